What follows belongs to an exercise in optimizing a design on an open flow for small area, a short achievable clock period and few clock cycles per item; a production flow would make more cautious choices.
Where RTL was checked, it was by simulation tests only, not by an equivalence proof against the original.
The runs stand in the order in which they began. Some may have run side by side, so a run need not build on the results above it, and the first need not be the original design.
The series may have gaps, and a smaller design here may also do less where the tests do not look.
For runs 2, 4 to 9, 12 to 14 and 19, only the layout was checked, not whether the RTL still works.
Power figures rest on the tool's default switching activity, not on a simulated workload.

File: design/flow/config.mk
export PLATFORM = sky130hd
export DESIGN_NAME = pack_enc
export DESIGN_NICKNAME = pack_enc
export VERILOG_FILES = /design/flow/design.v
export SDC_FILE = /design/flow/constraint.sdc
export NUM_CORES = 4
export LEC_CHECK = 0
export CAP_MARGIN = 20
export CORE_MARGIN = 2
export CORE_UTILIZATION = 40
export SLEW_MARGIN = 20
File: design/flow/constraint.sdc
create_clock -name core_clock -period 16.0 [get_ports {clk}]
set_input_delay 3.2000 -clock core_clock [delete_from_list [all_inputs] [get_ports {clk}]]
set_output_delay 3.2000 -clock core_clock [all_outputs]
set_load 0.01 [all_outputs]
File: design/flow/design.v
module pack_enc (
    input  wire        clk,
    input  wire        rst,
    input  wire        in_valid,
    output wire        in_ready,
    input  wire [15:0] in_pix,      
    input  wire [15:0] in_up,       
    input  wire        in_first,    
    input  wire        in_last,     
    input  wire        in_noprev,   
    input  wire        in_eos,      
    output wire        out_valid,
    input  wire        out_ready,
    output wire [31:0] out_data,
    output wire        out_last
);
    localparam S_COLLECT = 2'd0;
    localparam S_CHOOSE  = 2'd1;
    localparam S_EMIT    = 2'd2;
    localparam S_FLUSH   = 2'd3;
    reg  [1:0]  state;
    reg  [15:0] rbuf [0:63];       
    reg  [5:0]  cnt;               
    reg  [6:0]  blk_n;             
    reg         seg_end;           
    reg  [15:0] a_prev;            
    reg  [15:0] c_prev;            
    reg  [11:0] sums [0:15];       
    reg  [3:0]  k_sel;
    reg  [6:0]  idx;               
    reg  [71:0] acc;               
    reg  [6:0]  nacc;              
    wire [15:0] pa = in_first ? (in_noprev ? 16'd0 : in_up) : a_prev;
    wire [15:0] pb = in_noprev ? pa : in_up;
    wire [15:0] pc = in_noprev ? pa : (in_first ? in_up : c_prev);
    wire [15:0] mx = (pa > pb) ? pa : pb;
    wire [15:0] mn = (pa > pb) ? pb : pa;
    wire [15:0] pp = (pc >= mx) ? mn :
                     (pc <= mn) ? mx : (pa + pb - pc);
    wire [15:0] r  = in_pix - pp;
    wire [15:0] e  = r[15] ? ~{r[14:0], 1'b0} : {r[14:0], 1'b0};   
    function [5:0] clen;
        input [15:0] v;
        input [3:0]  k;
        reg   [15:0] q;
        begin
            q = v >> k;
            clen = (q < 16'd24) ? (q[5:0] + 6'd1 + {2'b00, k}) : 6'd40;
        end
    endfunction
    reg [3:0]  tk [0:30];
    reg [11:0] ts [0:30];
    integer i;
    always @* begin
        for (i = 0; i < 16; i = i + 1) begin
            tk[15 + i] = i[3:0];
            ts[15 + i] = sums[i];
        end
        for (i = 14; i >= 0; i = i - 1) begin
            if (ts[2 * i + 2] < ts[2 * i + 1]) begin
                tk[i] = tk[2 * i + 2];
                ts[i] = ts[2 * i + 2];
            end else begin
                tk[i] = tk[2 * i + 1];
                ts[i] = ts[2 * i + 1];
            end
        end
    end
    wire [3:0] best_k = tk[0];
    wire [15:0] ce   = rbuf[idx[5:0] - 6'd1];
    wire [15:0] cq   = ce >> k_sel;
    wire        cesc = (cq >= 16'd24);
    wire [15:0] kmask = ~(16'hFFFF << k_sel);
    wire [39:0] ones = ~(40'hFF_FFFF_FFFF << cq[4:0]);
    wire [39:0] ccode = cesc ? {ce, 24'hFF_FFFF}
                             : (ones | ({24'd0, ce & kmask} << (cq[4:0] + 5'd1)));
    wire [5:0]  clen_e = cesc ? 6'd40 : (cq[5:0] + 6'd1 + {2'b00, k_sel});
    wire [39:0] item     = (idx == 7'd0) ? {36'd0, k_sel} : ccode;
    wire [5:0]  item_len = (idx == 7'd0) ? 6'd4 : clen_e;
    assign out_valid = (nacc >= 7'd32) || (state == S_FLUSH && nacc != 7'd0);
    assign out_last  = (state == S_FLUSH) && (nacc <= 7'd32);
    assign out_data  = acc[31:0];
    assign in_ready  = (state == S_COLLECT);
    wire        out_fire = out_valid && out_ready;
    wire [71:0] acc_sh   = out_fire ? {32'd0, acc[71:32]} : acc;
    wire [6:0]  nacc_sh  = out_fire ? ((nacc >= 7'd32) ? nacc - 7'd32 : 7'd0) : nacc;
    wire        do_app   = (state == S_EMIT) && ({1'b0, nacc_sh} + {2'b00, item_len} <= 8'd72);
    always @(posedge clk) begin
        if (rst) begin
            state   <= S_COLLECT;
            cnt     <= 6'd0;
            blk_n   <= 7'd0;
            seg_end <= 1'b0;
            a_prev  <= 16'd0;
            c_prev  <= 16'd0;
            k_sel   <= 4'd0;
            idx     <= 7'd0;
            acc     <= 72'd0;
            nacc    <= 7'd0;
            for (i = 0; i < 16; i = i + 1)
                sums[i] <= 12'd0;
        end else begin
            acc  <= acc_sh;
            nacc <= nacc_sh;
            case (state)
                S_COLLECT: begin
                    if (in_valid) begin
                        rbuf[cnt] <= e;
                        for (i = 0; i < 16; i = i + 1)
                            sums[i] <= sums[i] + {6'd0, clen(e, i[3:0])};
                        a_prev <= in_pix;
                        c_prev <= in_up;
                        cnt    <= cnt + 6'd1;
                        if (in_last || cnt == 6'd63) begin
                            blk_n   <= {1'b0, cnt} + 7'd1;
                            seg_end <= in_last && in_eos;
                            state   <= S_CHOOSE;
                        end
                    end
                end
                S_CHOOSE: begin
                    k_sel <= best_k;
                    idx   <= 7'd0;
                    cnt   <= 6'd0;
                    for (i = 0; i < 16; i = i + 1)
                        sums[i] <= 12'd0;
                    state <= S_EMIT;
                end
                S_EMIT: begin
                    if (do_app) begin
                        acc  <= acc_sh | ({32'd0, item} << nacc_sh);
                        nacc <= nacc_sh + {1'b0, item_len};
                        idx  <= idx + 7'd1;
                        if (idx == blk_n)
                            state <= seg_end ? S_FLUSH : S_COLLECT;
                    end
                end
                S_FLUSH: begin
                    if (out_fire && out_last) begin
                        acc   <= 72'd0;
                        nacc  <= 7'd0;
                        state <= S_COLLECT;
                    end
                end
            endcase
        end
    end
endmodule
File: design/flow/run.sh
#!/bin/bash
# synth_recipe.tcl (not shown) runs the flow's synth.tcl, then flattens the netlist and writes it again
# the make line also repeats each setting of config.mk as NAME=value (left out here)
make -C /OpenROAD-flow-scripts/flow DESIGN_CONFIG=/design/flow/config.mk WORK_HOME=/design/flow/orfs CLKGATE_MAP_FILE= SYNTH_SCRIPT=/design/flow/synth_recipe.tcl finish
==> impl_metrics.json, run 1 <==
{
  "status": "complete, no violations",
  "critPathKind": "input port to register",
  "grt_usage": 0.235,
  "coreArea_um2": 185000,
  "rr_startpoint": "idx[0]$_SDFFE_PP0P_",
  "ios": 75,
  "synth_compound_area_frac": 0.127,
  "synth_comb_area_leader": "compound AO/OA/AOI/OAI gates",
  "worstPathArrival_ps": 15680,
  "viasPerCell": 5.88,
  "tightest_slew_ps": 1060,
  "max-slew-margin-rel": 0.276,
  "htree_levels": 4,
  "synth-simple-area-share": 0.117,
  "worstHoldEndpoint": "acc[57]$_SDFF_PP0_",
  "clk_pin_slew_ps": 70,
  "whs_path_depth": 2,
  "slowest_delay_ps": 650,
  "fmax_ghz": 0.0665,
  "crit_fanout": 23,
  "tritoncts": "done",
  "skew_ps": 70.4,
  "maxCapViolCount": 0,
  "crit_path_frequent_cell": "a21o_1",
  "critPathCaptureType": "register",
  "fp.dieW_um": 436,
  "drtIter0Drc": 5332,
  "cp-start-kind": "input port",
  "drt_wl_total_um": 227000,
  "syn_nets": 7017,
  "rsz0062_at_grt": "no",
  "worstPathRequired_ps": 16650,
  "clockBufferDepth": 3,
  "r2r_slack_ps": 3270,
  "vias": 54613,
  "finalMaxSlewViolations": 0,
  "syn_inst": 6579,
  "synth_xor_area_frac": 0.0301,
  "hold_viol": 0,
  "antenna_left": 0,
  "synth_area_um2": 74500,
  "portBuffers": 74,
  "rows": 158,
  "cts_hold_buf": 0,
  "min_path_type": "register to register",
  "cts-root-buf": "clkbuf_16",
  "min_from": "acc[57]$_SDFF_PP0_",
  "ys_ff_latch": 1354,
  "nets": 7116,
  "syn_area_per_cell_um2": 11.3,
  "grt_overflow": 0,
  "setup_viol": 0,
  "cts.sinks": 1354,
  "antenna_found_initial": 7,
  "fp.dieArea_um2": 190000,
  "area_growth_pct": 12.5,
  "route.detailed.drc": 0,
  "grt_pass1_vias": 52912,
  "post-place-cells": 9009,
  "grt_pass1_wl_um": 341000,
  "synth_cell_types": 111,
  "ys.flop_type": "edfxtp_1",
  "hpwl_um": 156000,
  "post-route-period-util": 0.940,
  "grt_max_degree": 108,
  "fin_tns_setup_ps": 0,
  "start_util": 0.402,
  "gp_congestion": 0.950,
  "yosysWarnings": 4,
  "critical-path-slowest-cell": "or4_1",
  "instances_no_fill": 9283,
  "cts_buffers": 147,
  "synth_edf_count": 1024,
  "insertion_delay_ps": 820,
  "drive_gt1_frac": 0.132,
  "reg2reg_to": "acc[55]$_SDFF_PP0_",
  "muxShareOfSynthArea": 0.114,
  "synth_adder_area_share": 0.0703,
  "firstDrtPassIters": 6,
  "routedWlPerCell_um": 24.5,
  "reg2regPathDepth": 32,
  "synth-async-reset-ratio": 0,
  "fin_crit_ps": 15030,
  "die_h_um": 436,
  "yosysSeqAreaShare": 0.501
}
==> per-layer routing <==
layer,up-vias,GRT usage,wire length [um]
met3,375,0.0304,13900
met2,1963,0.378,106000
li1,24908,-,-
met5,-,0,0
met4,0,0.0711,6640
met1,27367,0.330,101000
==> stage by stage <==
step | worst slack [ps] | hold WS [ps] | area (um^2) | utilization
floorplan | 15.5 | 424 | 74600 | -
global placement | 20.3 | 436 | 78900 | 0.426
detailed placement | -357 | 451 | 78900 | 0.426
CTS | 444 | 459 | 83800 | 0.452
global route | 30.7 | 484 | 83800 | 0.453
finish | 967 | 455 | 83800 | 0.453
==> synthesized netlist by cell type (38+ instances only) <==
library cell / n / area share
and3_1: 43 / 0.0036
a21o_1: 179 / 0.018
inv_1: 298 / 0.015
nor2b_1: 47 / 0.0039
a22oi_1: 115 / 0.012
dfxtp_1: 330 / 0.089
mux2_2: 38 / 0.0057
clkbuf_1: 236 / 0.012
mux2i_1: 216 / 0.029
xor2_1: 82 / 0.0096
xnor2_1: 169 / 0.020
mux4_2: 259 / 0.078
a21oi_1: 352 / 0.024
o21ai_0: 289 / 0.019
nor3_1: 85 / 0.0057
nand4_1: 142 / 0.012
nor2_1: 624 / 0.031
a211oi_1: 40 / 0.0040
buf_4: 62 / 0.0062
nand2_1: 616 / 0.031
a31oi_1: 48 / 0.0040
ha_1: 367 / 0.062
nand2b_1: 50 / 0.0042
buf_2: 50 / 0.0034
nand3_1: 165 / 0.011
o22ai_1: 86 / 0.0072
edfxtp_1: 1024 / 0.41
==> final cells by class <==
class | instances | area (um^2)
clock buffers | 196 | 4000
repair buffers | 344 | 2850
well taps | 2480 | 3100
inverters | 306 | 1150
fillers | 16889 | 101000
flip-flops and latches | 1354 | 37400
diodes | 4 | 10.0
clock inverters | 74 | 870
multi-input cells | 4525 | 34500
==> worst max-delay path: cells and delay by family <==
| family | cells | cell delay (ps) |
|---|---|---|
| AOI/OAI and AO/OA | 35 | 6050 |
| and+or+nand+nor | 13 | 2510 |
| buffers and inverters | 10 | 1880 |
| adders and majority gates | 5 | 1300 |
| muxes | 2 | 390 |
| xor gates and xnor gates | 2 | 310 |
==> cells in the final DEF (no fill, tap or decap), types with 158 or more instances in the layout <==
master	netlist	routed
nand2_1	616	614
mux4_2	259	259
a21oi_1	352	347
nor2_1	624	623
dfxtp_1	330	329
ha_1	367	366
xnor2_1	169	158
a21o_1	179	179
o21ai_0	289	282
nand3_1	165	165
buf_4	62	263
inv_1	298	292
edfxtp_1	1024	1024
mux2i_1	216	215
==> cells by family after synthesis <==
logic type | after synthesis
multiplexers | 515
adder cells (fa/ha/maj) | 401
XOR/XNOR | 253
buffers and inverters | 700
AO/OA/AOI/OAI | 1441
AND/OR/NAND/NOR | 1915
flip-flops | 1354
==> how the worst max path moves through the flow <==
stage                          from  slack [ps]                  endpoint  cells after the start
final                     in_noprev         970   sums[2][9]$_SDFFE_PP0P_                     67
after global routing      in_noprev          30   sums[2][8]$_SDFFE_PP0P_                     71
after CTS                 in_noprev         440   sums[2][9]$_SDFFE_PP0P_                     67
after detailed placement  in_noprev        -360   sums[2][9]$_SDFFE_PP0P_                     67
after global placement    in_noprev          20  sums[2][11]$_SDFFE_PP0P_                     66
after floorplan            in_first          20  sums[2][11]$_SDFFE_PP0P_                     69
==> registers in the layout (all words and copies together), names as in the netlist, 4 cells and up <==
signal / count
a_prev: 16
acc: 72
blk_n: 7
c_prev: 16
cnt: 6
idx: 7
k_sel: 4
nacc: 7
rbuf: 1024
sums: 192
==> timing repair <==
| action | 4_1_cts | 5_1_grt |
|---|---|---|
| setup endpoints to repair | 0 | 96 |
| setup buffers | 0 | 0 |
| resized for setup | 0 | 14 |
Testbench counts, summed over its fixed seeds: cycles 156,810, items 76,898.
Power of run 1 is not shown: the default activity estimate is doubtful for this run.
==> run 2, diff against run 1 <==
==> design/flow/design.v (replaced) <==
module pack_enc (
    input  wire        clk,
    input  wire        rst,
    input  wire        in_valid,
    output wire        in_ready,
    input  wire [15:0] in_pix,      
    input  wire [15:0] in_up,       
    input  wire        in_first,    
    input  wire        in_last,     
    input  wire        in_noprev,   
    input  wire        in_eos,      
    output wire        out_valid,
    input  wire        out_ready,
    output wire [31:0] out_data,
    output wire        out_last
);
    localparam N  = 67;            
    localparam DQ = 4;             
    integer i;
    reg        rdy_r;
    reg        p0v;
    reg [15:0] p0_A, p0_B, p0_a, p0_b, p0_c;    
    reg        p0_be, p0_se;        
    reg [5:0]  acnt;                
    wire        take = in_valid & rdy_r;
    wire [15:0] sa   = in_first ? (in_noprev ? 16'd0 : in_up) : p0_A;
    wire [15:0] sb   = in_noprev ? sa : in_up;
    wire [15:0] sc   = in_noprev ? sa : (in_first ? in_up : p0_B);
    wire        be_in = in_last | (acnt == 6'd63);
    wire gt_ab = p0_a > p0_b;
    wire gt_ac = p0_a > p0_c;
    wire gt_ca = p0_c > p0_a;
    wire gt_bc = p0_b > p0_c;
    wire gt_cb = p0_c > p0_b;
    wire hi    = ~gt_ac & ~gt_bc;           
    wire lo    = ~gt_ca & ~gt_cb;           
    wire sel_a = hi ? ~gt_ab : (lo &  gt_ab);
    wire sel_b = hi ?  gt_ab : (lo & ~gt_ab);
    wire [15:0] r_a = p0_A - p0_a;
    wire [15:0] r_b = p0_A - p0_b;
    wire [15:0] r_g = p0_A - p0_a - p0_b + p0_c;
    wire [15:0] r   = sel_a ? r_a : (sel_b ? r_b : r_g);
    wire [15:0] e   = r[15] ? ~{r[14:0], 1'b0} : {r[14:0], 1'b0};
    reg        qv;
    reg [15:0] q_e;
    reg        q_be, q_se;
    wire        have = qv | p0v;
    wire [15:0] w_e  = qv ? q_e  : e;
    wire        w_be = qv ? q_be : p0_be;
    wire        w_se = qv ? q_se : p0_se;
    reg [16*N-1:0] ring;
    reg [6:0]      nlive;           
    reg [6:0]      hp;              
    reg [6:0]      np;              
    wire [15:0]    head = ring[16*N-1 -: 16];
    wire [15:0]    r0   = ring[15:0];
    reg [5:0]  d_len [0:DQ-1];
    reg        d_se  [0:DQ-1];
    reg [3:0]  d_k   [0:DQ-1];
    reg [1:0]  dwp, kwp, drp;
    reg [2:0]  dcnt;
    reg [5:0]  wcnt;                
    reg [5:0]  rcnt;                
    wire [5:0] h_len = d_len[drp];
    wire       h_se  = d_se[drp];
    wire [3:0] h_k   = d_k[drp];
    wire       rlast = (rcnt == h_len);
    wire e1_rdy;
    wire rd      = (nlive != 7'd0) & (hp == N - 1) & (dcnt != 3'd0) & e1_rdy;
    wire ring_ok = (nlive == 7'd0) | ((np == 7'd0) & ((nlive != N) | rd));
    wire wr      = have & ring_ok & (~w_be | (dcnt != DQ));
    wire push    = wr & w_be;
    wire pop     = rd & rlast;
    wire p0_mv = p0v & (~qv | wr);
    wire q_ld  = p0v & (qv ? wr : ~wr);
    wire qv_n  = qv ? (~wr | p0v) : (p0v & ~wr);
    wire p0v_n = take | (p0v & ~p0_mv);
    wire [6:0] nlive_rd = nlive - {6'd0, rd};
    always @(posedge clk) begin
        ring <= {ring[16*(N-1)-1:0], wr ? w_e : head};
        if (q_ld) begin
            q_e  <= e;
            q_be <= p0_be;
            q_se <= p0_se;
        end
        if (take) begin
            p0_A  <= in_pix;
            p0_B  <= in_up;
            p0_a  <= sa;
            p0_b  <= sb;
            p0_c  <= sc;
            p0_be <= be_in;
            p0_se <= in_last & in_eos;
        end
        np <= wr ? 7'd0 : ((np == N - 1) ? 7'd0 : np + 7'd1);
        if (nlive_rd == 7'd0)
            hp <= 7'd0;
        else if (!rd)
            hp <= (hp == N - 1) ? 7'd0 : hp + 7'd1;
        if (push) begin
            d_len[dwp] <= wcnt;
            d_se[dwp]  <= w_se;
        end
        if (rst) begin
            rdy_r <= 1'b1;
            p0v   <= 1'b0;
            qv    <= 1'b0;
            acnt  <= 6'd0;
            p0_A  <= 16'd0;
            p0_B  <= 16'd0;
            nlive <= 7'd0;
            wcnt  <= 6'd0;
            rcnt  <= 6'd0;
            dcnt  <= 3'd0;
            dwp   <= 2'd0;
            drp   <= 2'd0;
        end else begin
            rdy_r <= ~(p0v_n & qv_n);
            p0v   <= p0v_n;
            qv    <= qv_n;
            if (take)
                acnt <= be_in ? 6'd0 : acnt + 6'd1;
            nlive <= nlive_rd + {6'd0, wr};
            if (wr)
                wcnt <= w_be ? 6'd0 : wcnt + 6'd1;
            if (rd)
                rcnt <= rlast ? 6'd0 : rcnt + 6'd1;
            dcnt <= dcnt + {2'd0, push} - {2'd0, pop};
            if (push)
                dwp <= dwp + 2'd1;
            if (pop)
                drp <= drp + 2'd1;
        end
    end
    function [5:0] clen;
        input [15:0] v;
        input [3:0]  k;
        reg   [15:0] q;
        begin
            q = v >> k;
            clen = (q < 16'd24) ? (q[5:0] + 6'd1 + {2'b00, k}) : 6'd40;
        end
    endfunction
    reg          s_v, s_be, sclr;
    reg  [191:0] sums;
    reg          am0, am1;
    reg  [47:0]  as_;               
    reg  [7:0]   ai_;
    wire [95:0] l1s;
    wire [7:0]  l1i;
    wire [47:0] l2s;
    wire [7:0]  l2i;
    genvar g;
    generate
        for (g = 0; g < 8; g = g + 1) begin : g_l1
            wire [11:0] s0 = sums[24 * g +: 12];
            wire [11:0] s1 = sums[24 * g + 12 +: 12];
            assign l1i[g] = s1 < s0;
            assign l1s[12 * g +: 12] = l1i[g] ? s1 : s0;
        end
        for (g = 0; g < 4; g = g + 1) begin : g_l2
            wire [11:0] s0 = l1s[24 * g +: 12];
            wire [11:0] s1 = l1s[24 * g + 12 +: 12];
            wire        b  = s1 < s0;
            assign l2s[12 * g +: 12] = b ? s1 : s0;
            assign l2i[2 * g +: 2]   = b ? {1'b1, l1i[2 * g + 1]} : {1'b0, l1i[2 * g]};
        end
        for (g = 0; g < 16; g = g + 1) begin : g_sum
            always @(posedge clk)
                sums[12 * g +: 12] <= (sclr ? 12'd0 : sums[12 * g +: 12]) +
                                      (s_v ? {6'd0, clen(r0, g)} : 12'd0);
        end
    endgenerate
    wire [11:0] a0 = as_[11:0], a1 = as_[23:12], a2 = as_[35:24], a3 = as_[47:36];
    wire        b0 = a1 < a0;
    wire        b1 = a3 < a2;
    wire [11:0] bs0 = b0 ? a1 : a0;
    wire [11:0] bs1 = b1 ? a3 : a2;
    wire [3:0]  bk0 = b0 ? {2'd1, ai_[3:2]} : {2'd0, ai_[1:0]};
    wire [3:0]  bk1 = b1 ? {2'd3, ai_[7:6]} : {2'd2, ai_[5:4]};
    wire [3:0]  kbest = (bs1 < bs0) ? bk1 : bk0;
    always @(posedge clk) begin
        as_  <= l2s;
        ai_  <= l2i;
        s_be <= w_be;
        if (am1)
            d_k[kwp] <= kbest;
        if (rst) begin
            s_v  <= 1'b0;
            sclr <= 1'b1;
            am0  <= 1'b0;
            am1  <= 1'b0;
            kwp  <= 2'd0;
        end else begin
            s_v <= wr;
            if (s_v)
                sclr <= s_be;
            am0 <= s_v & s_be;
            am1 <= am0;
            if (am1)
                kwp <= kwp + 2'd1;
        end
    end
    reg        e1v, e1_esc, e1_f, e1_l;
    reg [4:0]  e1_q;
    reg [15:0] e1_m;
    reg [3:0]  e1_k;
    wire [15:0] hq   = head >> h_k;
    wire        hesc = (|hq[15:5]) | (hq[4] & hq[3]);
    reg        e2v, e2_l;
    reg [43:0] e2_item;
    reg [5:0]  e2_len;
    wire [4:0]  sh    = e1_esc ? 5'd24 : e1_q + 5'd1;
    wire [23:0] ones  = e1_esc ? 24'hFF_FFFF : ~(24'hFF_FFFF << e1_q);
    wire [39:0] code  = {16'd0, ones} | ({24'd0, e1_m} << sh);
    wire [5:0]  clen1 = e1_esc ? 6'd40 : ({1'b0, e1_q} + 6'd1 + {2'b00, e1_k});
    wire [43:0] item  = e1_f ? {code, e1_k} : {4'd0, code};
    wire [5:0]  ilen  = clen1 + (e1_f ? 6'd4 : 6'd0);
    reg [75:0] acc;
    reg [6:0]  nacc;
    reg [2:0]  lf;                  
    reg [31:0] w0, w1;
    reg        w0v, w1v, w0l, w1l;
    wire        xfer = (nacc[6] | nacc[5]) & ~(w0v & w1v);
    wire [6:0]  p    = xfer ? nacc - 7'd32 : nacc;
    wire [75:0] accx = xfer ? {32'd0, acc[75:32]} : acc;
    wire [2:0]  lfx  = xfer ? {1'b0, lf[2:1]} : lf;
    wire [7:0]  pend = {1'b0, p} + {2'b00, e2_len};
    wire        app  = e2v & ~p[6] & (pend <= 8'd76);
    wire [75:0] ins  = {32'd0, e2_item} << p[5:0];
    wire [6:0]  pend1 = pend[6:0] - 7'd1;
    wire [6:0]  rup  = {pend1[6:5] + 2'd1, 5'd0};
    assign e1_rdy = ~e1v | ~e2v | app;
    wire   e2_rdy = ~e2v | app;
    wire   e1_mv  = e1v & e2_rdy;
    wire pop_w = w0v & out_ready;
    wire w0_free = ~w0v | pop_w;
    always @(posedge clk) begin
        if (rd) begin
            e1_q   <= hq[4:0];
            e1_esc <= hesc;
            e1_m   <= hesc ? head : (head & ~(16'hFFFF << h_k));
            e1_k   <= h_k;
            e1_f   <= (rcnt == 6'd0);
            e1_l   <= rlast & h_se;
        end
        if (e1_mv) begin
            e2_item <= item;
            e2_len  <= ilen;
            e2_l    <= e1_l;
        end
        if (w0_free) begin
            if (w1v) begin
                w0  <= w1;
                w0l <= w1l;
            end else begin
                w0  <= acc[31:0];
                w0l <= lf[0];
            end
        end else if (xfer) begin
            w1  <= acc[31:0];
            w1l <= lf[0];
        end
        if (rst) begin
            e1v  <= 1'b0;
            e2v  <= 1'b0;
            acc  <= 76'd0;
            nacc <= 7'd0;
            lf   <= 3'd0;
            w0v  <= 1'b0;
            w1v  <= 1'b0;
        end else begin
            e1v <= rd | (e1v & ~e2_rdy);
            e2v <= e1_mv | (e2v & ~app);
            acc <= accx | (app ? ins : 76'd0);
            if (app & e2_l) begin
                nacc <= rup;
                lf   <= lfx | (3'd1 << pend1[6:5]);
            end else begin
                nacc <= app ? pend[6:0] : p;
                lf   <= lfx;
            end
            if (w0_free) begin
                w0v <= w1v | xfer;
                w1v <= 1'b0;
            end else if (xfer) begin
                w1v <= 1'b1;
            end
        end
    end
    assign in_ready  = rdy_r;
    assign out_valid = w0v;
    assign out_data  = w0;
    assign out_last  = w0l;
endmodule
==> impl_metrics.json, run 2 <==
{
  "status": "complete, no violations",
  "whs_path_depth": 0,
  "reg_top3": "ring x1072, sums x192, acc x76",
  "critPathKind": "register to register",
  "synth_cell_types": 107,
  "skew_ps": 56.7,
  "placed_cell_area_um2": 69400,
  "clockBufferDepth": 3,
  "syn_nets": 6569,
  "rows": 149,
  "hold_slack_ps": 311,
  "rsz0062_at_grt": "no",
  "crit_path_frequent_cell": "inv_1",
  "start_util": 0.403,
  "drtIter0Drc": 2633,
  "multi_input_area_um2": 26400,
  "htree_levels": 4,
  "switching_share": 0.301,
  "r2r_slack_ps": 9350,
  "worstPathArrival_ps": 7300,
  "synth_area_leader_cell": "dfxtp_1",
  "grt_max_degree": 129,
  "antenna_left": 0,
  "p_seq_frac": 0.454,
  "fmax_ghz": 0.150,
  "viasPerCell": 4.98,
  "tightest_slew_ps": 1080,
  "final_common_cell": "dfxtp_1",
  "yosysSeqAreaShare": 0.568,
  "synthTopCellsByArea": "dfxtp_1 (45%), edfxtp_1 (12%), ha_1 (8.0%)",
  "gp_congestion": 0.881,
  "min_from": "ring[658]$_DFF_P_",
  "switching_power_mw": 3.86,
  "cts_setup_buffers": 0,
  "antenna_found_initial": 4,
  "synth-async-reset-ratio": 0,
  "routedWlPerCell_um": 16.4,
  "crit_fanout": 47,
  "final_cell_mix": "dfxtp_1 (1497), nor2_1 (483), nand2_1 (469), ha_1 (425), a21oi_1 (400)",
  "fin_area_um2": 75300,
  "maxCapViolCount": 0,
  "yosysMostFrequentCell": "dfxtp_1",
  "seqCellArea_um2": 37800,
  "critical-path-slowest-cell": "buf_4",
  "instances_no_fill": 8478,
  "max-slew-margin-rel": 0.280,
  "grt_pass1_wl_um": 225000,
  "yosysWarnings": 1,
  "pwr-share-clk": 0.317,
  "largest_reg_flops": 1072,
  "fin_crit_ps": 6650,
  "grt_pass1_vias": 41671,
  "drt_wl_total_um": 139000,
  "synth_edf_count": 257,
  "slowest_delay_ps": 460,
  "fp.dieW_um": 412,
  "nets": 6644,
  "hold_viol": 0,
  "largest-register": "ring",
  "netlist.area_leader.share": 0.452,
  "clk_pin_slew_ps": 70,
  "leakage_nw": 30.7,
  "tritoncts": "done",
  "fin_tns_setup_ps": 0,
  "finalMaxSlewViolations": 0,
  "cts_hold_buf": 0,
  "ctsResizeCount": 0,
  "firstDrtPassIters": 24,
  "fp.dieArea_um2": 169000,
  "grt_usage": 0.164,
  "die_h_um": 412,
  "reg2reg_to": "dcnt[2]$_SDFF_PP0_",
  "area_growth_pct": 13.3,
  "coreArea_um2": 165000,
  "reg2regPathDepth": 27,
  "cts_buffers": 170,
  "drive_gt1_frac": 0.0752,
  "hpwl_um": 98900,
  "cts-root-buf": "clkbuf_16",
  "p_per_area_nw_per_um2": 171,
  "portBuffers": 74,
  "worstPathRequired_ps": 16650,
  "synth_area_um2": 66400,
  "syn_area_per_cell_um2": 10.9,
  "ios": 75,
  "vias": 42230,
  "rr_startpoint": "nacc[5]$_SDFF_PP0_",
  "route.detailed.drc": 0,
  "cts.sinks": 1757,
  "utilization": 0.456,
  "insertion_delay_ps": 810,
  "post-place-cells": 8161,
  "critPathCaptureType": "register",
  "final.fill_count": 15253,
  "min_path_type": "register to register",
  "grt_overflow": 0,
  "power.internal_mw": 8.99,
  "critPathBufInv": 8,
  "ys.flop_type": "dfxtp_1",
  "syn_inst": 6069,
  "synthTopCellsByCount": "dfxtp_1 (1500), nor2_1 (486), nand2_1 (469), ha_1 (425), a21oi_1 (401)",
  "cp_top_family": "buffers and inverters",
  "worstHoldEndpoint": "ring[674]$_DFF_P_",
  "ir_drop_v": 0.000129,
  "ys_ff_latch": 1757,
  "cp-start-kind": "register",
  "post-route-period-util": 0.416,
  "setup_viol": 0,
  "p_comb_frac": 0.229
}
==> run 2: cell count changes in the layout (fill, tap and decap cells not counted), moves of 81 or more <==
| cell | before | now |
|---|---|---|
| dfxtp_1 | 329 | 1497 |
| edfxtp_1 | 1024 | 257 |
| buf_4 | 263 | 35 |
| mux4_2 | 259 | 37 |
| nand2_1 | 614 | 469 |
| nor2_1 | 623 | 483 |
| nand4_1 | 142 | 41 |
| inv_1 | 292 | 392 |
| a22oi_1 | 115 | 19 |
| a21o_1 | 179 | 98 |
==> run 2: routing by layer <==
layer	vias up	part of all wire	track usage
li1	21068	-	-
met1	20135	0.48	0.221
met2	776	0.46	0.267
met3	249	0.041	0.0284
met4	2	0.024	0.0501
met5	-	0.000094	0
==> run 2: worst max-delay path by stage <==
stage                             from                 end  slack (ps)  cells past startpoint
floorplan                    out_ready     w1[0]$_DFFE_PP_       10000                      2
global placement    nacc[5]$_SDFF_PP0_  dcnt[2]$_SDFF_PP0_        9350                     27
detailed placement  nacc[5]$_SDFF_PP0_  dcnt[2]$_SDFF_PP0_        9320                     27
CTS                 nacc[5]$_SDFF_PP0_  dcnt[2]$_SDFF_PP0_        9290                     27
global route        nacc[5]$_SDFF_PP0_  dcnt[2]$_SDFF_PP0_        8810                     27
finish              nacc[5]$_SDFF_PP0_  dcnt[2]$_SDFF_PP0_        9350                     27
==> run 2: cell type report <==
| type | count | share of cell area |
|---|---|---|
| antenna | 2 | 0.0000665 |
| clock buffer | 231 | 0.0634 |
| clock inverter | 84 | 0.0144 |
| inverter | 404 | 0.0202 |
| multi-input combinational | 3702 | 0.351 |
| sequential | 1757 | 0.501 |
| tap | 2189 | 0.0364 |
| timing repair buffer | 109 | 0.0134 |
==> run 2: stage by stage <==
step | total power [mW] | worst slack [ps]
after floorplan | 8.00 | 10000
after global placement | 8.79 | 9350
after detailed placement | 8.86 | 9320
after CTS | 13.0 | 9290
after global routing | 13.6 | 8810
final | 12.8 | 9350
==> run 2: cells by family after synthesis <==
family,Yosys count,synth area share
xor gates and xnor gates,267,0.0352
DFF,1757,0.568
AOI/OAI and AO/OA,1093,0.102
buffers and inverters,610,0.0353
adders and majority gates,460,0.0906
muxes,367,0.0639
and+or+nand+nor,1515,0.105
==> run 2: power groups by stage <==
stage                     Clock, mW  Combinational (mW)  Sequential (mW)
final                          4.08                2.94             5.83
after global routing           4.38                3.25             5.93
after CTS                      4.20                2.95             5.85
after detailed placement          0                2.93             5.93
after global placement            0                2.87             5.91
after floorplan                   0                2.22             5.78
==> run 3, diff against run 2 <==
--- a/design/flow/design.v
+++ b/design/flow/design.v
@@ -40,5 +40,8 @@
     wire [15:0] r_b = p0_A - p0_b;
-    wire [15:0] r_g = p0_A - p0_a - p0_b + p0_c;
+    wire [15:0] r_g = (p0_A + p0_c) - (p0_a + p0_b);
     wire [15:0] r   = sel_a ? r_a : (sel_b ? r_b : r_g);
-    wire [15:0] e   = r[15] ? ~{r[14:0], 1'b0} : {r[14:0], 1'b0};
+    reg        p1v;
+    reg [15:0] p1_r;
+    reg        p1_be, p1_se;
+    wire [15:0] e   = p1_r[15] ? ~{p1_r[14:0], 1'b0} : {p1_r[14:0], 1'b0};
     reg        qv;
@@ -46,6 +49,6 @@
     reg        q_be, q_se;
-    wire        have = qv | p0v;
+    wire        have = qv | p1v;
     wire [15:0] w_e  = qv ? q_e  : e;
-    wire        w_be = qv ? q_be : p0_be;
-    wire        w_se = qv ? q_se : p0_se;
+    wire        w_be = qv ? q_be : p1_be;
+    wire        w_se = qv ? q_se : p1_se;
     reg [16*N-1:0] ring;
@@ -67,13 +70,23 @@
     wire       rlast = (rcnt == h_len);
+    reg  z_r;                       
+    reg  f_r;                       
+    reg  a_r;                       
+    reg  rdp_r;                     
+    reg  room_r;                    
     wire e1_rdy;
-    wire rd      = (nlive != 7'd0) & (hp == N - 1) & (dcnt != 3'd0) & e1_rdy;
-    wire ring_ok = (nlive == 7'd0) | ((np == 7'd0) & ((nlive != N) | rd));
-    wire wr      = have & ring_ok & (~w_be | (dcnt != DQ));
+    wire rd      = rdp_r & e1_rdy;
+    wire ring_ok = z_r | (a_r & (~f_r | rd));
+    wire wr      = have & ring_ok & (~w_be | room_r);
     wire push    = wr & w_be;
     wire pop     = rd & rlast;
-    wire p0_mv = p0v & (~qv | wr);
-    wire q_ld  = p0v & (qv ? wr : ~wr);
-    wire qv_n  = qv ? (~wr | p0v) : (p0v & ~wr);
+    wire p1_mv = p1v & (~qv | wr);
+    wire q_ld  = p1v & (qv ? wr : ~wr);
+    wire qv_n  = qv ? (~wr | p1v) : (p1v & ~wr);
+    wire p0_mv = p0v & (~p1v | p1_mv);
+    wire p1v_n = p0_mv | (p1v & ~p1_mv);
     wire p0v_n = take | (p0v & ~p0_mv);
     wire [6:0] nlive_rd = nlive - {6'd0, rd};
+    wire [6:0] nlive_n  = nlive_rd + {6'd0, wr};
+    wire [2:0] dcnt_n   = dcnt + {2'd0, push} - {2'd0, pop};
+    wire       hp_last  = (nlive_rd != 7'd0) & (rd | (hp == N - 2));
     always @(posedge clk) begin
@@ -82,4 +95,9 @@
             q_e  <= e;
-            q_be <= p0_be;
-            q_se <= p0_se;
+            q_be <= p1_be;
+            q_se <= p1_se;
+        end
+        if (p0_mv) begin
+            p1_r  <= r;
+            p1_be <= p0_be;
+            p1_se <= p0_se;
         end
@@ -95,2 +113,3 @@
         np <= wr ? 7'd0 : ((np == N - 1) ? 7'd0 : np + 7'd1);
+        a_r <= wr | (np == N - 1);
         if (nlive_rd == 7'd0)
@@ -106,2 +125,7 @@
             p0v   <= 1'b0;
+            p1v   <= 1'b0;
+            z_r   <= 1'b1;
+            f_r   <= 1'b0;
+            rdp_r <= 1'b0;
+            room_r <= 1'b1;
             qv    <= 1'b0;
@@ -117,4 +141,9 @@
         end else begin
-            rdy_r <= ~(p0v_n & qv_n);
+            rdy_r <= ~(p0v_n & p1v_n & qv_n);
             p0v   <= p0v_n;
+            p1v   <= p1v_n;
+            z_r   <= (nlive_n == 7'd0);
+            f_r   <= (nlive_n == N);
+            rdp_r <= (nlive_n != 7'd0) & hp_last & (dcnt_n != 3'd0);
+            room_r <= (dcnt_n != DQ);
             qv    <= qv_n;
@@ -122,3 +151,3 @@
                 acnt <= be_in ? 6'd0 : acnt + 6'd1;
-            nlive <= nlive_rd + {6'd0, wr};
+            nlive <= nlive_n;
             if (wr)
@@ -127,3 +156,3 @@
                 rcnt <= rlast ? 6'd0 : rcnt + 6'd1;
-            dcnt <= dcnt + {2'd0, push} - {2'd0, pop};
+            dcnt <= dcnt_n;
             if (push)
@@ -223,4 +252,5 @@
     reg        w0v, w1v, w0l, w1l;
-    wire        xfer = (nacc[6] | nacc[5]) & ~(w0v & w1v);
-    wire [6:0]  p    = xfer ? nacc - 7'd32 : nacc;
+    reg         xfer;               
+    reg  [6:0]  p;                  
+    reg         app;                
     wire [75:0] accx = xfer ? {32'd0, acc[75:32]} : acc;
@@ -228,3 +258,2 @@
     wire [7:0]  pend = {1'b0, p} + {2'b00, e2_len};
-    wire        app  = e2v & ~p[6] & (pend <= 8'd76);
     wire [75:0] ins  = {32'd0, e2_item} << p[5:0];
@@ -237,2 +266,14 @@
     wire w0_free = ~w0v | pop_w;
+    wire [6:0] nacc_n = (app & e2_l) ? rup : (app ? pend[6:0] : p);
+    wire       w0v_n  = w0_free ? (w1v | xfer) : w0v;
+    wire       w1v_n  = w0_free ? 1'b0 : (w1v | xfer);
+    wire       e2v_n  = e1_mv | (e2v & ~app);
+    wire [5:0] len_n  = e1_mv ? ilen : e2_len;
+    wire       xfer_n = (nacc_n[6] | nacc_n[5]) & ~(w0v_n & w1v_n);
+    wire [6:0] nacc_m = nacc_n - 7'd32;
+    wire [7:0] end_x  = {1'b0, nacc_m} + {2'b00, len_n};
+    wire [7:0] end_n  = {1'b0, nacc_n} + {2'b00, len_n};
+    wire       fit_x  = ~nacc_m[6] & (end_x <= 8'd76);
+    wire       fit_n  = ~nacc_n[6] & (end_n <= 8'd76);
+    wire       app_n  = e2v_n & (xfer_n ? fit_x : fit_n);
     always @(posedge clk) begin
@@ -269,2 +310,5 @@
             lf   <= 3'd0;
+            xfer <= 1'b0;
+            p    <= 7'd0;
+            app  <= 1'b0;
             w0v  <= 1'b0;
@@ -275,9 +319,7 @@
             acc <= accx | (app ? ins : 76'd0);
-            if (app & e2_l) begin
-                nacc <= rup;
-                lf   <= lfx | (3'd1 << pend1[6:5]);
-            end else begin
-                nacc <= app ? pend[6:0] : p;
-                lf   <= lfx;
-            end
+            nacc <= nacc_n;
+            lf   <= (app & e2_l) ? (lfx | (3'd1 << pend1[6:5])) : lfx;
+            xfer <= xfer_n;
+            p    <= xfer_n ? nacc_m : nacc_n;
+            app  <= app_n;
             if (w0_free) begin
==> impl_metrics.json, run 3 <==
{
  "ys.flop_type": "dfxtp_1",
  "gp_congestion": 0.870,
  "drive_gt1_frac": 0.0827,
  "met2_usage": 0.269,
  "clk_pin_slew_ps": 60,
  "multi_input_area_um2": 27100,
  "vias": 41803,
  "syn_nets": 6533,
  "cts_setup_buffers": 0,
  "hold_viol": 0,
  "top_usage_layer": "met2",
  "coreArea_um2": 168000,
  "post-route-period-util": 0.328,
  "reg_top3": "ring x1072, sums x192, acc x76",
  "syn_area_per_cell_um2": 11.3,
  "p_per_area_nw_per_um2": 135,
  "synth_xor_area_frac": 0.0370,
  "synth_compound_area_frac": 0.0940,
  "switching_power_mw": 2.52,
  "netlist.area_leader.share": 0.448,
  "finalMaxSlewViolations": 0,
  "largest_reg_flops": 1072,
  "rsz0062_at_grt": "no",
  "synthTopCellsByArea": "dfxtp_1 (45%), edfxtp_1 (12%), ha_1 (8.2%)",
  "clockBufferDepth": 3,
  "setup_viol": 0,
  "tightest_slew_ps": 1120,
  "diodes": 0,
  "leakage_nw": 31.1,
  "cts.sinks": 1783,
  "switching_share": 0.242,
  "utilization": 0.460,
  "max-slew-margin-rel": 0.256,
  "synth_adder_area_share": 0.0975,
  "ios": 75,
  "min_path_type": "register to register",
  "ir_drop_v": 0.000111,
  "grt_pass1_wl_um": 225000,
  "synth_cell_types": 95,
  "syn_inst": 5997,
  "worstPathArrival_ps": 5920,
  "synthTopCellsByCount": "dfxtp_1 (1514), ha_1 (445), nor2_1 (439), nand2_1 (419), inv_1 (375)",
  "start_util": 0.404,
  "viasPerCell": 4.96,
  "p_comb_frac": 0.101,
  "skew_ps": 60.9,
  "cts_hold_buf": 0,
  "antenna_found_initial": 0,
  "routedWlPerCell_um": 16.5,
  "grt_util_met1": 0.214,
  "route.detailed.drc": 0,
  "status": "complete, no violations",
  "antenna_left": 0,
  "critPathKind": "register to register",
  "fp.dieArea_um2": 172000,
  "fp.dieW_um": 415,
  "portBuffers": 74,
  "die_h_um": 415,
  "fin_tns_setup_ps": 0,
  "largest-register": "ring",
  "htree_levels": 4,
  "tritoncts": "done",
  "synth_area_um2": 67700,
  "yosysMostFrequentCell": "dfxtp_1",
  "rows": 150,
  "critPathCaptureType": "register",
  "fmax_ghz": 0.191,
  "insertion_delay_ps": 790,
  "grt_overflow": 0,
  "r2r_slack_ps": 10750,
  "final.fill_count": 15266,
  "grt_pass1_vias": 41671,
  "synth-simple-area-share": 0.0962,
  "seqCellArea_um2": 38400,
  "p_seq_frac": 0.476,
  "cp-start-kind": "register",
  "grt_max_degree": 147,
  "crit_fanout": 13,
  "final_common_cell": "dfxtp_1",
  "ctsResizeCount": 0,
  "ys_ff_latch": 1783,
  "grt_usage": 0.161,
  "synth_edf_count": 269,
  "firstDrtPassIters": 8,
  "worstPathRequired_ps": 16680,
  "nets": 6619,
  "drt_wl_total_um": 139000,
  "yosysSeqAreaShare": 0.567,
  "cts-root-buf": "clkbuf_16",
  "pwr-share-clk": 0.423,
  "use_met3": 0.0257,
  "muxShareOfSynthArea": 0.0740,
  "synth-async-reset-ratio": 0,
  "hpwl_um": 99600,
  "drtIter0Drc": 2388,
  "synth_area_leader_cell": "dfxtp_1",
  "power.internal_mw": 7.88,
  "area_growth_pct": 14.0,
  "final_cell_mix": "dfxtp_1 (1510), ha_1 (445), nor2_1 (436), nand2_1 (419), inv_1 (374)",
  "synth_comb_area_leader": "adder cells",
  "fin_crit_ps": 5250,
  "yosysWarnings": 1,
  "maxCapViolCount": 0,
  "hold_slack_ps": 290,
  "cts_buffers": 177
}
## run 3: changes by cell type after synthesis, moves of 20 or more
cell and delta:
nor2_1 -47, nand2_1 -50, o21a_1 +21, xor2_1 +23, mux2i_1 +46, ha_1 +20
a21oi_1 -46, buf_1 -23, a21o_1 -20, nand3_1 -21, nand2b_1 +24, a31oi_1 -34
## run 3: worst paths after layout
kind                                        from           endpoint  cells after the start
worst max-delay path             sums[5]$_DFF_P_     ai_[0]$_DFF_P_                     17
worst min-delay path            ring[98]$_DFF_P_  ring[114]$_DFF_P_                      0
worst max register to register   sums[5]$_DFF_P_     ai_[0]$_DFF_P_                     17
worst min register to register  ring[98]$_DFF_P_  ring[114]$_DFF_P_                      0
## run 3: per-layer routing
layer	wire, um	vias up
li1	-	20891
met1	64800	19923
met2	65700	758
met3	5450	231
met4	3520	0
met5	0	-
## run 3: stage by stage
stage / power, mW / area, um^2 / instances / setup slack, ps
finish: 10.4 / 77100 / 8435 / 10750
global route: 10.9 / 77100 / 8435 / 10380
CTS: 10.5 / 77100 / 8435 / 10820
detailed placement: 6.10 / 70700 / 8108 / 10530
global placement: 6.08 / 70700 / 8108 / 10590
floorplan: 5.78 / 67700 / 5997 / 9980
## run 3: critical path, stage by stage, from the launching register on
cell and delay (ps):
dfxtp_1 330, inv_1 60, ha_1 330, a21o_1 190, a211oi_1 230, o211ai_1 130
a221o_1 320, a21oi_2 710, mux2i_1 350, ha_1 390, a21o_1 110, a21o_1 100
a21oi_1 60, o211ai_1 300, a31oi_1 80, nor2_1 580, o31a_1 600, mux2i_1 250
## run 3: logic make-up after synthesis
logic type               Yosys count
AO/OA/AOI/OAI                   1011
XOR/XNOR                         286
adder cells (fa/ha/maj)          497
AND/OR/NAND/NOR                 1400
buffers and inverters            590
multiplexers                     430
flip-flops                      1783
## run 3: final cells by class
cell class                 instances  share of cell area
sequential                      1783               0.498
clock inverter                    86              0.0170
timing repair buffer             115              0.0138
multi-input combinational       3624               0.351
inverter                         382              0.0186
tap                             2204              0.0357
clock buffer                     241              0.0665
## run 3: power by group through the flow
stage,registers (mW),logic (mW),clock network [mW]
final,4.95,1.05,4.40
after CTS,4.96,1.06,4.53
after floorplan,4.99,0.790,0
after global placement,5.05,1.03,0
after global routing,4.98,1.17,4.71
after detailed placement,5.05,1.05,0
Testbench counts for the RTL of run 3, summed over its fixed seeds: cycles 77,551, items 76,898.
==> run 4, diff against run 3 <==
--- a/design/flow/design.v
+++ b/design/flow/design.v
@@ -21,3 +21,4 @@
     reg        p0v;
-    reg [15:0] p0_A, p0_B, p0_a, p0_b, p0_c;    
+    reg [15:0] p0_A, p0_B, p0_Ap, p0_Bp;
+    reg        p0_f, p0_n;          
     reg        p0_be, p0_se;        
@@ -25,19 +26,18 @@
     wire        take = in_valid & rdy_r;
-    wire [15:0] sa   = in_first ? (in_noprev ? 16'd0 : in_up) : p0_A;
-    wire [15:0] sb   = in_noprev ? sa : in_up;
-    wire [15:0] sc   = in_noprev ? sa : (in_first ? in_up : p0_B);
     wire        be_in = in_last | (acnt == 6'd63);
-    wire gt_ab = p0_a > p0_b;
-    wire gt_ac = p0_a > p0_c;
-    wire gt_ca = p0_c > p0_a;
-    wire gt_bc = p0_b > p0_c;
-    wire gt_cb = p0_c > p0_b;
-    wire hi    = ~gt_ac & ~gt_bc;           
-    wire lo    = ~gt_ca & ~gt_cb;           
-    wire sel_a = hi ? ~gt_ab : (lo &  gt_ab);
-    wire sel_b = hi ?  gt_ab : (lo & ~gt_ab);
-    wire [15:0] r_a = p0_A - p0_a;
-    wire [15:0] r_b = p0_A - p0_b;
-    wire [15:0] r_g = (p0_A + p0_c) - (p0_a + p0_b);
-    wire [15:0] r   = sel_a ? r_a : (sel_b ? r_b : r_g);
+    wire        gt_ab = p0_Ap > p0_B;
+    wire [16:0] dca   = {1'b0, p0_Bp} - {1'b0, p0_Ap};   
+    wire [16:0] dcb   = {1'b0, p0_Bp} - {1'b0, p0_B};    
+    wire        hi    = ~dca[16] & ~dcb[16];            
+    wire        lo    = (dca[16] | (dca[15:0] == 16'd0)) &
+                        (dcb[16] | (dcb[15:0] == 16'd0));   
+    wire        med_a = hi ? ~gt_ab : (lo &  gt_ab);
+    wire        med_b = hi ?  gt_ab : (lo & ~gt_ab);
+    wire        sel_0 = p0_n & p0_f;                     
+    wire        sel_a = p0_n ? ~p0_f : (~p0_f & med_a);  
+    wire        sel_b = ~p0_n & (p0_f | med_b);          
+    wire [15:0] r_a = p0_A - p0_Ap;
+    wire [15:0] r_b = p0_A - p0_B;
+    wire [15:0] r_g = r_a + dcb[15:0];                   
+    wire [15:0] r   = sel_0 ? p0_A : (sel_a ? r_a : (sel_b ? r_b : r_g));
     reg        p1v;
@@ -106,5 +106,6 @@
             p0_B  <= in_up;
-            p0_a  <= sa;
-            p0_b  <= sb;
-            p0_c  <= sc;
+            p0_Ap <= p0_A;
+            p0_Bp <= p0_B;
+            p0_f  <= in_first;
+            p0_n  <= in_noprev;
             p0_be <= be_in;
@@ -177,4 +178,2 @@
     reg  [7:0]   ai_;
-    wire [95:0] l1s;
-    wire [7:0]  l1i;
     wire [47:0] l2s;
@@ -183,19 +182,30 @@
     generate
-        for (g = 0; g < 8; g = g + 1) begin : g_l1
-            wire [11:0] s0 = sums[24 * g +: 12];
-            wire [11:0] s1 = sums[24 * g + 12 +: 12];
-            assign l1i[g] = s1 < s0;
-            assign l1s[12 * g +: 12] = l1i[g] ? s1 : s0;
-        end
         for (g = 0; g < 4; g = g + 1) begin : g_l2
-            wire [11:0] s0 = l1s[24 * g +: 12];
-            wire [11:0] s1 = l1s[24 * g + 12 +: 12];
-            wire        b  = s1 < s0;
-            assign l2s[12 * g +: 12] = b ? s1 : s0;
-            assign l2i[2 * g +: 2]   = b ? {1'b1, l1i[2 * g + 1]} : {1'b0, l1i[2 * g]};
+            wire [11:0] s0 = sums[48 * g +: 12];
+            wire [11:0] s1 = sums[48 * g + 12 +: 12];
+            wire [11:0] s2 = sums[48 * g + 24 +: 12];
+            wire [11:0] s3 = sums[48 * g + 36 +: 12];
+            wire c01 = s1 < s0;
+            wire c23 = s3 < s2;
+            wire c02 = s2 < s0;
+            wire c03 = s3 < s0;
+            wire c12 = s2 < s1;
+            wire c13 = s3 < s1;
+            wire hi  = c01 ? (c23 ? c13 : c12) : (c23 ? c03 : c02);
+            wire [1:0] w = {hi, hi ? c23 : c01};
+            assign l2i[2 * g +: 2]   = w;
+            assign l2s[12 * g +: 12] = (w == 2'd0) ? s0 : (w == 2'd1) ? s1 : (w == 2'd2) ? s2 : s3;
         end
         for (g = 0; g < 16; g = g + 1) begin : g_sum
-            always @(posedge clk)
-                sums[12 * g +: 12] <= (sclr ? 12'd0 : sums[12 * g +: 12]) +
-                                      (s_v ? {6'd0, clen(r0, g)} : 12'd0);
+            if (g < 12) begin : g_w
+                always @(posedge clk)
+                    sums[12 * g +: 12] <= (sclr ? 12'd0 : sums[12 * g +: 12]) +
+                                          (s_v ? {6'd0, clen(r0, g)} : 12'd0);
+            end else begin : g_n
+                always @(posedge clk) begin
+                    sums[12 * g +: 11] <= (sclr ? 11'd0 : sums[12 * g +: 11]) +
+                                          (s_v ? {5'd0, clen(r0, g)} : 11'd0);
+                    sums[12 * g + 11]  <= 1'b0;
+                end
+            end
         end
==> impl_metrics.json, run 4 <==
{
  "utilization": 0.456,
  "instances_no_fill": 8698,
  "leakage_nw": 31.5,
  "worstPathRequired_ps": 16700,
  "pwr-share-clk": 0.420,
  "crit_path_frequent_cell": "buf_4",
  "clockBufferDepth": 3,
  "coreArea_um2": 171000,
  "final.fill_count": 15822,
  "htree_levels": 4,
  "skew_ps": 61.7,
  "yosysWarnings": 1,
  "start_util": 0.402,
  "die_h_um": 419,
  "hold_viol": 0,
  "portBuffers": 74,
  "tritoncts": "done",
  "fin_tns_setup_ps": 0,
  "firstDrtPassIters": 6,
  "cts_hold_buf": 0,
  "maxCapViolCount": 0,
  "finalMaxSlewViolations": 0,
  "fin_crit_ps": 5080,
  "synth_cell_types": 94,
  "drt_wl_total_um": 150000,
  "grt_overflow": 0,
  "grt_usage": 0.170,
  "viasPerCell": 5.07,
  "grt_pass1_wl_um": 240000,
  "hpwl_um": 108000,
  "syn_area_per_cell_um2": 11.1,
  "critPathCaptureType": "register",
  "antenna_found_initial": 3,
  "syn_inst": 6216,
  "synthTopCellsByArea": "dfxtp_1 (44%), edfxtp_1 (11%), ha_1 (10%)",
  "grt_max_degree": 92,
  "final_cell_mix": "dfxtp_1 (1505), ha_1 (555), nor2_1 (457), nand2_1 (440), a21oi_1 (403)",
  "fp.dieArea_um2": 175000,
  "vias": 44084,
  "post-route-period-util": 0.318,
  "antenna_left": 0,
  "cts-root-buf": "clkbuf_16",
  "critical-path-slowest-cell": "buf_4",
  "post-place-cells": 8365,
  "rsz0062_at_grt": "no",
  "total_power_mw": 9.97,
  "tightest_slew_ps": 1160,
  "fmax_ghz": 0.197,
  "p_comb_frac": 0.098,
  "slowest_delay_ps": 530,
  "cp-start-kind": "input port",
  "yosysMostFrequentCell": "dfxtp_1",
  "worstPathArrival_ps": 5780,
  "nets": 6931,
  "routedWlPerCell_um": 17.2,
  "crit_fanout": 43,
  "switching_share": 0.245,
  "insertion_delay_ps": 820,
  "yosysSeqAreaShare": 0.551,
  "power.internal_mw": 7.52,
  "min_path_type": "register to register",
  "cts_buffers": 177,
  "clk_pin_slew_ps": 60,
  "synth_edf_count": 255,
  "route.detailed.drc": 0,
  "switching_power_mw": 2.44,
  "cts_setup_buffers": 0,
  "synth_area_um2": 68700,
  "largest_reg_flops": 1072,
  "ys_ff_latch": 1764,
  "ios": 75,
  "drive_gt1_frac": 0.0766,
  "ctsResizeCount": 0,
  "synth_area_leader_cell": "dfxtp_1",
  "largest-register": "ring",
  "final_common_cell": "dfxtp_1",
  "r2r_slack_ps": 11150,
  "syn_nets": 6835,
  "reg_top3": "ring x1072, acc x76",
  "synth-async-reset-ratio": 0,
  "cts.sinks": 1764,
  "setup_viol": 0,
  "gp_congestion": 0.909,
  "ys.flop_type": "dfxtp_1",
  "fp.dieW_um": 419,
  "ir_drop_v": 0.0000935,
  "status": "complete, no violations",
  "critPathKind": "input port to register",
  "drtIter0Drc": 2788,
  "p_seq_frac": 0.482,
  "synthTopCellsByCount": "dfxtp_1 (1509), ha_1 (555), nor2_1 (460), nand2_1 (440), a21oi_1 (403)",
  "p_per_area_nw_per_um2": 128,
  "crit_chain": "clkdlybuf4s50_1 -> nand2_1 -> buf_4 -> inv_2 -> buf_4 -> nand4_1 -> or2_2 -> xor2_1 -> nor2_1",
  "netlist.area_leader.share": 0.440,
  "area_growth_pct": 13.5,
  "grt_pass1_vias": 43575,
  "rows": 152,
  "max-slew-margin-rel": 0.222
}
-- run 4: changes by cell type in the layout (fill, tap and decap cells not counted), moves of 17 or more --
cell and change:
ha_1 +110, mux2i_1 -77, a21oi_1 +48, a21o_1 +46, a22oi_1 +39, o21ai_0 -33, fa_1 -27, a211oi_1 +24
nand2_1 +21, nor2_1 +21, nor2b_1 -18, clkbuf_1 +17, inv_1 -17
-- run 4: power groups by stage --
stage | Combinational [mW] | Clock [mW] | Sequential (mW)
after CTS | 0.970 | 4.33 | 4.81
after global placement | 0.948 | 0 | 4.90
after detailed placement | 0.963 | 0 | 4.90
final | 0.975 | 4.19 | 4.80
after global routing | 1.07 | 4.50 | 4.82
after floorplan | 0.707 | 0 | 4.86
-- run 4: cell families (layout without fill, tap and decap cells) --
kind of cell | count (synthesis) | in the layout | synth area share
adder cells (fa/ha/maj) | 580 | 580 | 0.108
XOR/XNOR | 304 | 304 | 0.0389
buffers and inverters | 565 | 812 | 0.0313
flip-flops | 1764 | 1764 | 0.551
other | 1 | 3 | 0.0000546
AND/OR/NAND/NOR | 1443 | 1443 | 0.0971
AO/OA/AOI/OAI | 1216 | 1216 | 0.115
multiplexers | 343 | 343 | 0.0588
-- run 4: final cells by class --
type | count | area, um^2 | area share
inverters | 366 | 1370 | 0.0176
clock buffers | 255 | 5160 | 0.0661
multi-input cells | 3887 | 28800 | 0.369
repair buffers | 116 | 1060 | 0.0136
well taps | 2233 | 2790 | 0.0358
diodes | 2 | 5.00 | 0.0000642
flip-flops and latches | 1764 | 37900 | 0.486
clock inverters | 75 | 987 | 0.0127
-- run 4: metal layers --
layer | share of wire | GRT usage | vias up
met5 | 0.000087 | 0 | -
met2 | 0.47 | 0.284 | 895
li1 | - | - | 21941
met1 | 0.47 | 0.226 | 20958
met3 | 0.041 | 0.0263 | 288
met4 | 0.027 | 0.0545 | 2
-- run 4: final timing paths --
kind / start / to / cells after the start
worst max-delay path: in_valid / acnt[5]$_SDFFE_PP0P_ / 9
worst min-delay path: ring[88]$_DFF_P_ / ring[104]$_DFF_P_ / 0
worst max register to register: as_[25]$_DFF_P_ / d_k[1][0]$_DFFE_PP_ / 18
worst min register to register: ring[88]$_DFF_P_ / ring[104]$_DFF_P_ / 0
-- run 4: critical path, delay by kind of cell --
| kind | cells | cell delay [ps] |
|---|---|---|
| xor gates and xnor gates | 1 | 140 |
| buffers and inverters | 4 | 1740 |
| and+or+nand+nor | 4 | 650 |
-- run 4: metrics by stage --
step / setup slack (ps) / area, um^2 / hold WS [ps]
global placement: 10090 / 71800 / 310
detailed placement: 10070 / 71800 / 312
CTS: 10890 / 78000 / 282
floorplan: 9980 / 68700 / 310
finish: 10920 / 78000 / 284
global route: 10740 / 78000 / 286
==> run 5, diff against run 4 <==
--- a/design/flow/config.mk
+++ b/design/flow/config.mk
@@ -10,2 +10,3 @@
 export CORE_UTILIZATION = 40
+export CTS_BUF_LIST = sky130_fd_sc_hd__clkbuf_4 sky130_fd_sc_hd__clkbuf_8
 export SLEW_MARGIN = 20
==> impl_metrics.json, run 5 <==
{
  "status": "complete, no violations",
  "firstDrtPassIters": 8,
  "crit_fanout": 2,
  "grt_pass1_wl_um": 242000,
  "grt_util_met1": 0.225,
  "insertion_delay_ps": 980,
  "cts-root-buf": "clkbuf_8",
  "critPathBufInv": 1,
  "syn_area_per_cell_um2": 11.1,
  "die_h_um": 419,
  "viasPerCell": 5.04,
  "pre_cts_slack_ps": 10070,
  "rsz0062_at_grt": "no",
  "clockBufferDepth": 4,
  "p_comb_frac": 0.099,
  "fin_area_um2": 77900,
  "hpwl_um": 108000,
  "hold_viol": 0,
  "largest_reg_flops": 1072,
  "max-slew-margin-rel": 0.224,
  "htree_levels": 5,
  "instances_no_fill": 8874,
  "use_met3": 0.0302,
  "placed_cell_area_um2": 71800,
  "min_path_type": "register to register",
  "top_usage_layer": "met2",
  "total_power_mw": 9.83,
  "fp.dieArea_um2": 175000,
  "grt_usage": 0.172,
  "synth-simple-area-share": 0.0971,
  "met2_usage": 0.283,
  "grt_overflow": 0,
  "cts_buffers": 299,
  "antenna_found_initial": 3,
  "netlist.area_leader.share": 0.440,
  "switching_share": 0.241,
  "rr_startpoint": "as_[25]$_DFF_P_",
  "largest-register": "ring",
  "setup_slack_ps": 10820,
  "rows": 152,
  "gp_congestion": 0.909,
  "routedWlPerCell_um": 17.1,
  "synthTopCellsByArea": "dfxtp_1 (44%), edfxtp_1 (11%), ha_1 (10%)",
  "coreArea_um2": 171000,
  "fin_crit_ps": 5180,
  "tightest_slew_ps": 1160,
  "worstPathArrival_ps": 1980,
  "synth-async-reset-ratio": 0,
  "cts_setup_buffers": 0,
  "synth_comb_area_leader": "compound AO/OA/AOI/OAI gates",
  "critPathKind": "register to primary output",
  "crit_chain": "clkdlybuf4s50_1",
  "cp-start-kind": "register",
  "synthTopCellsByCount": "dfxtp_1 (1509), ha_1 (555), nor2_1 (460), nand2_1 (440), a21oi_1 (403)",
  "worstPathRequired_ps": 12800,
  "critical-path-slowest-cell": "clkdlybuf4s50_1",
  "switching_power_mw": 2.37,
  "maxCapViolCount": 0,
  "grt_max_degree": 92,
  "synth_area_leader_cell": "dfxtp_1",
  "cp_top_family": "buffers and inverters",
  "skew_ps": 84.7,
  "cp-startpoint": "w0v$_SDFF_PP0_",
  "tritoncts": "done",
  "synth_compound_area_frac": 0.115,
  "cts.sinks": 1764,
  "critPathCaptureType": "primary output",
  "synth_area_um2": 68700,
  "synth_cell_types": 94,
  "synth_edf_count": 255,
  "drtIter0Drc": 2807,
  "ir_drop_v": 0.0000882,
  "final.fill_count": 15946,
  "post-place-cells": 8365,
  "setup_viol": 0,
  "syn_nets": 6835,
  "slowest_delay_ps": 570,
  "ios": 75,
  "fp.dieW_um": 419,
  "muxShareOfSynthArea": 0.0588,
  "grt_pass1_vias": 44443,
  "p_per_area_nw_per_um2": 126,
  "reg_top3": "ring x1072, acc x76",
  "pwr-share-clk": 0.412,
  "syn_inst": 6216,
  "fmax_ghz": 0.193,
  "drt_wl_total_um": 152000,
  "post-route-period-util": 0.324,
  "yosysMostFrequentCell": "dfxtp_1",
  "nets": 7053,
  "yosysWarnings": 1,
  "final_common_cell": "dfxtp_1",
  "yosysSeqAreaShare": 0.551,
  "min_from": "ring[802]$_DFF_P_",
  "vias": 44727,
  "finalMaxSlewViolations": 0,
  "leakage_nw": 31.7,
  "p_seq_frac": 0.489,
  "final_cell_mix": "dfxtp_1 (1505), ha_1 (555), nor2_1 (457), nand2_1 (440), a21oi_1 (403)",
  "synth_xor_area_frac": 0.0389,
  "area_growth_pct": 13.4,
  "antenna_left": 0,
  "fin_tns_setup_ps": 0,
  "clk_pin_slew_ps": 60,
  "ys.flop_type": "dfxtp_1",
  "cts_hold_buf": 0,
  "portBuffers": 74,
  "ys_ff_latch": 1764,
  "drive_gt1_frac": 0.106,
  "power.internal_mw": 7.46,
  "route.detailed.drc": 0,
  "start_util": 0.402,
  "synth_adder_area_share": 0.108,
  "ctsResizeCount": 0
}
==> run 5: cell types whose count changed in the layout (fill, tap and decap cells not counted), moves of 6 or more <==
cell and delta:
clkbuf_8 +327, clkbuf_16 -182, clkbuf_4 +93, clkbuf_1 -40
clkinv_16 -13, clkinv_1 +8, clkinv_4 -6, inv_4 -6
==> run 5: cells by family (layout without fill, tap and decap cells) <==
kind of cell               count (synthesis)  in the layout
DFF                                     1764           1764
and+or+nand+nor                         1443           1443
AOI/OAI and AO/OA                       1216           1216
adders and majority gates                580            580
buffers and inverters                    565            987
muxes                                    343            343
xor gates and xnor gates                 304            304
other                                      1              4
==> run 5: power by group through the flow <==
stage                     Sequential, mW  Combinational, mW  Clock (mW)
final                               4.80              0.973        4.05
after global routing                4.82               1.07        4.38
after CTS                           4.81              0.969        4.20
after detailed placement            4.90              0.963           0
after global placement              4.90              0.948           0
after floorplan                     4.86              0.707           0
==> run 5: final cells by class <==
cell class                 instances  area (um^2)  area share
clock inverter                    52          435     0.00559
clock buffer                     453         5650      0.0725
sequential                      1764        37900       0.486
tap                             2233         2790      0.0358
antenna                            3         7.51   0.0000963
multi-input combinational       3887        28800       0.369
inverter                         366         1370      0.0176
timing repair buffer             116         1060      0.0136
==> run 5: worst paths after layout <==
kind	end	slack (ps)	cells after the start
min	ring[818]$_DFF_P_	260	0
max reg2reg	d_k[1][0]$_DFFE_PP_	11170	18
max	out_valid	10820	1
min reg2reg	ring[818]$_DFF_P_	260	0
==> run 5: routing by layer <==
metal | part of all wire | up-vias
li1 | - | 22233
met1 | 0.46 | 21209
met2 | 0.47 | 944
met3 | 0.043 | 341
met4 | 0.031 | 0
met5 | 0 | -
==> run 5: stage by stage <==
stage | util | hold slack [ps]
2_1_floorplan | - | 310
3_3_place_gp | 0.420 | 310
3_5_place_dp | 0.420 | 312
4_1_cts | 0.455 | 243
5_1_grt | 0.455 | 236
6_report | 0.455 | 257
==> run 6, diff against run 5 <==
--- a/design/flow/design.v
+++ b/design/flow/design.v
@@ -23,6 +23,7 @@
     reg        p0_f, p0_n;          
-    reg        p0_be, p0_se;        
+    reg        p0_l, p0_e;          
     reg [5:0]  acnt;                
     wire        take = in_valid & rdy_r;
-    wire        be_in = in_last | (acnt == 6'd63);
+    wire        p0_be = p0_l | (acnt == 6'd63);      
+    wire        p0_se = p0_l & p0_e;                 
     wire        gt_ab = p0_Ap > p0_B;
@@ -110,4 +111,4 @@
             p0_n  <= in_noprev;
-            p0_be <= be_in;
-            p0_se <= in_last & in_eos;
+            p0_l  <= in_last;
+            p0_e  <= in_eos;
         end
@@ -150,4 +151,4 @@
             qv    <= qv_n;
-            if (take)
-                acnt <= be_in ? 6'd0 : acnt + 6'd1;
+            if (p0_mv)
+                acnt <= p0_be ? 6'd0 : acnt + 6'd1;
             nlive <= nlive_n;
@@ -213,9 +214,12 @@
     wire [11:0] a0 = as_[11:0], a1 = as_[23:12], a2 = as_[35:24], a3 = as_[47:36];
-    wire        b0 = a1 < a0;
-    wire        b1 = a3 < a2;
-    wire [11:0] bs0 = b0 ? a1 : a0;
-    wire [11:0] bs1 = b1 ? a3 : a2;
-    wire [3:0]  bk0 = b0 ? {2'd1, ai_[3:2]} : {2'd0, ai_[1:0]};
-    wire [3:0]  bk1 = b1 ? {2'd3, ai_[7:6]} : {2'd2, ai_[5:4]};
-    wire [3:0]  kbest = (bs1 < bs0) ? bk1 : bk0;
+    wire        b01 = a1 < a0;
+    wire        b23 = a3 < a2;
+    wire        b02 = a2 < a0;
+    wire        b03 = a3 < a0;
+    wire        b12 = a2 < a1;
+    wire        b13 = a3 < a1;
+    wire        bhi = b01 ? (b23 ? b13 : b12) : (b23 ? b03 : b02);
+    wire [1:0]  bw  = {bhi, bhi ? b23 : b01};
+    wire [3:0]  kbest = {bw, (bw == 2'd0) ? ai_[1:0] : (bw == 2'd1) ? ai_[3:2] :
+                             (bw == 2'd2) ? ai_[5:4] : ai_[7:6]};
     always @(posedge clk) begin
--- a/design/flow/config.mk
+++ b/design/flow/config.mk
@@ -10,3 +10,2 @@
 export CORE_UTILIZATION = 40
-export CTS_BUF_LIST = sky130_fd_sc_hd__clkbuf_4 sky130_fd_sc_hd__clkbuf_8
 export SLEW_MARGIN = 20
==> impl_metrics.json, run 6 <==
{
  "ctsResizeCount": 0,
  "rsz0062_at_grt": "no",
  "switching_share": 0.244,
  "tritoncts": "done",
  "utilization": 0.457,
  "netlist.area_leader.share": 0.436,
  "synth-simple-area-share": 0.101,
  "antenna_left": 0,
  "critical-path-slowest-cell": "clkdlybuf4s50_1",
  "final.fill_count": 15914,
  "grt_usage": 0.168,
  "skew_ps": 56.1,
  "die_h_um": 420,
  "leakage_nw": 31.7,
  "fin_crit_ps": 4940,
  "muxShareOfSynthArea": 0.0563,
  "clockBufferDepth": 3,
  "largest-register": "ring",
  "crit_chain": "clkdlybuf4s50_1",
  "tightest_slew_ps": 1210,
  "yosysWarnings": 1,
  "cp_top_family": "buffers and inverters",
  "grt_pass1_vias": 43546,
  "ys_ff_latch": 1764,
  "crit_fanout": 2,
  "post-route-period-util": 0.309,
  "htree_levels": 4,
  "worstPathRequired_ps": 12800,
  "reg_top3": "ring x1072, acc x76",
  "max-slew-margin-rel": 0.187,
  "worstPathArrival_ps": 1740,
  "grt_max_degree": 171,
  "fp.dieArea_um2": 177000,
  "power.internal_mw": 7.48,
  "hold_slack_ps": 290,
  "start_util": 0.403,
  "status": "complete, no violations",
  "critPathCaptureType": "primary output",
  "vias": 44527,
  "finalMaxSlewViolations": 0,
  "final_cell_mix": "dfxtp_1 (1505), ha_1 (586), nor2_1 (488), nand2_1 (413)",
  "synth_xor_area_frac": 0.0385,
  "maxCapViolCount": 0,
  "antenna_found_initial": 2,
  "p_seq_frac": 0.484,
  "met2_usage": 0.283,
  "synth_comb_area_leader": "adder cells",
  "cts_buffers": 172,
  "synthTopCellsByArea": "dfxtp_1 (44%), edfxtp_1 (11%), ha_1 (11%)",
  "use_met3": 0.0263,
  "synth_edf_count": 255,
  "clk_pin_slew_ps": 60,
  "top_usage_layer": "met2",
  "drtIter0Drc": 2734,
  "drt_wl_total_um": 149000,
  "hold_viol": 0,
  "synth_adder_area_share": 0.113,
  "grt_util_met1": 0.219,
  "drive_gt1_frac": 0.0790,
  "synth-async-reset-ratio": 0,
  "rows": 152,
  "insertion_delay_ps": 810,
  "firstDrtPassIters": 7,
  "ys.flop_type": "dfxtp_1",
  "pwr-share-clk": 0.419,
  "final_common_cell": "dfxtp_1",
  "cts-root-buf": "clkbuf_16",
  "routedWlPerCell_um": 16.8,
  "synth_compound_area_frac": 0.111,
  "syn_nets": 6968,
  "largest_reg_flops": 1072,
  "cts_setup_buffers": 0,
  "yosysSeqAreaShare": 0.546,
  "grt_pass1_wl_um": 238000,
  "switching_power_mw": 2.41,
  "setup_viol": 0,
  "critPathKind": "register to primary output",
  "gp_congestion": 0.888,
  "critPathBufInv": 1,
  "min_path_type": "register to register",
  "cts.sinks": 1764,
  "ios": 75,
  "cp-start-kind": "register",
  "synth_area_um2": 69300,
  "fmax_ghz": 0.203,
  "viasPerCell": 5.02,
  "route.detailed.drc": 0,
  "synth_cell_types": 86,
  "ir_drop_v": 0.000110,
  "p_per_area_nw_per_um2": 126,
  "portBuffers": 74,
  "p_comb_frac": 0.097,
  "hpwl_um": 108000,
  "area_growth_pct": 13.4,
  "yosysMostFrequentCell": "dfxtp_1",
  "syn_inst": 6318,
  "coreArea_um2": 172000,
  "cts_hold_buf": 0,
  "fin_tns_setup_ps": 0,
  "slowest_delay_ps": 570,
  "synthTopCellsByCount": "dfxtp_1 (1509), ha_1 (586), nor2_1 (492), nand2_1 (413), inv_1 (404)",
  "synth_area_leader_cell": "dfxtp_1",
  "syn_area_per_cell_um2": 11.0,
  "grt_overflow": 0,
  "fp.dieW_um": 420,
  "nets": 7060
}
[run 6: routing by layer]
layer	wire, um	vias up	share of wire
li1	-	22242	-
met1	68100	21155	0.46
met3	6090	270	0.041
met2	70500	860	0.47
met5	0	-	0
met4	4020	0	0.027
[run 6: logic make-up after synthesis]
logic type                 after synthesis
xor gates and xnor gates               305
and+or+nand+nor                       1516
muxes                                  331
AOI/OAI and AO/OA                     1176
buffers and inverters                  615
adders and majority gates              611
DFF                                   1764
[run 6: worst paths after layout]
kind	start	to	slack, ps	cells after the start
worst max register to register	p0_Bp[0]$_DFFE_PP_	p1_r[9]$_DFFE_PP_	11150	16
worst max-delay path	w0v$_SDFF_PP0_	out_valid	11060	1
worst min register to register	ring[935]$_DFF_P_	ring[951]$_DFF_P_	290	0
worst min-delay path	ring[935]$_DFF_P_	ring[951]$_DFF_P_	290	0
[run 6: layout make-up]
cell class                      instances  area, um^2  share of cell area
Multi-Input combinational cell       3939       29100               0.371
Antenna cell                            1        2.50           0.0000318
Inverter                              413        1550              0.0197
Timing Repair Buffer                  120        1100              0.0140
Sequential cell                      1764       37900               0.482
Tap cell                             2310        2890              0.0368
Clock inverter                         84        1080              0.0137
Clock buffer                          238        4970              0.0632
[run 6: power groups by stage]
stage / logic [mW] / registers (mW) / clock network (mW)
6_report: 0.961 / 4.78 / 4.15
5_1_grt: 1.06 / 4.80 / 4.45
4_1_cts: 0.955 / 4.79 / 4.28
3_5_place_dp: 0.949 / 4.88 / 0
3_3_place_gp: 0.936 / 4.88 / 0
2_1_floorplan: 0.699 / 4.84 / 0
[run 6: metrics by stage]
step	std cells	cell area [um^2]	setup slack [ps]	power (mW)
floorplan	6318	69300	9980	5.54
global placement	8542	72500	10660	5.82
detailed placement	8542	72500	10640	5.83
CTS	8864	78500	10870	10.0
global route	8868	78600	10800	10.3
finish	8869	78600	11060	9.89
==> run 7, diff against run 6 <==
==> design/flow/flow/run.sh (new file) <==
#!/bin/bash
# The standard layout, with faster port buffers and no dummy clock loads.
set -euo pipefail
export BUFFER_PORTS_ARGS="-buffer_cell sky130_fd_sc_hd__buf_4"
export CTS_ARGS="-sink_clustering_enable -repair_clock_nets -dont_use_dummy_load"
bash standard.sh > standard.log 2>&1
==> design/flow/standard.sh (new file) <==
#!/bin/bash
# synth_recipe.tcl (not shown) runs the flow's synth.tcl, then flattens the netlist and writes it again
# the make line also repeats each setting of config.mk as NAME=value (left out here)
make -C /OpenROAD-flow-scripts/flow DESIGN_CONFIG=/design/flow/config.mk WORK_HOME=/design/flow/orfs CLKGATE_MAP_FILE= SYNTH_SCRIPT=/design/flow/synth_recipe.tcl "${@:-finish}"
removed: design/flow/run.sh
==> impl_metrics.json, run 7 <==
{
  "route.detailed.drc": 0,
  "critPathCaptureType": "register",
  "rsz0062_at_grt": "no",
  "setup_viol": 0,
  "ir_drop_v": 0.000102,
  "clockBufferDepth": 3,
  "yosysMostFrequentCell": "dfxtp_1",
  "cts_hold_buf": 0,
  "htree_levels": 4,
  "maxCapViolCount": 0,
  "grt_pass1_vias": 44208,
  "clk_pin_slew_ps": 50,
  "gp_congestion": 0.887,
  "ys.flop_type": "dfxtp_1",
  "synth_area_leader_cell": "dfxtp_1",
  "insertion_delay_ps": 780,
  "fin_crit_ps": 4810,
  "firstDrtPassIters": 6,
  "ctsResizeCount": 0,
  "antenna_left": 0,
  "hold_viol": 0,
  "coreArea_um2": 172000,
  "nets": 7062,
  "synth_edf_count": 255,
  "antenna_found_initial": 3,
  "drtIter0Drc": 2701,
  "cts-root-buf": "clkbuf_16",
  "grt_overflow": 0,
  "yosysSeqAreaShare": 0.546,
  "synth_cell_types": 86,
  "crit_fanout": 12,
  "fp.dieW_um": 420,
  "vias": 44388,
  "skew_ps": 82.7,
  "cts_buffers": 171,
  "cts.sinks": 1764,
  "rows": 152,
  "largest-register": "ring",
  "start_util": 0.403,
  "grt_pass1_wl_um": 240000,
  "ios": 75,
  "setup_slack_ps": 11190,
  "leakage_nw": 30.9,
  "worstPathArrival_ps": 5340,
  "post-route-period-util": 0.301,
  "area_growth_pct": 10.6,
  "critPathKind": "register to register",
  "fmax_ghz": 0.208,
  "final_cell_mix": "dfxtp_1 (1505), ha_1 (586), nor2_1 (488), nand2_1 (413), a21oi_1 (403)",
  "fp.dieArea_um2": 177000,
  "synthTopCellsByArea": "dfxtp_1 (44%), edfxtp_1 (11%), ha_1 (11%)",
  "syn_inst": 6318,
  "synth-async-reset-ratio": 0,
  "cts_setup_buffers": 0,
  "drt_wl_total_um": 149000,
  "synth_area_um2": 69300,
  "yosysWarnings": 1,
  "worstPathRequired_ps": 16530,
  "viasPerCell": 5.09,
  "largest_reg_flops": 1072,
  "status": "complete, no violations",
  "portBuffers": 74,
  "reg_top3": "ring x1072, acc x76",
  "netlist.area_leader.share": 0.436,
  "drive_gt1_frac": 0.0739,
  "min_path_type": "register to register",
  "tritoncts": "done",
  "tightest_slew_ps": 1230,
  "finalMaxSlewViolations": 0,
  "p_per_area_nw_per_um2": 119,
  "syn_nets": 6968,
  "pre_cts_slack_ps": 10970,
  "hpwl_um": 109000,
  "fin_tns_setup_ps": 0,
  "routedWlPerCell_um": 17.1,
  "die_h_um": 420,
  "grt_max_degree": 89,
  "max-slew-margin-rel": 0.182,
  "synthTopCellsByCount": "dfxtp_1 (1509), ha_1 (586), nor2_1 (492), nand2_1 (413), inv_1 (404)",
  "grt_usage": 0.169,
  "cp-start-kind": "register",
  "final_common_cell": "dfxtp_1",
  "ys_ff_latch": 1764,
  "syn_area_per_cell_um2": 11.0
}
## run 7: cell counts after synthesis
Identical to the previous run, type by type.
## run 7: kinds of logic (layout without fill, tap and decap cells)
logic type,count (synthesis),in the layout,share of synthesized area
mux,331,331,0.0563
other cells,0,1,0
simple gates,1516,1516,0.101
buf+inv,615,707,0.0342
compound gates,1176,1176,0.111
flops,1764,1764,0.546
fa+ha+maj,611,611,0.113
xor+xnor,305,305,0.0385
## run 7: layout make-up
cell class | count | area, um^2
clock buffers | 171 | 4280
repair buffers | 123 | 927
flip-flops and latches | 1764 | 37900
diodes | 1 | 2.50
multi-input cells | 3939 | 29100
fillers | 16116 | 95300
inverters | 413 | 1550
well taps | 2310 | 2890
## run 7: worst paths after layout
| check | start | end | slack, ps | depth (start not counted) |
|---|---|---|---|---|
| max | p0_Bp[0]$_DFFE_PP_ | p1_r[9]$_DFFE_PP_ | 11190 | 16 |
| min | ring[725]$_DFF_P_ | ring[741]$_DFF_P_ | 260 | 0 |
| max reg2reg | p0_Bp[0]$_DFFE_PP_ | p1_r[9]$_DFFE_PP_ | 11190 | 16 |
| min reg2reg | ring[725]$_DFF_P_ | ring[741]$_DFF_P_ | 260 | 0 |
## run 7: report_power, final
part,switching (mW),internal (mW)
Clock,1.48,1.86
Combinational,0.575,0.381
Sequential,0.0907,4.70
Total,2.15,6.94
## run 7: routing by layer
layer | part of all wire | global-route usage
met1 | 0.46 | 0.222
met2 | 0.47 | 0.284
met3 | 0.040 | 0.0257
met4 | 0.028 | 0.0537
met5 | 0 | 0
## run 7: per-stage QoR
step	instances	hold slack [ps]	area [um^2]	util	total power, mW
2_1_floorplan	6318	310	69300	-	5.54
5_1_grt	8720	261	76600	0.446	9.51
3_3_place_gp	8547	310	72300	0.421	5.81
6_report	8721	263	76600	0.446	9.09
4_1_cts	8718	252	76600	0.446	9.22
3_5_place_dp	8547	312	72300	0.421	5.83
## run 7: worst max-delay path, cell delays in order, from the launching register on
cell      delay, ps
edfxtp_1        370
inv_1            90
ha_1            170
inv_1            50
fa_1            390
a21o_1          210
a221oi_1        730
a211oi_1        180
xor2_1          200
o21bai_1        190
nor4b_1         290
nor4b_4         290
a21oi_2          80
a221oi_4        440
buf_6           260
mux2_2          350
a221oi_1        300
==> run 8, diff against run 7 <==
--- a/design/flow/design.v
+++ b/design/flow/design.v
@@ -29,7 +29,4 @@
     wire        gt_ab = p0_Ap > p0_B;
-    wire [16:0] dca   = {1'b0, p0_Bp} - {1'b0, p0_Ap};   
-    wire [16:0] dcb   = {1'b0, p0_Bp} - {1'b0, p0_B};    
-    wire        hi    = ~dca[16] & ~dcb[16];            
-    wire        lo    = (dca[16] | (dca[15:0] == 16'd0)) &
-                        (dcb[16] | (dcb[15:0] == 16'd0));   
+    wire        hi    = (p0_Bp >= p0_Ap) & (p0_Bp >= p0_B);    
+    wire        lo    = (p0_Bp <= p0_Ap) & (p0_Bp <= p0_B);    
     wire        med_a = hi ? ~gt_ab : (lo &  gt_ab);
@@ -41,3 +38,9 @@
     wire [15:0] r_b = p0_A - p0_B;
-    wire [15:0] r_g = r_a + dcb[15:0];                   
+    wire [15:0] na  = ~p0_Ap;
+    wire [15:0] nb  = ~p0_B;
+    wire [15:0] cs1 = p0_A ^ na ^ nb;
+    wire [15:0] cc1 = {(p0_A[14:0] & na[14:0]) | (p0_A[14:0] & nb[14:0]) | (na[14:0] & nb[14:0]), 1'b0};
+    wire [15:0] cs2 = cs1 ^ cc1 ^ p0_Bp;
+    wire [15:0] cc2 = {(cs1[14:0] & cc1[14:0]) | (cs1[14:0] & p0_Bp[14:0]) | (cc1[14:0] & p0_Bp[14:0]), 1'b0};
+    wire [15:0] r_g = cs2 + cc2 + 16'd2;
     wire [15:0] r   = sel_0 ? p0_A : (sel_a ? r_a : (sel_b ? r_b : r_g));
==> design/flow/flow/run.sh (replaced) <==
#!/bin/bash
# The standard layout, with faster port buffers, larger clock sink clusters and no dummy clock loads.
set -euo pipefail
export BUFFER_PORTS_ARGS="-buffer_cell sky130_fd_sc_hd__buf_4"
export CTS_ARGS="-sink_clustering_enable -repair_clock_nets -dont_use_dummy_load -sink_clustering_size 24 -sink_clustering_max_diameter 100"
bash standard.sh > standard.log 2>&1
==> impl_metrics.json, run 8 <==
{
  "max-slew-margin-rel": 0.231,
  "cp_top_family": "compound AO/OA/AOI/OAI gates",
  "syn_area_per_cell_um2": 11.2,
  "cp-start-kind": "register",
  "tritoncts": "done",
  "skew_ps": 104,
  "start_util": 0.403,
  "area_growth_pct": 7.58,
  "whs_path_depth": 0,
  "rr_startpoint": "p0_Ap[3]$_DFFE_PP_",
  "synth-simple-area-share": 0.0981,
  "cts_buffers": 89,
  "p_per_area_nw_per_um2": 109,
  "syn_inst": 6204,
  "drt_wl_total_um": 151000,
  "grt_pass1_wl_um": 240000,
  "syn_nets": 6909,
  "rows": 152,
  "synth_comb_area_leader": "adder cells",
  "drtIter0Drc": 2586,
  "maxCapViolCount": 0,
  "ios": 75,
  "crit_chain": "inv_1 -> fa_1 -> fa_1 -> ha_1 -> ha_1 -> a211oi_1 -> o21bai_1 -> a21o_1 -> a21o_1 -> a41o_1 -> o41ai_1 -> mux2i_1 -> o32ai_1 -> a211oi_1",
  "fin_crit_ps": 4670,
  "viasPerCell": 5.07,
  "firstDrtPassIters": 8,
  "setup_slack_ps": 11330,
  "cp.depth": 14,
  "synth_area_leader_cell": "dfxtp_1",
  "utilization": 0.434,
  "synth_edf_count": 255,
  "yosysWarnings": 1,
  "largest-register": "ring",
  "portBuffers": 74,
  "synthTopCellsByCount": "dfxtp_1 (1509), ha_1 (614), nor2_1 (499), nand2_1 (410), a21oi_1 (357)",
  "muxShareOfSynthArea": 0.0614,
  "synth_adder_area_share": 0.126,
  "route.detailed.drc": 0,
  "ctsResizeCount": 0,
  "routedWlPerCell_um": 17.7,
  "insertion_delay_ps": 750,
  "critPathKind": "register to register",
  "reg_top3": "ring x1072, acc x76",
  "ir_drop_v": 0.0000787,
  "tightest_slew_ps": 1140,
  "final_common_cell": "dfxtp_1",
  "yosysSeqAreaShare": 0.545,
  "final.fill_count": 16062,
  "netlist.area_leader.share": 0.435,
  "largest_reg_flops": 1072,
  "synth_compound_area_frac": 0.103,
  "grt_overflow": 0,
  "grt_pass1_vias": 42733,
  "synth_area_um2": 69400,
  "min_path_type": "register to register",
  "antenna_left": 0,
  "crit_fanout": 4,
  "ys.flop_type": "dfxtp_1",
  "post-route-period-util": 0.292,
  "final_cell_mix": "dfxtp_1 (1505), ha_1 (614), nor2_1 (496), nand2_1 (410), a21oi_1 (356)",
  "pre_cts_slack_ps": 10880,
  "cts_hold_buf": 0,
  "fin_tns_setup_ps": 0,
  "worstPathArrival_ps": 5090,
  "grt_max_degree": 91,
  "rsz0062_at_grt": "no",
  "slowest_delay_ps": 560,
  "fmax_ghz": 0.214,
  "critical-path-slowest-cell": "o41ai_1",
  "finalMaxSlewViolations": 0,
  "synth_cell_types": 85,
  "setup_viol": 0,
  "status": "complete, no violations",
  "critPathCaptureType": "register",
  "worstPathRequired_ps": 16420,
  "coreArea_um2": 172000,
  "min_from": "ring[597]$_DFF_P_",
  "grt_usage": 0.171,
  "die_h_um": 421,
  "cts.sinks": 1764,
  "nets": 6924,
  "clk_pin_slew_ps": 90,
  "synth-async-reset-ratio": 0,
  "vias": 43212,
  "cp-startpoint": "p0_Ap[3]$_DFFE_PP_",
  "fp.dieArea_um2": 177000,
  "critPathBufInv": 1,
  "clockBufferDepth": 3,
  "ys_ff_latch": 1764,
  "reg2regPathDepth": 14,
  "synthTopCellsByArea": "dfxtp_1 (44%), ha_1 (11%), edfxtp_1 (11%)",
  "cts_setup_buffers": 0,
  "drive_gt1_frac": 0.0592,
  "gp_congestion": 0.908,
  "htree_levels": 3,
  "antenna_found_initial": 1,
  "fp.dieW_um": 421,
  "hpwl_um": 112000,
  "yosysMostFrequentCell": "dfxtp_1",
  "hold_viol": 0,
  "leakage_nw": 29.9,
  "cts-root-buf": "clkbuf_16",
  "synth_xor_area_frac": 0.0362
}
[run 8: changes by cell type after synthesis, moves of 20 or more]
cell,change
o21ai_0,+27
inv_1,-51
nand3_1,-73
ha_1,+28
fa_1,+27
a21oi_1,-46
o2111ai_1,-29
clkbuf_1,-20
a21o_1,-51
[run 8: power breakdown]
part,switching [mW],leakage (nW),internal [mW]
clock network,1.32,1.10,0.991
logic,0.602,14.2,0.420
registers,0.104,14.6,4.71
[run 8: final timing paths]
kind	slack, ps	end
worst max-delay path	11330	p1_r[15]$_DFFE_PP_
worst min-delay path	280	ring[613]$_DFF_P_
worst max register to register	11330	p1_r[15]$_DFFE_PP_
worst min register to register	280	ring[613]$_DFF_P_
[run 8: metrics by stage]
stage,power (mW),instances,area (um^2),hold slack (ps)
after detailed placement,5.93,8438,72500,312
after CTS,8.26,8527,74700,278
final,8.15,8529,74700,277
after global routing,8.55,8527,74700,280
after global placement,5.91,8438,72400,310
after floorplan,5.62,6204,69400,310
[run 8: cell type report]
| type | instances | area (um^2) | share of cell area |
|---|---|---|---|
| clock buffers | 89 | 2230 | 0.0298 |
| flip-flops and latches | 1764 | 37900 | 0.507 |
| multi-input cells | 3888 | 29500 | 0.395 |
| well taps | 2310 | 2890 | 0.0387 |
| repair buffers | 115 | 867 | 0.0116 |
| diodes | 2 | 5.00 | 0.0000670 |
| inverters | 361 | 1360 | 0.0182 |
[run 8: logic make-up (layout without fill, tap and decap cells)]
kind of cell	after synthesis	count (layout)
compound gates	1104	1104
xor+xnor	287	287
fa+ha+maj	666	666
buf+inv	552	565
flops	1764	1764
mux	354	354
other cells	0	2
simple gates	1477	1477
[run 8: metal layers]
layer	GRT usage	wire (um)
met4	0.0607	5090
met5	0	0
met2	0.289	71100
met1	0.224	69200
met3	0.0198	5580
==> run 9, diff against run 8 <==
==> design/flow/flow/run.sh (replaced) <==
#!/bin/bash
# The standard layout, with faster port buffers, larger clock sink clusters and no dummy clock loads.
set -euo pipefail
export BUFFER_PORTS_ARGS="-buffer_cell sky130_fd_sc_hd__buf_4"
export CTS_ARGS="-sink_clustering_enable -repair_clock_nets -dont_use_dummy_load -sink_clustering_size 30 -sink_clustering_max_diameter 60"
bash standard.sh > standard.log 2>&1
==> impl_metrics.json, run 9 <==
{
  "status": "complete, no violations",
  "grt_usage": 0.172,
  "clk_pin_slew_ps": 90,
  "synthTopCellsByArea": "dfxtp_1 (44%), ha_1 (11%), edfxtp_1 (11%)",
  "whs_path_depth": 0,
  "drive_gt1_frac": 0.0655,
  "slowest_delay_ps": 500,
  "post-place-cells": 8438,
  "total_power_mw": 8.68,
  "min_path_type": "register to register",
  "antenna_left": 0,
  "yosysMostFrequentCell": "dfxtp_1",
  "fp.dieArea_um2": 177000,
  "maxCapViolCount": 0,
  "synth_cell_types": 85,
  "fp.dieW_um": 421,
  "drtIter0Drc": 2546,
  "crit_fanout": 2,
  "critical-path-slowest-cell": "dfxtp_1",
  "reg_top3": "ring x1072, acc x76",
  "start_util": 0.403,
  "grt_max_degree": 91,
  "setup_viol": 0,
  "nets": 6966,
  "fin_crit_ps": 4650,
  "grt_pass1_vias": 42995,
  "area_growth_pct": 9.09,
  "insertion_delay_ps": 780,
  "syn_inst": 6204,
  "fmax_ghz": 0.215,
  "ir_drop_v": 0.000108,
  "final_cell_mix": "dfxtp_1 (1505), ha_1 (614), nor2_1 (496), nand2_1 (410), a21oi_1 (356)",
  "diodes": 0,
  "viasPerCell": 5.05,
  "ios": 75,
  "yosysSeqAreaShare": 0.545,
  "rsz0062_at_grt": "no",
  "critPathBufInv": 1,
  "netlist.area_leader.share": 0.435,
  "syn_area_per_cell_um2": 11.2,
  "gp_congestion": 0.908,
  "tightest_slew_ps": 1080,
  "cts_setup_buffers": 0,
  "grt_overflow": 0,
  "routedWlPerCell_um": 17.7,
  "yosysWarnings": 1,
  "htree_levels": 4,
  "die_h_um": 421,
  "ctsResizeCount": 0,
  "worstPathArrival_ps": 1450,
  "reg2regPathDepth": 14,
  "cp_top_family": "flip-flops",
  "finalMaxSlewViolations": 0,
  "skew_ps": 88.9,
  "ys.flop_type": "dfxtp_1",
  "synth-async-reset-ratio": 0,
  "syn_nets": 6909,
  "leakage_nw": 30.4,
  "p_per_area_nw_per_um2": 115,
  "critPathCaptureType": "primary output",
  "synth_area_um2": 69400,
  "firstDrtPassIters": 5,
  "max-slew-margin-rel": 0.276,
  "route.detailed.drc": 0,
  "cp.depth": 1,
  "post-route-period-util": 0.290,
  "synth_edf_count": 255,
  "worstPathRequired_ps": 12800,
  "instances_no_fill": 8569,
  "vias": 43282,
  "clockBufferDepth": 3,
  "cp-start-kind": "register",
  "grt_pass1_wl_um": 240000,
  "cts-root-buf": "clkbuf_16",
  "largest_reg_flops": 1072,
  "coreArea_um2": 172000,
  "synth_area_leader_cell": "dfxtp_1",
  "hpwl_um": 112000,
  "synthTopCellsByCount": "dfxtp_1 (1509), ha_1 (614), nor2_1 (499), nand2_1 (410), a21oi_1 (357)",
  "cts_buffers": 131,
  "ys_ff_latch": 1764,
  "critPathKind": "register to primary output",
  "hold_viol": 0,
  "antenna_found_initial": 4,
  "drt_wl_total_um": 151000,
  "cts_hold_buf": 0,
  "largest-register": "ring",
  "crit_chain": "buf_4",
  "tritoncts": "done",
  "fin_tns_setup_ps": 0,
  "portBuffers": 74,
  "final_common_cell": "dfxtp_1",
  "cts.sinks": 1764,
  "rows": 152
}
run 9: final timing paths:
kind | from | to | slack (ps)
max | rdy_r$_SDFF_PP1_ | in_ready | 11350
min | ring[58]$_DFF_P_ | ring[74]$_DFF_P_ | 260
max reg2reg | p0_B[3]$_SDFFE_PP0P_ | p1_r[15]$_DFFE_PP_ | 11410
min reg2reg | ring[58]$_DFF_P_ | ring[74]$_DFF_P_ | 260
run 9: power by group:
part,switching [mW],internal [mW]
Combinational,0.599,0.420
Clock,1.41,1.44
Sequential,0.104,4.71
run 9: stage by stage:
| stage | util | hold WS [ps] | area (um^2) | setup WS, ps |
|---|---|---|---|---|
| detailed placement | 0.421 | 312 | 72500 | 10880 |
| finish | 0.440 | 264 | 75700 | 11350 |
| floorplan | - | 310 | 69400 | 9980 |
| global placement | 0.421 | 310 | 72400 | 10920 |
| CTS | 0.440 | 262 | 75700 | 11200 |
| global route | 0.440 | 265 | 75700 | 11080 |
run 9: layer usage:
layer	global-route usage	wire [um]	vias up
met5	0	0	-
met4	0.0556	4500	0
met3	0.0266	6090	262
met2	0.291	71700	772
met1	0.223	69000	20611
li1	-	-	21637
run 9: area by class of cell:
cell class,count,area [um^2]
Clock buffer,131,3280
Tap cell,2310,2890
Inverter,361,1360
Multi-Input combinational cell,3888,29500
Fill cell,15967,96400
Sequential cell,1764,37900
Timing Repair Buffer,115,867
run 9: cell families (layout without fill, tap and decap cells):
family / after synthesis / after routing / share of synthesized area
compound gates: 1104 / 1104 / 0.103
xor+xnor: 287 / 287 / 0.0362
fa+ha+maj: 666 / 666 / 0.126
buf+inv: 552 / 607 / 0.0308
flops: 1764 / 1764 / 0.545
mux: 354 / 354 / 0.0614
simple gates: 1477 / 1477 / 0.0981
==> run 10, diff against run 9 <==
--- a/design/flow/design.v
+++ b/design/flow/design.v
@@ -19,3 +19,6 @@
     integer i;
-    reg        rdy_r;
+    reg        rdy_r;               
+    reg        full_r;              
+    reg [15:0] p0_D;                
+    reg        p0_cga, p0_cla;      
     reg        p0v;
@@ -25,3 +28,3 @@
     reg [5:0]  acnt;                
-    wire        take = in_valid & rdy_r;
+    wire        take = in_valid & ~full_r;
     wire        p0_be = p0_l | (acnt == 6'd63);      
@@ -29,4 +32,4 @@
     wire        gt_ab = p0_Ap > p0_B;
-    wire        hi    = (p0_Bp >= p0_Ap) & (p0_Bp >= p0_B);    
-    wire        lo    = (p0_Bp <= p0_Ap) & (p0_Bp <= p0_B);    
+    wire        hi    = p0_cga & (p0_Bp >= p0_B);    
+    wire        lo    = p0_cla & (p0_Bp <= p0_B);    
     wire        med_a = hi ? ~gt_ab : (lo &  gt_ab);
@@ -38,9 +41,7 @@
     wire [15:0] r_b = p0_A - p0_B;
-    wire [15:0] na  = ~p0_Ap;
     wire [15:0] nb  = ~p0_B;
-    wire [15:0] cs1 = p0_A ^ na ^ nb;
-    wire [15:0] cc1 = {(p0_A[14:0] & na[14:0]) | (p0_A[14:0] & nb[14:0]) | (na[14:0] & nb[14:0]), 1'b0};
-    wire [15:0] cs2 = cs1 ^ cc1 ^ p0_Bp;
-    wire [15:0] cc2 = {(cs1[14:0] & cc1[14:0]) | (cs1[14:0] & p0_Bp[14:0]) | (cc1[14:0] & p0_Bp[14:0]), 1'b0};
-    wire [15:0] r_g = cs2 + cc2 + 16'd2;
+    wire [15:0] nd  = ~p0_D;
+    wire [15:0] cs1 = p0_A ^ nb ^ nd;
+    wire [15:0] cc1 = {(p0_A[14:0] & nb[14:0]) | (p0_A[14:0] & nd[14:0]) | (nb[14:0] & nd[14:0]), 1'b0};
+    wire [15:0] r_g = cs1 + cc1 + 16'd2;
     wire [15:0] r   = sel_0 ? p0_A : (sel_a ? r_a : (sel_b ? r_b : r_g));
@@ -112,2 +113,5 @@
             p0_Bp <= p0_B;
+            p0_D  <= p0_A - p0_B;
+            p0_cga <= p0_B >= p0_A;
+            p0_cla <= p0_B <= p0_A;
             p0_f  <= in_first;
@@ -129,2 +133,3 @@
             rdy_r <= 1'b1;
+            full_r <= 1'b0;
             p0v   <= 1'b0;
@@ -147,2 +152,3 @@
             rdy_r <= ~(p0v_n & p1v_n & qv_n);
+            full_r <= p0v_n & p1v_n & qv_n;
             p0v   <= p0v_n;
==> design/flow/flow/run.sh (replaced) <==
#!/bin/bash
# The standard layout, with faster port buffers, larger clock sink clusters and no dummy clock loads.
set -euo pipefail
export BUFFER_PORTS_ARGS="-buffer_cell sky130_fd_sc_hd__buf_4"
export CTS_ARGS="-sink_clustering_enable -repair_clock_nets -dont_use_dummy_load -sink_clustering_size 24 -sink_clustering_max_diameter 100"
bash standard.sh > standard.log 2>&1
==> impl_metrics.json, run 10 <==
{
  "synth-async-reset-ratio": 0,
  "p_per_area_nw_per_um2": 108,
  "fmax_ghz": 0.217,
  "insertion_delay_ps": 720,
  "worstPathRequired_ps": 16580,
  "nets": 6781,
  "synth_area_um2": 68900,
  "cp-start-kind": "input port",
  "cts_hold_buf": 0,
  "fp.dieW_um": 419,
  "final_common_cell": "dfxtp_1",
  "largest_reg_flops": 1072,
  "synthTopCellsByCount": "dfxtp_1 (1510), ha_1 (583), nor2_1 (466), nand2_1 (424), a21oi_1 (392)",
  "grt_max_degree": 87,
  "portBuffers": 74,
  "critPathKind": "input port to register",
  "utilization": 0.432,
  "crit_chain": "buf_4 -> buf_4 -> or2_2 -> a21oi_1",
  "hpwl_um": 103000,
  "antenna_found_initial": 4,
  "post-route-period-util": 0.289,
  "clockBufferDepth": 3,
  "synth_area_leader_cell": "dfxtp_1",
  "hold_viol": 0,
  "leakage_nw": 29.6,
  "rsz0062_at_grt": "no",
  "ys_ff_latch": 1783,
  "critPathCaptureType": "register",
  "switching_power_mw": 1.91,
  "grt_overflow": 0,
  "yosysMostFrequentCell": "dfxtp_1",
  "drtIter0Drc": 2698,
  "firstDrtPassIters": 8,
  "drive_gt1_frac": 0.0610,
  "skew_ps": 78.1,
  "cts-root-buf": "clkbuf_16",
  "power.internal_mw": 6.10,
  "ir_drop_v": 0.0000861,
  "final.fill_count": 16052,
  "crit_fanout": 85,
  "htree_levels": 3,
  "netlist.area_leader.share": 0.439,
  "setup_viol": 0,
  "clk_pin_slew_ps": 90,
  "fin_tns_setup_ps": 0,
  "ios": 75,
  "critical-path-slowest-cell": "buf_4",
  "grt_usage": 0.161,
  "syn_area_per_cell_um2": 11.3,
  "start_util": 0.402,
  "critPathBufInv": 2,
  "largest-register": "ring",
  "ys.flop_type": "dfxtp_1",
  "drt_wl_total_um": 142000,
  "tritoncts": "done",
  "coreArea_um2": 171000,
  "area_growth_pct": 7.47,
  "min_path_type": "register to register",
  "synth_cell_types": 91,
  "die_h_um": 419,
  "grt_pass1_wl_um": 229000,
  "tightest_slew_ps": 1170,
  "cp.depth": 4,
  "route.detailed.drc": 0,
  "fp.dieArea_um2": 176000,
  "cts.sinks": 1783,
  "antenna_left": 0,
  "worstPathArrival_ps": 5200,
  "fin_crit_ps": 4620,
  "hold_slack_ps": 297,
  "crit_path_frequent_cell": "buf_4",
  "cp_top_family": "buffers and inverters",
  "pwr-share-clk": 0.286,
  "synthTopCellsByArea": "dfxtp_1 (44%), edfxtp_1 (12%), ha_1 (11%)",
  "final_cell_mix": "dfxtp_1 (1506), ha_1 (583), nor2_1 (463), nand2_1 (424), a21oi_1 (392)",
  "switching_share": 0.238,
  "yosysWarnings": 1,
  "cts_buffers": 88,
  "reg2regPathDepth": 12,
  "max-slew-margin-rel": 0.212,
  "yosysSeqAreaShare": 0.557,
  "p_seq_frac": 0.605,
  "viasPerCell": 4.98,
  "status": "complete, no violations",
  "gp_congestion": 0.882,
  "synth_edf_count": 273,
  "p_comb_frac": 0.109,
  "whs_path_depth": 0,
  "vias": 42003,
  "grt_pass1_vias": 41697,
  "routedWlPerCell_um": 16.9,
  "cts_setup_buffers": 0,
  "reg_top3": "ring x1072, acc x76",
  "maxCapViolCount": 0,
  "rows": 152,
  "syn_nets": 6780,
  "syn_inst": 6120,
  "ctsResizeCount": 0,
  "slowest_delay_ps": 790,
  "finalMaxSlewViolations": 0
}
==> run 10: cell families after synthesis <==
| logic type | Yosys count | share of synthesized area |
|---|---|---|
| adders and majority gates | 621 | 0.117 |
| DFF | 1783 | 0.557 |
| AOI/OAI and AO/OA | 1124 | 0.105 |
| buffers and inverters | 564 | 0.0318 |
| and+or+nand+nor | 1394 | 0.0930 |
| xor gates and xnor gates | 290 | 0.0368 |
| muxes | 344 | 0.0594 |
==> run 10: power by group through the flow <==
stage                     logic, mW  registers (mW)  clock network, mW
after global placement        0.855            4.95                  0
after detailed placement      0.867            4.95                  0
after CTS                     0.873            4.85               2.40
after global routing          0.976            4.87               2.55
after floorplan               0.647            4.91                  0
final                         0.875            4.84               2.29
==> run 10: area by class of cell <==
cell class,instances,area (um^2),area share
Multi-Input combinational cell,3773,28400,0.383
Antenna cell,5,12.5,0.000169
Inverter,368,1380,0.0186
Sequential cell,1783,38400,0.519
Clock buffer,88,2200,0.0297
Timing Repair Buffer,107,807,0.0109
Tap cell,2310,2890,0.0390
==> run 10: path summary, 6_finish.rpt <==
| check | to | from | slack, ps |
|---|---|---|---|
| worst min register to register | ring[1018]$_DFF_P_ | ring[1002]$_DFF_P_ | 300 |
| worst max-delay path | rcnt[5]$_SDFFE_PP0P_ | rst | 11380 |
| worst min-delay path | ring[1018]$_DFF_P_ | ring[1002]$_DFF_P_ | 300 |
| worst max register to register | g_l2[2].s2[8]$_DFF_P_ | sclr$_SDFFE_PP1P_ | 11550 |
==> run 10: per-stage QoR <==
stage / instances / area [um^2] / power [mW] / setup WS [ps]
after floorplan: 6120 / 68900 / 5.56 / 9980
after global placement: 8340 / 71800 / 5.80 / 10690
after detailed placement: 8340 / 71900 / 5.82 / 10690
after CTS: 8428 / 74100 / 8.12 / 11450
after global routing: 8429 / 74100 / 8.39 / 11170
final: 8434 / 74100 / 8.01 / 11380
==> run 10: routing by layer <==
layer  global-route usage  wire [um]  up-vias
met5                    0          0        -
met1                0.219      67100    20065
met4               0.0357       2600        0
met2                0.275      67300      630
li1                     -          -    21152
met3               0.0191       5160      156
==> run 10: worst reg2reg max path: stages, from the launching register on <==
cell      delay [ps]
dfxtp_4          650
buf_4            740
buf_4            910
nor2b_1          180
ha_1             250
fa_1             400
a21o_1           190
a21oi_1          230
o21bai_1         100
a21oi_1          350
nor3_1           110
xnor2_1          150
nor2_1            50
Testbench counts for the RTL of run 10, summed over its fixed seeds: cycles 77,551, items 76,898.
==> run 11, diff against run 10 <==
==> design/flow/flow/run.sh (replaced) <==
#!/bin/bash
# The standard layout, with faster port buffers, larger clock sink clusters and no dummy clock loads.
set -euo pipefail
export BUFFER_PORTS_ARGS="-buffer_cell sky130_fd_sc_hd__buf_4"
export CTS_ARGS="-sink_clustering_enable -repair_clock_nets -dont_use_dummy_load -sink_clustering_size 28 -sink_clustering_max_diameter 80"
bash standard.sh > standard.log 2>&1
==> impl_metrics.json, run 11 <==
{
  "final.fill_count": 16042,
  "fin_area_um2": 74300,
  "cts.sinks": 1783,
  "instances_no_fill": 8439,
  "finalMaxSlewViolations": 0,
  "htree_levels": 3,
  "multi_input_area_um2": 28400,
  "crit_fanout": 85,
  "yosysMostFrequentCell": "dfxtp_1",
  "drt_wl_total_um": 142000,
  "hold_viol": 0,
  "largest_reg_flops": 1072,
  "status": "complete, no violations",
  "maxCapViolCount": 0,
  "leakage_nw": 29.7,
  "synth_area_leader_cell": "dfxtp_1",
  "portBuffers": 74,
  "rows": 152,
  "clockBufferDepth": 3,
  "synthTopCellsByArea": "dfxtp_1 (44%), edfxtp_1 (12%), ha_1 (11%)",
  "tritoncts": "done",
  "fp.dieArea_um2": 176000,
  "final_cell_mix": "dfxtp_1 (1506), ha_1 (583), nor2_1 (463), nand2_1 (424), a21oi_1 (392)",
  "post-place-cells": 8340,
  "seqCellArea_um2": 38400,
  "placed_cell_area_um2": 71900,
  "synth-async-reset-ratio": 0,
  "area_growth_pct": 7.72,
  "grt_pass1_vias": 41645,
  "clk_pin_slew_ps": 90,
  "firstDrtPassIters": 6,
  "skew_ps": 115,
  "critPathCaptureType": "register",
  "setup_viol": 0,
  "critPathKind": "input port to register",
  "vias": 42073,
  "worstPathArrival_ps": 5170,
  "grt_overflow": 0,
  "max-slew-margin-rel": 0.178,
  "fmax_ghz": 0.218,
  "synthTopCellsByCount": "dfxtp_1 (1510), ha_1 (583), nor2_1 (466), nand2_1 (424), a21oi_1 (392)",
  "routedWlPerCell_um": 16.8,
  "start_util": 0.402,
  "cts_buffers": 95,
  "final_common_cell": "dfxtp_1",
  "fp.dieW_um": 419,
  "cts-root-buf": "clkbuf_16",
  "antenna_found_initial": 5,
  "route.detailed.drc": 0,
  "grt_max_degree": 87,
  "hpwl_um": 103000,
  "die_h_um": 419,
  "grt_pass1_wl_um": 228000,
  "ios": 75,
  "gp_congestion": 0.882,
  "ctsResizeCount": 0,
  "p_per_area_nw_per_um2": 109,
  "cts_setup_buffers": 0,
  "insertion_delay_ps": 760,
  "syn_area_per_cell_um2": 11.3,
  "worstPathRequired_ps": 16580,
  "syn_inst": 6120,
  "synth_area_um2": 68900,
  "tightest_slew_ps": 1220,
  "coreArea_um2": 171000,
  "synth_cell_types": 91,
  "min_path_type": "register to register",
  "netlist.area_leader.share": 0.439,
  "drive_gt1_frac": 0.0620,
  "yosysSeqAreaShare": 0.557,
  "yosysWarnings": 1,
  "fin_crit_ps": 4590,
  "reg_top3": "ring x1072, acc x76",
  "cp-start-kind": "input port",
  "viasPerCell": 4.99,
  "ir_drop_v": 0.0000954,
  "syn_nets": 6780,
  "post-route-period-util": 0.287,
  "nets": 6788,
  "cts_hold_buf": 0,
  "utilization": 0.433,
  "fin_tns_setup_ps": 0,
  "rsz0062_at_grt": "no",
  "synth_edf_count": 273,
  "antenna_left": 0,
  "largest-register": "ring",
  "grt_usage": 0.161,
  "ys.flop_type": "dfxtp_1",
  "ys_ff_latch": 1783,
  "drtIter0Drc": 2661
}
## run 11: cell families after synthesis
| logic type | after synthesis | synth area share |
|---|---|---|
| AND/OR/NAND/NOR | 1394 | 0.0930 |
| flip-flops | 1783 | 0.557 |
| XOR/XNOR | 290 | 0.0368 |
| AO/OA/AOI/OAI | 1124 | 0.105 |
| adder cells (fa/ha/maj) | 621 | 0.117 |
| multiplexers | 344 | 0.0594 |
| buffers and inverters | 564 | 0.0318 |
## run 11: routing by layer
| layer | GRT usage | share of wire |
|---|---|---|
| met3 | 0.0216 | 0.038 |
| met5 | 0 | 0 |
| met1 | 0.218 | 0.47 |
| met2 | 0.273 | 0.47 |
| met4 | 0.0365 | 0.020 |
## run 11: area by class of cell
cell class                 instances  share of cell area
inverter                         368              0.0186
sequential                      1783               0.518
antenna                            3            0.000101
tap                             2310              0.0389
multi-input combinational       3773               0.382
timing repair buffer             107              0.0109
clock buffer                      95              0.0320
## run 11: power by group
| part | switching, mW | internal [mW] |
|---|---|---|
| logic | 0.511 | 0.364 |
| registers | 0.0917 | 4.75 |
| clock network | 1.32 | 1.05 |
| total | 1.93 | 6.17 |
## run 11: metrics by stage
stage               hold slack, ps  total power [mW]  worst slack, ps
global route                   263              8.47            11150
detailed placement             312              5.82            10690
CTS                            261              8.20            11410
floorplan                      310              5.56             9980
global placement               310              5.80            10690
finish                         263              8.10            11410
## run 11: critical path, cell delays in order
cell,delay [ps]
buf_4,660
buf_4,790
or2_2,300
a21oi_1,60
## run 11: final timing paths
check | from | end | slack, ps | depth (start not counted)
hold reg to reg | ring[234]$_DFF_P_ | ring[250]$_DFF_P_ | 260 | 0
setup reg to reg | sclr$_SDFFE_PP1P_ | g_l2[2].s2[8]$_DFF_P_ | 11540 | 12
setup / recovery | rst | rcnt[5]$_SDFFE_PP0P_ | 11410 | 4
hold / removal | ring[234]$_DFF_P_ | ring[250]$_DFF_P_ | 260 | 0
==> run 12, diff against run 11 <==
--- a/design/flow/design.v
+++ b/design/flow/design.v
@@ -19,2 +19,5 @@
     integer i;
+    reg rst_r;
+    always @(posedge clk)
+        rst_r <= rst;
     reg        rdy_r;               
@@ -95,3 +98,14 @@
     wire [2:0] dcnt_n   = dcnt + {2'd0, push} - {2'd0, pop};
-    wire       hp_last  = (nlive_rd != 7'd0) & (rd | (hp == N - 2));
+    wire       nl0  = (nlive == 7'd0);
+    wire       nl1  = (nlive == 7'd1);
+    wire       nlN1 = (nlive == N - 1);
+    wire       z_n  = ~wr & (rd ? nl1 : nl0);
+    wire       f_n  = wr ? (rd ? f_r : nlN1) : (~rd & f_r);
+    wire       hp_last = (rd ? ~nl1 : ~nl0) & (rd | (hp == N - 2));
+    wire       d0   = (dcnt == 3'd0);
+    wire       d1   = (dcnt == 3'd1);
+    wire       dN   = (dcnt == DQ);
+    wire       dN1  = (dcnt == DQ - 1);
+    wire       dnz_n  = push | (pop ? ~(d0 | d1) : ~d0);
+    wire       room_n = (push == pop) ? ~dN : (pop | ~(dN | dN1));
     always @(posedge clk) begin
@@ -131,5 +145,5 @@
         end
-        if (rst) begin
-            rdy_r <= 1'b1;
-            full_r <= 1'b0;
+        if (rst_r) begin
+            rdy_r <= 1'b0;
+            full_r <= 1'b1;
             p0v   <= 1'b0;
@@ -155,6 +169,6 @@
             p1v   <= p1v_n;
-            z_r   <= (nlive_n == 7'd0);
-            f_r   <= (nlive_n == N);
-            rdp_r <= (nlive_n != 7'd0) & hp_last & (dcnt_n != 3'd0);
-            room_r <= (dcnt_n != DQ);
+            z_r   <= z_n;
+            f_r   <= f_n;
+            rdp_r <= ~z_n & hp_last & dnz_n;
+            room_r <= room_n;
             qv    <= qv_n;
@@ -173,2 +187,6 @@
         end
+        if (rst) begin
+            rdy_r  <= 1'b0;
+            full_r <= 1'b1;
+        end
     end
@@ -239,3 +257,3 @@
             d_k[kwp] <= kbest;
-        if (rst) begin
+        if (rst_r) begin
             s_v  <= 1'b0;
@@ -327,3 +345,3 @@
         end
-        if (rst) begin
+        if (rst_r) begin
             e1v  <= 1'b0;
@@ -354,2 +372,4 @@
         end
+        if (rst)
+            w0v <= 1'b0;
     end
==> impl_metrics.json, run 12 <==
{
  "status": "complete, no violations",
  "grt_overflow": 0,
  "skew_ps": 112,
  "die_h_um": 420,
  "worstPathRequired_ps": 12800,
  "syn_area_per_cell_um2": 11.2,
  "ir_drop_v": 0.0000948,
  "critPathKind": "register to primary output",
  "gp_congestion": 0.891,
  "ys.flop_type": "dfxtp_1",
  "antenna_found_initial": 3,
  "use_met3": 0.0192,
  "clk_pin_slew_ps": 90,
  "cp-start-kind": "register",
  "insertion_delay_ps": 730,
  "grt_usage": 0.163,
  "synthTopCellsByCount": "dfxtp_1 (1511), ha_1 (583), nor2_1 (484), a21oi_1 (425), nand2_1 (402)",
  "fp.dieW_um": 420,
  "p_per_area_nw_per_um2": 101,
  "grt_pass1_wl_um": 231000,
  "yosysMostFrequentCell": "dfxtp_1",
  "total_power_mw": 7.55,
  "finalMaxSlewViolations": 0,
  "grt_util_met1": 0.226,
  "synth-async-reset-ratio": 0,
  "fp.dieArea_um2": 177000,
  "syn_inst": 6181,
  "largest-register": "ring",
  "syn_nets": 6841,
  "fin_crit_ps": 4550,
  "nets": 6853,
  "instances_no_fill": 8502,
  "grt_max_degree": 94,
  "final_common_cell": "dfxtp_1",
  "cts.sinks": 1784,
  "synthTopCellsByArea": "dfxtp_1 (44%), edfxtp_1 (12%), ha_1 (11%)",
  "area_growth_pct": 7.75,
  "whs_path_depth": 0,
  "placed_cell_area_um2": 72200,
  "ys_ff_latch": 1784,
  "cts_buffers": 97,
  "tritoncts": "done",
  "start_util": 0.403,
  "critPathBufInv": 1,
  "rows": 152,
  "synth_area_leader_cell": "dfxtp_1",
  "reg_top3": "ring x1072, acc x76",
  "netlist.area_leader.share": 0.436,
  "min_path_type": "register to register",
  "worstPathArrival_ps": 1350,
  "setup_viol": 0,
  "cts_setup_buffers": 0,
  "cts_hold_buf": 0,
  "route.detailed.drc": 0,
  "clockBufferDepth": 3,
  "leakage_nw": 30.1,
  "coreArea_um2": 172000,
  "tightest_slew_ps": 1080,
  "reg2regPathDepth": 17,
  "crit_fanout": 2,
  "yosysSeqAreaShare": 0.555,
  "critPathCaptureType": "primary output",
  "r2r_slack_ps": 11510,
  "critical-path-slowest-cell": "dfxtp_1",
  "portBuffers": 74,
  "drtIter0Drc": 2632,
  "grt_pass1_vias": 41679,
  "drive_gt1_frac": 0.0611,
  "ios": 75,
  "reg2reg_to": "dcnt[2]$_SDFF_PP0_",
  "drt_wl_total_um": 144000,
  "rsz0062_at_grt": "no",
  "post-route-period-util": 0.284,
  "synth_cell_types": 88,
  "synth_edf_count": 273,
  "final.fill_count": 16119,
  "met2_usage": 0.269,
  "firstDrtPassIters": 8,
  "fin_area_um2": 74700,
  "cp_top_family": "flip-flops",
  "cts-root-buf": "clkbuf_16",
  "hpwl_um": 106000,
  "max-slew-margin-rel": 0.258,
  "post-place-cells": 8404,
  "worstHoldEndpoint": "ring[595]$_DFF_P_",
  "fin_tns_setup_ps": 0,
  "yosysWarnings": 1,
  "crit_chain": "buf_4",
  "seqCellArea_um2": 38500,
  "maxCapViolCount": 0,
  "ctsResizeCount": 0,
  "fmax_ghz": 0.220,
  "rr_startpoint": "app$_SDFF_PP0_",
  "hold_viol": 0,
  "viasPerCell": 5.02,
  "top_usage_layer": "met2",
  "multi_input_area_um2": 28700,
  "antenna_left": 0,
  "vias": 42652,
  "htree_levels": 3,
  "routedWlPerCell_um": 17.0,
  "final_cell_mix": "dfxtp_1 (1506), ha_1 (583), nor2_1 (482), a21oi_1 (425), nand2_1 (402)",
  "slowest_delay_ps": 450,
  "synth_area_um2": 69300,
  "largest_reg_flops": 1072,
  "min_from": "ring[579]$_DFF_P_"
}
run 12: cell count changes in the layout (fill, tap and decap cells not counted), moves of 11 or more:
cell	previous run	this run
mux2i_1	219	265
nand4_1	39	53
a22oi_1	46	16
nand2_1	424	402
mux2_2	80	67
nor2_1	463	482
o211ai_1	44	15
a21oi_1	392	425
nand2b_1	78	67
o22ai_1	18	35
a21o_1	135	158
run 12: worst max-delay path by stage:
| stage | slack, ps | cells past startpoint | end | from |
|---|---|---|---|---|
| CTS | 11300 | 1 | out_valid | w0v$_SDFF_PP0_ |
| detailed placement | 10920 | 5 | w1[30]$_DFFE_PP_ | out_ready |
| global route | 11060 | 17 | dcnt[2]$_SDFF_PP0_ | app$_SDFF_PP0_ |
| floorplan | 9980 | 2 | w1[0]$_DFFE_PP_ | out_ready |
| global placement | 10950 | 5 | w1[27]$_DFFE_PP_ | out_ready |
| finish | 11450 | 1 | out_valid | w0v$_SDFF_PP0_ |
run 12: layout make-up:
type / instances / area share
Inverter: 366 / 0.0184
Clock buffer: 97 / 0.0325
Multi-Input combinational cell: 3833 / 0.384
Sequential cell: 1784 / 0.515
Timing Repair Buffer: 111 / 0.0112
Antenna cell: 1 / 0.0000335
Tap cell: 2310 / 0.0387
run 12: report_power, final:
| group | internal, mW | switching (mW) | total, mW |
|---|---|---|---|
| registers | 4.62 | 0.0446 | 4.67 |
| logic | 0.206 | 0.268 | 0.474 |
| clock network | 1.07 | 1.33 | 2.41 |
run 12: layer usage:
metal / part of all wire / vias up
li1: - / 21353
met2: 0.46 / 609
met5: 0 / -
met1: 0.48 / 20489
met3: 0.032 / 201
met4: 0.028 / 0
run 12: cell families after synthesis:
group                    share of synthesized area
flip-flops                                   0.555
AND/OR/NAND/NOR                             0.0947
AO/OA/AOI/OAI                                0.102
adder cells (fa/ha/maj)                      0.116
buffers and inverters                       0.0317
multiplexers                                0.0635
XOR/XNOR                                    0.0370
run 12: stage by stage:
step | utilization | hold WS (ps) | setup WS (ps)
floorplan | - | 310 | 9980
global placement | 0.420 | 310 | 10950
detailed placement | 0.420 | 312 | 10920
CTS | 0.434 | 261 | 11300
global route | 0.434 | 258 | 11060
finish | 0.434 | 263 | 11450
==> run 13, diff against run 12 <==
==> design/flow/flow/run.sh (replaced) <==
#!/bin/bash
# The standard layout, with faster port buffers, larger clock sink clusters, no dummy clock
# loads, and adders left to ABC instead of the library's full/half-adder cells.
set -euo pipefail
export ADDER_MAP_FILE=
export BUFFER_PORTS_ARGS="-buffer_cell sky130_fd_sc_hd__buf_4"
export CTS_ARGS="-sink_clustering_enable -repair_clock_nets -dont_use_dummy_load -sink_clustering_size 28 -sink_clustering_max_diameter 80"
bash standard.sh > standard.log 2>&1
==> impl_metrics.json, run 13 <==
{
  "status": "complete, no violations",
  "setup_viol": 0,
  "cts.sinks": 1784,
  "drt_wl_total_um": 144000,
  "tightest_slew_ps": 1180,
  "maxCapViolCount": 0,
  "routedWlPerCell_um": 17.2,
  "p_per_area_nw_per_um2": 102,
  "cts_buffers": 95,
  "synth_area_um2": 66800,
  "htree_levels": 3,
  "crit_path_frequent_cell": "maj3_1",
  "ir_drop_v": 0.0000806,
  "tritoncts": "done",
  "gp_congestion": 0.890,
  "ys_ff_latch": 1784,
  "fmax_ghz": 0.194,
  "vias": 43705,
  "hold_slack_ps": 215,
  "crit_chain": "and2b_1 -> maj3_1 -> maj3_1 -> maj3_1 -> maj3_1 -> o221ai_1 -> a41o_1 -> o21ai_0 -> o21ai_0 -> o41ai_1 -> nor4b_4 -> or2_1 -> o21ai_2",
  "syn_nets": 6362,
  "final_common_cell": "dfxtp_1",
  "worstPathRequired_ps": 16570,
  "drtIter0Drc": 3363,
  "critPathKind": "register to register",
  "synth_cell_types": 95,
  "instances_no_fill": 8390,
  "crit_fanout": 24,
  "min_path_type": "register to register",
  "post-route-period-util": 0.322,
  "grt_overflow": 0,
  "area_growth_pct": 7.21,
  "synth_edf_count": 273,
  "slowest_delay_ps": 830,
  "final_cell_mix": "dfxtp_1 (1504), nor2_1 (561), nand2_1 (494), a21oi_1 (362), xnor2_1 (301)",
  "hpwl_um": 101000,
  "post-place-cells": 8295,
  "ys.flop_type": "dfxtp_1",
  "placed_cell_area_um2": 69200,
  "die_h_um": 413,
  "syn_inst": 6322,
  "cts-root-buf": "clkbuf_16",
  "fp.dieW_um": 413,
  "clockBufferDepth": 3,
  "cts_setup_buffers": 0,
  "worstPathArrival_ps": 5730,
  "portBuffers": 74,
  "synth_area_leader_cell": "dfxtp_1",
  "fin_crit_ps": 5160,
  "yosysSeqAreaShare": 0.576,
  "fp.dieArea_um2": 170000,
  "grt_usage": 0.166,
  "synthTopCellsByCount": "dfxtp_1 (1511), nor2_1 (564), nand2_1 (494), a21oi_1 (364), xnor2_1 (301)",
  "clk_pin_slew_ps": 100,
  "antenna_found_initial": 4,
  "diodes": 0,
  "yosysWarnings": 1,
  "synth-async-reset-ratio": 0,
  "firstDrtPassIters": 6,
  "largest_reg_flops": 1072,
  "pre_cts_slack_ps": 10690,
  "viasPerCell": 5.21,
  "coreArea_um2": 165000,
  "fin_area_um2": 71600,
  "grt_max_degree": 126,
  "critPathCaptureType": "register",
  "synthTopCellsByArea": "dfxtp_1 (45%), edfxtp_1 (12%), xnor2_1 (3.9%)",
  "total_power_mw": 7.29,
  "skew_ps": 103,
  "start_util": 0.404,
  "syn_area_per_cell_um2": 10.6,
  "nets": 6243,
  "ctsResizeCount": 0,
  "yosysMostFrequentCell": "dfxtp_1",
  "utilization": 0.433,
  "grt_pass1_wl_um": 230000,
  "grt_pass1_vias": 41307,
  "largest-register": "ring",
  "hold_viol": 0,
  "antenna_left": 0,
  "rsz0062_at_grt": "no",
  "cp-start-kind": "register",
  "setup_slack_ps": 10840,
  "netlist.area_leader.share": 0.453,
  "leakage_nw": 25.5,
  "ios": 75,
  "reg_top3": "ring x1072, acc x76",
  "critical-path-slowest-cell": "nor4b_4",
  "finalMaxSlewViolations": 0,
  "cts_hold_buf": 0,
  "fin_tns_setup_ps": 0,
  "rows": 149,
  "drive_gt1_frac": 0.0716,
  "insertion_delay_ps": 750,
  "max-slew-margin-rel": 0.212,
  "route.detailed.drc": 0
}
run 13: cell count changes in the layout (fill, tap and decap cells not counted), sizes merged, moves of 37 or more:
cell	previous run	this run
maj3	0	246
o21ai	192	294
xor2	86	132
nor2	487	564
inv	359	256
o22ai	35	74
fa	37	0
mux2i	266	197
a21oi	435	365
nand2	403	494
a21o	158	28
xnor2	207	301
ha	583	0
a22oi	16	58
run 13: final timing paths:
kind	startpoint	endpoint	slack, ps	depth (start not counted)
setup / recovery	g_l2[2].s3[0]$_DFF_P_	as_[32]$_DFF_P_	10840	13
hold / removal	ring[703]$_DFF_P_	ring[719]$_DFF_P_	220	0
setup reg to reg	g_l2[2].s3[0]$_DFF_P_	as_[32]$_DFF_P_	10840	13
hold reg to reg	ring[703]$_DFF_P_	ring[719]$_DFF_P_	220	0
run 13: area by class of cell:
class | instances | area [um^2]
repair buffers | 129 | 981
flip-flops and latches | 1784 | 38500
clock buffers | 95 | 2380
multi-input cells | 3930 | 26000
inverters | 263 | 988
well taps | 2189 | 2740
fillers | 15583 | 93800
run 13: logic make-up after synthesis:
| family | share of synthesized area |
|---|---|
| AOI/OAI and AO/OA | 0.122 |
| xor gates and xnor gates | 0.0581 |
| adders and majority gates | 0.0374 |
| buffers and inverters | 0.0350 |
| DFF | 0.576 |
| muxes | 0.0569 |
| and+or+nand+nor | 0.115 |
run 13: critical path: cells and delay by family (launching register included):
| kind | cells | cell delay, ps |
|---|---|---|
| and+or+nand+nor | 3 | 1600 |
| AOI/OAI and AO/OA | 6 | 1510 |
| adders and majority gates | 4 | 1450 |
| DFF | 1 | 450 |
run 13: power by group:
| part | internal (mW) | switching (mW) | leakage (nW) |
|---|---|---|---|
| combinational | 0.110 | 0.159 | 9.34 |
| sequential | 4.60 | 0.0387 | 15.0 |
| clock | 1.05 | 1.33 | 1.17 |
| total | 5.76 | 1.53 | 25.5 |
run 13: layer usage:
layer / routed length [um] / GRT usage / vias up
li1: - / - / 21641
met1: 66700 / 0.226 / 20928
met2: 67700 / 0.277 / 908
met3: 5390 / 0.0205 / 224
met4: 4050 / 0.0487 / 4
met5: 30 / 0 / -
==> run 14, diff against run 13 <==
--- a/design/flow/design.v
+++ b/design/flow/design.v
@@ -32,2 +32,3 @@
     wire        take = in_valid & ~full_r;
+    wire [16:0] dAB  = {1'b0, p0_A} - {1'b0, p0_B};   
     wire        p0_be = p0_l | (acnt == 6'd63);      
@@ -97,3 +98,5 @@
     wire [6:0] nlive_n  = nlive_rd + {6'd0, wr};
-    wire [2:0] dcnt_n   = dcnt + {2'd0, push} - {2'd0, pop};
+    wire [2:0] dcnt_p   = dcnt + 3'd1;
+    wire [2:0] dcnt_m   = dcnt - 3'd1;
+    wire [2:0] dcnt_n   = (push == pop) ? dcnt : (push ? dcnt_p : dcnt_m);
     wire       nl0  = (nlive == 7'd0);
@@ -127,5 +130,5 @@
             p0_Bp <= p0_B;
-            p0_D  <= p0_A - p0_B;
-            p0_cga <= p0_B >= p0_A;
-            p0_cla <= p0_B <= p0_A;
+            p0_D  <= dAB[15:0];
+            p0_cga <= dAB[16] | (dAB[15:0] == 16'd0);
+            p0_cla <= ~dAB[16];
             p0_f  <= in_first;
@@ -296,2 +299,3 @@
     reg         app;                
+    reg         napp;               
     wire [75:0] accx = xfer ? {32'd0, acc[75:32]} : acc;
@@ -354,2 +358,3 @@
             app  <= 1'b0;
+            napp <= 1'b1;
             w0v  <= 1'b0;
@@ -359,3 +364,3 @@
             e2v <= e1_mv | (e2v & ~app);
-            acc <= accx | (app ? ins : 76'd0);
+            acc <= accx | (napp ? 76'd0 : ins);
             nacc <= nacc_n;
@@ -365,2 +370,3 @@
             app  <= app_n;
+            napp <= ~app_n;
             if (w0_free) begin
==> design/flow/flow/run.sh (replaced) <==
#!/bin/bash
# The standard layout, with faster port buffers, larger clock sink clusters and no dummy clock loads.
set -euo pipefail
export BUFFER_PORTS_ARGS="-buffer_cell sky130_fd_sc_hd__buf_4"
export CTS_ARGS="-sink_clustering_enable -repair_clock_nets -dont_use_dummy_load -sink_clustering_size 28 -sink_clustering_max_diameter 80"
bash standard.sh > standard.log 2>&1
==> impl_metrics.json, run 14 <==
{
  "status": "complete, no violations",
  "max-slew-margin-rel": 0.231,
  "synth_area_um2": 69000,
  "drive_gt1_frac": 0.0584,
  "insertion_delay_ps": 760,
  "clk_pin_slew_ps": 100,
  "ios": 75,
  "ys.flop_type": "dfxtp_1",
  "finalMaxSlewViolations": 0,
  "fin_crit_ps": 4840,
  "final_common_cell": "dfxtp_1",
  "start_util": 0.402,
  "firstDrtPassIters": 8,
  "reg_top3": "ring x1072, acc x76",
  "netlist.area_leader.share": 0.438,
  "ir_drop_v": 0.0000867,
  "syn_nets": 6800,
  "synth_cell_types": 89,
  "largest_reg_flops": 1072,
  "hold_viol": 0,
  "instances_no_fill": 8458,
  "grt_overflow": 0,
  "area_growth_pct": 7.87,
  "grt_pass1_wl_um": 228000,
  "cts.sinks": 1785,
  "antenna_found_initial": 1,
  "grt_max_degree": 94,
  "route.detailed.drc": 0,
  "fp.dieArea_um2": 176000,
  "cp-start-kind": "input port",
  "die_h_um": 419,
  "worstPathRequired_ps": 16510,
  "rsz0062_at_grt": "no",
  "grt_pass1_vias": 41699,
  "synth_edf_count": 273,
  "antenna_left": 0,
  "synth_area_leader_cell": "dfxtp_1",
  "total_power_mw": 7.46,
  "cts_setup_buffers": 0,
  "rows": 152,
  "maxCapViolCount": 0,
  "ctsResizeCount": 0,
  "syn_area_per_cell_um2": 11.2,
  "yosysWarnings": 1,
  "gp_congestion": 0.878,
  "viasPerCell": 5.01,
  "ys_ff_latch": 1785,
  "worstPathArrival_ps": 5350,
  "critPathKind": "input port to register",
  "synthTopCellsByCount": "dfxtp_1 (1512), ha_1 (585), nor2_1 (488), a21oi_1 (403), nand2_1 (395)",
  "diodes": 0,
  "routedWlPerCell_um": 16.7,
  "drtIter0Drc": 2529,
  "crit_fanout": 51,
  "largest-register": "ring",
  "post-route-period-util": 0.302,
  "p_per_area_nw_per_um2": 100,
  "cts_buffers": 95,
  "fp.dieW_um": 419,
  "syn_inst": 6139,
  "cts_hold_buf": 0,
  "tightest_slew_ps": 1140,
  "post-place-cells": 8363,
  "hpwl_um": 104000,
  "min_path_type": "register to register",
  "htree_levels": 3,
  "leakage_nw": 29.8,
  "fin_tns_setup_ps": 0,
  "portBuffers": 74,
  "setup_viol": 0,
  "clockBufferDepth": 3,
  "synthTopCellsByArea": "dfxtp_1 (44%), edfxtp_1 (12%), ha_1 (11%)",
  "final.fill_count": 16179,
  "skew_ps": 108,
  "yosysSeqAreaShare": 0.557,
  "tritoncts": "done",
  "synth-async-reset-ratio": 0,
  "nets": 6811,
  "fmax_ghz": 0.207,
  "drt_wl_total_um": 141000,
  "grt_usage": 0.161,
  "coreArea_um2": 172000,
  "cts-root-buf": "clkbuf_16",
  "vias": 42350,
  "critPathCaptureType": "register",
  "final_cell_mix": "dfxtp_1 (1507), ha_1 (585), nor2_1 (485), a21oi_1 (403), nand2_1 (395)",
  "yosysMostFrequentCell": "dfxtp_1"
}
[run 14: worst paths after layout]
kind	endpoint	start	cells after the start	slack, ps
max	full_r$_SDFF_PP1_	in_valid	8	11160
min	ring[992]$_DFF_P_	ring[976]$_DFF_P_	0	260
max reg2reg	p[6]$_SDFF_PP0_	p[0]$_SDFF_PP0_	15	11580
min reg2reg	ring[992]$_DFF_P_	ring[976]$_DFF_P_	0	260
[run 14: metal layers]
layer | up-vias | routed length (um) | track usage
li1 | 21307 | - | -
met1 | 20213 | 65100 | 0.211
met2 | 624 | 68000 | 0.276
met3 | 206 | 4640 | 0.0181
met4 | 0 | 3740 | 0.0499
met5 | - | 0 | 0
[run 14: cell families (layout without fill, tap and decap cells)]
kind of cell	Yosys count	after routing	synth area share
multiplexers	339	339	0.0585
AND/OR/NAND/NOR	1400	1400	0.0932
AO/OA/AOI/OAI	1142	1142	0.107
adder cells (fa/ha/maj)	621	621	0.116
buffers and inverters	566	575	0.0310
XOR/XNOR	286	286	0.0363
flip-flops	1785	1785	0.557
[run 14: stage by stage]
step	setup slack, ps	util	area (um^2)	hold WS, ps
detailed placement	10370	0.420	72100	312
global route	10930	0.434	74500	262
global placement	10390	0.420	72100	310
finish	11160	0.434	74500	256
floorplan	9980	-	69000	310
CTS	11170	0.434	74500	255
[run 14: layout make-up]
cell class	count	area, um^2	area share
multi-input combinational	3788	28500	0.382
timing repair buffer	118	886	0.0119
sequential	1785	38500	0.517
tap	2310	2890	0.0388
inverter	362	1360	0.0183
clock buffer	95	2380	0.0319
[run 14: power by group]
group / internal, mW / total (mW) / switching [mW]
clock network: 1.05 / 2.38 / 1.33
logic: 0.178 / 0.421 / 0.243
registers: 4.62 / 4.66 / 0.0412
total: 5.85 / 7.46 / 1.61
[run 14: worst max-delay path: stages]
cell	delay, ps
buf_4	110
nand2b_1	60
buf_4	320
clkinv_2	590
buf_4	530
o21ai_0	210
and2_0	140
o221ai_1	140
==> run 15, diff against run 14 <==
--- a/design/flow/design.v
+++ b/design/flow/design.v
@@ -98,5 +98,3 @@
     wire [6:0] nlive_n  = nlive_rd + {6'd0, wr};
-    wire [2:0] dcnt_p   = dcnt + 3'd1;
-    wire [2:0] dcnt_m   = dcnt - 3'd1;
-    wire [2:0] dcnt_n   = (push == pop) ? dcnt : (push ? dcnt_p : dcnt_m);
+    wire [2:0] dcnt_n   = dcnt + {2'd0, push} - {2'd0, pop};
     wire       nl0  = (nlive == 7'd0);
@@ -299,3 +297,2 @@
     reg         app;                
-    reg         napp;               
     wire [75:0] accx = xfer ? {32'd0, acc[75:32]} : acc;
@@ -358,3 +355,2 @@
             app  <= 1'b0;
-            napp <= 1'b1;
             w0v  <= 1'b0;
@@ -364,3 +360,3 @@
             e2v <= e1_mv | (e2v & ~app);
-            acc <= accx | (napp ? 76'd0 : ins);
+            acc <= accx | (app ? ins : 76'd0);
             nacc <= nacc_n;
@@ -370,3 +366,2 @@
             app  <= app_n;
-            napp <= ~app_n;
             if (w0_free) begin
==> impl_metrics.json, run 15 <==
{
  "synthTopCellsByArea": "dfxtp_1 (44%), edfxtp_1 (12%), ha_1 (11%)",
  "critical-path-slowest-cell": "dfxtp_1",
  "hpwl_um": 106000,
  "synthTopCellsByCount": "dfxtp_1 (1511), ha_1 (583), nor2_1 (467), nand2_1 (407), a21oi_1 (381)",
  "routedWlPerCell_um": 17.4,
  "tritoncts": "done",
  "synth_edf_count": 273,
  "hold_viol": 0,
  "critPathCaptureType": "primary output",
  "fp.dieArea_um2": 175000,
  "grt_usage": 0.164,
  "coreArea_um2": 171000,
  "cts-root-buf": "clkbuf_16",
  "rr_startpoint": "app$_SDFF_PP0_",
  "switching_share": 0.216,
  "instances_no_fill": 8331,
  "htree_levels": 3,
  "synth_cell_types": 79,
  "critPathBufInv": 1,
  "fin_tns_setup_ps": 0,
  "switching_power_mw": 1.62,
  "post-place-cells": 8233,
  "final_cell_mix": "dfxtp_1 (1506), ha_1 (583), nor2_1 (465), nand2_1 (407), a21oi_1 (381)",
  "cts.sinks": 1784,
  "cts_hold_buf": 0,
  "critPathKind": "register to primary output",
  "p_seq_frac": 0.622,
  "pwr-share-clk": 0.323,
  "cts_buffers": 97,
  "rsz0062_at_grt": "no",
  "p_comb_frac": 0.055,
  "min_from": "ring[1045]$_DFF_P_",
  "grt_max_degree": 77,
  "worstPathArrival_ps": 1280,
  "firstDrtPassIters": 8,
  "clockBufferDepth": 3,
  "portBuffers": 74,
  "yosysMostFrequentCell": "dfxtp_1",
  "max-slew-margin-rel": 0.187,
  "min_path_type": "register to register",
  "clk_pin_slew_ps": 100,
  "synth-async-reset-ratio": 0,
  "reg_top3": "ring x1072, acc x76",
  "status": "complete, no violations",
  "gp_congestion": 0.868,
  "yosysSeqAreaShare": 0.560,
  "setup_viol": 0,
  "nets": 6759,
  "area_growth_pct": 7.82,
  "fmax_ghz": 0.223,
  "syn_area_per_cell_um2": 11.3,
  "fp.dieW_um": 418,
  "ios": 75,
  "slowest_delay_ps": 410,
  "grt_overflow": 0,
  "grt_pass1_wl_um": 232000,
  "syn_inst": 6075,
  "final_common_cell": "dfxtp_1",
  "vias": 42307,
  "fin_crit_ps": 4480,
  "leakage_nw": 29.4,
  "p_per_area_nw_per_um2": 101,
  "route.detailed.drc": 0,
  "netlist.area_leader.share": 0.441,
  "crit_chain": "buf_4",
  "viasPerCell": 5.08,
  "rows": 152,
  "cp_top_family": "flip-flops",
  "finalMaxSlewViolations": 0,
  "die_h_um": 418,
  "synth_area_um2": 68700,
  "drtIter0Drc": 3041,
  "tightest_slew_ps": 1210,
  "maxCapViolCount": 0,
  "post-route-period-util": 0.280,
  "ir_drop_v": 0.0000852,
  "largest-register": "ring",
  "grt_pass1_vias": 41672,
  "drive_gt1_frac": 0.0587,
  "crit_fanout": 1,
  "power.internal_mw": 5.85,
  "start_util": 0.401,
  "syn_nets": 6735,
  "synth_area_leader_cell": "dfxtp_1",
  "antenna_found_initial": 2,
  "yosysWarnings": 1,
  "largest_reg_flops": 1072,
  "insertion_delay_ps": 740,
  "antenna_left": 0,
  "ys.flop_type": "dfxtp_1",
  "worstPathRequired_ps": 12800,
  "ys_ff_latch": 1784,
  "cp-start-kind": "register",
  "drt_wl_total_um": 145000,
  "ctsResizeCount": 0,
  "skew_ps": 100,
  "cp-startpoint": "rdy_r$_SDFF_PP0_",
  "cts_setup_buffers": 0
}
## run 15: power groups by stage
| stage | clock network, mW | logic, mW | registers, mW |
|---|---|---|---|
| final | 2.41 | 0.411 | 4.65 |
| after global routing | 2.66 | 0.460 | 4.66 |
| after CTS | 2.51 | 0.414 | 4.65 |
| after global placement | 0 | 0.403 | 4.75 |
| after floorplan | 0 | 0.295 | 4.74 |
| after detailed placement | 0 | 0.409 | 4.75 |
## run 15: routing by layer
metal  vias to the layer above  GRT usage  share of wire
met5                         -          0              0
met3                       194     0.0193          0.034
met4                         0     0.0424          0.024
met2                       680      0.270           0.46
li1                      21211          -              -
met1                     20222      0.229           0.48
## run 15: cell type report
class | count | area [um^2]
inverters | 362 | 1360
diodes | 1 | 2.50
multi-input cells | 3736 | 28100
repair buffers | 118 | 886
fillers | 16025 | 97100
flip-flops and latches | 1784 | 38500
well taps | 2233 | 2790
clock buffers | 97 | 2430
## run 15: logic make-up (layout without fill, tap and decap cells)
family / count (synthesis) / in the layout / share of synthesized area
flops: 1784 / 1784 / 0.560
simple gates: 1383 / 1383 / 0.0928
compound gates: 1148 / 1148 / 0.109
fa+ha+maj: 620 / 620 / 0.117
buf+inv: 555 / 577 / 0.0310
mux: 299 / 299 / 0.0535
xor+xnor: 286 / 286 / 0.0365
other cells: 0 / 1 / 0
## run 15: worst paths after layout
path | endpoint | slack, ps | depth (start not counted)
setup / recovery | in_ready | 11520 | 1
hold / removal | ring[1061]$_DFF_P_ | 270 | 0
setup reg to reg | dcnt[2]$_SDFF_PP0_ | 11610 | 15
hold reg to reg | ring[1061]$_DFF_P_ | 270 | 0
## run 15: through the flow
stage	util	cell area [um^2]	hold slack, ps	setup slack [ps]	power (mW)
3_5_place_dp	0.418	71600	312	10900	5.16
6_report	0.433	74000	267	11520	7.47
4_1_cts	0.433	74000	266	11420	7.58
5_1_grt	0.433	74000	274	11110	7.78
2_1_floorplan	-	68700	310	9980	5.04
3_3_place_gp	0.418	71600	310	10940	5.15
Testbench counts for the RTL of run 15, summed over its fixed seeds: cycles 77,553, items 76,898.
==> run 16, diff against run 15 <==
==> design/flow/flow/run.sh (replaced) <==
#!/bin/bash
# The standard layout, with faster port buffers, larger clock sink clusters, no dummy clock
# loads, and timing repair aimed at a 11.6 ns slack margin.
set -euo pipefail
export BUFFER_PORTS_ARGS="-buffer_cell sky130_fd_sc_hd__buf_4"
export CTS_ARGS="-sink_clustering_enable -repair_clock_nets -dont_use_dummy_load -sink_clustering_size 28 -sink_clustering_max_diameter 80"
export SETUP_SLACK_MARGIN=11.6
bash standard.sh > standard.log 2>&1
==> impl_metrics.json, run 16 <==
{
  "grt_usage": 0.162,
  "syn_nets": 6735,
  "setup_viol": 0,
  "cp-start-kind": "register",
  "synth-async-reset-ratio": 0,
  "grt_pass1_vias": 41518,
  "grt_overflow": 0,
  "portBuffers": 74,
  "drtIter0Drc": 3091,
  "ys_ff_latch": 1784,
  "critPathBufInv": 1,
  "largest-register": "ring",
  "critical-path-slowest-cell": "edfxtp_1",
  "ys.flop_type": "dfxtp_1",
  "grt_pass1_wl_um": 229000,
  "slowest_delay_ps": 420,
  "crit_fanout": 1,
  "worstPathRequired_ps": 12800,
  "critPathKind": "register to primary output",
  "fin_tns_setup_ps": 0,
  "area_growth_pct": 8.16,
  "coreArea_um2": 171000,
  "status": "complete, no violations",
  "vias": 42760,
  "final.fill_count": 15961,
  "cts_hold_buf": 0,
  "clk_pin_slew_ps": 110,
  "synth_edf_count": 273,
  "start_util": 0.401,
  "utilization": 0.434,
  "post-place-cells": 8232,
  "leakage_nw": 29.5,
  "viasPerCell": 5.13,
  "fp.dieW_um": 418,
  "insertion_delay_ps": 730,
  "tightest_slew_ps": 1190,
  "finalMaxSlewViolations": 0,
  "final_cell_mix": "dfxtp_1 (1503), ha_1 (582), nor2_1 (464), nand2_1 (406), a21oi_1 (381)",
  "crit_chain": "buf_6",
  "skew_ps": 82.6,
  "synthTopCellsByCount": "dfxtp_1 (1511), ha_1 (583), nor2_1 (467), nand2_1 (407), a21oi_1 (381)",
  "yosysSeqAreaShare": 0.560,
  "ir_drop_v": 0.0000982,
  "synthTopCellsByArea": "dfxtp_1 (44%), edfxtp_1 (12%), ha_1 (11%)",
  "antenna_found_initial": 2,
  "instances_no_fill": 8336,
  "drt_wl_total_um": 144000,
  "worstPathArrival_ps": 1310,
  "rows": 152,
  "cts.sinks": 1784,
  "firstDrtPassIters": 7,
  "syn_inst": 6075,
  "drive_gt1_frac": 0.0605,
  "reg_top3": "ring x1072, acc x76",
  "critPathCaptureType": "primary output",
  "hold_slack_ps": 255,
  "final_common_cell": "dfxtp_1",
  "netlist.area_leader.share": 0.441,
  "seqCellArea_um2": 38500,
  "largest_reg_flops": 1072,
  "hold_viol": 0,
  "synth_area_um2": 68700,
  "ios": 75,
  "grt_max_degree": 91,
  "nets": 6764,
  "fin_crit_ps": 4510,
  "fp.dieArea_um2": 175000,
  "rsz0062_at_grt": "yes",
  "hpwl_um": 105000,
  "max-slew-margin-rel": 0.198,
  "syn_area_per_cell_um2": 11.3,
  "clockBufferDepth": 3,
  "multi_input_area_um2": 28100,
  "die_h_um": 418,
  "routedWlPerCell_um": 17.2,
  "route.detailed.drc": 0,
  "synth_area_leader_cell": "dfxtp_1",
  "fmax_ghz": 0.222,
  "post-route-period-util": 0.282,
  "cts-root-buf": "clkbuf_16",
  "total_power_mw": 7.46,
  "cts_buffers": 95,
  "maxCapViolCount": 0,
  "htree_levels": 3,
  "p_per_area_nw_per_um2": 100,
  "cp_top_family": "flip-flops",
  "yosysWarnings": 1,
  "synth_cell_types": 79,
  "tritoncts": "done",
  "min_path_type": "register to register",
  "yosysMostFrequentCell": "dfxtp_1",
  "gp_congestion": 0.905,
  "antenna_left": 0
}
run 16: path summary, 6_finish.rpt:
| kind | startpoint | end | slack (ps) | cells after the start |
|---|---|---|---|---|
| worst min register to register | ring[403]$_DFF_P_ | ring[419]$_DFF_P_ | 250 | 0 |
| worst max register to register | p0_A[2]$_SDFFE_PP0P_ | p1_r[14]$_DFFE_PP_ | 11810 | 13 |
| worst max-delay path | w0[3]$_DFFE_PN_ | out_data[3] | 11490 | 1 |
| worst min-delay path | ring[403]$_DFF_P_ | ring[419]$_DFF_P_ | 250 | 0 |
run 16: per-stage QoR:
step / instance area, um^2 / worst slack, ps
after floorplan: 68700 / 11490
after global placement: 71600 / 10070
after detailed placement: 71600 / 10060
after CTS: 74100 / 11400
after global routing: 74300 / 11400
final: 74300 / 11490
run 16: kinds of logic after synthesis:
family / count (synthesis) / synth area share
AOI/OAI and AO/OA: 1148 / 0.109
xor gates and xnor gates: 286 / 0.0365
adders and majority gates: 620 / 0.117
buffers and inverters: 555 / 0.0310
DFF: 1784 / 0.560
muxes: 299 / 0.0535
and+or+nand+nor: 1383 / 0.0928
run 16: cell type report:
class	instances	share of cell area
repair buffers	125	0.0150
multi-input cells	3736	0.379
diodes	1	0.0000337
inverters	362	0.0186
flip-flops and latches	1784	0.518
clock buffers	95	0.0320
well taps	2233	0.0376
run 16: layer usage:
metal	global-route usage	up-vias	wire, um	part of all wire
li1	-	21224	-	-
met1	0.225	20547	68200	0.47
met2	0.266	764	66100	0.46
met3	0.0191	225	5400	0.038
met4	0.0472	0	3980	0.028
met5	0	-	0	0
run 16: worst reg2reg max path: cells and delay by family (launching register included):
family | cells | cell delay (ps)
compound gates | 6 | 1510
xor+xnor | 1 | 120
fa+ha+maj | 4 | 1470
flops | 1 | 570
mux | 1 | 180
simple gates | 1 | 90
run 16: timing repair:
action	CTS	global route
resized for setup	38	14
hold endpoints to repair	0	0
setup buffers	0	7
endpoints found under the setup margin	74	42
gates cloned	0	1
run 16: power by group:
group / internal (mW) / leakage, nW / switching [mW] / total [mW]
logic: 0.172 / 13.4 / 0.251 / 0.423
registers: 4.61 / 14.9 / 0.0359 / 4.65
clock network: 1.05 / 1.17 / 1.33 / 2.39
total: 5.84 / 29.5 / 1.62 / 7.46
==> run 17, diff against run 16 <==
==> design/flow/flow/run.sh (replaced) <==
#!/bin/bash
# The standard layout, with faster port buffers, larger clock sink clusters, no dummy clock
# loads, and timing repair aimed at a 11.9 ns slack margin.
set -euo pipefail
export BUFFER_PORTS_ARGS="-buffer_cell sky130_fd_sc_hd__buf_4"
export CTS_ARGS="-sink_clustering_enable -repair_clock_nets -dont_use_dummy_load -sink_clustering_size 28 -sink_clustering_max_diameter 80"
export SETUP_SLACK_MARGIN=11.9
bash standard.sh > standard.log 2>&1
==> impl_metrics.json, run 17 <==
{
  "worstPathRequired_ps": 12800,
  "netlist.area_leader.share": 0.441,
  "max-slew-margin-rel": 0.170,
  "coreArea_um2": 171000,
  "fp.dieArea_um2": 175000,
  "cp-start-kind": "register",
  "antenna_left": 0,
  "critPathCaptureType": "primary output",
  "synth-async-reset-ratio": 0,
  "yosysMostFrequentCell": "dfxtp_1",
  "critPathBufInv": 1,
  "fmax_ghz": 0.223,
  "slowest_delay_ps": 410,
  "grt_pass1_wl_um": 230000,
  "ir_drop_v": 0.0000838,
  "crit_chain": "buf_6",
  "post-route-period-util": 0.280,
  "start_util": 0.401,
  "route.detailed.drc": 0,
  "fin_crit_ps": 4480,
  "multi_input_area_um2": 28200,
  "final.fill_count": 16009,
  "crit_fanout": 1,
  "final_cell_mix": "dfxtp_1 (1500), ha_1 (580), nor2_1 (462), nand2_1 (407), a21oi_1 (375)",
  "fp.dieW_um": 418,
  "synth_area_um2": 68700,
  "antenna_found_initial": 5,
  "clockBufferDepth": 3,
  "yosysSeqAreaShare": 0.560,
  "syn_nets": 6735,
  "seqCellArea_um2": 38500,
  "grt_max_degree": 89,
  "largest_reg_flops": 1072,
  "die_h_um": 418,
  "yosysWarnings": 1,
  "ys_ff_latch": 1784,
  "grt_pass1_vias": 41950,
  "cp_top_family": "flip-flops",
  "tritoncts": "done",
  "critical-path-slowest-cell": "edfxtp_1",
  "firstDrtPassIters": 6,
  "area_growth_pct": 8.26,
  "rows": 152,
  "reg_top3": "ring x1072, acc x76",
  "largest-register": "ring",
  "skew_ps": 79.3,
  "setup_viol": 0,
  "viasPerCell": 5.10,
  "maxCapViolCount": 0,
  "critPathKind": "register to primary output",
  "syn_inst": 6075,
  "grt_overflow": 0,
  "grt_usage": 0.163,
  "hold_viol": 0,
  "clk_pin_slew_ps": 100,
  "synth_area_leader_cell": "dfxtp_1",
  "cts-root-buf": "clkbuf_16",
  "cts.sinks": 1784,
  "nets": 6765,
  "vias": 42493,
  "insertion_delay_ps": 710,
  "total_power_mw": 7.43,
  "status": "complete, no violations",
  "leakage_nw": 29.5,
  "final_common_cell": "dfxtp_1",
  "min_path_type": "register to register",
  "portBuffers": 74,
  "htree_levels": 3,
  "synthTopCellsByArea": "dfxtp_1 (44%), edfxtp_1 (12%), ha_1 (11%)",
  "routedWlPerCell_um": 17.3,
  "tightest_slew_ps": 1230,
  "worstPathArrival_ps": 1280,
  "hpwl_um": 105000,
  "rsz0062_at_grt": "yes",
  "gp_congestion": 0.894,
  "synth_edf_count": 273,
  "fin_tns_setup_ps": 0,
  "syn_area_per_cell_um2": 11.3,
  "synthTopCellsByCount": "dfxtp_1 (1511), ha_1 (583), nor2_1 (467), nand2_1 (407), a21oi_1 (381)",
  "drive_gt1_frac": 0.0639,
  "drtIter0Drc": 2813,
  "synth_cell_types": 79,
  "finalMaxSlewViolations": 0,
  "p_per_area_nw_per_um2": 99.9,
  "ios": 75,
  "ys.flop_type": "dfxtp_1",
  "cts_buffers": 93,
  "drt_wl_total_um": 144000
}
## run 17: cell count changes in the layout (fill, tap and decap cells not counted), moves of 2 or more
| cell | delta |
|---|---|
| ha_2 | +2 |
| buf_6 | +4 |
| nor2_1 | -2 |
| ha_1 | -2 |
| a21oi_1 | -6 |
| clkbuf_16 | -2 |
| dfxtp_1 | -3 |
| nor2_2 | +2 |
| dfxtp_2 | +4 |
| a21oi_2 | +6 |
| buf_12 | -3 |
| buf_4 | -2 |
## run 17: area by class of cell
type                       count  area share
timing repair buffer         125      0.0149
multi-input combinational   3738       0.380
sequential                  1784       0.518
antenna                        1   0.0000337
timing repair inverter         1    0.000151
tap                         2233      0.0376
clock buffer                  93      0.0313
inverter                     362      0.0187
## run 17: metrics by stage
| stage | hold WS (ps) | worst slack, ps | std cells | utilization | cell area (um^2) |
|---|---|---|---|---|---|
| final | 255 | 11520 | 8337 | 0.434 | 74300 |
| after global routing | 250 | 11450 | 8336 | 0.434 | 74300 |
| after CTS | 257 | 11440 | 8325 | 0.433 | 74100 |
| after detailed placement | 312 | 10880 | 8230 | 0.418 | 71600 |
| after global placement | 310 | 10890 | 8230 | 0.418 | 71600 |
| after floorplan | 310 | 11490 | 6075 | - | 68700 |
## run 17: worst paths after layout
kind / start / cells past startpoint / to / slack (ps)
max: w0[25]$_DFFE_PN_ / 1 / out_data[25] / 11520
max reg2reg: p0_B[2]$_SDFFE_PP0P_ / 14 / p1_r[14]$_DFFE_PP_ / 11990
min reg2reg: ring[291]$_DFF_P_ / 0 / ring[307]$_DFF_P_ / 250
min: ring[291]$_DFF_P_ / 0 / ring[307]$_DFF_P_ / 250
## run 17: cells by family (layout without fill, tap and decap cells)
kind of cell,after synthesis,after routing,share of synthesized area
muxes,299,299,0.0535
DFF,1784,1784,0.560
xor gates and xnor gates,286,286,0.0365
other,0,1,0
AOI/OAI and AO/OA,1148,1148,0.109
adders and majority gates,620,620,0.117
buffers and inverters,555,581,0.0310
and+or+nand+nor,1383,1385,0.0928
## run 17: report_power, final
group / internal, mW / switching (mW) / leakage, nW
clock network: 1.03 / 1.32 / 1.15
registers: 4.61 / 0.0445 / 14.9
logic: 0.177 / 0.245 / 13.5
total: 5.82 / 1.61 / 29.5
## run 17: layer usage
layer	GRT usage	up-vias	wire (um)
met4	0.0433	0	3570
met3	0.0210	197	4980
met2	0.272	668	67100
met5	0	-	0
met1	0.221	20395	68100
li1	-	21233	-
## run 17: repair_timing
action / CTS / global route
pin swaps: 1 / 5
gates cloned: 2 / 2
resized for setup: 35 / 38
endpoints found under the setup margin: 77 / 76
hold buffers: 0 / 0
setup buffers: 0 / 8
==> run 18, diff against run 17 <==
==> design/flow/flow/run.sh (replaced) <==
#!/bin/bash
# The standard layout, with faster port buffers, larger clock sink clusters and no dummy clock loads.
set -euo pipefail
export BUFFER_PORTS_ARGS="-buffer_cell sky130_fd_sc_hd__buf_4"
export CTS_ARGS="-sink_clustering_enable -repair_clock_nets -dont_use_dummy_load -sink_clustering_size 34 -sink_clustering_max_diameter 70"
bash standard.sh > standard.log 2>&1
==> impl_metrics.json, run 18 <==
{
  "fp.dieArea_um2": 175000,
  "crit_chain": "buf_4",
  "grt_usage": 0.165,
  "largest_reg_flops": 1072,
  "critical-path-slowest-cell": "dfxtp_1",
  "cts_hold_buf": 0,
  "ctsResizeCount": 0,
  "synth_area_leader_cell": "dfxtp_1",
  "synth_area_um2": 68700,
  "skew_ps": 113,
  "vias": 42491,
  "insertion_delay_ps": 760,
  "rr_startpoint": "app$_SDFF_PP0_",
  "htree_levels": 3,
  "fin_tns_setup_ps": 0,
  "cp-start-kind": "register",
  "maxCapViolCount": 0,
  "synth_cell_types": 79,
  "max-slew-margin-rel": 0.275,
  "rsz0062_at_grt": "no",
  "critPathKind": "register to primary output",
  "area_growth_pct": 8.19,
  "routedWlPerCell_um": 17.4,
  "p_per_area_nw_per_um2": 102,
  "firstDrtPassIters": 7,
  "synth-async-reset-ratio": 0,
  "cp_top_family": "flip-flops",
  "instances_no_fill": 8342,
  "setup_slack_ps": 11500,
  "leakage_nw": 29.5,
  "largest-register": "ring",
  "cts-root-buf": "clkbuf_16",
  "drtIter0Drc": 2905,
  "final_common_cell": "dfxtp_1",
  "post-route-period-util": 0.281,
  "reg2reg_to": "dcnt[2]$_SDFF_PP0_",
  "drt_wl_total_um": 145000,
  "finalMaxSlewViolations": 0,
  "yosysWarnings": 1,
  "die_h_um": 418,
  "syn_nets": 6735,
  "cp-startpoint": "rdy_r$_SDFF_PP0_",
  "critPathCapture": "in_ready",
  "grt_max_degree": 77,
  "reg2regPathDepth": 15,
  "gp_congestion": 0.868,
  "clockBufferDepth": 3,
  "synth_edf_count": 273,
  "cts.sinks": 1784,
  "synthTopCellsByCount": "dfxtp_1 (1511), ha_1 (583), nor2_1 (467), nand2_1 (407), a21oi_1 (381)",
  "cts_setup_buffers": 0,
  "ys_ff_latch": 1784,
  "ios": 75,
  "rows": 152,
  "min_path_type": "register to register",
  "worstPathRequired_ps": 12800,
  "ys.flop_type": "dfxtp_1",
  "hold_viol": 0,
  "clk_pin_slew_ps": 110,
  "tritoncts": "done",
  "whs_path_depth": 0,
  "ir_drop_v": 0.000101,
  "post-place-cells": 8233,
  "final_cell_mix": "dfxtp_1 (1506), ha_1 (583), nor2_1 (465), nand2_1 (407), a21oi_1 (381)",
  "grt_pass1_vias": 41785,
  "hpwl_um": 106000,
  "critPathCaptureType": "primary output",
  "antenna_left": 0,
  "coreArea_um2": 171000,
  "setup_viol": 0,
  "drive_gt1_frac": 0.0603,
  "synthTopCellsByArea": "dfxtp_1 (44%), edfxtp_1 (12%), ha_1 (11%)",
  "start_util": 0.401,
  "status": "complete, no violations",
  "worstPathArrival_ps": 1300,
  "cts_buffers": 107,
  "crit_fanout": 1,
  "grt_overflow": 0,
  "reg_top3": "ring x1072, acc x76",
  "fmax_ghz": 0.222,
  "antenna_found_initial": 4,
  "fp.dieW_um": 418,
  "pre_cts_slack_ps": 10900,
  "yosysSeqAreaShare": 0.560,
  "fin_crit_ps": 4500,
  "netlist.area_leader.share": 0.441,
  "yosysMostFrequentCell": "dfxtp_1",
  "nets": 6769,
  "syn_area_per_cell_um2": 11.3,
  "route.detailed.drc": 0,
  "critPathBufInv": 1,
  "cp.depth": 1,
  "portBuffers": 74,
  "r2r_slack_ps": 11610,
  "syn_inst": 6075,
  "grt_pass1_wl_um": 232000,
  "tightest_slew_ps": 1080,
  "slowest_delay_ps": 410,
  "viasPerCell": 5.09
}
==> run 18: power breakdown <==
| group | total (mW) | internal (mW) | switching, mW |
|---|---|---|---|
| logic | 0.411 | 0.166 | 0.245 |
| clock network | 2.53 | 1.18 | 1.36 |
| registers | 4.65 | 4.61 | 0.0352 |
| total | 7.59 | 5.96 | 1.64 |
==> run 18: worst min-delay path by stage <==
stage / startpoint / to / slack (ps)
after global routing: ring[1046]$_DFF_P_ / ring[1062]$_DFF_P_ / 240
after detailed placement: ring[133]$_DFF_P_ / ring[149]$_DFF_P_ / 310
final: ring[1046]$_DFF_P_ / ring[1062]$_DFF_P_ / 230
after floorplan: ring[984]$_DFF_P_ / ring[1000]$_DFF_P_ / 310
after global placement: ring[629]$_DFF_P_ / ring[645]$_DFF_P_ / 310
after CTS: ring[1046]$_DFF_P_ / ring[1062]$_DFF_P_ / 240
==> run 18: logic make-up after synthesis <==
group,Yosys count,synth area share
AO/OA/AOI/OAI,1148,0.109
XOR/XNOR,286,0.0365
adder cells (fa/ha/maj),620,0.117
buffers and inverters,555,0.0310
flip-flops,1784,0.560
multiplexers,299,0.0535
AND/OR/NAND/NOR,1383,0.0928
==> run 18: area by class of cell <==
| type | instances | area [um^2] |
|---|---|---|
| Fill cell | 15993 | 96900 |
| Sequential cell | 1784 | 38500 |
| Multi-Input combinational cell | 3736 | 28100 |
| Tap cell | 2233 | 2790 |
| Clock buffer | 107 | 2680 |
| Inverter | 362 | 1360 |
| Timing Repair Buffer | 118 | 886 |
| Antenna cell | 2 | 5.00 |
==> run 18: per-layer routing <==
| metal | wire length, um | share of wire | track usage | vias to the layer above |
|---|---|---|---|---|
| met5 | 0 | 0 | 0 | - |
| met4 | 3600 | 0.025 | 0.0456 | 0 |
| met3 | 5210 | 0.036 | 0.0186 | 200 |
| met2 | 67300 | 0.46 | 0.271 | 746 |
| met1 | 69000 | 0.48 | 0.229 | 20309 |
| li1 | - | - | - | 21236 |
==> run 18: through the flow <==
stage / power (mW) / utilization / hold slack (ps) / cell area [um^2]
finish: 7.59 / 0.434 / 228 / 74300
global route: 7.90 / 0.434 / 236 / 74300
CTS: 7.70 / 0.434 / 240 / 74300
detailed placement: 5.16 / 0.418 / 312 / 71600
global placement: 5.15 / 0.418 / 310 / 71600
floorplan: 5.04 / - / 310 / 68700
==> run 19, diff against run 18 <==
--- a/design/flow/design.v
+++ b/design/flow/design.v
@@ -17,3 +17,3 @@
     localparam N  = 67;            
-    localparam DQ = 4;             
+    localparam DQ = 3;             
     integer i;
@@ -184,5 +184,5 @@
             if (push)
-                dwp <= dwp + 2'd1;
+                dwp <= (dwp == 2'd2) ? 2'd0 : dwp + 2'd1;
             if (pop)
-                drp <= drp + 2'd1;
+                drp <= (drp == 2'd2) ? 2'd0 : drp + 2'd1;
         end
@@ -271,3 +271,3 @@
             if (am1)
-                kwp <= kwp + 2'd1;
+                kwp <= (kwp == 2'd2) ? 2'd0 : kwp + 2'd1;
         end
==> design/flow/flow/run.sh (replaced) <==
#!/bin/bash
# The standard layout, with faster port buffers, larger clock sink clusters and no dummy clock loads.
set -euo pipefail
export BUFFER_PORTS_ARGS="-buffer_cell sky130_fd_sc_hd__buf_4"
export CTS_ARGS="-sink_clustering_enable -repair_clock_nets -dont_use_dummy_load -sink_clustering_size 28 -sink_clustering_max_diameter 80"
bash standard.sh > standard.log 2>&1
==> impl_metrics.json, run 19 <==
{
  "ctsResizeCount": 0,
  "fin_tns_setup_ps": 0,
  "largest-register": "ring",
  "route.detailed.drc": 0,
  "portBuffers": 74,
  "synth_area_um2": 68900,
  "critPathCaptureType": "register",
  "viasPerCell": 5.05,
  "yosysMostFrequentCell": "dfxtp_1",
  "netlist.area_leader.share": 0.439,
  "final_common_cell": "dfxtp_1",
  "coreArea_um2": 171000,
  "grt_max_degree": 89,
  "max-slew-margin-rel": 0.0835,
  "largest_reg_flops": 1072,
  "drive_gt1_frac": 0.0594,
  "cts_hold_buf": 0,
  "area_growth_pct": 7.90,
  "rows": 152,
  "die_h_um": 419,
  "worstPathArrival_ps": 5400,
  "fin_area_um2": 74300,
  "grt_pass1_vias": 41848,
  "antenna_found_initial": 4,
  "skew_ps": 117,
  "fp.dieW_um": 419,
  "setup_viol": 0,
  "ys.flop_type": "dfxtp_1",
  "synthTopCellsByArea": "dfxtp_1 (44%), edfxtp_1 (11%), ha_1 (10%)",
  "worstPathRequired_ps": 16520,
  "synth_cell_types": 84,
  "pre_cts_slack_ps": 10400,
  "start_util": 0.402,
  "antenna_left": 0,
  "critPathKind": "input port to register",
  "synthTopCellsByCount": "dfxtp_1 (1511), ha_1 (575), nor2_1 (498), nand2_1 (459), a21oi_1 (396)",
  "cts_setup_buffers": 0,
  "tritoncts": "done",
  "syn_inst": 6239,
  "ir_drop_v": 0.0000979,
  "post-place-cells": 8461,
  "drt_wl_total_um": 145000,
  "total_power_mw": 7.41,
  "maxCapViolCount": 0,
  "hpwl_um": 107000,
  "insertion_delay_ps": 740,
  "synth-async-reset-ratio": 0,
  "routedWlPerCell_um": 16.9,
  "min_path_type": "register to register",
  "fin_crit_ps": 4880,
  "grt_pass1_wl_um": 230000,
  "utilization": 0.434,
  "p_per_area_nw_per_um2": 99.7,
  "vias": 43216,
  "cts.sinks": 1773,
  "crit_fanout": 48,
  "clk_pin_slew_ps": 90,
  "tightest_slew_ps": 1360,
  "instances_no_fill": 8559,
  "post-route-period-util": 0.305,
  "grt_usage": 0.164,
  "reg_top3": "ring x1072, acc x76",
  "finalMaxSlewViolations": 0,
  "yosysSeqAreaShare": 0.553,
  "ys_ff_latch": 1773,
  "final_cell_mix": "dfxtp_1 (1506), ha_1 (575), nor2_1 (494), nand2_1 (459), a21oi_1 (396)",
  "rsz0062_at_grt": "no",
  "gp_congestion": 0.901,
  "final.fill_count": 16146,
  "setup_slack_ps": 11120,
  "syn_area_per_cell_um2": 11.0,
  "hold_viol": 0,
  "drtIter0Drc": 2916,
  "grt_overflow": 0,
  "placed_cell_area_um2": 71900,
  "cts-root-buf": "clkbuf_16",
  "fmax_ghz": 0.205,
  "cts_buffers": 96,
  "firstDrtPassIters": 7,
  "synth_area_leader_cell": "dfxtp_1",
  "yosysWarnings": 1,
  "hold_slack_ps": 271,
  "syn_nets": 6891,
  "ios": 75,
  "status": "complete, no violations",
  "clockBufferDepth": 3,
  "synth_edf_count": 262,
  "cp-start-kind": "input port",
  "fp.dieArea_um2": 176000,
  "htree_levels": 3,
  "nets": 6902,
  "leakage_nw": 29.8
}
[run 19: cell families after synthesis]
group           Yosys count  synth area share
compound gates         1136             0.106
xor+xnor                281            0.0357
fa+ha+maj               612             0.115
buf+inv                 584            0.0323
flops                  1773             0.553
mux                     348            0.0584
simple gates           1505            0.0995
[run 19: power breakdown]
| group | leakage [nW] | switching, mW | internal, mW |
|---|---|---|---|
| Combinational | 13.8 | 0.250 | 0.170 |
| Clock | 1.18 | 1.31 | 1.06 |
| Sequential | 14.8 | 0.0333 | 4.58 |
[run 19: path summary, 6_finish.rpt]
check / start / endpoint / slack, ps / cells past startpoint
setup / recovery: in_valid / full_r$_SDFF_PP1_ / 11120 / 8
hold / removal: ring[1054]$_DFF_P_ / ring[1070]$_DFF_P_ / 270 / 0
setup reg to reg: p[0]$_SDFF_PP0_ / p[6]$_SDFF_PP0_ / 11710 / 15
hold reg to reg: ring[1054]$_DFF_P_ / ring[1070]$_DFF_P_ / 270 / 0
[run 19: worst max-delay path: stages]
cell and delay (ps):
buf_4 110, nand2b_1 60, buf_4 320, clkinv_2 630
buf_4 550, o21ai_0 200, and2_1 140, o221ai_1 120
[run 19: layer usage]
| layer | track usage | vias to the layer above | wire [um] |
|---|---|---|---|
| met5 | 0 | - | 13 |
| li1 | - | 21637 | - |
| met1 | 0.224 | 20604 | 68400 |
| met3 | 0.0241 | 218 | 6190 |
| met2 | 0.267 | 755 | 66100 |
| met4 | 0.0502 | 2 | 4220 |
[run 19: cell type report]
type,instances,area (um^2),share of cell area
Timing Repair Buffer,114,860,0.0116
Tap cell,2310,2890,0.0389
Antenna cell,1,2.50,0.0000337
Inverter,383,1440,0.0194
Multi-Input combinational cell,3882,28600,0.385
Clock buffer,96,2400,0.0323
Sequential cell,1773,38100,0.513
==> run 20, diff against run 19 <==
--- a/design/flow/design.v
+++ b/design/flow/design.v
@@ -17,3 +17,3 @@
     localparam N  = 67;            
-    localparam DQ = 3;             
+    localparam DQ = 4;             
     integer i;
@@ -184,5 +184,5 @@
             if (push)
-                dwp <= (dwp == 2'd2) ? 2'd0 : dwp + 2'd1;
+                dwp <= dwp + 2'd1;
             if (pop)
-                drp <= (drp == 2'd2) ? 2'd0 : drp + 2'd1;
+                drp <= drp + 2'd1;
         end
@@ -271,3 +271,3 @@
             if (am1)
-                kwp <= (kwp == 2'd2) ? 2'd0 : kwp + 2'd1;
+                kwp <= kwp + 2'd1;
         end
--- a/design/flow/config.mk
+++ b/design/flow/config.mk
@@ -9,3 +9,3 @@
 export CORE_MARGIN = 2
-export CORE_UTILIZATION = 40
+export CORE_UTILIZATION = 70
 export SLEW_MARGIN = 20
==> impl_metrics.json, run 20 <==
{
  "status": "complete, no violations",
  "firstDrtPassIters": 6,
  "syn_area_per_cell_um2": 11.3,
  "synth-async-reset-ratio": 0,
  "power.internal_mw": 5.68,
  "cts_setup_buffers": 0,
  "switching_share": 0.220,
  "switching_power_mw": 1.60,
  "clockBufferDepth": 3,
  "critPathCaptureType": "register",
  "total_power_mw": 7.28,
  "min_path_type": "register to register",
  "ctsResizeCount": 0,
  "die_h_um": 317,
  "critPathKind": "register to register",
  "ios": 75,
  "fin_tns_setup_ps": 0,
  "clk_pin_slew_ps": 110,
  "hold_viol": 0,
  "drive_gt1_frac": 0.0566,
  "final_common_cell": "dfxtp_1",
  "area_growth_pct": 5.49,
  "fp.dieW_um": 317,
  "fmax_ghz": 0.218,
  "cts.sinks": 1784,
  "synthTopCellsByArea": "dfxtp_1 (44%), edfxtp_1 (12%), ha_1 (11%)",
  "crit_fanout": 51,
  "critical-path-slowest-cell": "buf_4",
  "start_util": 0.708,
  "p_per_area_nw_per_um2": 100,
  "antenna_found_initial": 7,
  "insertion_delay_ps": 710,
  "post-place-cells": 7276,
  "rsz0062_at_grt": "no",
  "grt_pass1_vias": 43503,
  "p_comb_frac": 0.056,
  "reg_top3": "ring x1072, acc x76",
  "cts_hold_buf": 0,
  "largest_reg_flops": 1072,
  "vias": 43733,
  "grt_max_degree": 76,
  "instances_no_fill": 7361,
  "worstPathRequired_ps": 16590,
  "ir_drop_v": 0.000113,
  "grt_pass1_wl_um": 238000,
  "fin_crit_ps": 4590,
  "tightest_slew_ps": 1310,
  "skew_ps": 98.0,
  "leakage_nw": 29.2,
  "pwr-share-clk": 0.304,
  "post-route-period-util": 0.287,
  "tritoncts": "done",
  "crit_path_frequent_cell": "ha_1",
  "hpwl_um": 107000,
  "p_seq_frac": 0.639,
  "yosysWarnings": 1,
  "syn_nets": 6735,
  "cts_buffers": 80,
  "drt_wl_total_um": 151000,
  "coreArea_um2": 97000,
  "netlist.area_leader.share": 0.441,
  "yosysMostFrequentCell": "dfxtp_1",
  "crit_chain": "buf_4 -> ha_1 -> fa_1 -> or3_1 -> or3_1 -> nor2_1 -> xnor2_1 -> ha_1 -> nand3_1 -> o21ai_0 -> a311oi_1 -> ha_1 -> or2_2 -> o211ai_1 -> a21boi_0",
  "grt_overflow": 0,
  "fp.dieArea_um2": 101000,
  "synth_area_um2": 68700,
  "maxCapViolCount": 0,
  "viasPerCell": 5.94,
  "ys.flop_type": "dfxtp_1",
  "cts-root-buf": "clkbuf_16",
  "nets": 6742,
  "route.detailed.drc": 0,
  "synth_area_leader_cell": "dfxtp_1",
  "rows": 114,
  "portBuffers": 74,
  "routedWlPerCell_um": 20.5,
  "setup_viol": 0,
  "grt_usage": 0.300,
  "antenna_left": 0,
  "final_cell_mix": "dfxtp_1 (1505), ha_1 (583), nor2_1 (465), nand2_1 (407), a21oi_1 (380)",
  "synth_cell_types": 79,
  "drtIter0Drc": 3717,
  "worstPathArrival_ps": 5180,
  "slowest_delay_ps": 620,
  "synth_edf_count": 273,
  "htree_levels": 3,
  "ys_ff_latch": 1784,
  "gp_congestion": 0.951,
  "synthTopCellsByCount": "dfxtp_1 (1511), ha_1 (583), nor2_1 (467), nand2_1 (407), a21oi_1 (381)",
  "max-slew-margin-rel": 0.121,
  "largest-register": "ring",
  "finalMaxSlewViolations": 0,
  "cp-start-kind": "register",
  "yosysSeqAreaShare": 0.560,
  "syn_inst": 6075
}
==> run 20: kinds of logic after synthesis <==
| group | count (synthesis) | share of synthesized area |
|---|---|---|
| xor gates and xnor gates | 286 | 0.0365 |
| and+or+nand+nor | 1383 | 0.0928 |
| buffers and inverters | 555 | 0.0310 |
| muxes | 299 | 0.0535 |
| DFF | 1784 | 0.560 |
| adders and majority gates | 620 | 0.117 |
| AOI/OAI and AO/OA | 1148 | 0.109 |
==> run 20: per-stage QoR <==
step	setup WS [ps]	instance area (um^2)	hold WS, ps	util
global route	11070	72400	284	0.747
global placement	10970	70400	310	0.726
CTS	11390	72400	277	0.747
detailed placement	10900	70400	312	0.726
finish	11410	72400	275	0.747
floorplan	9980	68700	310	-
==> run 20: final timing paths <==
kind | endpoint | start | slack (ps) | cells past startpoint
max reg2reg | app$_SDFF_PP0_ | p[0]$_SDFF_PP0_ | 11410 | 15
min | ring[48]$_DFF_P_ | ring[32]$_DFF_P_ | 270 | 0
min reg2reg | ring[48]$_DFF_P_ | ring[32]$_DFF_P_ | 270 | 0
max | app$_SDFF_PP0_ | p[0]$_SDFF_PP0_ | 11410 | 15
==> run 20: final cells by class <==
class	instances	area [um^2]
antenna	5	12.5
timing repair buffer	118	886
sequential	1784	38500
clock buffer	80	2000
tap	1276	1600
inverter	362	1360
fill	6483	24600
multi-input combinational	3736	28100
==> run 20: metal layers <==
layer  track usage  part of all wire
met4        0.0964             0.028
met3        0.0413             0.058
met5             0                 0
met1         0.398              0.43
met2         0.512              0.48
==> run 20: power by group through the flow <==
| stage | Sequential (mW) | Combinational [mW] | Clock (mW) |
|---|---|---|---|
| final | 4.65 | 0.410 | 2.22 |
| after CTS | 4.65 | 0.405 | 2.26 |
| after detailed placement | 4.75 | 0.399 | 0 |
| after floorplan | 4.74 | 0.295 | 0 |
| after global placement | 4.75 | 0.387 | 0 |
| after global routing | 4.66 | 0.454 | 2.40 |
==> run 20: critical path, delay by kind of cell, from the launching register on <==
kind                     cells  cell delay [ps]
AO/OA/AOI/OAI                4              910
AND/OR/NAND/NOR              5             1140
adder cells (fa/ha/maj)      4             1320
XOR/XNOR                     1              180
flip-flops                   1              320
buffers and inverters        1              620
Testbench counts for the RTL of run 20, summed over its fixed seeds: cycles 77,553, items 76,898.
==> run 21, diff against run 20 <==
--- a/design/flow/config.mk
+++ b/design/flow/config.mk
@@ -9,3 +9,3 @@
 export CORE_MARGIN = 2
-export CORE_UTILIZATION = 70
+export CORE_UTILIZATION = 60
 export SLEW_MARGIN = 20
==> impl_metrics.json, run 21 <==
{
  "reg_top3": "ring x1072, acc x76",
  "hpwl_um": 103000,
  "r2r_slack_ps": 11680,
  "cp-start-kind": "register",
  "skew_ps": 64.7,
  "rsz0062_at_grt": "no",
  "final.fill_count": 9093,
  "fin_area_um2": 72800,
  "synth-simple-area-share": 0.0928,
  "htree_levels": 3,
  "portBuffers": 74,
  "viasPerCell": 5.60,
  "largest-register": "ring",
  "cts_setup_buffers": 0,
  "status": "complete, no violations",
  "fin_tns_setup_ps": 0,
  "critical-path-slowest-cell": "dfxtp_1",
  "firstDrtPassIters": 5,
  "clockBufferDepth": 3,
  "largest_reg_flops": 1072,
  "ctsResizeCount": 0,
  "gp_congestion": 0.939,
  "routedWlPerCell_um": 18.6,
  "worstPathRequired_ps": 12800,
  "finalMaxSlewViolations": 0,
  "hold_slack_ps": 281,
  "fp.dieArea_um2": 117000,
  "drt_wl_total_um": 142000,
  "worstPathArrival_ps": 1250,
  "die_h_um": 342,
  "synth_area_leader_cell": "dfxtp_1",
  "drtIter0Drc": 3198,
  "final_common_cell": "dfxtp_1",
  "start_util": 0.603,
  "fmax_ghz": 0.225,
  "total_power_mw": 7.27,
  "route.detailed.drc": 0,
  "final_cell_mix": "dfxtp_1 (1506), ha_1 (583), nor2_1 (465), nand2_1 (407), a21oi_1 (380)",
  "ios": 75,
  "drive_gt1_frac": 0.0572,
  "vias": 42534,
  "p_per_area_nw_per_um2": 99.8,
  "min_path_type": "register to register",
  "grt_max_degree": 91,
  "syn_inst": 6075,
  "yosysMostFrequentCell": "dfxtp_1",
  "synth_cell_types": 79,
  "cts_hold_buf": 0,
  "cts.sinks": 1784,
  "synth-async-reset-ratio": 0,
  "yosysSeqAreaShare": 0.560,
  "placed_cell_area_um2": 70700,
  "critPathCaptureType": "primary output",
  "antenna_found_initial": 4,
  "crit_fanout": 1,
  "ir_drop_v": 0.000101,
  "cp_top_family": "flip-flops",
  "synth_edf_count": 273,
  "grt_pass1_wl_um": 226000,
  "cts_buffers": 82,
  "syn_area_per_cell_um2": 11.3,
  "post-route-period-util": 0.278,
  "grt_usage": 0.242,
  "antenna_left": 0,
  "synthTopCellsByCount": "dfxtp_1 (1511), ha_1 (583), nor2_1 (467), nand2_1 (407), a21oi_1 (381)",
  "clk_pin_slew_ps": 110,
  "tightest_slew_ps": 1290,
  "synth_xor_area_frac": 0.0365,
  "max-slew-margin-rel": 0.132,
  "ys_ff_latch": 1784,
  "critPathKind": "register to primary output",
  "synthTopCellsByArea": "dfxtp_1 (44%), edfxtp_1 (12%), ha_1 (11%)",
  "fin_crit_ps": 4450,
  "fp.dieW_um": 342,
  "grt_overflow": 0,
  "hold_viol": 0,
  "maxCapViolCount": 0,
  "crit_chain": "buf_4",
  "leakage_nw": 29.3,
  "muxShareOfSynthArea": 0.0535,
  "nets": 6747,
  "cts-root-buf": "clkbuf_16",
  "netlist.area_leader.share": 0.441,
  "critPathBufInv": 1,
  "synth_compound_area_frac": 0.109,
  "coreArea_um2": 114000,
  "ys.flop_type": "dfxtp_1",
  "synth_area_um2": 68700,
  "yosysWarnings": 1,
  "rows": 124,
  "setup_viol": 0,
  "syn_nets": 6735,
  "synth_comb_area_leader": "adder cells",
  "insertion_delay_ps": 700,
  "seqCellArea_um2": 38500,
  "area_growth_pct": 6.02,
  "slowest_delay_ps": 440,
  "multi_input_area_um2": 28100,
  "synth_adder_area_share": 0.117,
  "grt_pass1_vias": 41459,
  "tritoncts": "done"
}
[run 21: worst paths after layout]
path / start / end / cells past startpoint
max: rdy_r$_SDFF_PP0_ / in_ready / 1
min reg2reg: ring[661]$_DFF_P_ / ring[677]$_DFF_P_ / 0
max reg2reg: p[0]$_SDFF_PP0_ / app$_SDFF_PP0_ / 15
min: ring[661]$_DFF_P_ / ring[677]$_DFF_P_ / 0
[run 21: cells by family after synthesis]
kind of cell,Yosys count
simple gates,1383
xor+xnor,286
flops,1784
buf+inv,555
mux,299
fa+ha+maj,620
compound gates,1148
[run 21: final cells by class]
| type | count | share of cell area |
|---|---|---|
| antenna | 1 | 0.0000344 |
| sequential | 1784 | 0.528 |
| inverter | 362 | 0.0187 |
| timing repair buffer | 121 | 0.0126 |
| tap | 1512 | 0.0260 |
| clock buffer | 82 | 0.0282 |
| multi-input combinational | 3736 | 0.386 |
[run 21: through the flow]
stage	util	std cells	setup WS [ps]
6_report	0.639	7598	11550
5_1_grt	0.639	7597	11250
3_3_place_gp	0.621	7514	11050
2_1_floorplan	-	6075	9980
4_1_cts	0.639	7597	11500
3_5_place_dp	0.621	7515	10990
[run 21: routing by layer]
metal	track usage	vias to the layer above	share of wire
met1	0.342	20365	0.47
met5	0	-	0
met4	0.0585	0	0.019
met2	0.398	793	0.47
li1	-	21192	-
met3	0.0263	184	0.042
[run 21: power by group]
group / leakage [nW] / total, mW / switching (mW) / internal, mW
Combinational: 13.4 / 0.401 / 0.235 / 0.166
Sequential: 14.9 / 4.66 / 0.0442 / 4.61
Clock: 1.01 / 2.21 / 1.29 / 0.919
Total: 29.3 / 7.27 / 1.57 / 5.70

## separate check: timing with driven ports
In the flow no input, the clock included, has a driving cell. The finished layouts below were timed again as built, in two steps.
Step 1 assumes that a clkbuf_16 drives the clock port and a buf_2 every other input.
Step 2, shift: input delay + t, output delay - t, t = (earliest + latest rising clock arrival at the registers) / 2. This alone moves slack from input paths to output paths.
Slacks: no drivers / after step 1 / after step 2; pairs: no drivers / after step 1.
run	shift t [ns]	setup WS [ns]	hold slack, ns	slew at the worst register clock pin (ns)	worst slew at a driven data input, ns
run 1	0.865	0.967 / 1.011 / 0.147	0.455 / 0.455 / 0.455	0.07 / 0.07	0.10
run 2	0.862	9.346 / 9.346 / 9.346	0.311 / 0.311 / 0.311	0.07 / 0.07	0.08
run 3	0.847	10.752 / 10.752 / 10.586	0.290 / 0.290 / 0.290	0.07 / 0.07	0.08
run 4	0.873	10.918 / 10.921 / 10.107	0.284 / 0.284 / 0.284	0.06 / 0.06	0.06
run 5	1.034	10.819 / 10.735 / 10.085	0.257 / 0.257 / 0.257	0.07 / 0.07	0.06
run 6	0.862	11.062 / 10.987 / 10.628	0.290 / 0.290 / 0.290	0.07 / 0.07	0.05
run 7	0.814	11.187 / 11.187 / 10.950	0.263 / 0.263 / 0.263	0.07 / 0.07	0.06
run 8	0.781	11.333 / 11.333 / 10.892	0.277 / 0.277 / 0.277	0.11 / 0.11	0.07
run 9	0.825	11.354 / 11.272 / 10.945	0.264 / 0.264 / 0.264	0.10 / 0.10	0.07
run 10	0.754	11.383 / 11.425 / 10.671	0.297 / 0.297 / 0.297	0.11 / 0.11	0.08
run 11	0.769	11.408 / 11.427 / 10.679	0.263 / 0.263 / 0.263	0.11 / 0.11	0.09
run 12	0.754	11.453 / 11.378 / 10.971	0.263 / 0.263 / 0.263	0.11 / 0.11	0.08
run 13	0.776	10.841 / 10.841 / 10.670	0.215 / 0.215 / 0.215	0.10 / 0.10	0.08
run 14	0.774	11.161 / 11.216 / 10.441	0.256 / 0.256 / 0.256	0.11 / 0.11	0.04
run 15	0.770	11.517 / 11.438 / 10.937	0.267 / 0.267 / 0.267	0.10 / 0.10	0.08
run 16	0.766	11.493 / 11.416 / 11.002	0.255 / 0.255 / 0.255	0.11 / 0.11	0.08
run 17	0.760	11.517 / 11.437 / 11.287	0.255 / 0.255 / 0.255	0.10 / 0.10	0.06
run 18	0.780	11.504 / 11.426 / 10.950	0.228 / 0.228 / 0.228	0.11 / 0.11	0.08
run 19	0.767	11.122 / 11.179 / 10.412	0.271 / 0.271 / 0.271	0.11 / 0.11	0.08
run 20	0.734	11.411 / 11.411 / 10.855	0.275 / 0.275 / 0.275	0.11 / 0.11	0.11
run 21	0.744	11.547 / 11.477 / 10.909	0.281 / 0.281 / 0.281	0.11 / 0.11	0.09
After both steps setup and hold are still met in every run listed. For run 1, which loses most, drivers alone change the setup slack by +0.044 ns; drivers and shift together by -0.820 ns.
